From an optimization exercise on the open Yosys and OpenROAD flow, aimed at small area, a short achievable clock period and few clock cycles; shortcuts taken in it are not production practice.
RTL that was checked went through simulation tests only; none was proved equivalent to the original.
Runs are listed by start time; runs that overlapped did not see each other's results, and the first one shown may already differ from the original design.
The series may have gaps, and a smaller design here may also do less where the tests do not look.
The RTL of run 4 was laid out without a check of its function.
Power is estimated from default activity; no workload was simulated.

--- flow/design.v ---
module cv_unit (
    input  wire        clk,
    input  wire        rst,           
    input  wire        engine_held,   
    input  wire        req_valid,
    output wire        req_ready,
    input  wire        req_write,
    input  wire [11:0] req_addr,      
    input  wire [1:0]  req_size,      
    input  wire [63:0] req_wdata,     
    output reg         rsp_valid,
    output reg  [63:0] rsp_rdata,
    output reg         host_event
);
    reg  [1:0]  poly;
    reg         use_seed;
    reg  [63:0] seed;
    reg  [63:0] state;              
    reg  [63:0] count;
    reg         p_k1, p_k2, p_k4;   
    reg  [31:0] p_data;             
    reg         p_restart;
    reg         p_hold;             
    reg         rd_wait;
    reg  [6:0]  r_sel;
    reg         r_held;
    assign req_ready = !rd_wait;
    wire       d_event, d_read, d_restart, d_config, d_seed_lo, d_seed_hi;
    wire       d_k1, d_k2, d_k4, d_hold;
    wire [31:0] d_data;
    wire [6:0] d_sel;
    cv_unit_dec_event u_dec_event (
        .rst(rst), .engine_held(engine_held), .req_valid(req_valid),
        .req_write(req_write), .req_addr(req_addr), .req_size(req_size),
        .busy(rd_wait), .cfg_bad(req_wdata[2]), .poly(poly),
        .event_o(d_event)
    );
    cv_unit_dec_config u_dec_config (
        .rst(rst), .engine_held(engine_held), .req_valid(req_valid),
        .req_write(req_write), .req_addr(req_addr), .req_size(req_size),
        .busy(rd_wait), .cfg_bad(req_wdata[2]), .poly(poly),
        .restart_o(d_restart), .config_o(d_config)
    );
    cv_unit_dec_seed u_dec_seed (
        .rst(rst), .engine_held(engine_held), .req_valid(req_valid),
        .req_write(req_write), .req_addr(req_addr), .req_size(req_size),
        .busy(rd_wait), .cfg_bad(req_wdata[2]), .poly(poly),
        .seed_lo_o(d_seed_lo), .seed_hi_o(d_seed_hi)
    );
    cv_unit_dec_feed u_dec_feed (
        .rst(rst), .engine_held(engine_held), .req_valid(req_valid),
        .req_write(req_write), .req_addr(req_addr), .req_size(req_size),
        .busy(rd_wait), .cfg_bad(req_wdata[2]), .poly(poly),
        .k1_o(d_k1), .k2_o(d_k2), .k4_o(d_k4), .hold_o(d_hold)
    );
    cv_unit_dec_read u_dec_read (
        .rst(rst), .engine_held(engine_held), .req_valid(req_valid),
        .req_write(req_write), .req_addr(req_addr), .req_size(req_size),
        .busy(rd_wait), .cfg_bad(req_wdata[2]), .poly(poly),
        .read_o(d_read), .sel_o(d_sel)
    );
    cv_unit_align u_align (
        .req_addr(req_addr[1:0]), .req_size(req_size), .req_wdata(req_wdata[31:0]), .data_o(d_data)
    );
    wire [63:0] state_next, count_next;
    cv_unit_crc u_crc (
        .state(state), .poly(poly), .use_seed(use_seed), .seed(seed),
        .k1(p_k1), .k2(p_k2), .k4(p_k4), .data(p_data),
        .restart(p_restart), .hold(p_hold), .state_next(state_next)
    );
    assign count_next = {64{!p_restart}} & (count + {61'h0, p_k4, p_k2, p_k1});
    wire [63:0] rdata;
    cv_unit_rdata u_rdata (
        .sel(rd_wait ? r_sel : d_sel), .state(state), .count(count), .seed(seed),
        .poly(poly), .use_seed(use_seed), .held(rd_wait ? r_held : engine_held), .rdata(rdata)
    );
    always @(posedge clk) begin
        state     <= state_next;
        count     <= count_next;
        p_data    <= d_data;
        r_sel     <= d_sel;
        r_held    <= engine_held;
        rsp_rdata <= rdata;
    end
    always @(posedge clk) begin
        if (rst) begin
            poly       <= 2'd1;
            use_seed   <= 1'b0;
            seed       <= 64'h0;
            p_k1       <= 1'b0;
            p_k2       <= 1'b0;
            p_k4       <= 1'b0;
            p_restart  <= 1'b1;
            p_hold     <= 1'b0;
            rsp_valid  <= 1'b0;
            rd_wait    <= 1'b0;
            host_event <= 1'b0;
        end else begin
            host_event <= d_event;
            rsp_valid  <= (d_read && p_hold) || rd_wait;
            rd_wait    <= d_read && !p_hold;
            p_k1       <= d_k1;
            p_k2       <= d_k2;
            p_k4       <= d_k4;
            p_restart  <= d_restart;
            p_hold     <= d_hold;
            if (d_config) begin
                poly     <= req_wdata[1:0];
                use_seed <= req_wdata[8];
            end
            if (d_seed_lo) seed[31:0]  <= req_wdata[31:0];
            if (d_seed_hi) seed[63:32] <= req_wdata[63:32];
        end
    end
endmodule
module cv_unit_dec_event (
    input  wire        rst,
    input  wire        engine_held,
    input  wire        req_valid,
    input  wire        busy,          
    input  wire        req_write,
    input  wire [11:0] req_addr,
    input  wire [1:0]  req_size,
    input  wire        cfg_bad,       
    input  wire [1:0]  poly,
    output wire        event_o    
);
    localparam [8:0] R_FEED = 9'h020;
    wire [2:0] lane = req_addr[2:0];
    wire [1:0] size = req_size;
    wire low_win    = (req_addr[11:6] == 6'd0);
    wire at_config  = low_win && (req_addr[5:3] == 3'd0);
    wire at_seed    = low_win && (req_addr[5:3] == 3'd1);
    wire at_result  = low_win && (req_addr[5:3] == 3'd2);
    wire at_count   = low_win && (req_addr[5:3] == 3'd3);
    wire at_status  = low_win && (req_addr[5:3] == 3'd4);
    wire at_restart = low_win && (req_addr[5:3] == 3'd5);
    wire at_feed    = (req_addr[11:3] == R_FEED) && !lane[2];
    wire ok48 = size[1] && (lane[1:0] == 2'b00) && !(size[0] && lane[2]);
    wire ok124 = (size == 2'd0) || (size == 2'd1 && !lane[0]) || (size == 2'd2 && lane[1:0] == 2'b00);
    wire size_ok = (req_write && at_feed) ? ok124 : ok48;
    wire wr_feed    = req_write && at_feed && ok124;
    wire wr_config  = req_write && ok48 && at_config && !lane[2];
    wire wr_restart = req_write && ok48 && at_restart;
    wire held_drop  = engine_held && (wr_feed || wr_config || wr_restart);
    wire accept = req_valid && !rst && !busy;
    wire feed   = accept && wr_feed && !engine_held;
    assign event_o   = accept && (!size_ok || held_drop || (wr_config && cfg_bad));
endmodule
module cv_unit_dec_config (
    input  wire        rst,
    input  wire        engine_held,
    input  wire        req_valid,
    input  wire        busy,          
    input  wire        req_write,
    input  wire [11:0] req_addr,
    input  wire [1:0]  req_size,
    input  wire        cfg_bad,       
    input  wire [1:0]  poly,
    output wire        restart_o,     
    output wire        config_o    
);
    localparam [8:0] R_FEED = 9'h020;
    wire [2:0] lane = req_addr[2:0];
    wire [1:0] size = req_size;
    wire low_win    = (req_addr[11:6] == 6'd0);
    wire at_config  = low_win && (req_addr[5:3] == 3'd0);
    wire at_seed    = low_win && (req_addr[5:3] == 3'd1);
    wire at_result  = low_win && (req_addr[5:3] == 3'd2);
    wire at_count   = low_win && (req_addr[5:3] == 3'd3);
    wire at_status  = low_win && (req_addr[5:3] == 3'd4);
    wire at_restart = low_win && (req_addr[5:3] == 3'd5);
    wire at_feed    = (req_addr[11:3] == R_FEED) && !lane[2];
    wire ok48 = size[1] && (lane[1:0] == 2'b00) && !(size[0] && lane[2]);
    wire ok124 = (size == 2'd0) || (size == 2'd1 && !lane[0]) || (size == 2'd2 && lane[1:0] == 2'b00);
    wire size_ok = (req_write && at_feed) ? ok124 : ok48;
    wire wr_feed    = req_write && at_feed && ok124;
    wire wr_config  = req_write && ok48 && at_config && !lane[2];
    wire wr_restart = req_write && ok48 && at_restart;
    wire held_drop  = engine_held && (wr_feed || wr_config || wr_restart);
    wire accept = req_valid && !rst && !busy;
    wire feed   = accept && wr_feed && !engine_held;
    assign restart_o = accept && !engine_held && ((wr_config && !cfg_bad) || wr_restart);
    assign config_o  = accept && !engine_held && wr_config && !cfg_bad;
endmodule
module cv_unit_dec_seed (
    input  wire        rst,
    input  wire        engine_held,
    input  wire        req_valid,
    input  wire        busy,          
    input  wire        req_write,
    input  wire [11:0] req_addr,
    input  wire [1:0]  req_size,
    input  wire        cfg_bad,       
    input  wire [1:0]  poly,
    output wire        seed_lo_o,     
    output wire        seed_hi_o    
);
    localparam [8:0] R_FEED = 9'h020;
    wire [2:0] lane = req_addr[2:0];
    wire [1:0] size = req_size;
    wire low_win    = (req_addr[11:6] == 6'd0);
    wire at_config  = low_win && (req_addr[5:3] == 3'd0);
    wire at_seed    = low_win && (req_addr[5:3] == 3'd1);
    wire at_result  = low_win && (req_addr[5:3] == 3'd2);
    wire at_count   = low_win && (req_addr[5:3] == 3'd3);
    wire at_status  = low_win && (req_addr[5:3] == 3'd4);
    wire at_restart = low_win && (req_addr[5:3] == 3'd5);
    wire at_feed    = (req_addr[11:3] == R_FEED) && !lane[2];
    wire ok48 = size[1] && (lane[1:0] == 2'b00) && !(size[0] && lane[2]);
    wire ok124 = (size == 2'd0) || (size == 2'd1 && !lane[0]) || (size == 2'd2 && lane[1:0] == 2'b00);
    wire size_ok = (req_write && at_feed) ? ok124 : ok48;
    wire wr_feed    = req_write && at_feed && ok124;
    wire wr_config  = req_write && ok48 && at_config && !lane[2];
    wire wr_restart = req_write && ok48 && at_restart;
    wire held_drop  = engine_held && (wr_feed || wr_config || wr_restart);
    wire accept = req_valid && !rst && !busy;
    wire feed   = accept && wr_feed && !engine_held;
    assign seed_lo_o = accept && req_write && ok48 && at_seed && !lane[2];
    assign seed_hi_o = accept && req_write && ok48 && at_seed && (size[0] || lane[2]);
endmodule
module cv_unit_dec_feed (
    input  wire        rst,
    input  wire        engine_held,
    input  wire        req_valid,
    input  wire        busy,          
    input  wire        req_write,
    input  wire [11:0] req_addr,
    input  wire [1:0]  req_size,
    input  wire        cfg_bad,       
    input  wire [1:0]  poly,
    output wire        k1_o, k2_o, k4_o,    
    output wire        hold_o    
);
    localparam [8:0] R_FEED = 9'h020;
    wire [2:0] lane = req_addr[2:0];
    wire [1:0] size = req_size;
    wire low_win    = (req_addr[11:6] == 6'd0);
    wire at_config  = low_win && (req_addr[5:3] == 3'd0);
    wire at_seed    = low_win && (req_addr[5:3] == 3'd1);
    wire at_result  = low_win && (req_addr[5:3] == 3'd2);
    wire at_count   = low_win && (req_addr[5:3] == 3'd3);
    wire at_status  = low_win && (req_addr[5:3] == 3'd4);
    wire at_restart = low_win && (req_addr[5:3] == 3'd5);
    wire at_feed    = (req_addr[11:3] == R_FEED) && !lane[2];
    wire ok48 = size[1] && (lane[1:0] == 2'b00) && !(size[0] && lane[2]);
    wire ok124 = (size == 2'd0) || (size == 2'd1 && !lane[0]) || (size == 2'd2 && lane[1:0] == 2'b00);
    wire size_ok = (req_write && at_feed) ? ok124 : ok48;
    wire wr_feed    = req_write && at_feed && ok124;
    wire wr_config  = req_write && ok48 && at_config && !lane[2];
    wire wr_restart = req_write && ok48 && at_restart;
    wire held_drop  = engine_held && (wr_feed || wr_config || wr_restart);
    wire accept = req_valid && !rst && !busy;
    wire feed   = accept && wr_feed && !engine_held;
    assign k1_o = feed && (size == 2'd0);
    assign k2_o = feed && (size == 2'd1);
    assign k4_o = feed && size[1];
    assign hold_o = !feed && !(accept && !engine_held && ((wr_config && !cfg_bad) || wr_restart));
endmodule
module cv_unit_dec_read (
    input  wire        rst,
    input  wire        engine_held,
    input  wire        req_valid,
    input  wire        busy,          
    input  wire        req_write,
    input  wire [11:0] req_addr,
    input  wire [1:0]  req_size,
    input  wire        cfg_bad,       
    input  wire [1:0]  poly,
    output wire        read_o,        
    output wire [6:0]  sel_o    
);
    localparam [8:0] R_FEED = 9'h020;
    wire [2:0] lane = req_addr[2:0];
    wire [1:0] size = req_size;
    wire low_win    = (req_addr[11:6] == 6'd0);
    wire at_config  = low_win && (req_addr[5:3] == 3'd0);
    wire at_seed    = low_win && (req_addr[5:3] == 3'd1);
    wire at_result  = low_win && (req_addr[5:3] == 3'd2);
    wire at_count   = low_win && (req_addr[5:3] == 3'd3);
    wire at_status  = low_win && (req_addr[5:3] == 3'd4);
    wire at_restart = low_win && (req_addr[5:3] == 3'd5);
    wire at_feed    = (req_addr[11:3] == R_FEED) && !lane[2];
    wire ok48 = size[1] && (lane[1:0] == 2'b00) && !(size[0] && lane[2]);
    wire ok124 = (size == 2'd0) || (size == 2'd1 && !lane[0]) || (size == 2'd2 && lane[1:0] == 2'b00);
    wire size_ok = (req_write && at_feed) ? ok124 : ok48;
    wire wr_feed    = req_write && at_feed && ok124;
    wire wr_config  = req_write && ok48 && at_config && !lane[2];
    wire wr_restart = req_write && ok48 && at_restart;
    wire held_drop  = engine_held && (wr_feed || wr_config || wr_restart);
    wire accept = req_valid && !rst && !busy;
    wire feed   = accept && wr_feed && !engine_held;
    assign read_o    = accept && !req_write;
    assign sel_o = {ok48 && at_status,
                    ok48 && at_count,
                    ok48 && at_result && (poly == 2'd3),
                    ok48 && at_result && (poly == 2'd2),
                    ok48 && at_result && !poly[1],
                    ok48 && at_seed,
                    ok48 && at_config};
endmodule
module cv_unit_align (
    input  wire [1:0]  req_addr,
    input  wire [1:0]  req_size,
    input  wire [31:0] req_wdata,
    output reg  [31:0] data_o
);
    always @(*) begin
        case (req_size)
            2'd0:    data_o = {24'h0, req_wdata[8*req_addr +: 8]};
            2'd1:    data_o = req_addr[1] ? {16'h0, req_wdata[23:16], req_wdata[31:24]}
                                          : {16'h0, req_wdata[7:0],   req_wdata[15:8]};
            default: data_o = {req_wdata[7:0], req_wdata[15:8], req_wdata[23:16], req_wdata[31:24]};
        endcase
    end
endmodule
module cv_unit_crc (
    input  wire [63:0] state,
    input  wire [1:0]  poly,
    input  wire        use_seed,
    input  wire [63:0] seed,
    input  wire        k1, k2, k4,    
    input  wire [31:0] data,          
    input  wire        restart,
    input  wire        hold,          
    output wire [63:0] state_next
);
    wire [31:0] y;
    assign y[31:16] = {16{k4}} & (state[63:48] ^ data[31:16]);
    assign y[15:8]  = {8{k4}} & (state[47:40] ^ data[15:8]) |
                      {8{k2}} & (state[63:56] ^ data[15:8]);
    assign y[7:0]   = {8{k4}} & (state[39:32] ^ data[7:0]) |
                      {8{k2}} & (state[55:48] ^ data[7:0]) |
                      {8{k1}} & (state[63:56] ^ data[7:0]);
    wire [63:0] shifted = {64{hold}} & state |
                          {64{k4}} & {state[31:0], 32'h0} |
                          {64{k2}} & {state[47:0], 16'h0} |
                          {64{k1}} & {state[55:0], 8'h0};
    wire [63:32] m0;
    wire [63:32] m1;
    wire [63:0]  m2;
    wire [63:48] m3;
    wire x32 = y[4] ^ y[24];
    wire x33 = y[8] ^ y[15];
    wire x34 = y[9] ^ y[16];
    wire x35 = y[17] ^ y[30];
    wire x36 = y[7] ^ y[11];
    wire x37 = y[1] ^ y[5];
    wire x38 = y[2] ^ y[18];
    wire x39 = y[22] ^ y[28];
    wire x40 = y[23] ^ y[29];
    wire x41 = y[12] ^ y[26];
    wire x42 = y[20] ^ y[31];
    wire x43 = y[3] ^ y[19];
    wire x44 = y[0] ^ y[13];
    wire x45 = y[10] ^ y[14];
    wire x46 = y[21] ^ y[27];
    wire x47 = y[6] ^ y[25];
    wire x48 = x32 ^ x33;
    wire x49 = x34 ^ x37;
    wire x50 = y[6] ^ x38;
    wire x51 = y[14] ^ x36;
    wire x52 = y[18] ^ x35;
    wire x53 = y[25] ^ x40;
    wire x54 = y[28] ^ x41;
    wire x55 = y[13] ^ y[24];
    wire x56 = y[5] ^ x44;
    wire x57 = y[10] ^ x36;
    wire x58 = y[21] ^ x43;
    wire x59 = y[9] ^ y[20];
    wire x60 = y[15] ^ y[17];
    wire x61 = y[26] ^ y[27];
    wire x62 = y[0] ^ x39;
    wire x63 = y[29] ^ x45;
    wire x64 = y[1] ^ y[19];
    wire x65 = y[7] ^ x35;
    wire x66 = y[8] ^ x42;
    wire x67 = y[5] ^ y[22];
    wire x68 = y[12] ^ y[27];
    wire x69 = y[15] ^ y[30];
    wire x70 = y[23] ^ x45;
    wire x71 = y[31] ^ x33;
    wire x72 = y[2] ^ y[6];
    wire x73 = y[11] ^ y[19];
    wire x74 = y[3] ^ x38;
    wire x75 = y[21] ^ x39;
    wire x76 = y[25] ^ x34;
    wire x77 = y[4] ^ x43;
    wire x78 = y[12] ^ x46;
    wire x79 = y[16] ^ x32;
    wire x80 = x34 ^ x40;
    wire x81 = x37 ^ x47;
    wire x82 = y[2] ^ y[14];
    wire x83 = y[5] ^ y[30];
    wire x84 = y[7] ^ y[10];
    wire x85 = y[13] ^ y[18];
    wire x86 = y[15] ^ y[31];
    wire x87 = y[24] ^ y[26];
    wire x88 = y[23] ^ x46;
    wire x89 = x44 ^ x49;
    wire x90 = y[0] ^ y[22];
    wire x91 = y[3] ^ y[11];
    wire x92 = y[4] ^ y[17];
    wire x93 = y[4] ^ y[20];
    wire x94 = y[21] ^ y[28];
    wire x95 = y[25] ^ y[29];
    wire x96 = y[28] ^ y[31];
    wire x97 = y[17] ^ x41;
    wire x98 = x32 ^ x39;
    wire x99 = y[1] ^ y[6];
    wire x100 = y[4] ^ y[23];
    wire x101 = y[8] ^ y[27];
    wire x102 = y[10] ^ y[16];
    wire x103 = y[11] ^ y[14];
    wire x104 = y[12] ^ y[22];
    wire x105 = y[16] ^ y[31];
    wire x106 = y[1] ^ x35;
    wire x107 = y[6] ^ x42;
    wire x108 = y[7] ^ x40;
    wire x109 = y[20] ^ x33;
    wire x110 = y[29] ^ x43;
    wire x111 = x32 ^ x47;
    wire x112 = x42 ^ x44;
    wire x113 = y[0] ^ y[16];
    wire x114 = y[3] ^ y[18];
    wire x115 = y[7] ^ y[19];
    wire x116 = y[12] ^ y[17];
    wire x117 = y[13] ^ y[23];
    wire x118 = y[15] ^ y[25];
    wire x119 = y[18] ^ y[27];
    wire x120 = y[20] ^ y[21];
    wire x121 = y[1] ^ x46;
    wire x122 = y[9] ^ x38;
    wire x123 = y[10] ^ x59;
    wire x124 = y[11] ^ x55;
    wire x125 = y[24] ^ x45;
    wire x126 = y[30] ^ x61;
    wire x127 = x36 ^ x68;
    wire x128 = x37 ^ x44;
    wire x129 = x51 ^ x53;
    wire x130 = y[0] ^ y[19];
    wire x131 = y[0] ^ y[28];
    wire x132 = y[2] ^ y[7];
    wire x133 = y[2] ^ y[17];
    wire x134 = y[2] ^ y[30];
    wire x135 = y[3] ^ y[13];
    wire x136 = y[3] ^ y[29];
    wire x137 = y[6] ^ y[30];
    wire x138 = y[7] ^ y[23];
    wire x139 = y[8] ^ y[31];
    wire x140 = y[10] ^ y[20];
    wire x141 = y[12] ^ y[13];
    wire x142 = y[13] ^ y[28];
    wire x143 = y[14] ^ y[19];
    wire x144 = y[16] ^ y[22];
    wire x145 = y[16] ^ y[24];
    wire x146 = y[22] ^ y[27];
    wire x147 = y[25] ^ y[30];
    wire x148 = y[26] ^ y[31];
    wire x149 = y[17] ^ x38;
    wire x150 = y[19] ^ x39;
    wire x151 = y[21] ^ x42;
    wire x152 = y[25] ^ x46;
    wire x153 = x32 ^ x67;
    wire x154 = x34 ^ x64;
    wire x155 = x35 ^ x41;
    wire x156 = x37 ^ x41;
    wire x157 = x40 ^ x43;
    wire x158 = x45 ^ x46;
    wire x159 = x42 ^ x50;
    wire x160 = x48 ^ x56;
    wire x161 = x48 ^ x58;
    wire x162 = x55 ^ x63;
    wire x163 = y[0] ^ x37;
    wire x164 = y[1] ^ x38;
    wire x165 = y[1] ^ x61;
    wire x166 = y[2] ^ x35;
    wire x167 = y[2] ^ x59;
    wire x168 = y[4] ^ x40;
    wire x169 = y[5] ^ x45;
    wire x170 = y[6] ^ x45;
    wire x171 = y[8] ^ x35;
    wire x172 = y[8] ^ x94;
    wire x173 = y[13] ^ x42;
    wire x174 = y[14] ^ x41;
    wire x175 = y[14] ^ x104;
    wire x176 = y[18] ^ x43;
    wire x177 = y[18] ^ x47;
    wire x178 = y[19] ^ x47;
    wire x179 = y[20] ^ x39;
    wire x180 = y[20] ^ x67;
    wire x181 = y[21] ^ x41;
    wire x182 = y[21] ^ x64;
    wire x183 = y[22] ^ x60;
    wire x184 = y[23] ^ x84;
    wire x185 = y[25] ^ x38;
    wire x186 = y[26] ^ x36;
    wire x187 = y[26] ^ x42;
    wire x188 = y[26] ^ x44;
    wire x189 = y[26] ^ x73;
    wire x190 = y[27] ^ x73;
    wire x191 = y[29] ^ x90;
    wire x192 = y[31] ^ x67;
    wire x193 = x33 ^ x42;
    wire x194 = x33 ^ x47;
    wire x195 = x34 ^ x36;
    wire x196 = x34 ^ x60;
    wire x197 = x34 ^ x69;
    wire x198 = x39 ^ x60;
    wire x199 = x39 ^ x68;
    wire x200 = x39 ^ x102;
    wire x201 = x40 ^ x59;
    wire x202 = x40 ^ x93;
    wire x203 = x41 ^ x146;
    wire x204 = x60 ^ x61;
    wire x205 = x82 ^ x101;
    wire x206 = x86 ^ x90;
    wire x207 = y[24] ^ x53;
    wire x208 = x49 ^ x77;
    wire x209 = x52 ^ x78;
    wire x210 = x54 ^ x80;
    wire x211 = x54 ^ x88;
    wire x212 = x58 ^ x65;
    wire x213 = x71 ^ x100;
    wire x214 = y[3] ^ x51;
    wire x215 = y[3] ^ x63;
    wire x216 = y[5] ^ x98;
    wire x217 = y[6] ^ x127;
    wire x218 = y[11] ^ x123;
    wire x219 = y[12] ^ x52;
    wire x220 = y[13] ^ x63;
    wire x221 = y[16] ^ x57;
    wire x222 = y[18] ^ x48;
    wire x223 = y[24] ^ x51;
    wire x224 = y[31] ^ x62;
    wire x225 = x33 ^ x52;
    wire x226 = x33 ^ x58;
    wire x227 = x35 ^ x75;
    wire x228 = x35 ^ x128;
    wire x229 = x37 ^ x50;
    wire x230 = x37 ^ x52;
    wire x231 = x40 ^ x65;
    wire x232 = x41 ^ x62;
    wire x233 = x43 ^ x52;
    wire x234 = x44 ^ x71;
    wire x235 = x48 ^ x95;
    wire x236 = x48 ^ x120;
    wire x237 = x50 ^ x64;
    wire x238 = x50 ^ x92;
    wire x239 = x53 ^ x77;
    wire x240 = x53 ^ x79;
    wire x241 = x54 ^ x70;
    wire x242 = x56 ^ x65;
    wire x243 = x56 ^ x66;
    wire x244 = x56 ^ x88;
    wire x245 = x57 ^ x62;
    wire x246 = x57 ^ x74;
    wire x247 = x62 ^ x74;
    wire x248 = x67 ^ x178;
    wire x249 = x69 ^ x186;
    wire x250 = x70 ^ x107;
    wire x251 = x71 ^ x87;
    wire x252 = x72 ^ x198;
    wire x253 = x74 ^ x81;
    wire x254 = x76 ^ x85;
    wire x255 = x78 ^ x106;
    wire x256 = x79 ^ x110;
    wire x257 = x80 ^ x82;
    wire x258 = x85 ^ x97;
    wire x259 = x98 ^ x157;
    wire x260 = x115 ^ x172;
    wire x261 = y[20] ^ x89;
    wire x262 = y[24] ^ x89;
    wire x263 = y[31] ^ x129;
    wire x264 = x40 ^ x89;
    wire x265 = x75 ^ x160;
    wire x266 = x75 ^ x162;
    wire x267 = x76 ^ x243;
    wire x268 = x110 ^ x159;
    assign m0[32] = (x242 ^ ((x61 ^ (y[16] ^ x38)) ^ x213));
    assign m0[33] = ((((y[0] ^ y[15]) ^ x43) ^ x122) ^ (x155 ^ x81));
    assign m0[34] = ((x84 ^ x112) ^ (x77 ^ (x165 ^ x50)));
    assign m0[35] = (x161 ^ (x156 ^ (x42 ^ (x147 ^ x36))));
    assign m0[36] = ((x59 ^ (y[14] ^ x137)) ^ x265);
    assign m0[37] = ((x125 ^ x206) ^ (x81 ^ ((y[21] ^ y[9]) ^ x108)));
    assign m0[38] = (x224 ^ (x70 ^ (x99 ^ x127)));
    assign m0[39] = (((y[1] ^ x55) ^ x126) ^ x263);
    assign m0[40] = (x213 ^ (x58 ^ ((x103 ^ x131) ^ x185)));
    assign m0[41] = (x208 ^ (x191 ^ (x41 ^ x109)));
    assign m0[42] = (x228 ^ (x88 ^ ((x32 ^ x72) ^ x123)));
    assign m0[43] = (x253 ^ (x75 ^ ((x139 ^ x36) ^ x125)));
    assign m0[44] = (x259 ^ (x51 ^ (x137 ^ ((y[31] ^ y[9]) ^ x101))));
    assign m0[45] = (((x32 ^ x61) ^ x108) ^ (x167 ^ x169));
    assign m0[46] = ((x169 ^ x181) ^ (x91 ^ (x105 ^ x72)));
    assign m0[47] = (x217 ^ (x79 ^ (x135 ^ x183)));
    assign m0[48] = ((x87 ^ (y[8] ^ x64)) ^ (x179 ^ (x108 ^ x170)));
    assign m0[49] = (x223 ^ (x151 ^ x210));
    assign m0[50] = ((x133 ^ x148) ^ x266);
    assign m0[51] = (((y[14] ^ x119) ^ x53) ^ (x91 ^ (x144 ^ x69)));
    assign m0[52] = (((x130 ^ x35) ^ x54) ^ x213);
    assign m0[53] = (((y[29] ^ x119) ^ x66) ^ x262);
    assign m0[54] = (((x47 ^ x94) ^ x125) ^ (x154 ^ x166));
    assign m0[55] = (x246 ^ (x187 ^ (x95 ^ x183)));
    assign m0[56] = (((x147 ^ x82) ^ (y[27] ^ x145)) ^ (x54 ^ x71));
    assign m0[57] = ((x204 ^ x76) ^ (x96 ^ (x136 ^ x44)));
    assign m0[58] = ((x52 ^ x63) ^ (x79 ^ (x131 ^ x165)));
    assign m0[59] = (((x37 ^ x38) ^ (x86 ^ x95)) ^ ((y[28] ^ x35) ^ x190));
    assign m0[60] = (((y[30] ^ x113) ^ x54) ^ x268);
    assign m0[61] = (x256 ^ (x65 ^ (x121 ^ x173)));
    assign m0[62] = (x222 ^ (x97 ^ (x46 ^ x180)));
    assign m0[63] = (x244 ^ (x177 ^ (y[9] ^ x150)));
    assign m1[32] = (((x41 ^ x106) ^ x257) ^ (x75 ^ (x124 ^ x194)));
    assign m1[33] = (((x53 ^ x65) ^ x234) ^ (x74 ^ ((y[9] ^ x45) ^ x203)));
    assign m1[34] = ((x149 ^ x63) ^ (x76 ^ ((y[22] ^ x68) ^ x124)));
    assign m1[35] = (x241 ^ ((x118 ^ x124) ^ x233));
    assign m1[36] = (x235 ^ (x174 ^ ((x119 ^ x73) ^ x112)));
    assign m1[37] = ((x54 ^ ((x143 ^ x69) ^ x152)) ^ x261);
    assign m1[38] = (x252 ^ ((x121 ^ x63) ^ (x87 ^ x112)));
    assign m1[39] = (x247 ^ (((x145 ^ x69) ^ x121) ^ x129));
    assign m1[40] = ((x175 ^ ((x47 ^ x60) ^ x157)) ^ x262);
    assign m1[41] = ((x93 ^ x164) ^ ((x188 ^ x194) ^ (x65 ^ x70)));
    assign m1[42] = ((x209 ^ x216) ^ (y[9] ^ x129));
    assign m1[43] = (((y[10] ^ y[3]) ^ x128) ^ x238);
    assign m1[44] = ((x51 ^ x77) ^ x229);
    assign m1[45] = (x231 ^ ((x66 ^ x81) ^ (y[26] ^ x62)));
    assign m1[46] = ((y[7] ^ x111) ^ ((x176 ^ x196) ^ (x62 ^ x78)));
    assign m1[47] = ((x193 ^ x74) ^ (x84 ^ (x141 ^ x83)));
    assign m1[48] = (x211 ^ ((x112 ^ x57) ^ (x47 ^ (y[4] ^ x134))));
    assign m1[49] = (x244 ^ (((y[19] ^ x118) ^ x166) ^ (x51 ^ x79)));
    assign m1[50] = (x50 ^ ((x143 ^ x83) ^ x202));
    assign m1[51] = ((((y[24] ^ y[7]) ^ x83) ^ x107) ^ x226);
    assign m1[52] = (x212 ^ (((y[1] ^ x72) ^ x109) ^ x210));
    assign m1[53] = (x211 ^ ((y[18] ^ x118) ^ ((x55 ^ x59) ^ (x64 ^ x84))));
    assign m1[54] = (x255 ^ (x70 ^ (((y[15] ^ y[4]) ^ x91) ^ x173)));
    assign m1[55] = (((x105 ^ x38) ^ (y[12] ^ x103)) ^ x265);
    assign m1[56] = ((x232 ^ x239) ^ (x71 ^ (y[2] ^ x106)));
    assign m1[57] = (x89 ^ ((x126 ^ x168) ^ (x66 ^ x74)));
    assign m1[58] = (x208 ^ (x171 ^ ((x72 ^ x96) ^ x158)));
    assign m1[59] = ((x159 ^ x216) ^ (x57 ^ (x136 ^ x196)));
    assign m1[60] = ((x229 ^ x251) ^ (x75 ^ x221));
    assign m1[61] = (((x96 ^ x99) ^ x126) ^ (x195 ^ x48));
    assign m1[62] = (x208 ^ (x184 ^ ((y[22] ^ x33) ^ x126)));
    assign m1[63] = (x218 ^ (((y[24] ^ x69) ^ x110) ^ (x203 ^ x81)));
    assign m2[0] = (x260 ^ (x188 ^ ((x34 ^ x82) ^ x111)));
    assign m2[1] = (x256 ^ (((x140 ^ x46) ^ x128) ^ x252));
    assign m2[2] = ((x227 ^ x253) ^ (x51 ^ (y[16] ^ x202)));
    assign m2[3] = ((x161 ^ x231) ^ (x50 ^ (x41 ^ x192)));
    assign m2[4] = (x247 ^ (x88 ^ ((y[14] ^ x83) ^ x187)));
    assign m2[5] = ((x99 ^ (x46 ^ x86)) ^ x259);
    assign m2[6] = (((x132 ^ x83) ^ x179) ^ x240);
    assign m2[7] = (x257 ^ ((x96 ^ x77) ^ x242));
    assign m2[8] = (x230 ^ ((x107 ^ x48) ^ x215));
    assign m2[9] = (x251 ^ (x56 ^ (x103 ^ (y[30] ^ (y[18] ^ y[28])))));
    assign m2[10] = ((x44 ^ ((y[29] ^ y[31]) ^ x132)) ^ (x54 ^ (x121 ^ x48)));
    assign m2[11] = (((x39 ^ x95) ^ (y[30] ^ x135)) ^ (x205 ^ x49));
    assign m2[12] = ((x102 ^ x207) ^ (x212 ^ x234));
    assign m2[13] = (x237 ^ ((x36 ^ x112) ^ x227));
    assign m2[14] = ((x175 ^ x58) ^ (x66 ^ (x108 ^ x164)));
    assign m2[15] = (((x134 ^ x59) ^ (y[22] ^ x117)) ^ x161);
    assign m2[16] = ((y[3] ^ x151) ^ (x76 ^ (x153 ^ x70)));
    assign m2[17] = ((x195 ^ x56) ^ (x70 ^ ((x133 ^ x33) ^ x150)));
    assign m2[18] = ((x109 ^ x125) ^ (x80 ^ ((x91 ^ x99) ^ (y[18] ^ x116))));
    assign m2[19] = (x225 ^ (x54 ^ ((y[0] ^ y[11]) ^ x170)));
    assign m2[20] = ((x127 ^ x154) ^ (x86 ^ (y[29] ^ x85)));
    assign m2[21] = ((y[0] ^ x111) ^ (x65 ^ (x123 ^ x181)));
    assign m2[22] = (x224 ^ (((x32 ^ x45) ^ x190) ^ (x49 ^ x50)));
    assign m2[23] = ((((x45 ^ x91) ^ x97) ^ x236) ^ x264);
    assign m2[24] = (x245 ^ (((y[19] ^ y[27]) ^ x156) ^ x225));
    assign m2[25] = (x237 ^ ((x66 ^ x80) ^ (x68 ^ (y[11] ^ x142))));
    assign m2[26] = (x212 ^ (((y[12] ^ y[28]) ^ x167) ^ x162));
    assign m2[27] = (((x87 ^ x197) ^ x245) ^ x268);
    assign m2[28] = ((x239 ^ x255) ^ (x66 ^ x221));
    assign m2[29] = (x248 ^ (((x113 ^ x42) ^ x51) ^ x219));
    assign m2[30] = (x258 ^ (x182 ^ ((x138 ^ x33) ^ x107)));
    assign m2[31] = (x62 ^ ((x61 ^ x93) ^ x177));
    assign m2[32] = ((x111 ^ x205) ^ x264);
    assign m2[33] = (x228 ^ ((y[4] ^ x102) ^ x226));
    assign m2[34] = (x159 ^ (x49 ^ (x92 ^ (y[22] ^ x103))));
    assign m2[35] = (x241 ^ (((y[17] ^ x114) ^ x76) ^ x160));
    assign m2[36] = ((x204 ^ x49) ^ (x63 ^ ((x73 ^ x85) ^ x111)));
    assign m2[37] = (x218 ^ (x160 ^ x209));
    assign m2[38] = (((x139 ^ x32) ^ (x38 ^ x90)) ^ (x156 ^ x57));
    assign m2[39] = (x214 ^ ((x163 ^ x79) ^ x211));
    assign m2[40] = ((x60 ^ (x115 ^ x46)) ^ (x49 ^ (x174 ^ x191)));
    assign m2[41] = ((x109 ^ x200) ^ (x50 ^ ((y[27] ^ x117) ^ x106)));
    assign m2[42] = (x223 ^ ((x58 ^ x80) ^ (x96 ^ x149)));
    assign m2[43] = (x235 ^ ((x104 ^ x140) ^ x233));
    assign m2[44] = (x254 ^ (x189 ^ ((x100 ^ x83) ^ x151)));
    assign m2[45] = ((x199 ^ (x92 ^ (y[2] ^ x84))) ^ x267);
    assign m2[46] = (x240 ^ ((x163 ^ x57) ^ (x43 ^ x149)));
    assign m2[47] = (x261 ^ (x219 ^ (x94 ^ x214)));
    assign m2[48] = ((x220 ^ x238) ^ (x71 ^ (x104 ^ x182)));
    assign m2[49] = ((x43 ^ (x117 ^ x38)) ^ (x51 ^ (x180 ^ x197)));
    assign m2[50] = (x250 ^ ((y[16] ^ x116) ^ x161));
    assign m2[51] = (x254 ^ (x153 ^ (x60 ^ (x120 ^ x36))));
    assign m2[52] = ((x184 ^ x56) ^ (x98 ^ (x116 ^ x122)));
    assign m2[53] = (x246 ^ (x49 ^ (((y[0] ^ y[26]) ^ x94) ^ x168)));
    assign m2[54] = ((x155 ^ ((x36 ^ x39) ^ x152)) ^ (x215 ^ x89));
    assign m2[55] = ((x207 ^ x209) ^ (x57 ^ (x154 ^ x206)));
    assign m2[56] = ((x200 ^ x66) ^ (((y[23] ^ x64) ^ x124) ^ (x155 ^ x185)));
    assign m2[57] = (x217 ^ (((y[28] ^ x113) ^ x66) ^ (x92 ^ (x114 ^ x40))));
    assign m2[58] = (x260 ^ ((x32 ^ ((y[29] ^ y[9]) ^ x141)) ^ x230));
    assign m2[59] = ((x220 ^ x248) ^ (x66 ^ (y[30] ^ x122)));
    assign m2[60] = (x250 ^ ((y[9] ^ x58) ^ x249));
    assign m2[61] = (((x144 ^ x42) ^ x48) ^ (x57 ^ x78));
    assign m2[62] = ((x72 ^ (y[23] ^ x130)) ^ (x97 ^ (x153 ^ x51)));
    assign m2[63] = (((x114 ^ x138) ^ (x55 ^ x68)) ^ (x109 ^ x81));
    assign m3[48] = ((x93 ^ (x101 ^ x73)) ^ x232);
    assign m3[49] = (x78 ^ ((x142 ^ x37) ^ x201));
    assign m3[50] = ((y[30] ^ x72) ^ x266);
    assign m3[51] = (((y[22] ^ y[3]) ^ x69) ^ x263);
    assign m3[52] = (x48 ^ (x41 ^ ((y[23] ^ y[30]) ^ x105)));
    assign m3[53] = ((x98 ^ (x73 ^ x97)) ^ x267);
    assign m3[54] = (x258 ^ (x81 ^ (x158 ^ x201)));
    assign m3[55] = (x249 ^ ((x158 ^ x50) ^ (x55 ^ x150)));
    assign m3[56] = (x129 ^ (x199 ^ ((y[16] ^ x43) ^ x193)));
    assign m3[57] = (x236 ^ ((y[13] ^ x35) ^ x210));
    assign m3[58] = (x162 ^ ((x46 ^ x192) ^ (x52 ^ x76)));
    assign m3[59] = ((x86 ^ (x39 ^ x47)) ^ (x70 ^ (x189 ^ x52)));
    assign m3[60] = (x222 ^ (x62 ^ (x105 ^ x108)));
    assign m3[61] = (x207 ^ (x49 ^ (y[19] ^ x171)));
    assign m3[62] = (((y[10] ^ x35) ^ x122) ^ (x87 ^ (x42 ^ x47)));
    assign m3[63] = ((x148 ^ x152) ^ (x176 ^ x57));
    wire [63:0] m = {64{poly == 2'd0}} & {m0, 32'h0} |
                    {64{poly == 2'd1}} & {m1, 32'h0} |
                    {64{poly == 2'd2}} & m2 |
                    {64{poly == 2'd3}} & {m3, 48'h0};
    reg [63:0] restart_state;
    always @(*) begin
        case (poly)
            2'd0, 2'd1: restart_state = use_seed ? {~seed[7:0], ~seed[15:8], ~seed[23:16], ~seed[31:24], 32'h0}
                                                 : {32'hFFFF_FFFF, 32'h0};
            2'd2:       restart_state = use_seed ? seed : 64'h0;
            default:    restart_state = use_seed ? {seed[15:0], 48'h0} : {16'hFFFF, 48'h0};
        endcase
    end
    assign state_next = shifted ^ ({64{restart}} & restart_state) ^ m;
endmodule
module cv_unit_rdata (
    input  wire [6:0]  sel,
    input  wire [63:0] state,
    input  wire [63:0] count,
    input  wire [63:0] seed,
    input  wire [1:0]  poly,
    input  wire        use_seed,
    input  wire        held,
    output wire [63:0] rdata
);
    assign rdata = {64{sel[0]}} & {55'h0, use_seed, 6'h0, poly} |
                   {64{sel[1]}} & seed |
                   {64{sel[2]}} & {32'h0, ~state[39:32], ~state[47:40], ~state[55:48], ~state[63:56]} |
                   {64{sel[3]}} & state |
                   {64{sel[4]}} & {48'h0, state[63:48]} |
                   {64{sel[5]}} & count |
                   {64{sel[6]}} & {62'h0, held, 1'b0};
endmodule
--- flow/flow/run.sh ---
#!/bin/bash
set -euo pipefail
bash standard.sh SETUP_SLACK_MARGIN=6.5 finish > flow_make.log 2>&1
--- flow/standard.sh ---
#!/bin/bash
# synth_recipe.tcl (not shown) runs the flow's synth.tcl, then flattens the netlist and writes it again
# the make line also repeats each setting of config.mk as NAME=value (left out here)
make -C /OpenROAD-flow-scripts/flow DESIGN_CONFIG=/design/flow/config.mk WORK_HOME=/design/flow/orfs CLKGATE_MAP_FILE= SYNTH_SCRIPT=/design/flow/synth_recipe.tcl "${@:-finish}"
--- flow/config.mk ---
export PLATFORM = sky130hd
export DESIGN_NAME = cv_unit
export DESIGN_NICKNAME = cv_unit
export VERILOG_FILES = /design/flow/design.v
export SDC_FILE = /design/flow/constraint.sdc
export NUM_CORES = 4
export LEC_CHECK = 0
export CAP_MARGIN = 20
export CORE_MARGIN = 2
export CORE_UTILIZATION = 40
export SLEW_MARGIN = 20
export SYNTH_HIERARCHICAL = 1
--- flow/constraint.sdc ---
create_clock -name core_clock -period 10.0 [get_ports {clk}]
set_input_delay 2.0000 -clock core_clock [delete_from_list [all_inputs] [get_ports {clk}]]
set_output_delay 2.0000 -clock core_clock [all_outputs]
set_load 0.01 [all_outputs]
==> impl_results.md, run 1 <==
- Outcome: timing/DRC/antenna clean
- Routed WL per cell: between 30 and 40 um
- Maximum vdd drop: approximately 0.10 mV
- Crit path DAT: approximately 4000 ps
- Hold Path Sink: count[47]
- First-pass GRT wire length: around 170,000 um
- CP max-delay cell: xnor3_2
- Vias per cell: ~6.5
- Antenna violations before repair: 1
- CTS sink cnt: just over 300
- Skew final: about 36 ps
- Number of global-route vias before repair: 21,490
- Ys async rst share: 0
- Synth Area per Inst: about 9.3 um2
- Row count: just under 90
- Slew @ Worst Pin: approximately 1200 ps
- Die width: between 200 and 250 um
- Final period util: 0.3584
- Layout overhead on the synthesized area: 26.29%
- Most frequent cell after synthesis: xnor2_1
- First-pass DRT Iterations: 10
- DIE AREA: ~62,000 um2
- Synth top cells by count: 578 x xnor2_1, 307 x dfxtp_1, 276 x xor2_1
- Leakage: 11.06 nW
- HP Start: count[47]
- Overall Power: around 3.1 mW
- Post-synth EDFFs: 0
- R2r worst-path depth: 10
- Sw frac: 0.2857
- Worst path max stage delay: 660 ps
- NetSw: ~0.9 mW
- Logic pwr share: 0.114
- DP HPWL: approximately 88,000 um
- CTS tree: done
- Largest net degree at the start of global routing: slightly above 80
- Buf+Inv Stages, Crit Path: 1
- Starting Density: 0.4065
- Crit-path leading delay family: XOR/XNOR gates
- Antenna viol nets, final: 0
- Endpoint type of the worst setup path: flip-flop
- Final WL: between 100,000 and 150,000 um
- Cells after synthesis: 2,580
- Max Fclk: between 200 and 300 MHz
- Cell taking the most area after synthesis: dfxtp_1
- Reg power frac: 0.444
- Crit path kind: flip-flop to flip-flop
- # H-tree levels: 2
- Pins Over Slew Limit: 0
- Post-synthesis sequential area ratio: 0.2552
- CORE AREA: between 50,000 and 60,000 um2
- RR Endpoint: state[23]
- Hold Path Stages: 2
- Synth top area share: 0.2552
- P_int: 2.232 mW
- PwrDens: 102.8 nW/um2
- Syn nets: around 2,700
- Reg2reg setup slack: ~6400 ps
- CTS Buf Count: 36
- Count of final hold-check violations: 0
- Clock root cell: clkbuf_16
- Top_reg_cell synth: dfxtp_1
- Clock latency on the worst-skew pair: about 550 ps
- Yosys reg bits: 307
- Hold WC Path Type: flip-flop to flip-flop
- DR vias: between 20,000 and 25,000
- Clock share of power: 0.443
- Clk slew on worst S/H paths: ~60 ps
- Crit-path cells: xor2_2 > nand2_1 > buf_4 > xnor3_2 > xnor2_4 > xnor2_1 > xnor3_1 > xnor2_1 > nand2_1 > xor2_1
- Unrepaired setup endpoints after global routing: yes
- Netlist cell types: 83
- Final min period: ~3600 ps
- Port Buffers: ~150
- Hold Buf Count CTS: 0
- Final TNS setup: 0 ps
- Synth Cell Area: around 24,000 um2
- Setup violations, final: 0
- Startpoint type of the worst setup path: flip-flop
- Nets: roughly 2,900
- Drt initial violations: 4,136
- Max Cap Violations: 0
- Rel. slew slack: 0.1970
- I/O Pins: 150
- CP required: ~10,000 ps
- Synth top area cells: dfxtp_1 26%, xnor2_1 21%, xor2_1 10%
- Die height: 249.4 um
- Reg2reg start: state[52]
- GRT Total Usage: 0.3900
- CTS max path bufs: 3
- GRT Residual Overflow: 0
- Post-route DRC violation count: 0
- Proportion of layout cells with a drive suffix above 1: 0.1765
- Synth Warn #: 9
- CP Max Fanout: 8
- Routability-driven placement congestion ratio: approximately 1.1
-- logic make-up after synthesis --
family / synth area share
compound gates: 0.1462
mux: 0.03710
fa+ha+maj: 0.002390
flops: 0.2552
buf+inv: 0.04017
simple gates: 0.1120
xor+xnor: 0.4069
-- routing by layer --
layer / wire, um / share of wire / up-vias / track usage
met5: 0 / 0 / - / 0
met1: 50340 / 0.40 / 11490 / 0.5416
met4: 6887 / 0.055 / 0 / 0.1711
met2: 50600 / 0.40 / 1876 / 0.5468
li1: - / - / 9504 / -
met3: 18410 / 0.15 / 374 / 0.1268
-- worst max-delay path by stage --
stage	startpoint	cells after the start	slack, ps	end
6_report	state[52]	10	6420	state[23]
5_1_grt	state[56]	11	6360	state[46]
4_1_cts	state[49]	9	6310	state[46]
3_5_place_dp	req_size[0]	6	5050	rsp_rdata[8]
3_3_place_gp	req_size[0]	6	5130	rsp_rdata[11]
2_1_floorplan	req_addr[6]	8	6500	rsp_rdata[11]
-- Yosys stat by module, one instance, submodules excluded, excerpt --
| module | copies in the design | cells inside | cell area, um2 | flip-flops and latches |
|---|---|---|---|---|
| cv_unit_align | 1 | 69 | 508.0 | 0 |
| cv_unit_dec_feed | 1 | 18 | 111.4 | 0 |
| cv_unit_crc | 1 | 1465 | 12660 | 0 |
| cv_unit_dec_event | 1 | 20 | 121.4 | 0 |
| cv_unit_dec_config | 1 | 11 | 70.07 | 0 |
| cv_unit | 1 | 778 | 9120 | 307 |
| cv_unit_dec_read | 1 | 20 | 156.4 | 0 |
-- registers in the layout, indices dropped and copies added, names as in the netlist --
name	cells
seed	64
state	64
p_hold	1
p_k4	1
r_sel	7
poly	2
p_k2	1
r_held	1
use_seed	1
count	64
p_restart	1
rsp_valid	1
p_k1	1
p_data	32
rd_wait	1
host_event	1
rsp_rdata	64
-- layout make-up --
cell class	count	area [um2]
Inverter	50	192.7
Tap cell	773	967.2
Timing Repair Buffer	324	3259
Fill cell	5508	28830
Multi-Input combinational cell	2071	18540
Clock buffer	49	1062
Antenna cell	2	5.005
Sequential cell	307	6225
Clock inverter	15	157.7
-- per-stage QoR --
step,utilization,std cells,hold slack [ps],cell area (um2),worst slack [ps]
2_1_floorplan,-,2580,419.3,24270,6502
3_3_place_gp,0.4480,3413,473.8,26540,5133
4_1_cts,0.5025,3557,501.6,29770,6306
3_5_place_dp,0.4484,3415,489.9,26570,5050
5_1_grt,0.5132,3589,520.5,30400,6362
6_report,0.5133,3591,513.4,30410,6416
-- layout by cell type (no fill, tap or decap), types with 16 or more instances in the layout --
cell             Yosys  routed
nand2_1            164     157
a221oi_1            42      40
xor2_4               0      16
xor2_2               6      29
buf_12               0      16
xnor2_1            578     538
xnor3_1             85      76
or4_1               21      20
mux2i_1             78      77
xor2_1             276     237
and2_1              21      21
clkdlybuf4s50_1      0     132
nor4_1              22      16
dfxtp_2              0      21
buf_6                9      17
buf_4                3     130
a22oi_1             44      44
nand4_1             19      19
xnor2_2              5      33
nor2_1             156     150
a222oi_1            72      72
nand3_1             22      22
clkbuf_16            0      38
inv_1               50      49
dfxtp_1            307     272
a22o_1              43      43
a21oi_1            109     108
mux2_4               0      20
o211ai_1            48      48
o31ai_1             19      19
o21ai_0             20      19
-- tightest hold or removal path: stages, from the launching register on --
cell and delay, ps:
dfxtp_1 340, o31ai_1 70, a21oi_1 60
-- repair_timing --
action                     CTS  global route
setup buffers               55            31
setup endpoints to repair  216           123
gates cloned                23             1
pin swaps                   23            19
resized for setup          232            82
-- power by group through the flow --
stage	Combinational, mW	Clock, mW	Sequential (mW)
4_1_cts	0.338	1.38	1.37
3_5_place_dp	0.320	0	1.39
3_3_place_gp	0.314	0	1.39
6_report	0.355	1.38	1.39
2_1_floorplan	0.217	0	1.32
5_1_grt	0.373	1.44	1.38
Testbench counts, summed over its fixed seeds: cycles 13,387.
==> run 2, diff against run 1 <==
==> flow/flow/run.sh (replaced) <==
#!/bin/bash
set -euo pipefail
bash standard.sh SETUP_SLACK_MARGIN=6.5 "BUFFER_PORTS_ARGS=-buffer_cell sky130_fd_sc_hd__buf_4" finish > flow_make.log 2>&1
==> impl_results.md, run 2 <==
- Clock root cell: clkbuf_16
- CTS tree: done
- Post-synth EDFFs: 0
- Crit path kind: flip-flop to flip-flop
- Number of global-route vias before repair: approximately 21,000
- R2r worst-path depth: 10
- CP required: approximately 10,000 ps
- Starting Density: 0.4065
- Most frequent cell after synthesis: xnor2_1
- Final worst slack: about 6400 ps
- Skew final: just under 50 ps
- Endpoint type of the worst setup path: flip-flop
- Yosys reg bits: between 300 and 400
- DP HPWL: 89,220 um
- Die width: approximately 250 um
- Max Cap Violations: 0
- Cells after synthesis: approximately 2,600
- Largest net degree at the start of global routing: 81
- First-pass GRT wire length: 166,900 um
- Rel. slew slack: 0.1654
- Max Fclk: approximately 280 MHz
- Synth Cell Area: approximately 24,000 um2
- Synth Warn #: 9
- Setup violations, final: 0
- Proportion of layout cells with a drive suffix above 1: 0.2087
- Slew @ Worst Pin: roughly 1300 ps
- Outcome: timing/DRC/antenna clean
- Final WL: roughly 120,000 um
- Nets: about 2,800
- Clock latency on the worst-skew pair: 570 ps
- CTS max path bufs: 3
- # H-tree levels: 2
- Netlist cell types: between 80 and 90
- Post-route DRC violation count: 0
- Routed WL per cell: about 34 um
- Crit path DAT: between 4000 and 5000 ps
- Pre-CTS WS: 5419 ps
- Startpoint type of the worst setup path: flip-flop
- Hold WC Path Type: flip-flop to flip-flop
- CTS Buf Count: 35
- Unrepaired setup endpoints after global routing: yes
- Pins Over Slew Limit: 0
- Cell taking the most area after synthesis: dfxtp_1
- Synth top cells by count: 578 x xnor2_1, 307 x dfxtp_1, 276 x xor2_1
- Hold Path Stages: 1
- GRT Total Usage: 0.3778
- CP Max Fanout: between 40 and 50
- Synth top area cells: dfxtp_1 26%, xnor2_1 21%, xor2_1 10%
- GRT Residual Overflow: 0
- Die height: around 250 um
- Reg2reg setup slack: between 6000 and 7000 ps
- Layout overhead on the synthesized area: 21.47%
- Synth Area per Inst: between 9 and 10 um2
- First-pass DRT Iterations: 9
- Hold Buf Count CTS: 0
- Clk slew on worst S/H paths: roughly 60 ps
- Final TNS setup: 0 ps
- Drt initial violations: around 3,800
- Top_reg_cell synth: dfxtp_1
- PwrDens: 104.4 nW/um2
- Ys async rst share: 0
- Synth top area share: 0.2552
- Leakage: between 10 and 15 nW
- Final period util: 0.3572
- Syn nets: about 2,700
- Overall Power: ~3.1 mW
- Port Buffers: approximately 150
- Final min period: 3572 ps
- Post-synthesis sequential area ratio: 0.2552
- Count of final hold-check violations: 0
- Vias per cell: around 6.4
- ANT cells: 0
- Maximum vdd drop: between 0.1 and 0.15 mV
- Routability-driven placement congestion ratio: between 1 and 1.5
- DIE AREA: slightly above 60,000 um2
- CTS sink cnt: 307
- Antenna violations before repair: 4
- Most frequent cells in the layout: 538 x xnor2_1, 279 x buf_4, 275 x dfxtp_1, 243 x xor2_1, 158 x nand2_1
- Leading cell type in the layout, fill and taps excluded: xnor2_1
- I/O Pins: 150
- Antenna viol nets, final: 0
- Row count: 89
- DR vias: ~23,000
- CORE AREA: approximately 59,000 um2
==> run 2: cell types whose count changed in the layout (fill, tap and decap cells not counted), moves of 6 or more <==
cell | previous run | this run
buf_4 | 130 | 279
clkdlybuf4s50_1 | 132 | 0
mux2_4 | 20 | 3
buf_12 | 16 | 7
buf_6 | 17 | 8
xor2_1 | 237 | 243
==> run 2: power by group <==
part	total (mW)	internal (mW)	switching [mW]
Sequential	1.37	1.26	0.113
Clock	1.34	0.780	0.560
Combinational	0.341	0.156	0.184
==> run 2: per-stage QoR <==
step | instance area, um2 | hold slack [ps] | cells | utilization
floorplan | 24270 | 419.3 | 2580 | -
global placement | 26190 | 424.1 | 3415 | 0.4422
detailed placement | 26230 | 424.2 | 3417 | 0.4427
CTS | 28580 | 464.4 | 3507 | 0.4824
global route | 29250 | 480.7 | 3547 | 0.4937
finish | 29250 | 462.7 | 3547 | 0.4937
==> run 2: metal layers <==
layer,wire length (um),share of wire,global-route usage,vias to the layer above
met4,6903,0.056,0.1733,6
met1,48620,0.40,0.5190,11150
li1,-,-,-,9418
met5,44,0.00036,0.001544,-
met2,49010,0.40,0.5275,1684
met3,17620,0.14,0.1297,343
==> run 2: worst paths after layout <==
check,startpoint,endpoint
worst min register to register,p_hold,rd_wait
worst max register to register,p_k4,state[37]
worst max-delay path,p_k4,state[37]
worst min-delay path,p_hold,rd_wait
==> run 2: area by class of cell <==
class / instances / area (um2)
Sequential cell: 307 / 6208
Multi-Input combinational cell: 2057 / 18260
Clock inverter: 15 / 212.7
Clock buffer: 43 / 945.9
Inverter: 50 / 190.2
Tap cell: 773 / 967.2
Fill cell: 5629 / 29990
Timing Repair Buffer: 302 / 2461
==> run 2: logic make-up (layout without fill, tap and decap cells) <==
group	count (synthesis)	after routing	synth area share
XOR/XNOR	959	959	0.4069
flip-flops	307	307	0.2552
adder cells (fa/ha/maj)	4	4	0.002390
multiplexers	87	91	0.03710
AND/OR/NAND/NOR	537	539	0.1120
buffers and inverters	222	410	0.04017
AO/OA/AOI/OAI	464	464	0.1462
==> run 2: what timing repair did <==
item                                   4_1_cts  5_1_grt
endpoints found under the hold margin        0        0
gates resized for setup                    160       56
setup endpoints to repair                  209      143
setup buffers                               27       37
pin swaps                                   16       15
cloned                                       5        3
==> run 2: critical path, cell delays in order (launching register included) <==
cell      delay, ps
dfxtp_4         440
buf_12          230
a22oi_2         240
buf_12          250
xnor3_2         580
xnor2_2         330
xnor3_1         480
xor2_1          270
nor2_1           90
a221oi_2        370
xnor2_1         160
==> run 2: per-module statistics from Yosys (local to each module, per instance) <==
module,cells,area [um2],times used,flip-flops and latches
cv_unit_crc,1465,12660,1,0
cv_unit,778,9120,1,307
cv_unit_rdata,191,1256,1,0
cv_unit_align,69,508.0,1,0
cv_unit_dec_read,20,156.4,1,0
cv_unit_dec_event,20,121.4,1,0
cv_unit_dec_feed,18,111.4,1,0
cv_unit_dec_seed,8,72.57,1,0
cv_unit_dec_config,11,70.07,1,0
==> run 3, diff against run 2 <==
--- a/flow/design.v
+++ b/flow/design.v
@@ -29,6 +29,7 @@
     wire       d_k1, d_k2, d_k4, d_hold;
     wire [31:0] d_data;
     wire [6:0] d_sel;
+    wire       d_held;
     cv_unit_dec_event u_dec_event (
         .rst(rst), .engine_held(engine_held), .req_valid(req_valid),
         .req_write(req_write), .req_addr(req_addr), .req_size(req_size),
@@ -57,7 +58,8 @@
         .rst(rst), .engine_held(engine_held), .req_valid(req_valid),
         .req_write(req_write), .req_addr(req_addr), .req_size(req_size),
         .busy(rd_wait), .cfg_bad(req_wdata[2]), .poly(poly),
-        .read_o(d_read), .sel_o(d_sel)
+        .r_sel(r_sel), .r_held(r_held),
+        .read_o(d_read), .sel_o(d_sel), .held_o(d_held)
     );
     cv_unit_align u_align (
         .req_addr(req_addr[1:0]), .req_size(req_size), .req_wdata(req_wdata[31:0]), .data_o(d_data)
@@ -68,18 +70,20 @@
         .k1(p_k1), .k2(p_k2), .k4(p_k4), .data(p_data),
         .restart(p_restart), .hold(p_hold), .state_next(state_next)
     );
-    assign count_next = {64{!p_restart}} & (count + {61'h0, p_k4, p_k2, p_k1});
+    cv_unit_count u_count (
+        .count(count), .k1(p_k1), .k2(p_k2), .k4(p_k4), .restart(p_restart), .count_next(count_next)
+    );
     wire [63:0] rdata;
     cv_unit_rdata u_rdata (
-        .sel(rd_wait ? r_sel : d_sel), .state(state), .count(count), .seed(seed),
-        .poly(poly), .use_seed(use_seed), .held(rd_wait ? r_held : engine_held), .rdata(rdata)
+        .sel(d_sel), .state(state), .count(count), .seed(seed),
+        .poly(poly), .use_seed(use_seed), .held(d_held), .rdata(rdata)
     );
     always @(posedge clk) begin
         state     <= state_next;
         count     <= count_next;
         p_data    <= d_data;
         r_sel     <= d_sel;
-        r_held    <= engine_held;
+        r_held    <= d_held;
         rsp_rdata <= rdata;
     end
     always @(posedge clk) begin
@@ -267,8 +271,11 @@
     input  wire [1:0]  req_size,
     input  wire        cfg_bad,       
     input  wire [1:0]  poly,
+    input  wire [6:0]  r_sel,         
+    input  wire        r_held,
     output wire        read_o,        
-    output wire [6:0]  sel_o    
+    output wire [6:0]  sel_o,         
+    output wire        held_o         
 );
     localparam [8:0] R_FEED = 9'h020;
     wire [2:0] lane = req_addr[2:0];
@@ -291,13 +298,15 @@
     wire accept = req_valid && !rst && !busy;
     wire feed   = accept && wr_feed && !engine_held;
     assign read_o    = accept && !req_write;
-    assign sel_o = {ok48 && at_status,
+    assign sel_o = busy ? r_sel :
+                   {ok48 && at_status,
                     ok48 && at_count,
                     ok48 && at_result && (poly == 2'd3),
                     ok48 && at_result && (poly == 2'd2),
                     ok48 && at_result && !poly[1],
                     ok48 && at_seed,
                     ok48 && at_config};
+    assign held_o = busy ? r_held : engine_held;
 endmodule
 module cv_unit_align (
     input  wire [1:0]  req_addr,
@@ -314,6 +323,14 @@
         endcase
     end
 endmodule
+module cv_unit_count (
+    input  wire [63:0] count,
+    input  wire        k1, k2, k4,    
+    input  wire        restart,
+    output wire [63:0] count_next
+);
+    assign count_next = {64{!restart}} & (count + {61'h0, k4, k2, k1});
+endmodule
 module cv_unit_crc (
     input  wire [63:0] state,
     input  wire [1:0]  poly,
==> impl_results.md, run 3 <==
- Outcome: timing/DRC/antenna clean
- Final period util: 0.3627
- HP Start: p_hold
- Buf+Inv Stages, Crit Path: 1
- Pins Over Slew Limit: 0
- GRT Total Usage: 0.3652
- CTS Buf Count: 36
- Synth Cell Area: between 20,000 and 25,000 um2
- Routability-driven placement congestion ratio: 1.058
- Clock root cell: clkbuf_16
- Footprint of the multi-input gates: 17,990 um2
- Crit-path most repeated cell: xnor2_1
- Netlist cell types: 87
- Port Buffers: 149
- Synth top area share: 0.2548
- Clk slew on worst S/H paths: roughly 60 ps
- Crit path kind: flip-flop to flip-flop
- I/O Pins: 150
- Cells after synthesis: ~2,600
- Hold Path Sink: rd_wait
- Die height: between 200 and 250 um
- Antenna violations before repair: 1
- Top_reg_cell synth: dfxtp_1
- # H-tree levels: 2
- Logic pwr share: 0.111
- Synth top area cells: dfxtp_1 25%, xnor2_1 21%, xor2_1 10%
- Cell taking the most area after synthesis: dfxtp_1
- Slew @ Worst Pin: between 900 and 1000 ps
- CORE AREA: around 60,000 um2
- CTS sink cnt: about 310
- Syn nets: 2,665
- Synth Warn #: 9
- Sw frac: 0.2837
- Leakage: ~11 nW
- Final worst slack: 6373 ps
- CP max-delay cell: xnor3_1
- CP required: 10,420 ps
- CTS max path bufs: 3
- Most frequent cells in the layout: 531 x xnor2_1, 272 x dfxtp_1, 270 x buf_4, 253 x xor2_1, 170 x nand2_1
- Yosys reg bits: about 310
- CTS tree: done
- Drt initial violations: ~3,500
- Hold Path Stages: 1
- Final WL: 118,100 um
- GRT Residual Overflow: 0
- Worst path max stage delay: around 480 ps
- Count of final hold-check violations: 0
- Crit path DAT: approximately 4000 ps
- Hold WC Path Type: flip-flop to flip-flop
- Layout overhead on the synthesized area: 20.94%
- Number of global-route vias before repair: between 20,000 and 25,000
- Maximum vdd drop: ~0.11 mV
- Startpoint type of the worst setup path: flip-flop
- Hold Buf Count CTS: 0
- Reg area: 6225 um2
- Crit-path leading delay family: XOR/XNOR gates
- Post-synthesis sequential area ratio: 0.2548
- Row count: 90
- Clock latency on the worst-skew pair: just under 600 ps
- Max Fclk: approximately 280 MHz
- PwrDens: approximately 110 nW/um2
- DIE AREA: 62,290 um2
- Reg2reg start: state[61]
- Proportion of layout cells with a drive suffix above 1: 0.2024
- Starting Density: 0.4019
- Die width: around 250 um
- NetSw: a little under 0.9 mW
- Reg power frac: 0.444
- Skew final: roughly 42 ps
- ANT cells: 0
- Final min period: ~3600 ps
- Vias per cell: roughly 6.3
- Synth Area per Inst: 9.357 um2
- Synth top cells by count: 570 x xnor2_1, 307 x dfxtp_1, 288 x xor2_1
- First-pass DRT Iterations: 12
- Rel. slew slack: 0.3487
- Pre-CTS WS: between 4000 and 5000 ps
- Unrepaired setup endpoints after global routing: yes
- Post-route DRC violation count: 0
- CP Max Fanout: 7
- R2r worst-path depth: 9
- RR Endpoint: state[28]
- DR vias: 22,530
- Ys async rst share: 0
- Antenna viol nets, final: 0
- DP HPWL: between 80,000 and 90,000 um
- Post-synth EDFFs: 0
- Reg2reg setup slack: about 6400 ps
- Setup violations, final: 0
- Largest net degree at the start of global routing: 81
- Nets: 2,839
- Most frequent cell after synthesis: xnor2_1
- Endpoint type of the worst setup path: flip-flop
- Fill count: 5,614
- Clock share of power: 0.445
- Max Cap Violations: 0
- Leading cell type in the layout, fill and taps excluded: xnor2_1
- Routed WL per cell: 33.19 um
- Crit-path cells: xnor2_1 > xnor2_1 > nand2_1 > xor2_1 > buf_4 > xnor3_1 > xnor2_1 > nor2_1 > xnor2_1
- P_int: roughly 2.2 mW
- Final TNS setup: 0 ps
- First-pass GRT wire length: 161,700 um
==> run 3: cell count changes in the layout (fill, tap and decap cells not counted), moves of 7 or more <==
| cell | change |
|---|---|
| xor2_1 | +10 |
| nor4_1 | -10 |
| o21ai_0 | +8 |
| nand4_1 | +7 |
| nand2_1 | +12 |
| or4_1 | -7 |
| nor2_1 | +7 |
| or3_1 | +10 |
| and4_1 | -7 |
| o31ai_1 | -7 |
| buf_4 | -9 |
| xnor2_1 | -7 |
==> run 3: Yosys stat by module, one instance, submodules excluded <==
module              copies in the design  area (um2)  flops+latches
cv_unit_align                          1       508.0              0
cv_unit_dec_config                     1       70.07              0
cv_unit_dec_seed                       1       72.57              0
cv_unit_crc                            1       12660              0
cv_unit_rdata                          1        1256              0
cv_unit_dec_event                      1       121.4              0
cv_unit                                1        7308            307
cv_unit_dec_read                       1       210.2              0
cv_unit_dec_feed                       1       111.4              0
cv_unit_count                          1        1800              0
==> run 3: how the worst max path moves through the flow <==
stage                             from  cells after the start    endpoint  slack (ps)
final                        state[61]                      9   state[28]        6370
after global routing         state[59]                     10   state[55]        6350
after CTS                    state[52]                      9   state[63]        6320
after detailed placement     state[54]                      9   state[55]        4930
after global placement       state[54]                      9   state[55]        4780
after floorplan           req_addr[10]                      5  host_event        6610
==> run 3: through the flow <==
| stage | hold slack (ps) | power, mW | area, um2 | utilization | std cells |
|---|---|---|---|---|---|
| 4_1_cts | 448.7 | 3.088 | 28570 | 0.4761 | 3526 |
| 2_1_floorplan | 419.3 | 1.533 | 24120 | - | 2578 |
| 5_1_grt | 458.0 | 3.169 | 29170 | 0.4861 | 3558 |
| 3_3_place_gp | 449.2 | 1.704 | 25960 | 0.4325 | 3412 |
| 6_report | 456.0 | 3.108 | 29170 | 0.4861 | 3558 |
| 3_5_place_dp | 448.1 | 1.706 | 26050 | 0.4340 | 3415 |
==> run 3: final cells by class <==
class | instances | share of cell area
Multi-Input combinational cell | 2055 | 0.6167
Tap cell | 782 | 0.03354
Timing Repair Buffer | 301 | 0.08818
Clock inverter | 13 | 0.007120
Clock buffer | 49 | 0.03431
Sequential cell | 307 | 0.2134
Inverter | 50 | 0.006562
Timing Repair inverter | 1 | 0.0002573
==> run 3: layer usage <==
layer / vias up / global-route usage / wire length, um
li1: 9348 / - / -
met1: 10950 / 0.4776 / 45180
met2: 1834 / 0.5252 / 48610
met3: 405 / 0.1186 / 16100
met4: 0 / 0.2115 / 8218
met5: - / 0 / 0
==> run 3: kinds of logic (layout without fill, tap and decap cells) <==
group	after synthesis	in the layout	share of synthesized area
AO/OA/AOI/OAI	461	462	0.1430
XOR/XNOR	963	963	0.4076
adder cells (fa/ha/maj)	4	4	0.002386
buffers and inverters	217	414	0.04450
flip-flops	307	307	0.2548
multiplexers	80	80	0.03377
AND/OR/NAND/NOR	546	546	0.1139
==> run 3: what timing repair did <==
item / 4_1_cts / 5_1_grt
resized for setup: 156 / 55
setup endpoints to repair: 166 / 63
cloned: 2 / 1
setup buffers: 47 / 31
pin swaps: 22 / 9
==> run 3: power by group through the flow <==
| stage | sequential (mW) | combinational (mW) | clock, mW |
|---|---|---|---|
| floorplan | 1.32 | 0.215 | 0 |
| global placement | 1.39 | 0.318 | 0 |
| detailed placement | 1.39 | 0.321 | 0 |
| CTS | 1.37 | 0.332 | 1.39 |
| global route | 1.37 | 0.360 | 1.44 |
| finish | 1.38 | 0.344 | 1.38 |
Testbench counts for the RTL of run 3, summed over its fixed seeds: cycles 13,387.
==> run 4, diff against run 3 <==
--- a/flow/design.v
+++ b/flow/design.v
@@ -357,387 +357,150 @@
     wire [63:32] m1;
     wire [63:0]  m2;
     wire [63:48] m3;
-    wire x32 = y[4] ^ y[24];
-    wire x33 = y[8] ^ y[15];
-    wire x34 = y[9] ^ y[16];
-    wire x35 = y[17] ^ y[30];
-    wire x36 = y[7] ^ y[11];
-    wire x37 = y[1] ^ y[5];
-    wire x38 = y[2] ^ y[18];
-    wire x39 = y[22] ^ y[28];
-    wire x40 = y[23] ^ y[29];
-    wire x41 = y[12] ^ y[26];
-    wire x42 = y[20] ^ y[31];
-    wire x43 = y[3] ^ y[19];
-    wire x44 = y[0] ^ y[13];
-    wire x45 = y[10] ^ y[14];
-    wire x46 = y[21] ^ y[27];
-    wire x47 = y[6] ^ y[25];
-    wire x48 = x32 ^ x33;
-    wire x49 = x34 ^ x37;
-    wire x50 = y[6] ^ x38;
-    wire x51 = y[14] ^ x36;
-    wire x52 = y[18] ^ x35;
-    wire x53 = y[25] ^ x40;
-    wire x54 = y[28] ^ x41;
-    wire x55 = y[13] ^ y[24];
-    wire x56 = y[5] ^ x44;
-    wire x57 = y[10] ^ x36;
-    wire x58 = y[21] ^ x43;
-    wire x59 = y[9] ^ y[20];
-    wire x60 = y[15] ^ y[17];
-    wire x61 = y[26] ^ y[27];
-    wire x62 = y[0] ^ x39;
-    wire x63 = y[29] ^ x45;
-    wire x64 = y[1] ^ y[19];
-    wire x65 = y[7] ^ x35;
-    wire x66 = y[8] ^ x42;
-    wire x67 = y[5] ^ y[22];
-    wire x68 = y[12] ^ y[27];
-    wire x69 = y[15] ^ y[30];
-    wire x70 = y[23] ^ x45;
-    wire x71 = y[31] ^ x33;
-    wire x72 = y[2] ^ y[6];
-    wire x73 = y[11] ^ y[19];
-    wire x74 = y[3] ^ x38;
-    wire x75 = y[21] ^ x39;
-    wire x76 = y[25] ^ x34;
-    wire x77 = y[4] ^ x43;
-    wire x78 = y[12] ^ x46;
-    wire x79 = y[16] ^ x32;
-    wire x80 = x34 ^ x40;
-    wire x81 = x37 ^ x47;
-    wire x82 = y[2] ^ y[14];
-    wire x83 = y[5] ^ y[30];
-    wire x84 = y[7] ^ y[10];
-    wire x85 = y[13] ^ y[18];
-    wire x86 = y[15] ^ y[31];
-    wire x87 = y[24] ^ y[26];
-    wire x88 = y[23] ^ x46;
-    wire x89 = x44 ^ x49;
-    wire x90 = y[0] ^ y[22];
-    wire x91 = y[3] ^ y[11];
-    wire x92 = y[4] ^ y[17];
-    wire x93 = y[4] ^ y[20];
-    wire x94 = y[21] ^ y[28];
-    wire x95 = y[25] ^ y[29];
-    wire x96 = y[28] ^ y[31];
-    wire x97 = y[17] ^ x41;
-    wire x98 = x32 ^ x39;
-    wire x99 = y[1] ^ y[6];
-    wire x100 = y[4] ^ y[23];
-    wire x101 = y[8] ^ y[27];
-    wire x102 = y[10] ^ y[16];
-    wire x103 = y[11] ^ y[14];
-    wire x104 = y[12] ^ y[22];
-    wire x105 = y[16] ^ y[31];
-    wire x106 = y[1] ^ x35;
-    wire x107 = y[6] ^ x42;
-    wire x108 = y[7] ^ x40;
-    wire x109 = y[20] ^ x33;
-    wire x110 = y[29] ^ x43;
-    wire x111 = x32 ^ x47;
-    wire x112 = x42 ^ x44;
-    wire x113 = y[0] ^ y[16];
-    wire x114 = y[3] ^ y[18];
-    wire x115 = y[7] ^ y[19];
-    wire x116 = y[12] ^ y[17];
-    wire x117 = y[13] ^ y[23];
-    wire x118 = y[15] ^ y[25];
-    wire x119 = y[18] ^ y[27];
-    wire x120 = y[20] ^ y[21];
-    wire x121 = y[1] ^ x46;
-    wire x122 = y[9] ^ x38;
-    wire x123 = y[10] ^ x59;
-    wire x124 = y[11] ^ x55;
-    wire x125 = y[24] ^ x45;
-    wire x126 = y[30] ^ x61;
-    wire x127 = x36 ^ x68;
-    wire x128 = x37 ^ x44;
-    wire x129 = x51 ^ x53;
-    wire x130 = y[0] ^ y[19];
-    wire x131 = y[0] ^ y[28];
-    wire x132 = y[2] ^ y[7];
-    wire x133 = y[2] ^ y[17];
-    wire x134 = y[2] ^ y[30];
-    wire x135 = y[3] ^ y[13];
-    wire x136 = y[3] ^ y[29];
-    wire x137 = y[6] ^ y[30];
-    wire x138 = y[7] ^ y[23];
-    wire x139 = y[8] ^ y[31];
-    wire x140 = y[10] ^ y[20];
-    wire x141 = y[12] ^ y[13];
-    wire x142 = y[13] ^ y[28];
-    wire x143 = y[14] ^ y[19];
-    wire x144 = y[16] ^ y[22];
-    wire x145 = y[16] ^ y[24];
-    wire x146 = y[22] ^ y[27];
-    wire x147 = y[25] ^ y[30];
-    wire x148 = y[26] ^ y[31];
-    wire x149 = y[17] ^ x38;
-    wire x150 = y[19] ^ x39;
-    wire x151 = y[21] ^ x42;
-    wire x152 = y[25] ^ x46;
-    wire x153 = x32 ^ x67;
-    wire x154 = x34 ^ x64;
-    wire x155 = x35 ^ x41;
-    wire x156 = x37 ^ x41;
-    wire x157 = x40 ^ x43;
-    wire x158 = x45 ^ x46;
-    wire x159 = x42 ^ x50;
-    wire x160 = x48 ^ x56;
-    wire x161 = x48 ^ x58;
-    wire x162 = x55 ^ x63;
-    wire x163 = y[0] ^ x37;
-    wire x164 = y[1] ^ x38;
-    wire x165 = y[1] ^ x61;
-    wire x166 = y[2] ^ x35;
-    wire x167 = y[2] ^ x59;
-    wire x168 = y[4] ^ x40;
-    wire x169 = y[5] ^ x45;
-    wire x170 = y[6] ^ x45;
-    wire x171 = y[8] ^ x35;
-    wire x172 = y[8] ^ x94;
-    wire x173 = y[13] ^ x42;
-    wire x174 = y[14] ^ x41;
-    wire x175 = y[14] ^ x104;
-    wire x176 = y[18] ^ x43;
-    wire x177 = y[18] ^ x47;
-    wire x178 = y[19] ^ x47;
-    wire x179 = y[20] ^ x39;
-    wire x180 = y[20] ^ x67;
-    wire x181 = y[21] ^ x41;
-    wire x182 = y[21] ^ x64;
-    wire x183 = y[22] ^ x60;
-    wire x184 = y[23] ^ x84;
-    wire x185 = y[25] ^ x38;
-    wire x186 = y[26] ^ x36;
-    wire x187 = y[26] ^ x42;
-    wire x188 = y[26] ^ x44;
-    wire x189 = y[26] ^ x73;
-    wire x190 = y[27] ^ x73;
-    wire x191 = y[29] ^ x90;
-    wire x192 = y[31] ^ x67;
-    wire x193 = x33 ^ x42;
-    wire x194 = x33 ^ x47;
-    wire x195 = x34 ^ x36;
-    wire x196 = x34 ^ x60;
-    wire x197 = x34 ^ x69;
-    wire x198 = x39 ^ x60;
-    wire x199 = x39 ^ x68;
-    wire x200 = x39 ^ x102;
-    wire x201 = x40 ^ x59;
-    wire x202 = x40 ^ x93;
-    wire x203 = x41 ^ x146;
-    wire x204 = x60 ^ x61;
-    wire x205 = x82 ^ x101;
-    wire x206 = x86 ^ x90;
-    wire x207 = y[24] ^ x53;
-    wire x208 = x49 ^ x77;
-    wire x209 = x52 ^ x78;
-    wire x210 = x54 ^ x80;
-    wire x211 = x54 ^ x88;
-    wire x212 = x58 ^ x65;
-    wire x213 = x71 ^ x100;
-    wire x214 = y[3] ^ x51;
-    wire x215 = y[3] ^ x63;
-    wire x216 = y[5] ^ x98;
-    wire x217 = y[6] ^ x127;
-    wire x218 = y[11] ^ x123;
-    wire x219 = y[12] ^ x52;
-    wire x220 = y[13] ^ x63;
-    wire x221 = y[16] ^ x57;
-    wire x222 = y[18] ^ x48;
-    wire x223 = y[24] ^ x51;
-    wire x224 = y[31] ^ x62;
-    wire x225 = x33 ^ x52;
-    wire x226 = x33 ^ x58;
-    wire x227 = x35 ^ x75;
-    wire x228 = x35 ^ x128;
-    wire x229 = x37 ^ x50;
-    wire x230 = x37 ^ x52;
-    wire x231 = x40 ^ x65;
-    wire x232 = x41 ^ x62;
-    wire x233 = x43 ^ x52;
-    wire x234 = x44 ^ x71;
-    wire x235 = x48 ^ x95;
-    wire x236 = x48 ^ x120;
-    wire x237 = x50 ^ x64;
-    wire x238 = x50 ^ x92;
-    wire x239 = x53 ^ x77;
-    wire x240 = x53 ^ x79;
-    wire x241 = x54 ^ x70;
-    wire x242 = x56 ^ x65;
-    wire x243 = x56 ^ x66;
-    wire x244 = x56 ^ x88;
-    wire x245 = x57 ^ x62;
-    wire x246 = x57 ^ x74;
-    wire x247 = x62 ^ x74;
-    wire x248 = x67 ^ x178;
-    wire x249 = x69 ^ x186;
-    wire x250 = x70 ^ x107;
-    wire x251 = x71 ^ x87;
-    wire x252 = x72 ^ x198;
-    wire x253 = x74 ^ x81;
-    wire x254 = x76 ^ x85;
-    wire x255 = x78 ^ x106;
-    wire x256 = x79 ^ x110;
-    wire x257 = x80 ^ x82;
-    wire x258 = x85 ^ x97;
-    wire x259 = x98 ^ x157;
-    wire x260 = x115 ^ x172;
-    wire x261 = y[20] ^ x89;
-    wire x262 = y[24] ^ x89;
-    wire x263 = y[31] ^ x129;
-    wire x264 = x40 ^ x89;
-    wire x265 = x75 ^ x160;
-    wire x266 = x75 ^ x162;
-    wire x267 = x76 ^ x243;
-    wire x268 = x110 ^ x159;
-    assign m0[32] = (x242 ^ ((x61 ^ (y[16] ^ x38)) ^ x213));
-    assign m0[33] = ((((y[0] ^ y[15]) ^ x43) ^ x122) ^ (x155 ^ x81));
-    assign m0[34] = ((x84 ^ x112) ^ (x77 ^ (x165 ^ x50)));
-    assign m0[35] = (x161 ^ (x156 ^ (x42 ^ (x147 ^ x36))));
-    assign m0[36] = ((x59 ^ (y[14] ^ x137)) ^ x265);
-    assign m0[37] = ((x125 ^ x206) ^ (x81 ^ ((y[21] ^ y[9]) ^ x108)));
-    assign m0[38] = (x224 ^ (x70 ^ (x99 ^ x127)));
-    assign m0[39] = (((y[1] ^ x55) ^ x126) ^ x263);
-    assign m0[40] = (x213 ^ (x58 ^ ((x103 ^ x131) ^ x185)));
-    assign m0[41] = (x208 ^ (x191 ^ (x41 ^ x109)));
-    assign m0[42] = (x228 ^ (x88 ^ ((x32 ^ x72) ^ x123)));
-    assign m0[43] = (x253 ^ (x75 ^ ((x139 ^ x36) ^ x125)));
-    assign m0[44] = (x259 ^ (x51 ^ (x137 ^ ((y[31] ^ y[9]) ^ x101))));
-    assign m0[45] = (((x32 ^ x61) ^ x108) ^ (x167 ^ x169));
-    assign m0[46] = ((x169 ^ x181) ^ (x91 ^ (x105 ^ x72)));
-    assign m0[47] = (x217 ^ (x79 ^ (x135 ^ x183)));
-    assign m0[48] = ((x87 ^ (y[8] ^ x64)) ^ (x179 ^ (x108 ^ x170)));
-    assign m0[49] = (x223 ^ (x151 ^ x210));
-    assign m0[50] = ((x133 ^ x148) ^ x266);
-    assign m0[51] = (((y[14] ^ x119) ^ x53) ^ (x91 ^ (x144 ^ x69)));
-    assign m0[52] = (((x130 ^ x35) ^ x54) ^ x213);
-    assign m0[53] = (((y[29] ^ x119) ^ x66) ^ x262);
-    assign m0[54] = (((x47 ^ x94) ^ x125) ^ (x154 ^ x166));
-    assign m0[55] = (x246 ^ (x187 ^ (x95 ^ x183)));
-    assign m0[56] = (((x147 ^ x82) ^ (y[27] ^ x145)) ^ (x54 ^ x71));
-    assign m0[57] = ((x204 ^ x76) ^ (x96 ^ (x136 ^ x44)));
-    assign m0[58] = ((x52 ^ x63) ^ (x79 ^ (x131 ^ x165)));
-    assign m0[59] = (((x37 ^ x38) ^ (x86 ^ x95)) ^ ((y[28] ^ x35) ^ x190));
-    assign m0[60] = (((y[30] ^ x113) ^ x54) ^ x268);
-    assign m0[61] = (x256 ^ (x65 ^ (x121 ^ x173)));
-    assign m0[62] = (x222 ^ (x97 ^ (x46 ^ x180)));
-    assign m0[63] = (x244 ^ (x177 ^ (y[9] ^ x150)));
-    assign m1[32] = (((x41 ^ x106) ^ x257) ^ (x75 ^ (x124 ^ x194)));
-    assign m1[33] = (((x53 ^ x65) ^ x234) ^ (x74 ^ ((y[9] ^ x45) ^ x203)));
-    assign m1[34] = ((x149 ^ x63) ^ (x76 ^ ((y[22] ^ x68) ^ x124)));
-    assign m1[35] = (x241 ^ ((x118 ^ x124) ^ x233));
-    assign m1[36] = (x235 ^ (x174 ^ ((x119 ^ x73) ^ x112)));
-    assign m1[37] = ((x54 ^ ((x143 ^ x69) ^ x152)) ^ x261);
-    assign m1[38] = (x252 ^ ((x121 ^ x63) ^ (x87 ^ x112)));
-    assign m1[39] = (x247 ^ (((x145 ^ x69) ^ x121) ^ x129));
-    assign m1[40] = ((x175 ^ ((x47 ^ x60) ^ x157)) ^ x262);
-    assign m1[41] = ((x93 ^ x164) ^ ((x188 ^ x194) ^ (x65 ^ x70)));
-    assign m1[42] = ((x209 ^ x216) ^ (y[9] ^ x129));
-    assign m1[43] = (((y[10] ^ y[3]) ^ x128) ^ x238);
-    assign m1[44] = ((x51 ^ x77) ^ x229);
-    assign m1[45] = (x231 ^ ((x66 ^ x81) ^ (y[26] ^ x62)));
-    assign m1[46] = ((y[7] ^ x111) ^ ((x176 ^ x196) ^ (x62 ^ x78)));
-    assign m1[47] = ((x193 ^ x74) ^ (x84 ^ (x141 ^ x83)));
-    assign m1[48] = (x211 ^ ((x112 ^ x57) ^ (x47 ^ (y[4] ^ x134))));
-    assign m1[49] = (x244 ^ (((y[19] ^ x118) ^ x166) ^ (x51 ^ x79)));
-    assign m1[50] = (x50 ^ ((x143 ^ x83) ^ x202));
-    assign m1[51] = ((((y[24] ^ y[7]) ^ x83) ^ x107) ^ x226);
-    assign m1[52] = (x212 ^ (((y[1] ^ x72) ^ x109) ^ x210));
-    assign m1[53] = (x211 ^ ((y[18] ^ x118) ^ ((x55 ^ x59) ^ (x64 ^ x84))));
-    assign m1[54] = (x255 ^ (x70 ^ (((y[15] ^ y[4]) ^ x91) ^ x173)));
-    assign m1[55] = (((x105 ^ x38) ^ (y[12] ^ x103)) ^ x265);
-    assign m1[56] = ((x232 ^ x239) ^ (x71 ^ (y[2] ^ x106)));
-    assign m1[57] = (x89 ^ ((x126 ^ x168) ^ (x66 ^ x74)));
-    assign m1[58] = (x208 ^ (x171 ^ ((x72 ^ x96) ^ x158)));
-    assign m1[59] = ((x159 ^ x216) ^ (x57 ^ (x136 ^ x196)));
-    assign m1[60] = ((x229 ^ x251) ^ (x75 ^ x221));
-    assign m1[61] = (((x96 ^ x99) ^ x126) ^ (x195 ^ x48));
-    assign m1[62] = (x208 ^ (x184 ^ ((y[22] ^ x33) ^ x126)));
-    assign m1[63] = (x218 ^ (((y[24] ^ x69) ^ x110) ^ (x203 ^ x81)));
-    assign m2[0] = (x260 ^ (x188 ^ ((x34 ^ x82) ^ x111)));
-    assign m2[1] = (x256 ^ (((x140 ^ x46) ^ x128) ^ x252));
-    assign m2[2] = ((x227 ^ x253) ^ (x51 ^ (y[16] ^ x202)));
-    assign m2[3] = ((x161 ^ x231) ^ (x50 ^ (x41 ^ x192)));
-    assign m2[4] = (x247 ^ (x88 ^ ((y[14] ^ x83) ^ x187)));
-    assign m2[5] = ((x99 ^ (x46 ^ x86)) ^ x259);
-    assign m2[6] = (((x132 ^ x83) ^ x179) ^ x240);
-    assign m2[7] = (x257 ^ ((x96 ^ x77) ^ x242));
-    assign m2[8] = (x230 ^ ((x107 ^ x48) ^ x215));
-    assign m2[9] = (x251 ^ (x56 ^ (x103 ^ (y[30] ^ (y[18] ^ y[28])))));
-    assign m2[10] = ((x44 ^ ((y[29] ^ y[31]) ^ x132)) ^ (x54 ^ (x121 ^ x48)));
-    assign m2[11] = (((x39 ^ x95) ^ (y[30] ^ x135)) ^ (x205 ^ x49));
-    assign m2[12] = ((x102 ^ x207) ^ (x212 ^ x234));
-    assign m2[13] = (x237 ^ ((x36 ^ x112) ^ x227));
-    assign m2[14] = ((x175 ^ x58) ^ (x66 ^ (x108 ^ x164)));
-    assign m2[15] = (((x134 ^ x59) ^ (y[22] ^ x117)) ^ x161);
-    assign m2[16] = ((y[3] ^ x151) ^ (x76 ^ (x153 ^ x70)));
-    assign m2[17] = ((x195 ^ x56) ^ (x70 ^ ((x133 ^ x33) ^ x150)));
-    assign m2[18] = ((x109 ^ x125) ^ (x80 ^ ((x91 ^ x99) ^ (y[18] ^ x116))));
-    assign m2[19] = (x225 ^ (x54 ^ ((y[0] ^ y[11]) ^ x170)));
-    assign m2[20] = ((x127 ^ x154) ^ (x86 ^ (y[29] ^ x85)));
-    assign m2[21] = ((y[0] ^ x111) ^ (x65 ^ (x123 ^ x181)));
-    assign m2[22] = (x224 ^ (((x32 ^ x45) ^ x190) ^ (x49 ^ x50)));
-    assign m2[23] = ((((x45 ^ x91) ^ x97) ^ x236) ^ x264);
-    assign m2[24] = (x245 ^ (((y[19] ^ y[27]) ^ x156) ^ x225));
-    assign m2[25] = (x237 ^ ((x66 ^ x80) ^ (x68 ^ (y[11] ^ x142))));
-    assign m2[26] = (x212 ^ (((y[12] ^ y[28]) ^ x167) ^ x162));
-    assign m2[27] = (((x87 ^ x197) ^ x245) ^ x268);
-    assign m2[28] = ((x239 ^ x255) ^ (x66 ^ x221));
-    assign m2[29] = (x248 ^ (((x113 ^ x42) ^ x51) ^ x219));
-    assign m2[30] = (x258 ^ (x182 ^ ((x138 ^ x33) ^ x107)));
-    assign m2[31] = (x62 ^ ((x61 ^ x93) ^ x177));
-    assign m2[32] = ((x111 ^ x205) ^ x264);
-    assign m2[33] = (x228 ^ ((y[4] ^ x102) ^ x226));
-    assign m2[34] = (x159 ^ (x49 ^ (x92 ^ (y[22] ^ x103))));
-    assign m2[35] = (x241 ^ (((y[17] ^ x114) ^ x76) ^ x160));
-    assign m2[36] = ((x204 ^ x49) ^ (x63 ^ ((x73 ^ x85) ^ x111)));
-    assign m2[37] = (x218 ^ (x160 ^ x209));
-    assign m2[38] = (((x139 ^ x32) ^ (x38 ^ x90)) ^ (x156 ^ x57));
-    assign m2[39] = (x214 ^ ((x163 ^ x79) ^ x211));
-    assign m2[40] = ((x60 ^ (x115 ^ x46)) ^ (x49 ^ (x174 ^ x191)));
-    assign m2[41] = ((x109 ^ x200) ^ (x50 ^ ((y[27] ^ x117) ^ x106)));
-    assign m2[42] = (x223 ^ ((x58 ^ x80) ^ (x96 ^ x149)));
-    assign m2[43] = (x235 ^ ((x104 ^ x140) ^ x233));
-    assign m2[44] = (x254 ^ (x189 ^ ((x100 ^ x83) ^ x151)));
-    assign m2[45] = ((x199 ^ (x92 ^ (y[2] ^ x84))) ^ x267);
-    assign m2[46] = (x240 ^ ((x163 ^ x57) ^ (x43 ^ x149)));
-    assign m2[47] = (x261 ^ (x219 ^ (x94 ^ x214)));
-    assign m2[48] = ((x220 ^ x238) ^ (x71 ^ (x104 ^ x182)));
-    assign m2[49] = ((x43 ^ (x117 ^ x38)) ^ (x51 ^ (x180 ^ x197)));
-    assign m2[50] = (x250 ^ ((y[16] ^ x116) ^ x161));
-    assign m2[51] = (x254 ^ (x153 ^ (x60 ^ (x120 ^ x36))));
-    assign m2[52] = ((x184 ^ x56) ^ (x98 ^ (x116 ^ x122)));
-    assign m2[53] = (x246 ^ (x49 ^ (((y[0] ^ y[26]) ^ x94) ^ x168)));
-    assign m2[54] = ((x155 ^ ((x36 ^ x39) ^ x152)) ^ (x215 ^ x89));
-    assign m2[55] = ((x207 ^ x209) ^ (x57 ^ (x154 ^ x206)));
-    assign m2[56] = ((x200 ^ x66) ^ (((y[23] ^ x64) ^ x124) ^ (x155 ^ x185)));
-    assign m2[57] = (x217 ^ (((y[28] ^ x113) ^ x66) ^ (x92 ^ (x114 ^ x40))));
-    assign m2[58] = (x260 ^ ((x32 ^ ((y[29] ^ y[9]) ^ x141)) ^ x230));
-    assign m2[59] = ((x220 ^ x248) ^ (x66 ^ (y[30] ^ x122)));
-    assign m2[60] = (x250 ^ ((y[9] ^ x58) ^ x249));
-    assign m2[61] = (((x144 ^ x42) ^ x48) ^ (x57 ^ x78));
-    assign m2[62] = ((x72 ^ (y[23] ^ x130)) ^ (x97 ^ (x153 ^ x51)));
-    assign m2[63] = (((x114 ^ x138) ^ (x55 ^ x68)) ^ (x109 ^ x81));
-    assign m3[48] = ((x93 ^ (x101 ^ x73)) ^ x232);
-    assign m3[49] = (x78 ^ ((x142 ^ x37) ^ x201));
-    assign m3[50] = ((y[30] ^ x72) ^ x266);
-    assign m3[51] = (((y[22] ^ y[3]) ^ x69) ^ x263);
-    assign m3[52] = (x48 ^ (x41 ^ ((y[23] ^ y[30]) ^ x105)));
-    assign m3[53] = ((x98 ^ (x73 ^ x97)) ^ x267);
-    assign m3[54] = (x258 ^ (x81 ^ (x158 ^ x201)));
-    assign m3[55] = (x249 ^ ((x158 ^ x50) ^ (x55 ^ x150)));
-    assign m3[56] = (x129 ^ (x199 ^ ((y[16] ^ x43) ^ x193)));
-    assign m3[57] = (x236 ^ ((y[13] ^ x35) ^ x210));
-    assign m3[58] = (x162 ^ ((x46 ^ x192) ^ (x52 ^ x76)));
-    assign m3[59] = ((x86 ^ (x39 ^ x47)) ^ (x70 ^ (x189 ^ x52)));
-    assign m3[60] = (x222 ^ (x62 ^ (x105 ^ x108)));
-    assign m3[61] = (x207 ^ (x49 ^ (y[19] ^ x171)));
-    assign m3[62] = (((y[10] ^ x35) ^ x122) ^ (x87 ^ (x42 ^ x47)));
-    assign m3[63] = ((x148 ^ x152) ^ (x176 ^ x57));
+    assign m0[32] = ((((y[0] ^ y[2]) ^ (y[4] ^ y[5])) ^ ((y[7] ^ y[8]) ^ (y[13] ^ y[15]))) ^ (((y[16] ^ y[17]) ^ (y[18] ^ y[23])) ^ ((y[26] ^ y[27]) ^ (y[30] ^ y[31]))));
+    assign m0[33] = ((((y[0] ^ y[1]) ^ (y[2] ^ y[3])) ^ ((y[5] ^ y[6]) ^ (y[9] ^ y[12]))) ^ (((y[15] ^ y[17]) ^ (y[18] ^ y[19])) ^ ((y[25] ^ y[26]) ^ y[30])));
+    assign m0[34] = ((((y[0] ^ y[1]) ^ (y[2] ^ y[3])) ^ ((y[4] ^ y[6]) ^ (y[7] ^ y[10]))) ^ (((y[13] ^ y[18]) ^ (y[19] ^ y[20])) ^ ((y[26] ^ y[27]) ^ y[31])));
+    assign m0[35] = (((((y[1] ^ y[3]) ^ (y[4] ^ y[5])) ^ ((y[7] ^ y[8]) ^ (y[11] ^ y[12]))) ^ (((y[15] ^ y[19]) ^ (y[20] ^ y[21])) ^ ((y[24] ^ y[25]) ^ (y[26] ^ y[30])))) ^ y[31]);
+    assign m0[36] = ((((y[0] ^ y[4]) ^ (y[5] ^ y[6])) ^ ((y[8] ^ y[9]) ^ (y[13] ^ y[14]))) ^ (((y[15] ^ y[20]) ^ (y[21] ^ y[22])) ^ ((y[24] ^ y[28]) ^ y[30])));
+    assign m0[37] = ((((y[0] ^ y[1]) ^ (y[5] ^ y[6])) ^ ((y[7] ^ y[9]) ^ (y[10] ^ y[14]))) ^ (((y[15] ^ y[21]) ^ (y[22] ^ y[23])) ^ ((y[24] ^ y[25]) ^ (y[29] ^ y[31]))));
+    assign m0[38] = ((((y[0] ^ y[1]) ^ (y[6] ^ y[7])) ^ ((y[10] ^ y[11]) ^ (y[12] ^ y[14]))) ^ (((y[22] ^ y[23]) ^ (y[27] ^ y[28])) ^ y[31]));
+    assign m0[39] = ((((y[1] ^ y[7]) ^ (y[11] ^ y[13])) ^ ((y[14] ^ y[23]) ^ (y[24] ^ y[25]))) ^ (((y[26] ^ y[27]) ^ (y[29] ^ y[30])) ^ y[31]));
+    assign m0[40] = ((((y[0] ^ y[2]) ^ (y[3] ^ y[4])) ^ ((y[8] ^ y[11]) ^ (y[14] ^ y[15]))) ^ (((y[18] ^ y[19]) ^ (y[21] ^ y[23])) ^ ((y[25] ^ y[28]) ^ y[31])));
+    assign m0[41] = ((((y[0] ^ y[1]) ^ (y[3] ^ y[4])) ^ ((y[5] ^ y[8]) ^ (y[9] ^ y[12]))) ^ (((y[15] ^ y[16]) ^ (y[19] ^ y[20])) ^ ((y[22] ^ y[26]) ^ y[29])));
+    assign m0[42] = ((((y[0] ^ y[1]) ^ (y[2] ^ y[4])) ^ ((y[5] ^ y[6]) ^ (y[9] ^ y[10]))) ^ (((y[13] ^ y[17]) ^ (y[20] ^ y[21])) ^ ((y[23] ^ y[24]) ^ (y[27] ^ y[30]))));
+    assign m0[43] = (((((y[1] ^ y[2]) ^ (y[3] ^ y[5])) ^ ((y[6] ^ y[7]) ^ (y[8] ^ y[10]))) ^ (((y[11] ^ y[14]) ^ (y[18] ^ y[21])) ^ ((y[22] ^ y[24]) ^ (y[25] ^ y[28])))) ^ y[31]);
+    assign m0[44] = (((((y[3] ^ y[4]) ^ (y[6] ^ y[7])) ^ ((y[8] ^ y[9]) ^ (y[11] ^ y[14]))) ^ (((y[19] ^ y[22]) ^ (y[23] ^ y[24])) ^ ((y[27] ^ y[28]) ^ (y[29] ^ y[30])))) ^ y[31]);
+    assign m0[45] = ((((y[2] ^ y[4]) ^ (y[5] ^ y[7])) ^ ((y[9] ^ y[10]) ^ (y[14] ^ y[20]))) ^ (((y[23] ^ y[24]) ^ (y[26] ^ y[27])) ^ y[29]));
+    assign m0[46] = ((((y[2] ^ y[3]) ^ (y[5] ^ y[6])) ^ ((y[10] ^ y[11]) ^ (y[12] ^ y[14]))) ^ ((y[16] ^ y[21]) ^ (y[26] ^ y[31])));
+    assign m0[47] = ((((y[3] ^ y[4]) ^ (y[6] ^ y[7])) ^ ((y[11] ^ y[12]) ^ (y[13] ^ y[15]))) ^ (((y[16] ^ y[17]) ^ (y[22] ^ y[24])) ^ y[27]));
+    assign m0[48] = ((((y[1] ^ y[6]) ^ (y[7] ^ y[8])) ^ ((y[10] ^ y[14]) ^ (y[19] ^ y[20]))) ^ (((y[22] ^ y[23]) ^ (y[24] ^ y[26])) ^ (y[28] ^ y[29])));
+    assign m0[49] = ((((y[7] ^ y[9]) ^ (y[11] ^ y[12])) ^ ((y[14] ^ y[16]) ^ (y[20] ^ y[21]))) ^ (((y[23] ^ y[24]) ^ (y[26] ^ y[28])) ^ (y[29] ^ y[31])));
+    assign m0[50] = ((((y[2] ^ y[10]) ^ (y[13] ^ y[14])) ^ ((y[17] ^ y[21]) ^ (y[22] ^ y[24]))) ^ ((y[26] ^ y[28]) ^ (y[29] ^ y[31])));
+    assign m0[51] = ((((y[3] ^ y[11]) ^ (y[14] ^ y[15])) ^ ((y[16] ^ y[18]) ^ (y[22] ^ y[23]))) ^ ((y[25] ^ y[27]) ^ (y[29] ^ y[30])));
+    assign m0[52] = ((((y[0] ^ y[4]) ^ (y[8] ^ y[12])) ^ ((y[15] ^ y[17]) ^ (y[19] ^ y[23]))) ^ ((y[26] ^ y[28]) ^ (y[30] ^ y[31])));
+    assign m0[53] = ((((y[0] ^ y[1]) ^ (y[5] ^ y[8])) ^ ((y[9] ^ y[13]) ^ (y[16] ^ y[18]))) ^ (((y[20] ^ y[24]) ^ (y[27] ^ y[29])) ^ y[31]));
+    assign m0[54] = ((((y[1] ^ y[2]) ^ (y[6] ^ y[9])) ^ ((y[10] ^ y[14]) ^ (y[16] ^ y[17]))) ^ (((y[19] ^ y[21]) ^ (y[24] ^ y[25])) ^ (y[28] ^ y[30])));
+    assign m0[55] = ((((y[2] ^ y[3]) ^ (y[7] ^ y[10])) ^ ((y[11] ^ y[15]) ^ (y[17] ^ y[18]))) ^ (((y[20] ^ y[22]) ^ (y[25] ^ y[26])) ^ (y[29] ^ y[31])));
+    assign m0[56] = ((((y[2] ^ y[8]) ^ (y[12] ^ y[14])) ^ ((y[15] ^ y[16]) ^ (y[24] ^ y[25]))) ^ (((y[26] ^ y[27]) ^ (y[28] ^ y[30])) ^ y[31]));
+    assign m0[57] = ((((y[0] ^ y[3]) ^ (y[9] ^ y[13])) ^ ((y[15] ^ y[16]) ^ (y[17] ^ y[25]))) ^ (((y[26] ^ y[27]) ^ (y[28] ^ y[29])) ^ y[31]));
+    assign m0[58] = ((((y[0] ^ y[1]) ^ (y[4] ^ y[10])) ^ ((y[14] ^ y[16]) ^ (y[17] ^ y[18]))) ^ (((y[24] ^ y[26]) ^ (y[27] ^ y[28])) ^ (y[29] ^ y[30])));
+    assign m0[59] = ((((y[1] ^ y[2]) ^ (y[5] ^ y[11])) ^ ((y[15] ^ y[17]) ^ (y[18] ^ y[19]))) ^ (((y[25] ^ y[27]) ^ (y[28] ^ y[29])) ^ (y[30] ^ y[31])));
+    assign m0[60] = ((((y[0] ^ y[2]) ^ (y[3] ^ y[6])) ^ ((y[12] ^ y[16]) ^ (y[18] ^ y[19]))) ^ (((y[20] ^ y[26]) ^ (y[28] ^ y[29])) ^ (y[30] ^ y[31])));
+    assign m0[61] = ((((y[1] ^ y[3]) ^ (y[4] ^ y[7])) ^ ((y[13] ^ y[16]) ^ (y[17] ^ y[19]))) ^ (((y[20] ^ y[21]) ^ (y[24] ^ y[27])) ^ ((y[29] ^ y[30]) ^ y[31])));
+    assign m0[62] = ((((y[4] ^ y[5]) ^ (y[8] ^ y[12])) ^ ((y[15] ^ y[17]) ^ (y[18] ^ y[20]))) ^ (((y[21] ^ y[22]) ^ (y[24] ^ y[26])) ^ y[27]));
+    assign m0[63] = ((((y[0] ^ y[5]) ^ (y[6] ^ y[9])) ^ ((y[13] ^ y[18]) ^ (y[19] ^ y[21]))) ^ (((y[22] ^ y[23]) ^ (y[25] ^ y[27])) ^ y[28]));
+    assign m1[32] = (((((y[1] ^ y[2]) ^ (y[6] ^ y[8])) ^ ((y[9] ^ y[11]) ^ (y[12] ^ y[13]))) ^ (((y[14] ^ y[15]) ^ (y[16] ^ y[17])) ^ ((y[21] ^ y[22]) ^ (y[23] ^ y[24])))) ^ (((y[25] ^ y[26]) ^ (y[28] ^ y[29])) ^ y[30]));
+    assign m1[33] = (((((y[0] ^ y[2]) ^ (y[3] ^ y[7])) ^ ((y[8] ^ y[9]) ^ (y[10] ^ y[12]))) ^ (((y[13] ^ y[14]) ^ (y[15] ^ y[17])) ^ ((y[18] ^ y[22]) ^ (y[23] ^ y[25])))) ^ (((y[26] ^ y[27]) ^ (y[29] ^ y[30])) ^ y[31]));
+    assign m1[34] = ((((y[2] ^ y[9]) ^ (y[10] ^ y[11])) ^ ((y[12] ^ y[13]) ^ (y[14] ^ y[16]))) ^ (((y[17] ^ y[18]) ^ (y[22] ^ y[24])) ^ ((y[25] ^ y[27]) ^ y[29])));
+    assign m1[35] = ((((y[3] ^ y[10]) ^ (y[11] ^ y[12])) ^ ((y[13] ^ y[14]) ^ (y[15] ^ y[17]))) ^ (((y[18] ^ y[19]) ^ (y[23] ^ y[24])) ^ ((y[25] ^ y[26]) ^ (y[28] ^ y[30]))));
+    assign m1[36] = (((((y[0] ^ y[4]) ^ (y[8] ^ y[11])) ^ ((y[12] ^ y[13]) ^ (y[14] ^ y[15]))) ^ (((y[18] ^ y[19]) ^ (y[20] ^ y[24])) ^ ((y[25] ^ y[26]) ^ (y[27] ^ y[29])))) ^ y[31]);
+    assign m1[37] = (((((y[0] ^ y[1]) ^ (y[5] ^ y[9])) ^ ((y[12] ^ y[13]) ^ (y[14] ^ y[15]))) ^ (((y[16] ^ y[19]) ^ (y[20] ^ y[21])) ^ ((y[25] ^ y[26]) ^ (y[27] ^ y[28])))) ^ y[30]);
+    assign m1[38] = (((((y[0] ^ y[1]) ^ (y[2] ^ y[6])) ^ ((y[10] ^ y[13]) ^ (y[14] ^ y[15]))) ^ (((y[17] ^ y[20]) ^ (y[21] ^ y[22])) ^ ((y[24] ^ y[26]) ^ (y[27] ^ y[28])))) ^ (y[29] ^ y[31]));
+    assign m1[39] = (((((y[0] ^ y[1]) ^ (y[2] ^ y[3])) ^ ((y[7] ^ y[11]) ^ (y[14] ^ y[15]))) ^ (((y[16] ^ y[18]) ^ (y[21] ^ y[22])) ^ ((y[23] ^ y[24]) ^ (y[25] ^ y[27])))) ^ ((y[28] ^ y[29]) ^ y[30]));
+    assign m1[40] = (((((y[0] ^ y[1]) ^ (y[3] ^ y[5])) ^ ((y[6] ^ y[9]) ^ (y[12] ^ y[13]))) ^ (((y[14] ^ y[15]) ^ (y[16] ^ y[17])) ^ ((y[19] ^ y[22]) ^ (y[23] ^ y[24])))) ^ (y[25] ^ y[29]));
+    assign m1[41] = (((((y[0] ^ y[1]) ^ (y[2] ^ y[4])) ^ ((y[6] ^ y[7]) ^ (y[8] ^ y[10]))) ^ (((y[13] ^ y[14]) ^ (y[15] ^ y[17])) ^ ((y[18] ^ y[20]) ^ (y[23] ^ y[25])))) ^ (y[26] ^ y[30]));
+    assign m1[42] = (((((y[4] ^ y[5]) ^ (y[7] ^ y[9])) ^ ((y[11] ^ y[12]) ^ (y[14] ^ y[17]))) ^ (((y[18] ^ y[21]) ^ (y[22] ^ y[23])) ^ ((y[24] ^ y[25]) ^ (y[27] ^ y[28])))) ^ (y[29] ^ y[30]));
+    assign m1[43] = ((((y[0] ^ y[1]) ^ (y[2] ^ y[3])) ^ ((y[4] ^ y[5]) ^ (y[6] ^ y[10]))) ^ ((y[13] ^ y[17]) ^ y[18]));
+    assign m1[44] = ((((y[1] ^ y[2]) ^ (y[3] ^ y[4])) ^ ((y[5] ^ y[6]) ^ (y[7] ^ y[11]))) ^ ((y[14] ^ y[18]) ^ y[19]));
+    assign m1[45] = ((((y[0] ^ y[1]) ^ (y[5] ^ y[6])) ^ ((y[7] ^ y[8]) ^ (y[17] ^ y[20]))) ^ (((y[22] ^ y[23]) ^ (y[25] ^ y[26])) ^ ((y[28] ^ y[29]) ^ (y[30] ^ y[31]))));
+    assign m1[46] = (((((y[0] ^ y[3]) ^ (y[4] ^ y[6])) ^ ((y[7] ^ y[9]) ^ (y[12] ^ y[15]))) ^ (((y[16] ^ y[17]) ^ (y[18] ^ y[19])) ^ ((y[21] ^ y[22]) ^ (y[24] ^ y[25])))) ^ (y[27] ^ y[28]));
+    assign m1[47] = ((((y[2] ^ y[3]) ^ (y[5] ^ y[7])) ^ ((y[8] ^ y[10]) ^ (y[12] ^ y[13]))) ^ (((y[15] ^ y[18]) ^ (y[20] ^ y[30])) ^ y[31]));
+    assign m1[48] = (((((y[0] ^ y[2]) ^ (y[4] ^ y[6])) ^ ((y[7] ^ y[10]) ^ (y[11] ^ y[12]))) ^ (((y[13] ^ y[20]) ^ (y[21] ^ y[23])) ^ ((y[25] ^ y[26]) ^ (y[27] ^ y[28])))) ^ (y[30] ^ y[31]));
+    assign m1[49] = (((((y[0] ^ y[2]) ^ (y[4] ^ y[5])) ^ ((y[7] ^ y[11]) ^ (y[13] ^ y[14]))) ^ (((y[15] ^ y[16]) ^ (y[17] ^ y[19])) ^ ((y[21] ^ y[23]) ^ (y[24] ^ y[25])))) ^ (y[27] ^ y[30]));
+    assign m1[50] = ((((y[2] ^ y[4]) ^ (y[5] ^ y[6])) ^ ((y[14] ^ y[18]) ^ (y[19] ^ y[20]))) ^ ((y[23] ^ y[29]) ^ y[30]));
+    assign m1[51] = ((((y[3] ^ y[5]) ^ (y[6] ^ y[7])) ^ ((y[8] ^ y[15]) ^ (y[19] ^ y[20]))) ^ ((y[21] ^ y[24]) ^ (y[30] ^ y[31])));
+    assign m1[52] = (((((y[1] ^ y[2]) ^ (y[3] ^ y[6])) ^ ((y[7] ^ y[8]) ^ (y[9] ^ y[12]))) ^ (((y[15] ^ y[16]) ^ (y[17] ^ y[19])) ^ ((y[20] ^ y[21]) ^ (y[23] ^ y[26])))) ^ ((y[28] ^ y[29]) ^ y[30]));
+    assign m1[53] = (((((y[1] ^ y[7]) ^ (y[9] ^ y[10])) ^ ((y[12] ^ y[13]) ^ (y[15] ^ y[18]))) ^ (((y[19] ^ y[20]) ^ (y[21] ^ y[23])) ^ ((y[24] ^ y[25]) ^ (y[26] ^ y[27])))) ^ y[28]);
+    assign m1[54] = ((((y[1] ^ y[3]) ^ (y[4] ^ y[10])) ^ ((y[11] ^ y[12]) ^ (y[13] ^ y[14]))) ^ (((y[15] ^ y[17]) ^ (y[20] ^ y[21])) ^ ((y[23] ^ y[27]) ^ (y[30] ^ y[31]))));
+    assign m1[55] = (((((y[0] ^ y[2]) ^ (y[4] ^ y[5])) ^ ((y[8] ^ y[11]) ^ (y[12] ^ y[13]))) ^ (((y[14] ^ y[15]) ^ (y[16] ^ y[18])) ^ ((y[21] ^ y[22]) ^ (y[24] ^ y[28])))) ^ y[31]);
+    assign m1[56] = (((((y[0] ^ y[1]) ^ (y[2] ^ y[3])) ^ ((y[4] ^ y[8]) ^ (y[12] ^ y[15]))) ^ (((y[17] ^ y[19]) ^ (y[22] ^ y[23])) ^ ((y[25] ^ y[26]) ^ (y[28] ^ y[29])))) ^ (y[30] ^ y[31]));
+    assign m1[57] = (((((y[0] ^ y[1]) ^ (y[2] ^ y[3])) ^ ((y[4] ^ y[5]) ^ (y[8] ^ y[9]))) ^ (((y[13] ^ y[16]) ^ (y[18] ^ y[20])) ^ ((y[23] ^ y[26]) ^ (y[27] ^ y[29])))) ^ (y[30] ^ y[31]));
+    assign m1[58] = (((((y[1] ^ y[2]) ^ (y[3] ^ y[4])) ^ ((y[5] ^ y[6]) ^ (y[8] ^ y[9]))) ^ (((y[10] ^ y[14]) ^ (y[16] ^ y[17])) ^ ((y[19] ^ y[21]) ^ (y[27] ^ y[28])))) ^ (y[30] ^ y[31]));
+    assign m1[59] = (((((y[2] ^ y[3]) ^ (y[4] ^ y[5])) ^ ((y[6] ^ y[7]) ^ (y[9] ^ y[10]))) ^ (((y[11] ^ y[15]) ^ (y[16] ^ y[17])) ^ ((y[18] ^ y[20]) ^ (y[22] ^ y[24])))) ^ ((y[28] ^ y[29]) ^ y[31]));
+    assign m1[60] = (((((y[1] ^ y[2]) ^ (y[5] ^ y[6])) ^ ((y[7] ^ y[8]) ^ (y[10] ^ y[11]))) ^ (((y[15] ^ y[16]) ^ (y[18] ^ y[21])) ^ ((y[22] ^ y[24]) ^ (y[26] ^ y[28])))) ^ y[31]);
+    assign m1[61] = ((((y[1] ^ y[4]) ^ (y[6] ^ y[7])) ^ ((y[8] ^ y[9]) ^ (y[11] ^ y[15]))) ^ (((y[16] ^ y[24]) ^ (y[26] ^ y[27])) ^ ((y[28] ^ y[30]) ^ y[31])));
+    assign m1[62] = ((((y[1] ^ y[3]) ^ (y[4] ^ y[5])) ^ ((y[7] ^ y[8]) ^ (y[9] ^ y[10]))) ^ (((y[15] ^ y[16]) ^ (y[19] ^ y[22])) ^ ((y[23] ^ y[26]) ^ (y[27] ^ y[30]))));
+    assign m1[63] = (((((y[1] ^ y[3]) ^ (y[5] ^ y[6])) ^ ((y[9] ^ y[10]) ^ (y[11] ^ y[12]))) ^ (((y[15] ^ y[19]) ^ (y[20] ^ y[22])) ^ ((y[24] ^ y[25]) ^ (y[26] ^ y[27])))) ^ (y[29] ^ y[30]));
+    assign m2[0] = ((((y[0] ^ y[2]) ^ (y[4] ^ y[6])) ^ ((y[7] ^ y[8]) ^ (y[9] ^ y[13]))) ^ (((y[14] ^ y[16]) ^ (y[19] ^ y[21])) ^ ((y[24] ^ y[25]) ^ (y[26] ^ y[28]))));
+    assign m2[1] = (((((y[0] ^ y[1]) ^ (y[2] ^ y[3])) ^ ((y[4] ^ y[5]) ^ (y[6] ^ y[10]))) ^ (((y[13] ^ y[15]) ^ (y[16] ^ y[17])) ^ ((y[19] ^ y[20]) ^ (y[21] ^ y[22])))) ^ ((y[24] ^ y[27]) ^ (y[28] ^ y[29])));
+    assign m2[2] = (((((y[1] ^ y[2]) ^ (y[3] ^ y[4])) ^ ((y[5] ^ y[6]) ^ (y[7] ^ y[11]))) ^ (((y[14] ^ y[16]) ^ (y[17] ^ y[18])) ^ ((y[20] ^ y[21]) ^ (y[22] ^ y[23])))) ^ ((y[25] ^ y[28]) ^ (y[29] ^ y[30])));
+    assign m2[3] = (((((y[2] ^ y[3]) ^ (y[4] ^ y[5])) ^ ((y[6] ^ y[7]) ^ (y[8] ^ y[12]))) ^ (((y[15] ^ y[17]) ^ (y[18] ^ y[19])) ^ ((y[21] ^ y[22]) ^ (y[23] ^ y[24])))) ^ ((y[26] ^ y[29]) ^ (y[30] ^ y[31])));
+    assign m2[4] = ((((y[0] ^ y[2]) ^ (y[3] ^ y[5])) ^ ((y[14] ^ y[18]) ^ (y[20] ^ y[21]))) ^ (((y[22] ^ y[23]) ^ (y[26] ^ y[27])) ^ ((y[28] ^ y[30]) ^ y[31])));
+    assign m2[5] = ((((y[1] ^ y[3]) ^ (y[4] ^ y[6])) ^ ((y[15] ^ y[19]) ^ (y[21] ^ y[22]))) ^ (((y[23] ^ y[24]) ^ (y[27] ^ y[28])) ^ (y[29] ^ y[31])));
+    assign m2[6] = ((((y[2] ^ y[4]) ^ (y[5] ^ y[7])) ^ ((y[16] ^ y[20]) ^ (y[22] ^ y[23]))) ^ (((y[24] ^ y[25]) ^ (y[28] ^ y[29])) ^ y[30]));
+    assign m2[7] = (((((y[0] ^ y[2]) ^ (y[3] ^ y[4])) ^ ((y[5] ^ y[7]) ^ (y[9] ^ y[13]))) ^ (((y[14] ^ y[16]) ^ (y[17] ^ y[19])) ^ ((y[23] ^ y[28]) ^ (y[29] ^ y[30])))) ^ y[31]);
+    assign m2[8] = ((((y[1] ^ y[3]) ^ (y[4] ^ y[5])) ^ ((y[6] ^ y[8]) ^ (y[10] ^ y[14]))) ^ (((y[15] ^ y[17]) ^ (y[18] ^ y[20])) ^ ((y[24] ^ y[29]) ^ (y[30] ^ y[31]))));
+    assign m2[9] = ((((y[0] ^ y[5]) ^ (y[8] ^ y[11])) ^ ((y[13] ^ y[14]) ^ (y[15] ^ y[18]))) ^ (((y[24] ^ y[26]) ^ (y[28] ^ y[30])) ^ y[31]));
+    assign m2[10] = ((((y[0] ^ y[1]) ^ (y[2] ^ y[4])) ^ ((y[7] ^ y[8]) ^ (y[12] ^ y[13]))) ^ (((y[15] ^ y[21]) ^ (y[24] ^ y[26])) ^ ((y[27] ^ y[28]) ^ (y[29] ^ y[31]))));
+    assign m2[11] = ((((y[1] ^ y[2]) ^ (y[3] ^ y[5])) ^ ((y[8] ^ y[9]) ^ (y[13] ^ y[14]))) ^ (((y[16] ^ y[22]) ^ (y[25] ^ y[27])) ^ ((y[28] ^ y[29]) ^ y[30])));
+    assign m2[12] = (((((y[0] ^ y[3]) ^ (y[7] ^ y[8])) ^ ((y[10] ^ y[13]) ^ (y[15] ^ y[16]))) ^ (((y[17] ^ y[19]) ^ (y[21] ^ y[23])) ^ ((y[24] ^ y[25]) ^ (y[29] ^ y[30])))) ^ y[31]);
+    assign m2[13] = ((((y[0] ^ y[1]) ^ (y[2] ^ y[6])) ^ ((y[7] ^ y[11]) ^ (y[13] ^ y[17]))) ^ (((y[18] ^ y[19]) ^ (y[20] ^ y[21])) ^ ((y[22] ^ y[28]) ^ (y[30] ^ y[31]))));
+    assign m2[14] = ((((y[1] ^ y[2]) ^ (y[3] ^ y[7])) ^ ((y[8] ^ y[12]) ^ (y[14] ^ y[18]))) ^ (((y[19] ^ y[20]) ^ (y[21] ^ y[22])) ^ ((y[23] ^ y[29]) ^ y[31])));
+    assign m2[15] = ((((y[2] ^ y[3]) ^ (y[4] ^ y[8])) ^ ((y[9] ^ y[13]) ^ (y[15] ^ y[19]))) ^ (((y[20] ^ y[21]) ^ (y[22] ^ y[23])) ^ (y[24] ^ y[30])));
+    assign m2[16] = ((((y[3] ^ y[4]) ^ (y[5] ^ y[9])) ^ ((y[10] ^ y[14]) ^ (y[16] ^ y[20]))) ^ (((y[21] ^ y[22]) ^ (y[23] ^ y[24])) ^ (y[25] ^ y[31])));
+    assign m2[17] = (((((y[0] ^ y[2]) ^ (y[5] ^ y[7])) ^ ((y[8] ^ y[9]) ^ (y[10] ^ y[11]))) ^ (((y[13] ^ y[14]) ^ (y[15] ^ y[16])) ^ ((y[17] ^ y[19]) ^ (y[22] ^ y[23])))) ^ y[28]);
+    assign m2[18] = (((((y[1] ^ y[3]) ^ (y[6] ^ y[8])) ^ ((y[9] ^ y[10]) ^ (y[11] ^ y[12]))) ^ (((y[14] ^ y[15]) ^ (y[16] ^ y[17])) ^ ((y[18] ^ y[20]) ^ (y[23] ^ y[24])))) ^ y[29]);
+    assign m2[19] = ((((y[0] ^ y[6]) ^ (y[8] ^ y[10])) ^ ((y[11] ^ y[12]) ^ (y[14] ^ y[15]))) ^ (((y[17] ^ y[18]) ^ (y[26] ^ y[28])) ^ y[30]));
+    assign m2[20] = ((((y[1] ^ y[7]) ^ (y[9] ^ y[11])) ^ ((y[12] ^ y[13]) ^ (y[15] ^ y[16]))) ^ (((y[18] ^ y[19]) ^ (y[27] ^ y[29])) ^ y[31]));
+    assign m2[21] = ((((y[0] ^ y[4]) ^ (y[6] ^ y[7])) ^ ((y[9] ^ y[10]) ^ (y[12] ^ y[17]))) ^ (((y[20] ^ y[21]) ^ (y[24] ^ y[25])) ^ (y[26] ^ y[30])));
+    assign m2[22] = (((((y[0] ^ y[1]) ^ (y[2] ^ y[4])) ^ ((y[5] ^ y[6]) ^ (y[9] ^ y[10]))) ^ (((y[11] ^ y[14]) ^ (y[16] ^ y[18])) ^ ((y[19] ^ y[22]) ^ (y[24] ^ y[27])))) ^ (y[28] ^ y[31]));
+    assign m2[23] = (((((y[0] ^ y[1]) ^ (y[3] ^ y[4])) ^ ((y[5] ^ y[8]) ^ (y[9] ^ y[10]))) ^ (((y[11] ^ y[12]) ^ (y[13] ^ y[14])) ^ ((y[15] ^ y[16]) ^ (y[17] ^ y[20])))) ^ (((y[21] ^ y[23]) ^ (y[24] ^ y[26])) ^ y[29]));
+    assign m2[24] = (((((y[0] ^ y[1]) ^ (y[5] ^ y[7])) ^ ((y[8] ^ y[10]) ^ (y[11] ^ y[12]))) ^ (((y[15] ^ y[17]) ^ (y[18] ^ y[19])) ^ ((y[22] ^ y[26]) ^ (y[27] ^ y[28])))) ^ y[30]);
+    assign m2[25] = (((((y[1] ^ y[2]) ^ (y[6] ^ y[8])) ^ ((y[9] ^ y[11]) ^ (y[12] ^ y[13]))) ^ (((y[16] ^ y[18]) ^ (y[19] ^ y[20])) ^ ((y[23] ^ y[27]) ^ (y[28] ^ y[29])))) ^ y[31]);
+    assign m2[26] = ((((y[2] ^ y[3]) ^ (y[7] ^ y[9])) ^ ((y[10] ^ y[12]) ^ (y[13] ^ y[14]))) ^ (((y[17] ^ y[19]) ^ (y[20] ^ y[21])) ^ ((y[24] ^ y[28]) ^ (y[29] ^ y[30]))));
+    assign m2[27] = (((((y[0] ^ y[2]) ^ (y[3] ^ y[6])) ^ ((y[7] ^ y[9]) ^ (y[10] ^ y[11]))) ^ (((y[15] ^ y[16]) ^ (y[18] ^ y[19])) ^ ((y[20] ^ y[22]) ^ (y[24] ^ y[26])))) ^ ((y[28] ^ y[29]) ^ (y[30] ^ y[31])));
+    assign m2[28] = (((((y[1] ^ y[3]) ^ (y[4] ^ y[7])) ^ ((y[8] ^ y[10]) ^ (y[11] ^ y[12]))) ^ (((y[16] ^ y[17]) ^ (y[19] ^ y[20])) ^ ((y[21] ^ y[23]) ^ (y[25] ^ y[27])))) ^ ((y[29] ^ y[30]) ^ y[31]));
+    assign m2[29] = ((((y[0] ^ y[5]) ^ (y[6] ^ y[7])) ^ ((y[11] ^ y[12]) ^ (y[14] ^ y[16]))) ^ (((y[17] ^ y[18]) ^ (y[19] ^ y[20])) ^ ((y[22] ^ y[25]) ^ (y[30] ^ y[31]))));
+    assign m2[30] = ((((y[1] ^ y[6]) ^ (y[7] ^ y[8])) ^ ((y[12] ^ y[13]) ^ (y[15] ^ y[17]))) ^ (((y[18] ^ y[19]) ^ (y[20] ^ y[21])) ^ ((y[23] ^ y[26]) ^ y[31])));
+    assign m2[31] = ((((y[0] ^ y[4]) ^ (y[6] ^ y[18])) ^ ((y[20] ^ y[22]) ^ (y[25] ^ y[26]))) ^ (y[27] ^ y[28]));
+    assign m2[32] = ((((y[0] ^ y[1]) ^ (y[2] ^ y[4])) ^ ((y[5] ^ y[6]) ^ (y[8] ^ y[9]))) ^ (((y[13] ^ y[14]) ^ (y[16] ^ y[23])) ^ ((y[24] ^ y[25]) ^ (y[27] ^ y[29]))));
+    assign m2[33] = ((((y[0] ^ y[1]) ^ (y[3] ^ y[4])) ^ ((y[5] ^ y[8]) ^ (y[10] ^ y[13]))) ^ (((y[15] ^ y[16]) ^ (y[17] ^ y[19])) ^ (y[21] ^ y[30])));
+    assign m2[34] = ((((y[1] ^ y[2]) ^ (y[4] ^ y[5])) ^ ((y[6] ^ y[9]) ^ (y[11] ^ y[14]))) ^ (((y[16] ^ y[17]) ^ (y[18] ^ y[20])) ^ (y[22] ^ y[31])));
+    assign m2[35] = (((((y[0] ^ y[3]) ^ (y[4] ^ y[5])) ^ ((y[8] ^ y[9]) ^ (y[10] ^ y[12]))) ^ (((y[13] ^ y[14]) ^ (y[15] ^ y[16])) ^ ((y[17] ^ y[18]) ^ (y[23] ^ y[24])))) ^ ((y[25] ^ y[26]) ^ y[28]));
+    assign m2[36] = (((((y[1] ^ y[4]) ^ (y[5] ^ y[6])) ^ ((y[9] ^ y[10]) ^ (y[11] ^ y[13]))) ^ (((y[14] ^ y[15]) ^ (y[16] ^ y[17])) ^ ((y[18] ^ y[19]) ^ (y[24] ^ y[25])))) ^ ((y[26] ^ y[27]) ^ y[29]));
+    assign m2[37] = (((((y[0] ^ y[4]) ^ (y[5] ^ y[8])) ^ ((y[9] ^ y[10]) ^ (y[11] ^ y[12]))) ^ (((y[13] ^ y[15]) ^ (y[17] ^ y[18])) ^ ((y[20] ^ y[21]) ^ (y[24] ^ y[27])))) ^ y[30]);
+    assign m2[38] = ((((y[0] ^ y[1]) ^ (y[2] ^ y[4])) ^ ((y[5] ^ y[7]) ^ (y[8] ^ y[10]))) ^ (((y[11] ^ y[12]) ^ (y[18] ^ y[22])) ^ ((y[24] ^ y[26]) ^ y[31])));
+    assign m2[39] = ((((y[0] ^ y[1]) ^ (y[3] ^ y[4])) ^ ((y[5] ^ y[7]) ^ (y[11] ^ y[12]))) ^ (((y[14] ^ y[16]) ^ (y[21] ^ y[23])) ^ ((y[24] ^ y[26]) ^ (y[27] ^ y[28]))));
+    assign m2[40] = ((((y[0] ^ y[1]) ^ (y[5] ^ y[7])) ^ ((y[9] ^ y[12]) ^ (y[14] ^ y[15]))) ^ (((y[16] ^ y[17]) ^ (y[19] ^ y[21])) ^ ((y[22] ^ y[26]) ^ (y[27] ^ y[29]))));
+    assign m2[41] = ((((y[1] ^ y[2]) ^ (y[6] ^ y[8])) ^ ((y[10] ^ y[13]) ^ (y[15] ^ y[16]))) ^ (((y[17] ^ y[18]) ^ (y[20] ^ y[22])) ^ ((y[23] ^ y[27]) ^ (y[28] ^ y[30]))));
+    assign m2[42] = ((((y[2] ^ y[3]) ^ (y[7] ^ y[9])) ^ ((y[11] ^ y[14]) ^ (y[16] ^ y[17]))) ^ (((y[18] ^ y[19]) ^ (y[21] ^ y[23])) ^ ((y[24] ^ y[28]) ^ (y[29] ^ y[31]))));
+    assign m2[43] = ((((y[3] ^ y[4]) ^ (y[8] ^ y[10])) ^ ((y[12] ^ y[15]) ^ (y[17] ^ y[18]))) ^ (((y[19] ^ y[20]) ^ (y[22] ^ y[24])) ^ ((y[25] ^ y[29]) ^ y[30])));
+    assign m2[44] = ((((y[4] ^ y[5]) ^ (y[9] ^ y[11])) ^ ((y[13] ^ y[16]) ^ (y[18] ^ y[19]))) ^ (((y[20] ^ y[21]) ^ (y[23] ^ y[25])) ^ ((y[26] ^ y[30]) ^ y[31])));
+    assign m2[45] = (((((y[0] ^ y[2]) ^ (y[4] ^ y[5])) ^ ((y[7] ^ y[8]) ^ (y[9] ^ y[10]))) ^ (((y[12] ^ y[13]) ^ (y[16] ^ y[17])) ^ ((y[20] ^ y[22]) ^ (y[25] ^ y[27])))) ^ (y[28] ^ y[31]));
+    assign m2[46] = (((((y[0] ^ y[1]) ^ (y[2] ^ y[3])) ^ ((y[4] ^ y[5]) ^ (y[7] ^ y[10]))) ^ (((y[11] ^ y[16]) ^ (y[17] ^ y[18])) ^ ((y[19] ^ y[23]) ^ (y[24] ^ y[25])))) ^ y[29]);
+    assign m2[47] = (((((y[0] ^ y[1]) ^ (y[3] ^ y[5])) ^ ((y[7] ^ y[9]) ^ (y[11] ^ y[12]))) ^ (((y[13] ^ y[14]) ^ (y[16] ^ y[17])) ^ ((y[18] ^ y[20]) ^ (y[21] ^ y[28])))) ^ y[30]);
+    assign m2[48] = (((((y[1] ^ y[2]) ^ (y[4] ^ y[6])) ^ ((y[8] ^ y[10]) ^ (y[12] ^ y[13]))) ^ (((y[14] ^ y[15]) ^ (y[17] ^ y[18])) ^ ((y[19] ^ y[21]) ^ (y[22] ^ y[29])))) ^ y[31]);
+    assign m2[49] = ((((y[2] ^ y[3]) ^ (y[5] ^ y[7])) ^ ((y[9] ^ y[11]) ^ (y[13] ^ y[14]))) ^ (((y[15] ^ y[16]) ^ (y[18] ^ y[19])) ^ ((y[20] ^ y[22]) ^ (y[23] ^ y[30]))));
+    assign m2[50] = ((((y[3] ^ y[4]) ^ (y[6] ^ y[8])) ^ ((y[10] ^ y[12]) ^ (y[14] ^ y[15]))) ^ (((y[16] ^ y[17]) ^ (y[19] ^ y[20])) ^ ((y[21] ^ y[23]) ^ (y[24] ^ y[31]))));
+    assign m2[51] = ((((y[4] ^ y[5]) ^ (y[7] ^ y[9])) ^ ((y[11] ^ y[13]) ^ (y[15] ^ y[16]))) ^ (((y[17] ^ y[18]) ^ (y[20] ^ y[21])) ^ ((y[22] ^ y[24]) ^ y[25])));
+    assign m2[52] = ((((y[0] ^ y[2]) ^ (y[4] ^ y[5])) ^ ((y[7] ^ y[9]) ^ (y[10] ^ y[12]))) ^ (((y[13] ^ y[17]) ^ (y[18] ^ y[22])) ^ ((y[23] ^ y[24]) ^ y[28])));
+    assign m2[53] = (((((y[0] ^ y[1]) ^ (y[2] ^ y[3])) ^ ((y[4] ^ y[5]) ^ (y[7] ^ y[9]))) ^ (((y[10] ^ y[11]) ^ (y[16] ^ y[18])) ^ ((y[21] ^ y[23]) ^ (y[26] ^ y[28])))) ^ y[29]);
+    assign m2[54] = (((((y[0] ^ y[1]) ^ (y[3] ^ y[5])) ^ ((y[7] ^ y[9]) ^ (y[10] ^ y[11]))) ^ (((y[12] ^ y[13]) ^ (y[14] ^ y[16])) ^ ((y[17] ^ y[21]) ^ (y[22] ^ y[25])))) ^ (((y[26] ^ y[27]) ^ (y[28] ^ y[29])) ^ y[30]));
+    assign m2[55] = (((((y[0] ^ y[1]) ^ (y[7] ^ y[9])) ^ ((y[10] ^ y[11]) ^ (y[12] ^ y[15]))) ^ (((y[16] ^ y[17]) ^ (y[18] ^ y[19])) ^ ((y[21] ^ y[22]) ^ (y[23] ^ y[24])))) ^ (((y[25] ^ y[27]) ^ (y[29] ^ y[30])) ^ y[31]));
+    assign m2[56] = (((((y[1] ^ y[2]) ^ (y[8] ^ y[10])) ^ ((y[11] ^ y[12]) ^ (y[13] ^ y[16]))) ^ (((y[17] ^ y[18]) ^ (y[19] ^ y[20])) ^ ((y[22] ^ y[23]) ^ (y[24] ^ y[25])))) ^ ((y[26] ^ y[28]) ^ (y[30] ^ y[31])));
+    assign m2[57] = (((((y[0] ^ y[3]) ^ (y[4] ^ y[6])) ^ ((y[7] ^ y[8]) ^ (y[11] ^ y[12]))) ^ (((y[16] ^ y[17]) ^ (y[18] ^ y[20])) ^ ((y[23] ^ y[27]) ^ (y[28] ^ y[29])))) ^ y[31]);
+    assign m2[58] = ((((y[1] ^ y[4]) ^ (y[5] ^ y[7])) ^ ((y[8] ^ y[9]) ^ (y[12] ^ y[13]))) ^ (((y[17] ^ y[18]) ^ (y[19] ^ y[21])) ^ ((y[24] ^ y[28]) ^ (y[29] ^ y[30]))));
+    assign m2[59] = ((((y[2] ^ y[5]) ^ (y[6] ^ y[8])) ^ ((y[9] ^ y[10]) ^ (y[13] ^ y[14]))) ^ (((y[18] ^ y[19]) ^ (y[20] ^ y[22])) ^ ((y[25] ^ y[29]) ^ (y[30] ^ y[31]))));
+    assign m2[60] = ((((y[3] ^ y[6]) ^ (y[7] ^ y[9])) ^ ((y[10] ^ y[11]) ^ (y[14] ^ y[15]))) ^ (((y[19] ^ y[20]) ^ (y[21] ^ y[23])) ^ ((y[26] ^ y[30]) ^ y[31])));
+    assign m2[61] = ((((y[4] ^ y[7]) ^ (y[8] ^ y[10])) ^ ((y[11] ^ y[12]) ^ (y[15] ^ y[16]))) ^ (((y[20] ^ y[21]) ^ (y[22] ^ y[24])) ^ (y[27] ^ y[31])));
+    assign m2[62] = ((((y[0] ^ y[2]) ^ (y[4] ^ y[5])) ^ ((y[6] ^ y[7]) ^ (y[11] ^ y[12]))) ^ (((y[14] ^ y[17]) ^ (y[19] ^ y[22])) ^ ((y[23] ^ y[24]) ^ y[26])));
+    assign m2[63] = ((((y[1] ^ y[3]) ^ (y[5] ^ y[6])) ^ ((y[7] ^ y[8]) ^ (y[12] ^ y[13]))) ^ (((y[15] ^ y[18]) ^ (y[20] ^ y[23])) ^ ((y[24] ^ y[25]) ^ y[27])));
+    assign m3[48] = ((((y[0] ^ y[4]) ^ (y[8] ^ y[11])) ^ ((y[12] ^ y[19]) ^ (y[20] ^ y[22]))) ^ ((y[26] ^ y[27]) ^ y[28]));
+    assign m3[49] = ((((y[1] ^ y[5]) ^ (y[9] ^ y[12])) ^ ((y[13] ^ y[20]) ^ (y[21] ^ y[23]))) ^ ((y[27] ^ y[28]) ^ y[29]));
+    assign m3[50] = ((((y[2] ^ y[6]) ^ (y[10] ^ y[13])) ^ ((y[14] ^ y[21]) ^ (y[22] ^ y[24]))) ^ ((y[28] ^ y[29]) ^ y[30]));
+    assign m3[51] = ((((y[3] ^ y[7]) ^ (y[11] ^ y[14])) ^ ((y[15] ^ y[22]) ^ (y[23] ^ y[25]))) ^ ((y[29] ^ y[30]) ^ y[31]));
+    assign m3[52] = ((((y[4] ^ y[8]) ^ (y[12] ^ y[15])) ^ ((y[16] ^ y[23]) ^ (y[24] ^ y[26]))) ^ (y[30] ^ y[31]));
+    assign m3[53] = (((((y[0] ^ y[4]) ^ (y[5] ^ y[8])) ^ ((y[9] ^ y[11]) ^ (y[12] ^ y[13]))) ^ (((y[16] ^ y[17]) ^ (y[19] ^ y[20])) ^ ((y[22] ^ y[24]) ^ (y[25] ^ y[26])))) ^ (y[28] ^ y[31]));
+    assign m3[54] = (((((y[1] ^ y[5]) ^ (y[6] ^ y[9])) ^ ((y[10] ^ y[12]) ^ (y[13] ^ y[14]))) ^ (((y[17] ^ y[18]) ^ (y[20] ^ y[21])) ^ ((y[23] ^ y[25]) ^ (y[26] ^ y[27])))) ^ y[29]);
+    assign m3[55] = (((((y[2] ^ y[6]) ^ (y[7] ^ y[10])) ^ ((y[11] ^ y[13]) ^ (y[14] ^ y[15]))) ^ (((y[18] ^ y[19]) ^ (y[21] ^ y[22])) ^ ((y[24] ^ y[26]) ^ (y[27] ^ y[28])))) ^ y[30]);
+    assign m3[56] = (((((y[3] ^ y[7]) ^ (y[8] ^ y[11])) ^ ((y[12] ^ y[14]) ^ (y[15] ^ y[16]))) ^ (((y[19] ^ y[20]) ^ (y[22] ^ y[23])) ^ ((y[25] ^ y[27]) ^ (y[28] ^ y[29])))) ^ y[31]);
+    assign m3[57] = ((((y[4] ^ y[8]) ^ (y[9] ^ y[12])) ^ ((y[13] ^ y[15]) ^ (y[16] ^ y[17]))) ^ (((y[20] ^ y[21]) ^ (y[23] ^ y[24])) ^ ((y[26] ^ y[28]) ^ (y[29] ^ y[30]))));
+    assign m3[58] = ((((y[5] ^ y[9]) ^ (y[10] ^ y[13])) ^ ((y[14] ^ y[16]) ^ (y[17] ^ y[18]))) ^ (((y[21] ^ y[22]) ^ (y[24] ^ y[25])) ^ ((y[27] ^ y[29]) ^ (y[30] ^ y[31]))));
+    assign m3[59] = ((((y[6] ^ y[10]) ^ (y[11] ^ y[14])) ^ ((y[15] ^ y[17]) ^ (y[18] ^ y[19]))) ^ (((y[22] ^ y[23]) ^ (y[25] ^ y[26])) ^ ((y[28] ^ y[30]) ^ y[31])));
+    assign m3[60] = ((((y[0] ^ y[4]) ^ (y[7] ^ y[8])) ^ ((y[15] ^ y[16]) ^ (y[18] ^ y[22]))) ^ (((y[23] ^ y[24]) ^ (y[28] ^ y[29])) ^ y[31]));
+    assign m3[61] = ((((y[1] ^ y[5]) ^ (y[8] ^ y[9])) ^ ((y[16] ^ y[17]) ^ (y[19] ^ y[23]))) ^ ((y[24] ^ y[25]) ^ (y[29] ^ y[30])));
+    assign m3[62] = ((((y[2] ^ y[6]) ^ (y[9] ^ y[10])) ^ ((y[17] ^ y[18]) ^ (y[20] ^ y[24]))) ^ ((y[25] ^ y[26]) ^ (y[30] ^ y[31])));
+    assign m3[63] = ((((y[3] ^ y[7]) ^ (y[10] ^ y[11])) ^ ((y[18] ^ y[19]) ^ (y[21] ^ y[25]))) ^ ((y[26] ^ y[27]) ^ y[31]));
     wire [63:0] m = {64{poly == 2'd0}} & {m0, 32'h0} |
                     {64{poly == 2'd1}} & {m1, 32'h0} |
                     {64{poly == 2'd2}} & m2 |
==> impl_results.md, run 4 <==
- Synth top area share: 0.2423
- Final WL: 137,300 um
- Starting Density: 0.4035
- Cell taking the most area after synthesis: dfxtp_1
- Number of global-route vias before repair: about 23,000
- Post-route DRC violation count: 0
- Largest net degree at the start of global routing: 81
- Slew @ Worst Pin: around 1100 ps
- Max Cap Violations: 0
- Top_reg_cell synth: dfxtp_1
- First-pass GRT wire length: ~190,000 um
- Row count: between 90 and 100
- Pins Over Slew Limit: 0
- Drt initial violations: about 3,800
- PwrDens: ~110 nW/um2
- Most frequent cell after synthesis: xnor2_1
- Antenna violations before repair: 0
- DR vias: between 20,000 and 25,000
- CORE AREA: ~63,000 um2
- Crit path DAT: 4050 ps
- Synth Cell Area: between 20,000 and 30,000 um2
- Outcome: timing/DRC/antenna clean
- Clock root cell: clkbuf_16
- CP Max Fanout: 7
- First-pass DRT Iterations: 13
- Leakage: ~11 nW
- Final TNS setup: 0 ps
- Syn nets: 2,831
- Synth Area per Inst: ~9.2 um2
- Synth top area cells: dfxtp_1 24%, xnor2_1 22%, xor2_1 11%
- Unrepaired setup endpoints after global routing: yes
- CTS max path bufs: 3
- Leading cell type in the layout, fill and taps excluded: xnor2_1
- Max Fclk: between 200 and 300 MHz
- Netlist cell types: 91
- CP required: 10,460 ps
- Hold WC Path Type: flip-flop to flip-flop
- Most frequent cells in the layout: 568 x xnor2_1, 282 x xor2_1, 274 x dfxtp_1, 260 x buf_4, 188 x nand2_1
- DP HPWL: around 100,000 um
- Antenna viol nets, final: 0
- CTS Buf Count: 37
- Setup violations, final: 0
- Post-synthesis sequential area ratio: 0.2423
- DIE AREA: 65,430 um2
- Final period util: 0.3596
- Rel. slew slack: 0.2619
- Proportion of layout cells with a drive suffix above 1: 0.2061
- # H-tree levels: 2
- Overall Power: about 3.4 mW
- Count of final hold-check violations: 0
- CTS sink cnt: between 300 and 400
- Maximum vdd drop: 0.1023 mV
- Port Buffers: about 150
- Die width: between 200 and 300 um
- Post-synth EDFFs: 0
- Final min period: 3596 ps
- GRT Total Usage: 0.4080
- Ys async rst share: 0
- Routed WL per cell: between 30 and 40 um
- Die height: ~260 um
- GRT Residual Overflow: 0
- Cells after synthesis: around 2,700
- CTS tree: done
- I/O Pins: 150
- Hold Buf Count CTS: 0
- Skew final: between 20 and 30 ps
- Synth top cells by count: 625 x xnor2_1, 311 x xor2_1, 307 x dfxtp_1
- Yosys reg bits: between 300 and 400
- ANT cells: 0
- Synth Warn #: 9
- R2r worst-path depth: 11
- Clock latency on the worst-skew pair: 600 ps
- Crit path kind: flip-flop to flip-flop
- Hold Path Stages: 1
- Nets: 2,988
- Routability-driven placement congestion ratio: 1.103
- Vias per cell: slightly above 6
- Endpoint type of the worst setup path: flip-flop
- Layout overhead on the synthesized area: 20.76%
- Clk slew on worst S/H paths: approximately 60 ps
- Startpoint type of the worst setup path: flip-flop
run 4: cell count changes in the layout (fill, tap and decap cells not counted), moves of 13 or more:
cell and delta:
a21oi_1 +13, nand2_1 +18, xnor2_1 +37, xnor2_2 +22, xor2_1 +29
run 4: cell families (layout without fill, tap and decap cells):
group                      Yosys count  count (layout)  share of synthesized area
AOI/OAI and AO/OA                  480             480                     0.1415
xor gates and xnor gates          1046            1046                     0.4155
adders and majority gates            4               4                   0.002270
buffers and inverters              226             412                    0.04554
DFF                                307             307                     0.2423
muxes                               84              84                    0.03429
and+or+nand+nor                    597             597                     0.1186
run 4: final timing paths:
kind,startpoint,end,slack [ps]
worst max-delay path,state[63],state[55],6400
worst min-delay path,r_held,r_held,490
worst max register to register,state[63],state[55],6400
worst min register to register,r_held,r_held,490
run 4: layout make-up:
| class | count | area [um2] |
|---|---|---|
| timing repair inverter | 1 | 7.507 |
| timing repair buffer | 292 | 2499 |
| clock inverter | 21 | 304.0 |
| multi-input combinational | 2211 | 19320 |
| sequential | 307 | 6220 |
| inverter | 51 | 195.2 |
| fill | 6097 | 32230 |
| tap | 846 | 1059 |
| clock buffer | 47 | 1023 |
run 4: power by group:
part           internal [mW]  switching, mW
Combinational          0.206          0.273
Clock                  0.869          0.627
Sequential              1.26          0.126
Total                   2.33           1.03
run 4: stage by stage:
step / cells / util / instance area (um2) / hold slack (ps) / setup WS [ps]
4_1_cts: 3752 / 0.4773 / 30000 / 487.5 / 6428
6_report: 3776 / 0.4873 / 30620 / 492.4 / 6404
3_3_place_gp: 3655 / 0.4354 / 27360 / 464.1 / 5021
2_1_floorplan: 2744 / - / 25360 / 419.3 / 6613
5_1_grt: 3776 / 0.4873 / 30620 / 506.8 / 6453
3_5_place_dp: 3656 / 0.4360 / 27400 / 467.0 / 5318
run 4: timing repair:
action,CTS,global route
cloned,1,1
endpoints found under the setup margin,212,138
pin swaps,13,10
gates resized for setup,175,70
setup buffers,27,23
run 4: per-module statistics from Yosys (local to each module, per instance):
| module | cells | times used |
|---|---|---|
| cv_unit | 467 | 1 |
| cv_unit_align | 69 | 1 |
| cv_unit_count | 317 | 1 |
| cv_unit_crc | 1609 | 1 |
| cv_unit_dec_config | 11 | 1 |
| cv_unit_dec_event | 20 | 1 |
| cv_unit_dec_feed | 18 | 1 |
| cv_unit_dec_read | 34 | 1 |
| cv_unit_dec_seed | 8 | 1 |
| cv_unit_rdata | 191 | 1 |
run 4: routing by layer:
layer / GRT usage / vias up / routed length [um]
li1: - / 9863 / -
met1: 0.4941 / 11470 / 51020
met2: 0.6180 / 1713 / 58480
met3: 0.09616 / 495 / 14010
met4: 0.3324 / 0 / 13760
met5: 0 / - / 0
run 4: worst max-delay path: stages (launching register included):
cell and delay (ps):
dfxtp_4 420, xor2_1 180, a222oi_1 350, bufbuf_16 370
buf_4 220, inv_2 150, xnor2_1 560, xnor2_1 230
xor2_1 180, a22oi_1 330, nand2_1 260, xnor2_1 190
==> run 5, diff against run 4 <==
==> flow/design.v: back to that of run 3 <==
==> flow/flow/run.sh (replaced) <==
#!/bin/bash
set -euo pipefail
bash standard.sh SETUP_SLACK_MARGIN=6.5 "BUFFER_PORTS_ARGS=-buffer_cell sky130_fd_sc_hd__buf_1" finish > flow_make.log 2>&1
==> impl_results.md, run 5 <==
- Outcome: timing/DRC/antenna clean
- CTS tree: done
- Reg area: around 6200 um2
- Synth top area share: 0.2548
- Crit path DAT: approximately 4000 ps
- Fin util: 0.4830
- Clock latency on the worst-skew pair: 580 ps
- Hold Buf Count CTS: 0
- Area of placed instances: roughly 26,000 um2
- CP required: roughly 10,000 ps
- Final min period: roughly 3600 ps
- Ys async rst share: 0
- Row count: 90
- Synth top area cells: dfxtp_1 25%, xnor2_1 21%, xor2_1 10%
- Clk slew on worst S/H paths: approximately 60 ps
- Vias per cell: ~6.2
- Nets: about 2,900
- DIE AREA: 62,290 um2
- Post-synth EDFFs: 0
- Most frequent cell after synthesis: xnor2_1
- Startpoint type of the worst setup path: flip-flop
- Die width: between 200 and 250 um
- Met2 routed wirelength: between 40,000 and 50,000 um
- Starting Density: 0.4019
- Synth Area per Inst: between 9 and 10 um2
- CTS Buf Count: 37
- Clock root cell: clkbuf_16
- Number of global-route vias before repair: about 21,000
- Crit path kind: flip-flop to flip-flop
- Final period util: 0.3622
- Endpoint type of the worst setup path: flip-flop
- Layout overhead on the synthesized area: 20.17%
- DP HPWL: slightly below 90,000 um
- Fill count: roughly 5,700
- Die height: about 250 um
- Netlist cell types: just under 90
- Syn nets: between 2,000 and 3,000
- Unrepaired setup endpoints after global routing: yes
- CORE AREA: between 60,000 and 70,000 um2
- Final TNS setup: 0 ps
- Hold Path Stages: 2
- I/O Pins: 150
- Maximum vdd drop: 0.1168 mV
- DR vias: 22,360
- Routed WL per cell: between 30 and 40 um
- CTS max path bufs: 3
- Cell taking the most area after synthesis: dfxtp_1
- Count of final hold-check violations: 0
- Leakage: between 10 and 15 nW
- Overall Power: around 3.2 mW
- Drt initial violations: 3,718
- Setup violations, final: 0
- Max Fclk: roughly 280 MHz
- Footprint of the multi-input gates: 18,030 um2
- Hold WC Path Type: flip-flop to flip-flop
- CTS sink cnt: ~310
- GRT Total Usage: 0.3664
- Antenna violations before repair: 3
- Rel. slew slack: 0.2384
- DR top layer: met5
- Antenna viol nets, final: 0
- Synth Warn #: 9
- # H-tree levels: 2
- Post-synthesis sequential area ratio: 0.2548
- Met3 wire len: ~16,000 um
- Final WL: between 100,000 and 150,000 um
- Proportion of layout cells with a drive suffix above 1: 0.1613
- Final Cell Area: 28,990 um2
- Largest net degree at the start of global routing: 81
- Leading cell type in the layout, fill and taps excluded: xnor2_1
- PwrDens: around 110 nW/um2
- First-pass DRT Iterations: 10
- Port Buffers: 149
- Post-route DRC violation count: 0
- Synth top cells by count: 570 x xnor2_1, 307 x dfxtp_1, 288 x xor2_1
- Top_reg_cell synth: dfxtp_1
- Synth Cell Area: roughly 24,000 um2
- Most frequent cells in the layout: 523 x xnor2_1, 275 x dfxtp_1, 258 x xor2_1, 172 x nand2_1, 158 x nor2_1
- Max Cap Violations: 0
- Pins Over Slew Limit: 0
- Routability-driven placement congestion ratio: roughly 1.1
- Min Hold Slack: 476.9 ps
- R2r worst-path depth: 11
- Slew @ Worst Pin: 1140 ps
- First-pass GRT wire length: roughly 160,000 um
- Wl on met1: ~46,000 um
- Skew final: 33.95 ps
- CP Max Fanout: 12
- Cells after synthesis: around 2,600
- Yosys reg bits: slightly above 300
- GRT Residual Overflow: 0
[run 5: changes by cell type after synthesis, sizes merged, moves of 10 or more]
cell	previous run	this run
nand3	29	19
a21oi	120	105
xnor2	640	578
buf	99	82
xnor3	74	85
nand2	204	180
xor2	325	294
[run 5: critical path, cell delays in order (launching register included)]
cell and delay [ps]:
dfxtp_4 510, xor2_2 360, nand2_1 90, buf_4 290, xnor2_4 290, buf_6 270
xnor2_2 210, xor2_1 300, xnor3_1 370, o22ai_1 310, nor2_1 240, xnor2_1 190
[run 5: kinds of logic after synthesis]
logic type                 after synthesis  synth area share
adders and majority gates                4          0.002386
buffers and inverters                  217           0.04450
DFF                                    307            0.2548
muxes                                   80           0.03377
AOI/OAI and AO/OA                      461            0.1430
xor gates and xnor gates               963            0.4076
and+or+nand+nor                        546            0.1139
[run 5: cell type report]
type                    instances  area share
repair buffers                323     0.07726
repair inverters                1   0.0002590
clock buffers                  49     0.03703
diodes                          2   0.0001727
clock inverters                17    0.008374
well taps                     782     0.03375
multi-input cells            2055      0.6221
flip-flops and latches        307      0.2144
inverters                      50    0.006604
[run 5: worst paths after layout]
check | start | to | slack [ps]
worst max-delay path | state[56] | state[59] | 6380
worst min-delay path | r_sel[6] | r_sel[6] | 480
worst min register to register | r_sel[6] | r_sel[6] | 480
worst max register to register | state[56] | state[59] | 6380
[run 5: report_power, final]
group,switching [mW],internal [mW],total [mW]
clock,0.591,0.870,1.46
sequential,0.118,1.26,1.38
combinational,0.180,0.144,0.324
[run 5: metal layers]
metal | vias up | GRT usage
li1 | 9375 | -
met1 | 10940 | 0.4927
met2 | 1653 | 0.5304
met3 | 379 | 0.1046
met4 | 4 | 0.1923
met5 | - | 0
[run 5: Yosys stat by module (local to each module, per instance)]
module	copies in the design	area (um2)
cv_unit	1	7308
cv_unit_align	1	508.0
cv_unit_count	1	1800
cv_unit_crc	1	12660
cv_unit_dec_config	1	70.07
cv_unit_dec_event	1	121.4
cv_unit_dec_feed	1	111.4
cv_unit_dec_read	1	210.2
cv_unit_dec_seed	1	72.57
cv_unit_rdata	1	1256
[run 5: what timing repair did]
item                                    in CTS  in global routing
endpoints found under the setup margin     168                 88
gates resized for setup                    152                 71
cloned                                       2                  2
setup buffers                               32                 51
pin swaps                                   12                 14
[run 5: per-stage QoR]
stage               setup WS [ps]  std cells
floorplan                    6613       2578
global placement             5076       3427
detailed placement           5225       3431
CTS                          6265       3531
global route                 6449       3584
finish                       6378       3586
Testbench counts for the RTL of run 5, summed over its fixed seeds: cycles 13,387.
==> run 6, diff against run 5 <==
==> flow/flow/run.sh (replaced) <==
#!/bin/bash
set -euo pipefail
bash standard.sh SETUP_SLACK_MARGIN=6.5 "BUFFER_PORTS_ARGS=-buffer_cell sky130_fd_sc_hd__buf_4" finish > flow_make.log 2>&1
--- a/flow/config.mk
+++ b/flow/config.mk
@@ -10,3 +10,4 @@
 export CORE_UTILIZATION = 40
 export SLEW_MARGIN = 20
 export SYNTH_HIERARCHICAL = 1
+export TNS_END_PERCENT = 25
==> impl_results.md, run 6 <==
- First-pass DRT Iterations: 11
- Count of final hold-check violations: 0
- Clock latency on the worst-skew pair: 580 ps
- Antenna violations before repair: 1
- Maximum vdd drop: about 0.11 mV
- CORE AREA: roughly 60,000 um2
- Port Buffers: about 150
- Rel. slew slack: 0.3489
- Nets: ~2,800
- CP Max Fanout: 7
- Unrepaired setup endpoints after global routing: yes
- ANT cells: 0
- I/O Pins: 150
- Synth top cells by count: 570 x xnor2_1, 307 x dfxtp_1, 288 x xor2_1
- Crit path kind: flip-flop to flip-flop
- Max Fclk: 267.4 MHz
- Final min period: between 3000 and 4000 ps
- Post-synth EDFFs: 0
- Outcome: timing/DRC/antenna clean
- Most frequent cells in the layout: 537 x xnor2_1, 279 x buf_4, 275 x dfxtp_1, 257 x xor2_1, 170 x nand2_1
- Cell taking the most area after synthesis: dfxtp_1
- Layout overhead on the synthesized area: 20.64%
- Routed WL per cell: 33.18 um
- Row count: 90
- Final TNS setup: 0 ps
- Crit path DAT: 4240 ps
- Vias per cell: between 6 and 7
- Leading cell type in the layout, fill and taps excluded: xnor2_1
- First-pass GRT wire length: 161,600 um
- CTS sink cnt: ~310
- Yosys reg bits: 307
- Pins Over Slew Limit: 0
- Post-synthesis sequential area ratio: 0.2548
- Synth Cell Area: 24,120 um2
- Antenna viol nets, final: 0
- Netlist cell types: between 80 and 90
- Hold WC Path Type: flip-flop to flip-flop
- DIE AREA: 62,290 um2
- Proportion of layout cells with a drive suffix above 1: 0.1991
- Synth Warn #: 9
- Fin util: 0.4849
- Starting Density: 0.4019
- # H-tree levels: 2
- GRT Total Usage: 0.3651
- CTS Buf Count: 36
- Synth Area per Inst: ~9.4 um2
- Drt initial violations: roughly 3,700
- Die height: 249.6 um
- CTS tree: done
- Slew @ Worst Pin: slightly below 1000 ps
- Overall Power: about 3.1 mW
- Ys async rst share: 0
- Leakage: about 11 nW
- Number of global-route vias before repair: approximately 21,000
- Startpoint type of the worst setup path: flip-flop
- Routability-driven placement congestion ratio: between 1 and 1.5
- CTS max path bufs: 3
- Post-route DRC violation count: 0
- GRT Residual Overflow: 0
- Clock root cell: clkbuf_16
- Hold Buf Count CTS: 0
- Max Cap Violations: 0
- Largest net degree at the start of global routing: slightly above 80
- DP HPWL: slightly below 90,000 um
- Skew final: roughly 39 ps
- Fill count: ~5,600
- Synth top area share: 0.2548
- Final WL: between 100,000 and 150,000 um
- Final period util: 0.3740
- DR vias: about 23,000
- Endpoint type of the worst setup path: flip-flop
- CP required: approximately 11,000 ps
- PwrDens: ~110 nW/um2
- Syn nets: approximately 2,700
- Synth top area cells: dfxtp_1 25%, xnor2_1 21%, xor2_1 10%
- Cells after synthesis: around 2,600
- Top_reg_cell synth: dfxtp_1
- Most frequent cell after synthesis: xnor2_1
- Min Hold Slack: around 460 ps
- Die width: 249.6 um
- Setup violations, final: 0
- Clk slew on worst S/H paths: 70 ps
==> run 6: cell counts after synthesis <==
Identical to the previous run, type by type.
==> run 6: where the power goes <==
group | internal [mW] | switching (mW) | total, mW
registers | 1.26 | 0.120 | 1.38
logic | 0.155 | 0.191 | 0.346
clock network | 0.812 | 0.571 | 1.38
==> run 6: what timing repair did <==
action / CTS / global route
pin swaps: 18 / 12
gates resized for setup: 154 / 37
endpoints found under the setup margin: 166 / 126
endpoints found under the hold margin: 0 / 0
setup buffers: 41 / 43
cloned: 2 / 1
==> run 6: worst paths after layout <==
kind             start  slack [ps]  cells after the start        end
max          state[54]        6260                      9  state[56]
min             p_hold         460                      1    rd_wait
max reg2reg  state[54]        6260                      9  state[56]
min reg2reg     p_hold         460                      1    rd_wait
==> run 6: cell families after synthesis <==
logic type,after synthesis,synth area share
buffers and inverters,217,0.04450
AO/OA/AOI/OAI,461,0.1430
AND/OR/NAND/NOR,546,0.1139
XOR/XNOR,963,0.4076
flip-flops,307,0.2548
adder cells (fa/ha/maj),4,0.002386
multiplexers,80,0.03377
==> run 6: worst max-delay path, cell delays in order (launching register included) <==
cell and delay, ps:
dfxtp_4 550, xor2_2 370, xnor2_1 240, and2_1 550, xnor2_1 250, xnor2_1 470
xnor2_1 160, xnor2_1 610, a211oi_1 200, xnor2_1 230
==> run 6: metal layers <==
metal  vias up  track usage  routed length, um
met3       388       0.1173              16130
met2      1823       0.5256              49020
li1       9349            -                  -
met5         -            0                  0
met4         0       0.2112               7915
met1     10950       0.4779              45190
==> run 6: modules after synthesis, one instance, submodules excluded, excerpt <==
| module | times used | area (um2) | flip-flops and latches |
|---|---|---|---|
| cv_unit_crc | 1 | 12660 | 0 |
| cv_unit_count | 1 | 1800 | 0 |
| cv_unit_rdata | 1 | 1256 | 0 |
| cv_unit_align | 1 | 508.0 | 0 |
| cv_unit_dec_config | 1 | 70.07 | 0 |
| cv_unit_dec_feed | 1 | 111.4 | 0 |
==> run 6: area by class of cell <==
type | instances | area, um2 | area share
Timing Repair inverter | 1 | 7.507 | 0.0002580
Inverter | 50 | 191.4 | 0.006578
Multi-Input combinational cell | 2055 | 17870 | 0.6140
Timing Repair Buffer | 307 | 2623 | 0.09012
Clock inverter | 13 | 207.7 | 0.007137
Clock buffer | 49 | 1001 | 0.03440
Tap cell | 782 | 978.4 | 0.03362
Sequential cell | 307 | 6226 | 0.2139
==> run 6: stage by stage <==
| step | area [um2] | worst slack, ps | std cells |
|---|---|---|---|
| detailed placement | 26050 | 4934 | 3415 |
| global route | 29100 | 6304 | 3564 |
| CTS | 28510 | 6316 | 3520 |
| floorplan | 24120 | 6613 | 2578 |
| finish | 29100 | 6260 | 3564 |
| global placement | 25960 | 4776 | 3412 |
==> run 7, diff against run 6 <==
==> flow/flow/run.sh (replaced) <==
#!/bin/bash
set -euo pipefail
bash standard.sh SETUP_SLACK_MARGIN=6.5 "BUFFER_PORTS_ARGS=-buffer_cell sky130_fd_sc_hd__buf_1" finish > flow_make.log 2>&1
==> flow/config.mk (replaced) <==
export PLATFORM = sky130hd
export DESIGN_NAME = cv_unit
export DESIGN_NICKNAME = cv_unit
export VERILOG_FILES = /design/flow/design.v
export SDC_FILE = /design/flow/constraint.sdc
export NUM_CORES = 4
export LEC_CHECK = 0
export CAP_MARGIN = 5
export CORE_MARGIN = 2
export CORE_UTILIZATION = 40
export CTS_BUF_LIST = sky130_fd_sc_hd__clkbuf_8
export SLEW_MARGIN = 5
export SYNTH_HIERARCHICAL = 1
==> impl_results.md, run 7 <==
- Outcome: timing/DRC/antenna clean
- Cells after synthesis: between 2,000 and 3,000
- Drt initial violations: about 3,700
- DIE AREA: a little over 60,000 um2
- Die width: approximately 250 um
- Crit path kind: flip-flop to flip-flop
- Reg2reg setup slack: 6390 ps
- CTS tree: done
- CP required: between 10,000 and 15,000 ps
- Routed WL per cell: about 33 um
- Compound-Gate Fraction of Synth Area: 0.1430
- Hold WC Path Type: flip-flop to flip-flop
- Nets: 2,873
- Synth Cell Area: approximately 24,000 um2
- Layout overhead on the synthesized area: 19.03%
- Leading cell type in the layout, fill and taps excluded: xnor2_1
- Most frequent cell after synthesis: xnor2_1
- Post-synth EDFFs: 0
- Top_reg_cell synth: dfxtp_1
- Fill count: ~5,800
- R2r worst-path depth: 9
- Leakage: between 10 and 15 nW
- Slew @ Worst Pin: approximately 1300 ps
- Most frequent cells in the layout: 524 x xnor2_1, 275 x dfxtp_1, 255 x xor2_1, 172 x nand2_1, 158 x nor2_1
- PwrDens: 100.5 nW/um2
- Clk slew on worst S/H paths: 70 ps
- Max Cap Violations: 0
- Max Fclk: roughly 280 MHz
- Pins Over Slew Limit: 0
- Hold Path Stages: 2
- Simple-gate share of the synthesized area: 0.1139
- CTS Buf Count: 53
- Placed cells: approximately 3,400
- Reg2reg start: state[55]
- Clock root cell: clkbuf_8
- First-pass GRT wire length: roughly 160,000 um
- Final period util: 0.3614
- Clock latency on the worst-skew pair: around 680 ps
- CP max-delay cell: xnor3_2
- Adder-cell share of the synthesized area: 0.002386
- Routability-driven placement congestion ratio: between 1 and 1.5
- Crit path DAT: slightly above 4000 ps
- Final Non-Filler Cells: about 3,600
- Synth top area share: 0.2548
- Synth Warn #: 9
- Synth top cells by count: 570 x xnor2_1, 307 x dfxtp_1, 288 x xor2_1
- Starting Density: 0.4019
- Synth Area per Inst: 9.357 um2
- Post-synthesis xor/xnor area fraction: 0.4076
- Final WL: around 120,000 um
- Cell taking the most area after synthesis: dfxtp_1
- CTS max path bufs: 3
- Largest net degree at the start of global routing: 81
- Endpoint type of the worst setup path: flip-flop
- # H-tree levels: 2
- Port Buffers: 149
- I/O Pins: 150
- Post-synthesis sequential area ratio: 0.2548
- Unrepaired setup endpoints after global routing: yes
- Final TNS setup: 0 ps
- Ys async rst share: 0
- Crit-path most repeated cell: xnor2_1
- First-pass DRT Iterations: 10
- Vias per cell: between 6 and 7
- Rel. slew slack: 0.1529
- DP HPWL: approximately 87,000 um
- Post-route DRC violation count: 0
- Main combinational cell family by area after synthesis: XOR/XNOR gates
- GRT Residual Overflow: 0
- CORE AREA: 60,020 um2
- Crit-path cells: buf_4 > xor2_4 > and2_1 > xnor3_2 > xnor2_1 > xnor3_1 > o22ai_1 > nor2_1 > xnor2_1
- RR Endpoint: state[59]
- Synth top area cells: dfxtp_1 25%, xnor2_1 21%, xor2_1 10%
- Final min period: around 3600 ps
- Proportion of layout cells with a drive suffix above 1: 0.1635
- DR vias: ~23,000
- Die height: roughly 250 um
- Number of global-route vias before repair: around 21,000
- HP Start: r_sel[6]
- Hold Path Sink: r_sel[6]
- Antenna viol nets, final: 0
- Mux cell area share after synthesis: 0.03377
- Startpoint type of the worst setup path: flip-flop
- Syn nets: ~2,700
- Setup violations, final: 0
- CP Max Fanout: 7
- Crit-path leading delay family: XOR/XNOR gates
- GRT Total Usage: 0.3677
- Skew final: 62.83 ps
- Yosys reg bits: roughly 310
- Worst path max stage delay: between 600 and 700 ps
- Buf+Inv Stages, Crit Path: 1
- Row count: 90
- Count of final hold-check violations: 0
- ANT cells: 0
- Netlist cell types: 87
- Maximum vdd drop: between 0.09 and 0.1 mV
- Fin util: 0.4784
- CTS sink cnt: about 310
- Antenna violations before repair: 2
-- run 7: cell counts after synthesis --
Identical to the previous run, type by type.
-- run 7: modules after synthesis (local to each module, per instance), excerpt --
module	cells inside	area, um2	flip-flops and latches
cv_unit_count	295	1800	0
cv_unit_crc	1465	12660	0
cv_unit	467	7308	307
cv_unit_dec_read	34	210.2	0
cv_unit_dec_seed	8	72.57	0
cv_unit_rdata	191	1256	0
cv_unit_align	69	508.0	0
cv_unit_dec_feed	18	111.4	0
cv_unit_dec_config	11	70.07	0
-- run 7: through the flow --
stage               hold WS (ps)  total power [mW]  setup slack (ps)  area [um2]
floorplan                  419.3             1.533              6613       24120
global placement           454.8             1.677              5076       25550
detailed placement         474.4             1.683              5032       25550
CTS                        484.1             2.866              6273       27820
global route               524.0             2.960              6385       28710
finish                     472.5             2.886              6386       28710
-- run 7: report_power, final --
| group | switching, mW | internal (mW) | leakage, nW |
|---|---|---|---|
| combinational | 0.180 | 0.142 | 7.37 |
| sequential | 0.118 | 1.26 | 2.50 |
| clock | 0.565 | 0.621 | 0.618 |
-- run 7: how the worst max path moves through the flow --
stage / startpoint / to / cells after the start
6_report: state[55] / state[59] / 9
2_1_floorplan: req_addr[10] / host_event / 5
3_3_place_gp: state[53] / state[59] / 9
4_1_cts: state[54] / state[59] / 9
3_5_place_dp: state[53] / state[59] / 9
5_1_grt: p_k1 / state[45] / 12
-- run 7: area by class of cell --
class / instances / area, um2 / area share
Multi-Input combinational cell: 2057 / 18050 / 0.6286
Timing Repair inverter: 1 / 7.507 / 0.0002615
Tap cell: 782 / 978.4 / 0.03408
Timing Repair Buffer: 316 / 2197 / 0.07652
Inverter: 50 / 191.4 / 0.006667
Clock inverter: 29 / 168.9 / 0.005883
Sequential cell: 307 / 6213 / 0.2164
Clock buffer: 66 / 908.4 / 0.03164
-- run 7: repair_timing --
action,CTS,global route
setup buffers,32,48
endpoints found under the setup margin,196,81
hold buffers,0,0
resized for setup,148,75
cloned,4,2
pin swaps,16,20
-- run 7: tightest hold or removal path, cell delays in order, from the launching register on --
cell,delay (ps)
dfxtp_1,300
nand2_1,50
o21ai_1,70
-- run 7: per-layer routing --
metal	track usage	wire (um)	vias to the layer above
met5	0	80	-
met4	0.1993	7869	2
met3	0.09679	15780	400
met2	0.5306	49000	1752
met1	0.4986	46520	11050
li1	-	-	9420
-- run 7: cell families after synthesis --
family / after synthesis
compound gates: 461
flops: 307
buf+inv: 217
simple gates: 546
xor+xnor: 963
fa+ha+maj: 4
mux: 80
==> run 8, diff against run 7 <==
--- a/flow/config.mk
+++ b/flow/config.mk
@@ -5,9 +5,9 @@
 export SDC_FILE = /design/flow/constraint.sdc
 export NUM_CORES = 4
 export LEC_CHECK = 0
-export CAP_MARGIN = 5
+export CAP_MARGIN = 20
 export CORE_MARGIN = 2
 export CORE_UTILIZATION = 40
 export CTS_BUF_LIST = sky130_fd_sc_hd__clkbuf_8
-export SLEW_MARGIN = 5
+export SLEW_MARGIN = 20
 export SYNTH_HIERARCHICAL = 1
==> impl_results.md, run 8 <==
- I/O Pins: 150
- Most frequent cell after synthesis: xnor2_1
- Min Hold Slack: approximately 470 ps
- Crit path DAT: ~4000 ps
- Hold WC Path Type: flip-flop to flip-flop
- Post-synthesis sequential area ratio: 0.2548
- Placed cells: between 3,000 and 4,000
- Leading cell type in the layout, fill and taps excluded: xnor2_1
- Synth top area share: 0.2548
- Cell taking the most area after synthesis: dfxtp_1
- Routed WL per cell: 33.14 um
- Pre-CTS WS: 5225 ps
- Final worst slack: between 6000 and 7000 ps
- Antenna violations before repair: 5
- Pins Over Slew Limit: 0
- Port Buffers: 149
- Synth top cells by count: 570 x xnor2_1, 307 x dfxtp_1, 288 x xor2_1
- Antenna viol nets, final: 0
- Drt initial violations: around 3,800
- Most frequent cells in the layout: 523 x xnor2_1, 274 x dfxtp_1, 260 x xor2_1, 172 x nand2_1, 157 x nor2_1
- CTS Buf Count: 53
- Ys async rst share: 0
- Unrepaired setup endpoints after global routing: yes
- Count of final hold-check violations: 0
- Worst path max stage delay: about 540 ps
- Crit path kind: flip-flop to flip-flop
- Number of global-route vias before repair: 21,290
- DP HPWL: a little under 90,000 um
- GRT Residual Overflow: 0
- Cells after synthesis: around 2,600
- Clock root cell: clkbuf_8
- # H-tree levels: 2
- Synth top area cells: dfxtp_1 25%, xnor2_1 21%, xor2_1 10%
- Row count: 90
- Final TNS setup: 0 ps
- CTS max path bufs: 3
- Post-route DRC violation count: 0
- Routability-driven placement congestion ratio: between 1 and 1.5
- Footprint of the multi-input gates: 18,050 um2
- Leakage: roughly 10 nW
- First-pass DRT Iterations: 14
- Startpoint type of the worst setup path: flip-flop
- CORE AREA: 60,020 um2
- Clock latency on the worst-skew pair: about 660 ps
- Setup violations, final: 0
- Crit-path cells: xor2_1 > a222oi_1 > buf_4 > xor2_1 > xnor3_1 > xnor2_1 > o221ai_1 > xnor2_1
- Endpoint type of the worst setup path: flip-flop
- PwrDens: 107.2 nW/um2
- DIE AREA: about 62,000 um2
- Fill count: 5,726
- CTS tree: done
- Layout overhead on the synthesized area: 19.54%
- Clk slew on worst S/H paths: 70 ps
- Rel. slew slack: 0.2400
- Synth Area per Inst: roughly 9.4 um2
- CP max-delay cell: xnor3_1
- Outcome: timing/DRC/antenna clean
- Nets: approximately 2,900
- Hold Buf Count CTS: 0
- Starting Density: 0.4019
- Skew final: 34.04 ps
- Fin util: 0.4804
- DR vias: ~23,000
- CP required: 10,500 ps
- Max Fclk: between 200 and 300 MHz
- Final min period: 3554 ps
- GRT Total Usage: 0.3682
- Post-synth EDFFs: 0
- Netlist cell types: 87
- Final Non-Filler Cells: ~3,600
- First-pass GRT wire length: 163,200 um
- Die width: around 250 um
- Overall Power: 3.092 mW
- Die height: approximately 250 um
- Yosys reg bits: about 300
- Maximum vdd drop: roughly 0.15 mV
- Max Cap Violations: 0
- Syn nets: 2,665
- Synth Cell Area: ~24,000 um2
- Top_reg_cell synth: dfxtp_1
- Reg area: 6215 um2
- Final period util: 0.3554
- Crit-path leading delay family: XOR/XNOR gates
- Vias per cell: about 6.3
- CP Max Fanout: 7
- Buf+Inv Stages, Crit Path: 1
- Final WL: 119,300 um
- Largest net degree at the start of global routing: between 80 and 90
- CTS sink cnt: roughly 310
- Area of placed instances: roughly 26,000 um2
- Final Cell Area: between 20,000 and 30,000 um2
- Synth Warn #: 9
- Proportion of layout cells with a drive suffix above 1: 0.1641
- Slew @ Worst Pin: approximately 1100 ps
-- run 8: metal layers --
metal  wire, um  track usage
met5         41            0
met4       7836       0.2045
met3      16500       0.1047
met2      48930       0.5293
met1      46010       0.4944
-- run 8: worst register-to-register path: stages, from the launching register on --
cell and delay, ps:
dfxtp_4 510, xor2_1 190, a222oi_1 530, buf_4 350, xor2_1 330, xnor3_1 540, xnor2_1 340, o221ai_1 390
xnor2_1 230
-- run 8: worst paths after layout --
kind | startpoint | slack (ps) | cells past startpoint | endpoint
worst min-delay path | r_sel[6] | 470 | 2 | r_sel[6]
worst max-delay path | state[57] | 6450 | 8 | state[38]
worst max register to register | state[57] | 6450 | 8 | state[38]
worst min register to register | r_sel[6] | 470 | 2 | r_sel[6]
-- run 8: logic make-up after synthesis --
group	Yosys count	synth area share
compound gates	461	0.1430
buf+inv	217	0.04450
fa+ha+maj	4	0.002386
xor+xnor	963	0.4076
flops	307	0.2548
mux	80	0.03377
simple gates	546	0.1139
-- run 8: final cells by class --
cell class / instances / share of cell area
Timing Repair Buffer: 305 / 0.07246
Clock inverter: 24 / 0.009893
Sequential cell: 307 / 0.2155
Antenna cell: 2 / 0.0001736
Timing Repair inverter: 1 / 0.0002603
Multi-Input combinational cell: 2055 / 0.6258
Tap cell: 782 / 0.03393
Clock buffer: 74 / 0.03532
Inverter: 50 / 0.006639
-- run 8: what timing repair did --
item	CTS	global route
cloned	2	2
setup buffers	39	26
endpoints found under the setup margin	152	89
pin swaps	16	9
resized for setup	159	58
-- run 8: where the power goes --
group	leakage (nW)	internal, mW	total [mW]	switching, mW
logic	7.29	0.143	0.325	0.182
registers	2.50	1.26	1.38	0.118
clock network	0.700	0.818	1.39	0.572
-- run 8: per-module statistics from Yosys (local to each module, per instance), excerpt --
module | area [um2] | times used
cv_unit_count | 1800 | 1
cv_unit_align | 508.0 | 1
cv_unit_rdata | 1256 | 1
cv_unit_dec_config | 70.07 | 1
cv_unit_dec_event | 121.4 | 1
cv_unit_dec_read | 210.2 | 1
cv_unit_dec_seed | 72.57 | 1

separate check: timing with driven ports:
No port has a modelled driver above. Below, the same layouts with a new extraction and two added sets of constraints. Step 1: set_driving_cell puts a clkbuf_16 on clk and a buf_2 on each other input, an assumption about the parent block. Step 2, shift: input delay + t, output delay - t, t = (earliest + latest rising clock arrival at the registers) / 2. This alone moves slack from input paths to output paths. Slacks: ideal / step 1 / step 2; pairs: ideal / step 1.
| run | t, ns | setup slack, ns | worst slew at a driven data input, ns | cell pins on the clock port's net |
|---|---|---|---|---|
| run 1 | 0.589 | 6.416 / 6.416 / 5.923 | 0.06 | 1 |
| run 2 | 0.604 | 6.428 / 6.428 / 5.981 | 0.06 | 1 |
| run 3 | 0.617 | 6.373 / 6.373 / 6.062 | 0.07 | 1 |
| run 4 | 0.646 | 6.404 / 6.404 / 6.026 | 0.07 | 1 |
| run 5 | 0.614 | 6.378 / 6.378 / 5.980 | 0.07 | 1 |
| run 6 | 0.620 | 6.260 / 6.260 / 5.984 | 0.06 | 1 |
| run 7 | 0.706 | 6.386 / 6.386 / 5.954 | 0.06 | 1 |
| run 8 | 0.696 | 6.446 / 6.446 / 5.917 | 0.06 | 1 |
After both steps setup and hold are still met in every run listed. The setup slack of run 8, which loses most, moves by 0.000 ns with the drivers and by -0.529 ns with both steps.
